This is an optimization exercise on Yosys and OpenROAD, whose aim is small area, a short achievable clock period and few clock cycles per item, not a production implementation. RTL that was checked went through simulation tests only; none was proved equivalent to the original. The runs stand in the order in which they began. Some may have run side by side, so a run need not build on the results above it, and the first need not be the original design. Not every run is shown, and edits may drop behaviour that the tests do not exercise. Function not checked in runs 3, 4, 6 and 8 to 12: the RTL went through the layout flow alone.

==> flow/design.v <==
module tally_digest (
    input  wire         clk,
    input  wire         rst,           
    input  wire         in_valid,
    output wire         in_ready,
    input  wire [63:0]  in_data,
    input  wire [7:0]   in_len,
    output wire         out_valid,
    input  wire         out_ready,
    output wire [127:0] out_digest
);
    localparam [1:0] S_IDLE  = 2'd0,    
                     S_LOAD  = 2'd1,    
                     S_ROUND = 2'd2,    
                     S_OUT   = 2'd3;    
    reg  [1:0]  state;
    reg  [7:0]  len;           
    reg  [1:0]  blk;           
    reg  [2:0]  widx;          
    reg  [6:0]  rnd;           
    reg  [31:0] w [0:15];      
    reg  [31:0] a, b, c, d, e, f, g, h;
    reg  [31:0] h0, h1, h2, h3, h4, h5, h6, h7;
    function [31:0] rotr(input [31:0] x, input integer n);
        rotr = (x >> n) | (x << (32 - n));
    endfunction
    function [31:0] bsig0(input [31:0] x);
        bsig0 = rotr(x, 2) ^ rotr(x, 13) ^ rotr(x, 22);
    endfunction
    function [31:0] bsig1(input [31:0] x);
        bsig1 = rotr(x, 6) ^ rotr(x, 11) ^ rotr(x, 25);
    endfunction
    function [31:0] ssig0(input [31:0] x);
        ssig0 = rotr(x, 7) ^ rotr(x, 18) ^ (x >> 3);
    endfunction
    function [31:0] ssig1(input [31:0] x);
        ssig1 = rotr(x, 17) ^ rotr(x, 19) ^ (x >> 10);
    endfunction
    reg  [31:0] k_t;
    always @(*) begin
        case (rnd[5:0])
            6'd0:  k_t = 32'h428a2f98;  6'd1:  k_t = 32'h71374491;
            6'd2:  k_t = 32'hb5c0fbcf;  6'd3:  k_t = 32'he9b5dba5;
            6'd4:  k_t = 32'h3956c25b;  6'd5:  k_t = 32'h59f111f1;
            6'd6:  k_t = 32'h923f82a4;  6'd7:  k_t = 32'hab1c5ed5;
            6'd8:  k_t = 32'hd807aa98;  6'd9:  k_t = 32'h12835b01;
            6'd10: k_t = 32'h243185be;  6'd11: k_t = 32'h550c7dc3;
            6'd12: k_t = 32'h72be5d74;  6'd13: k_t = 32'h80deb1fe;
            6'd14: k_t = 32'h9bdc06a7;  6'd15: k_t = 32'hc19bf174;
            6'd16: k_t = 32'he49b69c1;  6'd17: k_t = 32'hefbe4786;
            6'd18: k_t = 32'h0fc19dc6;  6'd19: k_t = 32'h240ca1cc;
            6'd20: k_t = 32'h2de92c6f;  6'd21: k_t = 32'h4a7484aa;
            6'd22: k_t = 32'h5cb0a9dc;  6'd23: k_t = 32'h76f988da;
            6'd24: k_t = 32'h983e5152;  6'd25: k_t = 32'ha831c66d;
            6'd26: k_t = 32'hb00327c8;  6'd27: k_t = 32'hbf597fc7;
            6'd28: k_t = 32'hc6e00bf3;  6'd29: k_t = 32'hd5a79147;
            6'd30: k_t = 32'h06ca6351;  6'd31: k_t = 32'h14292967;
            6'd32: k_t = 32'h27b70a85;  6'd33: k_t = 32'h2e1b2138;
            6'd34: k_t = 32'h4d2c6dfc;  6'd35: k_t = 32'h53380d13;
            6'd36: k_t = 32'h650a7354;  6'd37: k_t = 32'h766a0abb;
            6'd38: k_t = 32'h81c2c92e;  6'd39: k_t = 32'h92722c85;
            6'd40: k_t = 32'ha2bfe8a1;  6'd41: k_t = 32'ha81a664b;
            6'd42: k_t = 32'hc24b8b70;  6'd43: k_t = 32'hc76c51a3;
            6'd44: k_t = 32'hd192e819;  6'd45: k_t = 32'hd6990624;
            6'd46: k_t = 32'hf40e3585;  6'd47: k_t = 32'h106aa070;
            6'd48: k_t = 32'h19a4c116;  6'd49: k_t = 32'h1e376c08;
            6'd50: k_t = 32'h2748774c;  6'd51: k_t = 32'h34b0bcb5;
            6'd52: k_t = 32'h391c0cb3;  6'd53: k_t = 32'h4ed8aa4a;
            6'd54: k_t = 32'h5b9cca4f;  6'd55: k_t = 32'h682e6ff3;
            6'd56: k_t = 32'h748f82ee;  6'd57: k_t = 32'h78a5636f;
            6'd58: k_t = 32'h84c87814;  6'd59: k_t = 32'h8cc70208;
            6'd60: k_t = 32'h90befffa;  6'd61: k_t = 32'ha4506ceb;
            6'd62: k_t = 32'hbef9a3f7;  default: k_t = 32'hc67178f2;
        endcase
    end
    function [63:0] pad_word(input [63:0] data, input [7:0] n, input [4:0] gw);
        reg [8:0]  pos;
        reg [2:0]  nblk;
        integer    i;
        begin
            nblk = (({1'b0, n} + 9'd72) >> 6);
            if (gw == {nblk - 3'd1, 3'd7}) begin
                pad_word = {48'd0, 5'd0, n, 3'd0};
            end else begin
                for (i = 0; i < 8; i = i + 1) begin
                    pos = {1'b0, gw, 3'd0} + i;
                    if (pos < {1'b0, n})
                        pad_word[63 - 8*i -: 8] = data[63 - 8*i -: 8];
                    else if (pos == {1'b0, n})
                        pad_word[63 - 8*i -: 8] = 8'h80;
                    else
                        pad_word[63 - 8*i -: 8] = 8'h00;
                end
            end
        end
    endfunction
    wire [7:0]  cur_len   = (state == S_IDLE) ? in_len : len;
    wire [4:0]  gword     = {blk, widx};
    wire        need_in   = ({gword, 3'd0} < {3'd0, cur_len});
    wire [2:0]  nblocks   = (({1'b0, len} + 9'd72) >> 6);
    wire        last_blk  = ({1'b0, blk} == nblocks - 3'd1);
    assign in_ready   = (state == S_IDLE) || (state == S_LOAD && need_in);
    assign out_valid  = (state == S_OUT);
    assign out_digest = {h0, h1, h2, h3};
    wire        load_now  = (state == S_IDLE && in_valid) ||
                            (state == S_LOAD && (!need_in || in_valid));
    wire [63:0] new_word  = pad_word(in_data, cur_len, gword);
    wire [31:0] t1    = h + bsig1(e) + ((e & f) ^ (~e & g)) + k_t + w[0];
    wire [31:0] t2    = bsig0(a) + ((a & b) ^ (a & c) ^ (b & c));
    wire [31:0] w_new = ssig1(w[14]) + w[9] + ssig0(w[1]) + w[0];
    integer k;
    always @(posedge clk) begin
        if (rst) begin
            state <= S_IDLE;
            blk   <= 2'd0;
            widx  <= 3'd0;
            rnd   <= 7'd0;
        end else begin
            case (state)
                S_IDLE: begin
                    if (in_valid) begin
                        len  <= in_len;
                        h0 <= 32'h6a09e667; h1 <= 32'hbb67ae85;
                        h2 <= 32'h3c6ef372; h3 <= 32'ha54ff53a;
                        h4 <= 32'h510e527f; h5 <= 32'h9b05688c;
                        h6 <= 32'h1f83d9ab; h7 <= 32'h5be0cd19;
                        w[0] <= new_word[63:32];
                        w[1] <= new_word[31:0];
                        blk  <= 2'd0;
                        widx <= 3'd1;
                        state <= S_LOAD;
                    end
                end
                S_LOAD: begin
                    if (load_now) begin
                        w[{widx, 1'b0}] <= new_word[63:32];
                        w[{widx, 1'b1}] <= new_word[31:0];
                        widx <= widx + 3'd1;
                        if (widx == 3'd7) begin
                            a <= h0; b <= h1; c <= h2; d <= h3;
                            e <= h4; f <= h5; g <= h6; h <= h7;
                            rnd   <= 7'd0;
                            state <= S_ROUND;
                        end
                    end
                end
                S_ROUND: begin
                    if (rnd == 7'd64) begin
                        h0 <= h0 + a; h1 <= h1 + b; h2 <= h2 + c; h3 <= h3 + d;
                        h4 <= h4 + e; h5 <= h5 + f; h6 <= h6 + g; h7 <= h7 + h;
                        if (last_blk) begin
                            blk   <= 2'd0;
                            state <= S_OUT;
                        end else begin
                            blk   <= blk + 2'd1;
                            widx  <= 3'd0;
                            state <= S_LOAD;
                        end
                    end else begin
                        h <= g; g <= f; f <= e; e <= d + t1;
                        d <= c; c <= b; b <= a; a <= t1 + t2;
                        for (k = 0; k < 15; k = k + 1)
                            w[k] <= w[k + 1];
                        w[15] <= w_new;
                        rnd <= rnd + 7'd1;
                    end
                end
                S_OUT: begin
                    if (out_ready)
                        state <= S_IDLE;
                end
            endcase
        end
    end
endmodule
==> flow/run.sh <==
#!/bin/bash
# synth_recipe.tcl (not shown) runs the flow's synth.tcl, then flattens the netlist and writes it again
# the make line also repeats each setting of config.mk as NAME=value (left out here)
make -C /OpenROAD-flow-scripts/flow DESIGN_CONFIG=/design/flow/config.mk WORK_HOME=/design/flow/orfs CLKGATE_MAP_FILE= SYNTH_SCRIPT=/design/flow/synth_recipe.tcl finish
==> flow/config.mk <==
export PLATFORM = sky130hd
export DESIGN_NAME = tally_digest
export DESIGN_NICKNAME = tally_digest
export VERILOG_FILES = /design/flow/design.v
export SDC_FILE = /design/flow/constraint.sdc
export NUM_CORES = 4
export LEC_CHECK = 0
export CAP_MARGIN = 20
export CORE_MARGIN = 2
export CORE_UTILIZATION = 40
export SLEW_MARGIN = 20
==> flow/constraint.sdc <==
create_clock -name core_clock -period 12.0 [get_ports {clk}]
set_input_delay 2.4000 -clock core_clock [delete_from_list [all_inputs] [get_ports {clk}]]
set_output_delay 2.4000 -clock core_clock [all_outputs]
set_load 0.01 [all_outputs]
==> summary.md, run 1 <==
| Metric | Value |
|---|---|
| Clock latency at the later pin of the worst-skew pair | `about 0.79 ns` |
| Fmax | `roughly 110 MHz` |
| Footprint of the multi-input gates | `0.0361 mm^2` |
| Max stage delay on crit path | `0.60 ns` |
| Detailed-route via count | `roughly 53000` |
| Post-synthesis cell type count | `~110` |
| Crit path time final | `8.94 ns` |
| Worst-case clock buffer depth | `3` |
| Mean post-synth cell area | `approximately 11 um^2` |
| GP Congestion | `approximately 0.96` |
| Hold Buf Count CTS | `0` |
| Slew @ Worst Pin | `~1.3 ns` |
| Combined area of all synthesized cells | `slightly above 0.07 mm^2` |
| Root buf cell | `clkbuf_16` |
| Worst r2r path cells | `32` |
| Share of flip-flops with an asynchronous set or reset | `0%` |
| Fin. Hold Viols | `0` |
| Num CTS Buffers | `roughly 130` |
| Most frequent CP cell | `fa_1` |
| Syn nets | `between 7000 and 8000` |
| IO Pins | `a little over 200` |
| Finish-stage setup viols | `0` |
| Ratio of final minimum period to clock period | `74.5%` |
| DRC viols | `0` |
| RSZ-0062 raised after global routing | `false` |
| Number of synthesized register bits | `1078` |
| Slowest CP cell | `o41ai_1` |
| Grt ovf | `0` |
| First-pass DRT Iterations | `5` |
| Post_cts resized | `0` |
| CP max FO | `6` |
| FILL cells | `between 15000 and 20000` |
| WS Path Type | `register to register` |
| Final Slew Violations | `0` |
| Core Region | `~0.18 mm^2` |
| Antenna-violating nets left | `0` |
| Initial DRC count | `~5200` |
| Min-delay worst type | `register to register` |
| Vias in the first global route | `approximately 51000` |
| WL/cell | `between 20 and 25 um` |
| DIE AREA | `between 0.15 and 0.2 mm^2` |
| Max-Cap Viols | `0` |
| Num Clock Sinks | `between 1000 and 1500` |
| Status | `no timing/DRC/antenna violations` |
| Clock-pin slew on the worst setup and hold paths | `0.07 ns` |
| Cell depth of the worst hold path | `2` |
| Initial Util | `between 40% and 50%` |
| Share of layout cells above drive strength 1 | `under 10%` |
| Critical Path AT | `9.42 ns` |
| Die Span X | `~420 um` |
| Req. time, crit path | `~12 ns` |
| Worst Setup End Kind | `register` |
| Max_slew headroom | `between 10% and 20%` |
| First-pass GRT wire length | `approximately 340000 um` |
| CTS tree | `done` |
| CP Launch Type | `register` |
| Pin count of the biggest net entering global routing | `175` |
| Gr usage total | `24.7%` |
| Final Skew | `a little under 0.04 ns` |
| Layout area overhead | `12.1%` |
| Antenna violations before repair | `2` |
| Setup TNS | `0 ns` |
| DR vias/cell | `5.68` |
| Rows | `roughly 150` |
| Synthesized instance count | `about 6700` |
| Post-DP HPWL | `168000 um` |
| Die Y-Extent | `between 400 and 500 um` |
| Final WL | `228000 um` |
| H-tree Lvls | `4` |
| Register area | `0.0319 mm^2` |
| Number of synthesized flops with an enable pin | `1032` |
| Nets | `7527` |
| IO buf count | `~200` |
| Synth Flop Type | `edfxtp_1` |
| Synth warnings | `1` |
| Seq/Total Area, Yosys | `45.1%` |
| Postcts setup bufs | `0` |
| Fin util | `45.1%` |
## cells in the mapped netlist, types with 12 or more instances
| cell type | count | share of area, % |
|---|---|---|
| a21boi_0 | 12 | 0.13 |
| a21o_1 | 335 | 3.6 |
| o21ai_1 | 21 | 0.15 |
| a2111oi_0 | 14 | 0.17 |
| a31o_2 | 12 | 0.15 |
| nor2_1 | 411 | 2.2 |
| or3_1 | 38 | 0.34 |
| clkbuf_1 | 222 | 1.2 |
| nand3_1 | 90 | 0.64 |
| or2_2 | 13 | 0.11 |
| o311ai_0 | 12 | 0.15 |
| edfxtp_1 | 1032 | 44 |
| o211ai_1 | 31 | 0.33 |
| buf_1 | 19 | 0.10 |
| o21bai_1 | 44 | 0.47 |
| nand2_1 | 765 | 4.1 |
| nor4_1 | 17 | 0.15 |
| ha_1 | 407 | 7.2 |
| mux2_2 | 264 | 4.2 |
| o22ai_1 | 19 | 0.17 |
| o21ai_0 | 562 | 4.0 |
| a211oi_1 | 54 | 0.57 |
| mux2i_1 | 20 | 0.28 |
| xor2_1 | 200 | 2.5 |
| o31ai_1 | 23 | 0.24 |
| a21oi_1 | 360 | 2.5 |
| a221oi_1 | 14 | 0.17 |
| xnor2_1 | 354 | 4.4 |
| nor2b_1 | 43 | 0.38 |
| o21a_1 | 65 | 0.69 |
| nand4_1 | 25 | 0.22 |
| nor3b_1 | 16 | 0.17 |
| inv_1 | 446 | 2.4 |
| and3_1 | 33 | 0.29 |
| and2_1 | 41 | 0.36 |
| buf_2 | 36 | 0.25 |
| nand2b_1 | 74 | 0.65 |
| a211o_1 | 19 | 0.24 |
| fa_1 | 195 | 5.5 |
| dfxtp_1 | 46 | 1.3 |
| nor3_1 | 78 | 0.55 |
| a31oi_1 | 60 | 0.53 |
## layout make-up
cell class	count	area share [%]
multi-input combinational	4927	45.5
sequential	1078	40.2
clock buffer	163	4.47
tap	2340	3.69
timing repair buffer	261	3.20
inverter	450	2.14
clock inverter	73	0.733
antenna	2	0.00631
## metal layers
| layer | vias to the layer above | GRT usage, % | share of wire, % |
|---|---|---|---|
| met5 | - | 0 | 0 |
| met3 | 361 | 3.09 | 5.4 |
| met4 | 0 | 9.31 | 3.9 |
| li1 | 24444 | - | - |
| met1 | 26234 | 33.0 | 43 |
| met2 | 1762 | 40.8 | 48 |
## registers in the layout (all words and copies together) (netlist names), 7 cells and up
| register | flops |
|---|---|
| h4 | 32 |
| h | 32 |
| w | 512 |
| h1 | 32 |
| g | 32 |
| h7 | 32 |
| h0 | 32 |
| k_t | 32 |
| h6 | 32 |
| rnd | 7 |
| f | 32 |
| d | 32 |
| e | 32 |
| a | 32 |
| h2 | 32 |
| h3 | 32 |
| h5 | 32 |
| c | 32 |
| b | 32 |
| len | 8 |
## cells by family after synthesis
| kind of cell | Yosys count | share of synthesized area (%) |
|---|---|---|
| fa+ha+maj | 605 | 12.8 |
| flops | 1078 | 45.1 |
| xor+xnor | 555 | 6.89 |
| simple gates | 1695 | 10.7 |
| buf+inv | 734 | 4.02 |
| compound gates | 1785 | 16.0 |
| mux | 287 | 4.56 |
## cells in the final DEF (no fill, tap or decap), types with 54 or more instances in the layout
cell type	n
a211oi_1	54
a21o_1	335
a21oi_1	359
a31oi_1	60
clkbuf_16	137
clkdlybuf4s50_1	205
edfxtp_1	1032
fa_1	195
ha_1	406
inv_1	445
mux2_2	264
nand2_1	760
nand2b_1	74
nand3_1	88
nor2_1	409
nor3_1	78
o21a_1	64
o21ai_0	560
xnor2_1	354
xor2_1	200
## critical path, delay by kind of cell, from the launching register on
| kind | cells | cell delay (ns) |
|---|---|---|
| adders and majority gates | 7 | 2.88 |
| AOI/OAI and AO/OA | 10 | 2.38 |
| and+or+nand+nor | 6 | 1.44 |
| xor gates and xnor gates | 5 | 1.15 |
| DFF | 1 | 0.54 |
| buffers and inverters | 4 | 0.27 |
## stage by stage
stage	hold slack (ns)	instance area (um^2)	cells	setup slack, ns
5_1_grt	0.529	79300	9292	2.59
4_1_cts	0.515	79300	9291	3.13
3_3_place_gp	0.482	75200	9055	3.27
6_report	0.510	79300	9294	3.06
3_5_place_dp	0.503	75200	9055	3.18
2_1_floorplan	0.463	70800	6739	1.18
## final timing paths
path | start | endpoint | slack (ns)
setup reg to reg | e[26]$_DFFE_PP_ | a[31]$_DFFE_PP_ | 3.06
hold / removal | w[2][39]$_DFFE_PP_ | w[2][7]$_DFFE_PP_ | 0.51
hold reg to reg | w[2][39]$_DFFE_PP_ | w[2][7]$_DFFE_PP_ | 0.51
setup / recovery | e[26]$_DFFE_PP_ | a[31]$_DFFE_PP_ | 3.06
Testbench counts, summed over its fixed seeds: cycles 361,818, items 1,920.
Power of run 1 is left out: the tool's default activity adds up to more than one toggle a clock period on the data nets, which glitch-free logic cannot reach.
==> run 2: changes to the inputs <==
==> flow/design.v (replaced) <==
module tally_digest (
    input  wire         clk,
    input  wire         rst,           
    input  wire         in_valid,
    output wire         in_ready,
    input  wire [63:0]  in_data,
    input  wire [7:0]   in_len,
    output wire         out_valid,
    input  wire         out_ready,
    output wire [127:0] out_digest
);
    localparam [31:0] IV0 = 32'h6a09e667, IV1 = 32'hbb67ae85,
                      IV2 = 32'h3c6ef372, IV3 = 32'ha54ff53a,
                      IV4 = 32'h510e527f, IV5 = 32'h9b05688c,
                      IV6 = 32'h1f83d9ab, IV7 = 32'h5be0cd19;
    function [31:0] rotr(input [31:0] x, input integer n);
        rotr = (x >> n) | (x << (32 - n));
    endfunction
    function [31:0] bsig0(input [31:0] x);
        bsig0 = rotr(x, 2) ^ rotr(x, 13) ^ rotr(x, 22);
    endfunction
    function [31:0] bsig1(input [31:0] x);
        bsig1 = rotr(x, 6) ^ rotr(x, 11) ^ rotr(x, 25);
    endfunction
    function [31:0] ssig0(input [31:0] x);
        ssig0 = rotr(x, 7) ^ rotr(x, 18) ^ (x >> 3);
    endfunction
    function [31:0] ssig1(input [31:0] x);
        ssig1 = rotr(x, 17) ^ rotr(x, 19) ^ (x >> 10);
    endfunction
    function [31:0] kconst(input [5:0] i);
        case (i)
            6'd0:  kconst = 32'h428a2f98;  6'd1:  kconst = 32'h71374491;
            6'd2:  kconst = 32'hb5c0fbcf;  6'd3:  kconst = 32'he9b5dba5;
            6'd4:  kconst = 32'h3956c25b;  6'd5:  kconst = 32'h59f111f1;
            6'd6:  kconst = 32'h923f82a4;  6'd7:  kconst = 32'hab1c5ed5;
            6'd8:  kconst = 32'hd807aa98;  6'd9:  kconst = 32'h12835b01;
            6'd10: kconst = 32'h243185be;  6'd11: kconst = 32'h550c7dc3;
            6'd12: kconst = 32'h72be5d74;  6'd13: kconst = 32'h80deb1fe;
            6'd14: kconst = 32'h9bdc06a7;  6'd15: kconst = 32'hc19bf174;
            6'd16: kconst = 32'he49b69c1;  6'd17: kconst = 32'hefbe4786;
            6'd18: kconst = 32'h0fc19dc6;  6'd19: kconst = 32'h240ca1cc;
            6'd20: kconst = 32'h2de92c6f;  6'd21: kconst = 32'h4a7484aa;
            6'd22: kconst = 32'h5cb0a9dc;  6'd23: kconst = 32'h76f988da;
            6'd24: kconst = 32'h983e5152;  6'd25: kconst = 32'ha831c66d;
            6'd26: kconst = 32'hb00327c8;  6'd27: kconst = 32'hbf597fc7;
            6'd28: kconst = 32'hc6e00bf3;  6'd29: kconst = 32'hd5a79147;
            6'd30: kconst = 32'h06ca6351;  6'd31: kconst = 32'h14292967;
            6'd32: kconst = 32'h27b70a85;  6'd33: kconst = 32'h2e1b2138;
            6'd34: kconst = 32'h4d2c6dfc;  6'd35: kconst = 32'h53380d13;
            6'd36: kconst = 32'h650a7354;  6'd37: kconst = 32'h766a0abb;
            6'd38: kconst = 32'h81c2c92e;  6'd39: kconst = 32'h92722c85;
            6'd40: kconst = 32'ha2bfe8a1;  6'd41: kconst = 32'ha81a664b;
            6'd42: kconst = 32'hc24b8b70;  6'd43: kconst = 32'hc76c51a3;
            6'd44: kconst = 32'hd192e819;  6'd45: kconst = 32'hd6990624;
            6'd46: kconst = 32'hf40e3585;  6'd47: kconst = 32'h106aa070;
            6'd48: kconst = 32'h19a4c116;  6'd49: kconst = 32'h1e376c08;
            6'd50: kconst = 32'h2748774c;  6'd51: kconst = 32'h34b0bcb5;
            6'd52: kconst = 32'h391c0cb3;  6'd53: kconst = 32'h4ed8aa4a;
            6'd54: kconst = 32'h5b9cca4f;  6'd55: kconst = 32'h682e6ff3;
            6'd56: kconst = 32'h748f82ee;  6'd57: kconst = 32'h78a5636f;
            6'd58: kconst = 32'h84c87814;  6'd59: kconst = 32'h8cc70208;
            6'd60: kconst = 32'h90befffa;  6'd61: kconst = 32'ha4506ceb;
            6'd62: kconst = 32'hbef9a3f7;  default: kconst = 32'hc67178f2;
        endcase
    endfunction
    reg  [31:0] ring [0:15];
    reg  [31:0] a, b, c, d, e, f, g, h;
    reg  [31:0] ha0, ha1, ha2, ha3;    
    reg  [31:0] he0, he1, he2, he3;    
    reg  [31:0] p;
    reg         run;           
    reg  [6:0]  t;             
    reg  [4:0]  nrecv;         
    reg  [1:0]  blk;           
    reg  [7:0]  len;           
    reg         fin1, fin2;    
    reg         fin_first;     
    reg         fin_last;      
    reg  [1:0]  cform;         
    reg         ov;            
    reg         in_ready_r;
    assign in_ready   = in_ready_r;
    assign out_valid  = ov;
    assign out_digest = {ha0, ha1, ha2, ha3};
    wire [3:0]  s      = t[3:0];
    wire        early  = (t[6:4] == 3'd0);
    wire        first  = (blk == 2'd0);
    wire [7:0]  len8   = len + 8'd8;
    wire        last   = (blk == len8[7:6]);         
    wire        fresh  = run && early && ({1'b0, s} >= nrecv);
    wire        sched_sel = run && !early;
    wire        need   = ({blk, s[3:1], 3'b000} < len) || (first && s[3:1] == 3'd0);
    wire        abort_in  = fresh && !s[0] && need && !in_valid;
    wire        abort_out = run && (t == 7'd15) && first && ov && !out_ready;
    wire        abort  = abort_in || abort_out;
    wire        st1    = run && (t == 7'd1);
    wire        restart = (nrecv == 5'd0 || s == 4'd15) &&
                          (first || (cform == 2'd3 && !fin1 && !fin2));
    wire        st0  = first && (s == 4'd0);
    wire [31:0] half = s[0] ? in_data[31:0] : in_data[63:32];
    reg  [31:0] nw;
    reg  [7:0]  pos;
    reg         keep, is80;
    integer     i;
    always @(*) begin
        for (i = 0; i < 4; i = i + 1) begin
            pos = {blk, s, i[1:0]};
            if (st0) begin
                keep = (in_len > i[7:0]);
                is80 = (in_len == i[7:0]);
            end else begin
                keep = (pos < len);
                is80 = (pos == len);
            end
            nw[31 - 8*i -: 8] = keep ? half[31 - 8*i -: 8] : (is80 ? 8'h80 : 8'h00);
        end
        if (last && s == 4'd15)
            nw = nw | {21'd0, len, 3'd0};
    end
    wire [31:0] sched   = ssig1(ring[14]) + ring[9] + ssig0(ring[1]) + ring[0];
    wire [31:0] tail_in = sched_sel ? sched : (fresh ? nw : ring[0]);
    integer k;
    always @(posedge clk) begin
        for (k = 0; k < 15; k = k + 1)
            ring[k] <= ring[k + 1];
        ring[15] <= tail_in;
    end
    wire        comp   = (run && (t == 7'd63 || t == 7'd64)) || fin1 || fin2;
    wire        rot    = !run && !first && (cform != 2'd3) && !fin1 && !fin2;
    wire        cshift = comp || rot || (st1 && !first);
    wire [1:0]  ck     = fin2 ? 2'd0 : (fin1 ? 2'd1 : (t[0] ? 2'd3 : 2'd2));
    reg  [31:0] iva, ive;
    always @(*) begin
        case (ck)
            2'd0: begin iva = IV0; ive = IV4; end
            2'd1: begin iva = IV1; ive = IV5; end
            2'd2: begin iva = IV2; ive = IV6; end
            default: begin iva = IV3; ive = IV7; end
        endcase
    end
    wire [31:0] tail_a = (comp && fin_first) ? iva : ha3;
    wire [31:0] tail_e = (comp && fin_first) ? ive : he3;
    wire [31:0] sum_a  = tail_a + (comp ? a : 32'd0);
    wire [31:0] sum_e  = tail_e + (comp ? e : 32'd0);
    always @(posedge clk) begin
        if (cshift) begin
            ha0 <= sum_a; ha1 <= ha0; ha2 <= ha1; ha3 <= ha2;
            he0 <= sum_e; he1 <= he0; he2 <= he1; he3 <= he2;
        end
    end
    wire [31:0] gsel = st1 ? (first ? IV7 : he2) : g;
    wire [31:0] t1   = p + bsig1(e) + ((e & f) ^ (~e & g));
    wire [31:0] t2   = bsig0(a) + ((a & b) ^ (a & c) ^ (b & c));
    wire [5:0]  kidx = t[5:0] - 6'd1;
    always @(posedge clk) begin
        p <= ring[15] + kconst(kidx) + gsel;
        if (st1) begin
            if (first) begin
                a <= IV0; b <= IV1; c <= IV2; d <= IV3;
                e <= IV4; f <= IV5; g <= IV6; h <= IV7;
            end else begin
                a <= sum_a; b <= ha0; c <= ha1; d <= ha2;
                e <= sum_e; f <= he0; g <= he1; h <= he2;
            end
        end else begin
            a <= t1 + t2; b <= a; c <= b; d <= c;
            e <= d + t1;  f <= e; g <= f; h <= g;
        end
    end
    always @(posedge clk) begin
        if (rst) begin
            run        <= 1'b0;
            t          <= 7'd0;
            nrecv      <= 5'd0;
            blk        <= 2'd0;
            fin1       <= 1'b0;
            fin2       <= 1'b0;
            ov         <= 1'b0;
            in_ready_r <= 1'b0;
        end else begin
            fin1 <= run && (t == 7'd64);
            fin2 <= fin1;
            if (run && t == 7'd62) begin
                fin_first <= first;
                fin_last  <= last;
            end
            if (fin2 && fin_last)
                ov <= 1'b1;
            else if (ov && out_ready)
                ov <= 1'b0;
            if (fin2)
                cform <= 2'd0;
            else if (cshift)
                cform <= cform + 2'd1;
            in_ready_r <= fresh && !s[0] && need && in_valid;
            if (fresh && st0)
                len <= in_len;
            if (fresh && !abort_in)
                nrecv <= {1'b0, s} + 5'd1;
            else if (run && t == 7'd16)
                nrecv <= 5'd0;
            if (run) begin
                if (abort) begin
                    run <= 1'b0;
                    t   <= {3'd0, s + 4'd1};
                end else if (t == 7'd64) begin
                    t   <= 7'd0;
                    blk <= last ? 2'd0 : blk + 2'd1;
                end else begin
                    t   <= t + 7'd1;
                end
            end else if (restart) begin
                run <= 1'b1;
                t   <= 7'd0;
            end else begin
                t   <= {3'd0, s + 4'd1};
            end
        end
    end
endmodule
==> run 2 against run 1 <==
Clock skew rose by 0.017 ns. Maximum frequency rose by 10%. First-iteration DRC count fell by 33%. Synthesized area fell by 28%. Synthesized cell count fell by 24%. Routed wire length fell by 29%. Die area fell by 28%. Critical path type unchanged.
==> summary.md, run 2 <==
| Metric | Value |
|---|---|
| Most flop-heavy register | `ring` |
| Fin. Hold Viols | `0` |
| Antenna violations before repair | `2` |
| Register area | `roughly 0.024 mm^2` |
| DR vias/cell | `~5.4` |
| Most common library cells after synthesis | `787 x dfxtp_1, 584 x nand2_1, 392 x o21ai_0` |
| WS Path Type | `register to register` |
| Seq/Total Area, Yosys | `47.0%` |
| Root buf cell | `clkbuf_16` |
| Final WL | `161000 um` |
| Max stage delay on crit path | `0.78 ns` |
| Final Slew Violations | `0` |
| Post_cts resized | `0` |
| Pin count of the biggest net entering global routing | `roughly 150` |
| Cell taking the most area after synthesis | `dfxtp_1` |
| Max-Cap Viols | `0` |
| Footprint of the multi-input gates | `about 0.025 mm^2` |
| Post-synthesis cell type count | `96` |
| Antenna-violating nets left | `0` |
| DRC viols | `0` |
| Most frequent cells in the layout | `786 x dfxtp_1, 582 x nand2_1, 392 x o21ai_0, 335 x inv_1, 300 x xnor2_1` |
| IO buf count | `slightly above 200` |
| Clock-pin slew on the worst setup and hold paths | `approximately 0.070 ns` |
| Slowest CP cell | `ha_1` |
| Synth warnings | `2` |
| CP startpoint | `t[1]$_SDFF_PP0_` |
| Most common cell after layout, fill and taps aside | `dfxtp_1` |
| Combined area of all synthesized cells | `~0.051 mm^2` |
| Dpl ws | `a little over 4 ns` |
| Rows | `130` |
| Ratio of final minimum period to clock period | `a little under 70%` |
| Min-delay worst type | `register to register` |
| Hold EP | `ring[10][20]$_DFF_P_` |
| WL/cell | `23.2 um` |
| Layout area overhead | `15.0%` |
| Syn nets | `between 5000 and 6000` |
| Max_slew headroom | `26.0%` |
| Critical Path AT | `8.75 ns` |
| Slew @ Worst Pin | `1.11 ns` |
| Share of layout cells above drive strength 1 | `5.62%` |
| Worst Setup End Kind | `register` |
| Req. time, crit path | `12.66 ns` |
| DIE AREA | `0.129 mm^2` |
| CTS tree | `done` |
| Crit path time final | `between 8 and 9 ns` |
| Synth area leaders | `dfxtp_1 31%, edfxtp_1 16%, fa_1 6.5%` |
| Die Span X | `between 300 and 400 um` |
| Initial Util | `between 40% and 50%` |
| Num CTS Buffers | `between 100 and 150` |
| Top-area cell type share of the netlist area | `a little under a third` |
| Fmax | `124 MHz` |
| Vias in the first global route | `~36000` |
| Nets | `roughly 5700` |
| Worst r2r path cells | `26` |
| Worst-case clock buffer depth | `3` |
| Final Skew | `roughly 0.056 ns` |
| H-tree Lvls | `3` |
| Initial DRC count | `3515` |
| GP Congestion | `a little under 1` |
| Setup TNS | `0 ns` |
| Clock latency at the later pin of the worst-skew pair | `0.77 ns` |
| Die Y-Extent | `roughly 360 um` |
| Hold Buf Count CTS | `0` |
| Synthesized instance count | `between 5000 and 6000` |
| R2r endpoint | `p[30]$_DFF_P_` |
| Mean post-synth cell area | `slightly below 10 um^2` |
| First-pass GRT wire length | `241000 um` |
| Dpl cells | `just under 7000` |
| Num Clock Sinks | `between 1000 and 1500` |
| Max FFs per register | `between 500 and 600` |
| CP max FO | `approximately 80` |
| Status | `no timing/DRC/antenna violations` |
| Most frequent CP cell | `a21oi_1` |
| Grt ovf | `0` |
| Non-Filler Instances | `6956` |
| R2r setup slk | `just under 4 ns` |
| CP Launch Type | `register` |
| Most common cell in the netlist | `dfxtp_1` |
| Gr usage total | `between 20% and 30%` |
| Finish-stage setup viols | `0` |
| Share of flip-flops with an asynchronous set or reset | `0%` |
| HP Start | `ring[11][20]$_DFF_P_` |
| Postcts setup bufs | `0` |
| RSZ-0062 raised after global routing | `false` |
| Post-DP HPWL | `around 120000 um` |
| Core Region | `between 0.1 and 0.15 mm^2` |
| Worst hold-check slack | `~0.27 ns` |
| First-pass DRT Iterations | `8` |
| IO Pins | `a little over 200` |
| Detailed-route via count | `approximately 37000` |
| Synth Flop Type | `dfxtp_1` |
| Worst Slack Setup Final | `approximately 4 ns` |
| Cell depth of the worst hold path | `0` |
| Number of synthesized register bits | `between 1000 and 1500` |
| RR Startpoint | `t[1]$_SDFF_PP0_` |
| FILL cells | `11858` |
| Number of synthesized flops with an enable pin | `~270` |
==> run 2: changes by cell type after synthesis, sizes merged, moves of 152 or more <==
cell    previous run  this run
edfxtp          1032       268
dfxtp             46       787
mux2             265         3
a21o             336       139
nand2            769       585
o21ai            585       417
ha               407       253
nor2             421       269
==> run 2: cells by family (layout without fill, tap and decap cells) <==
logic type                 Yosys count  in the layout  synth area share (%)
xor gates and xnor gates           453            453                  7.85
buffers and inverters              597            796                  4.49
AOI/OAI and AO/OA                 1213           1213                  14.8
DFF                               1055           1055                  47.0
and+or+nand+nor                   1300           1300                  11.6
other                                0              1                     0
adders and majority gates          420            420                  12.8
muxes                               68             68                  1.40
==> run 2: final cells by class <==
class / count / area share [%]
multi-input combinational: 3454 / 42.4
sequential: 1055 / 40.9
clock buffer: 139 / 5.25
timing repair buffer: 255 / 4.19
tap: 1650 / 3.55
inverter: 338 / 2.18
clock inverter: 64 / 1.50
antenna: 1 / 0.00430
==> run 2: how the worst max path moves through the flow <==
| stage | end | slack (ns) | cells past startpoint |
|---|---|---|---|
| after detailed placement | p[30]$_DFF_P_ | 4.12 | 26 |
| after global routing | p[30]$_DFF_P_ | 3.36 | 26 |
| after CTS | p[30]$_DFF_P_ | 4.10 | 26 |
| after global placement | p[30]$_DFF_P_ | 4.30 | 26 |
| after floorplan | ha0[0]$_DFFE_PP_ | 3.45 | 10 |
| final | p[30]$_DFF_P_ | 3.91 | 26 |
==> run 2: worst max-delay path: cells and delay by family, from the launching register on <==
family	cells	cell delay [ns]
AO/OA/AOI/OAI	13	3.32
adder cells (fa/ha/maj)	4	2.18
buffers and inverters	5	1.57
AND/OR/NAND/NOR	3	0.42
flip-flops	1	0.29
XOR/XNOR	1	0.13
==> run 2: routing by layer <==
| metal | vias to the layer above | share of wire (%) | GRT usage (%) |
|---|---|---|---|
| li1 | 17663 | - | - |
| met1 | 18203 | 45 | 34.6 |
| met2 | 1411 | 45 | 39.0 |
| met4 | 0 | 3.1 | 7.48 |
| met3 | 222 | 6.8 | 3.70 |
| met5 | - | 0 | 0 |
==> run 2: metrics by stage <==
stage	cell area, um^2	utilization [%]
final	58200	46.4
after global routing	58200	46.4
after CTS	58200	46.4
after detailed placement	54300	43.2
after global placement	54300	43.2
after floorplan	50600	-
Testbench counts for the RTL of run 2, summed over its fixed seeds: cycles 320,482, items 1,920.
Power of run 2 is left out for the same reason.
==> run 3: changes to the inputs <==
--- a/flow/design.v
+++ b/flow/design.v
@@ -28,40 +28,43 @@
     function [31:0] ssig1(input [31:0] x);
         ssig1 = rotr(x, 17) ^ rotr(x, 19) ^ (x >> 10);
     endfunction
+    function [30:0] maj(input [30:0] x, input [30:0] y, input [30:0] z);
+        maj = (x & y) | (x & z) | (y & z);
+    endfunction
     function [31:0] kconst(input [5:0] i);
         case (i)
-            6'd0:  kconst = 32'h428a2f98;  6'd1:  kconst = 32'h71374491;
-            6'd2:  kconst = 32'hb5c0fbcf;  6'd3:  kconst = 32'he9b5dba5;
-            6'd4:  kconst = 32'h3956c25b;  6'd5:  kconst = 32'h59f111f1;
-            6'd6:  kconst = 32'h923f82a4;  6'd7:  kconst = 32'hab1c5ed5;
-            6'd8:  kconst = 32'hd807aa98;  6'd9:  kconst = 32'h12835b01;
-            6'd10: kconst = 32'h243185be;  6'd11: kconst = 32'h550c7dc3;
-            6'd12: kconst = 32'h72be5d74;  6'd13: kconst = 32'h80deb1fe;
-            6'd14: kconst = 32'h9bdc06a7;  6'd15: kconst = 32'hc19bf174;
-            6'd16: kconst = 32'he49b69c1;  6'd17: kconst = 32'hefbe4786;
-            6'd18: kconst = 32'h0fc19dc6;  6'd19: kconst = 32'h240ca1cc;
-            6'd20: kconst = 32'h2de92c6f;  6'd21: kconst = 32'h4a7484aa;
-            6'd22: kconst = 32'h5cb0a9dc;  6'd23: kconst = 32'h76f988da;
-            6'd24: kconst = 32'h983e5152;  6'd25: kconst = 32'ha831c66d;
-            6'd26: kconst = 32'hb00327c8;  6'd27: kconst = 32'hbf597fc7;
-            6'd28: kconst = 32'hc6e00bf3;  6'd29: kconst = 32'hd5a79147;
-            6'd30: kconst = 32'h06ca6351;  6'd31: kconst = 32'h14292967;
-            6'd32: kconst = 32'h27b70a85;  6'd33: kconst = 32'h2e1b2138;
-            6'd34: kconst = 32'h4d2c6dfc;  6'd35: kconst = 32'h53380d13;
-            6'd36: kconst = 32'h650a7354;  6'd37: kconst = 32'h766a0abb;
-            6'd38: kconst = 32'h81c2c92e;  6'd39: kconst = 32'h92722c85;
-            6'd40: kconst = 32'ha2bfe8a1;  6'd41: kconst = 32'ha81a664b;
-            6'd42: kconst = 32'hc24b8b70;  6'd43: kconst = 32'hc76c51a3;
-            6'd44: kconst = 32'hd192e819;  6'd45: kconst = 32'hd6990624;
-            6'd46: kconst = 32'hf40e3585;  6'd47: kconst = 32'h106aa070;
-            6'd48: kconst = 32'h19a4c116;  6'd49: kconst = 32'h1e376c08;
-            6'd50: kconst = 32'h2748774c;  6'd51: kconst = 32'h34b0bcb5;
-            6'd52: kconst = 32'h391c0cb3;  6'd53: kconst = 32'h4ed8aa4a;
-            6'd54: kconst = 32'h5b9cca4f;  6'd55: kconst = 32'h682e6ff3;
-            6'd56: kconst = 32'h748f82ee;  6'd57: kconst = 32'h78a5636f;
-            6'd58: kconst = 32'h84c87814;  6'd59: kconst = 32'h8cc70208;
-            6'd60: kconst = 32'h90befffa;  6'd61: kconst = 32'ha4506ceb;
-            6'd62: kconst = 32'hbef9a3f7;  default: kconst = 32'hc67178f2;
+            6'd0:  kconst = 32'hc67178f2;  6'd1:  kconst = 32'h428a2f98;
+            6'd2:  kconst = 32'h71374491;  6'd3:  kconst = 32'hb5c0fbcf;
+            6'd4:  kconst = 32'he9b5dba5;  6'd5:  kconst = 32'h3956c25b;
+            6'd6:  kconst = 32'h59f111f1;  6'd7:  kconst = 32'h923f82a4;
+            6'd8:  kconst = 32'hab1c5ed5;  6'd9:  kconst = 32'hd807aa98;
+            6'd10: kconst = 32'h12835b01;  6'd11: kconst = 32'h243185be;
+            6'd12: kconst = 32'h550c7dc3;  6'd13: kconst = 32'h72be5d74;
+            6'd14: kconst = 32'h80deb1fe;  6'd15: kconst = 32'h9bdc06a7;
+            6'd16: kconst = 32'hc19bf174;  6'd17: kconst = 32'he49b69c1;
+            6'd18: kconst = 32'hefbe4786;  6'd19: kconst = 32'h0fc19dc6;
+            6'd20: kconst = 32'h240ca1cc;  6'd21: kconst = 32'h2de92c6f;
+            6'd22: kconst = 32'h4a7484aa;  6'd23: kconst = 32'h5cb0a9dc;
+            6'd24: kconst = 32'h76f988da;  6'd25: kconst = 32'h983e5152;
+            6'd26: kconst = 32'ha831c66d;  6'd27: kconst = 32'hb00327c8;
+            6'd28: kconst = 32'hbf597fc7;  6'd29: kconst = 32'hc6e00bf3;
+            6'd30: kconst = 32'hd5a79147;  6'd31: kconst = 32'h06ca6351;
+            6'd32: kconst = 32'h14292967;  6'd33: kconst = 32'h27b70a85;
+            6'd34: kconst = 32'h2e1b2138;  6'd35: kconst = 32'h4d2c6dfc;
+            6'd36: kconst = 32'h53380d13;  6'd37: kconst = 32'h650a7354;
+            6'd38: kconst = 32'h766a0abb;  6'd39: kconst = 32'h81c2c92e;
+            6'd40: kconst = 32'h92722c85;  6'd41: kconst = 32'ha2bfe8a1;
+            6'd42: kconst = 32'ha81a664b;  6'd43: kconst = 32'hc24b8b70;
+            6'd44: kconst = 32'hc76c51a3;  6'd45: kconst = 32'hd192e819;
+            6'd46: kconst = 32'hd6990624;  6'd47: kconst = 32'hf40e3585;
+            6'd48: kconst = 32'h106aa070;  6'd49: kconst = 32'h19a4c116;
+            6'd50: kconst = 32'h1e376c08;  6'd51: kconst = 32'h2748774c;
+            6'd52: kconst = 32'h34b0bcb5;  6'd53: kconst = 32'h391c0cb3;
+            6'd54: kconst = 32'h4ed8aa4a;  6'd55: kconst = 32'h5b9cca4f;
+            6'd56: kconst = 32'h682e6ff3;  6'd57: kconst = 32'h748f82ee;
+            6'd58: kconst = 32'h78a5636f;  6'd59: kconst = 32'h84c87814;
+            6'd60: kconst = 32'h8cc70208;  6'd61: kconst = 32'h90befffa;
+            6'd62: kconst = 32'ha4506ceb;  default: kconst = 32'hbef9a3f7;
         endcase
     endfunction
     reg  [31:0] ring [0:15];
@@ -118,7 +121,13 @@
         if (last && s == 4'd15)
             nw = nw | {21'd0, len, 3'd0};
     end
-    wire [31:0] sched   = ssig1(ring[14]) + ring[9] + ssig0(ring[1]) + ring[0];
+    wire [31:0] ss0 = ssig0(ring[1]);
+    wire [31:0] ss1 = ssig1(ring[14]);
+    wire [31:0] sx1 = ring[0] ^ ring[9] ^ ss0;
+    wire [31:0] sc1 = {maj(ring[0][30:0], ring[9][30:0], ss0[30:0]), 1'b0};
+    wire [31:0] sx2 = sx1 ^ sc1 ^ ss1;
+    wire [31:0] sc2 = {maj(sx1[30:0], sc1[30:0], ss1[30:0]), 1'b0};
+    wire [31:0] sched   = sx2 + sc2;
     wire [31:0] tail_in = sched_sel ? sched : (fresh ? nw : ring[0]);
     integer k;
     always @(posedge clk) begin
@@ -150,11 +159,25 @@
         end
     end
     wire [31:0] gsel = st1 ? (first ? IV7 : he2) : g;
-    wire [31:0] t1   = p + bsig1(e) + ((e & f) ^ (~e & g));
-    wire [31:0] t2   = bsig0(a) + ((a & b) ^ (a & c) ^ (b & c));
-    wire [5:0]  kidx = t[5:0] - 6'd1;
-    always @(posedge clk) begin
-        p <= ring[15] + kconst(kidx) + gsel;
+    wire [31:0] rs1 = bsig1(e);
+    wire [31:0] rch = (e & f) ^ (~e & g);
+    wire [31:0] rs0 = bsig0(a);
+    wire [31:0] rmj = (a & b) | (a & c) | (b & c);
+    wire [31:0] x1  = p ^ rs1 ^ rch;
+    wire [31:0] c1  = {maj(p[30:0], rs1[30:0], rch[30:0]), 1'b0};
+    wire [31:0] xe  = x1 ^ c1 ^ d;
+    wire [31:0] ce  = {maj(x1[30:0], c1[30:0], d[30:0]), 1'b0};
+    wire [31:0] x2  = x1 ^ c1 ^ rs0;
+    wire [31:0] c2  = {maj(x1[30:0], c1[30:0], rs0[30:0]), 1'b0};
+    wire [31:0] x3  = x2 ^ c2 ^ rmj;
+    wire [31:0] c3  = {maj(x2[30:0], c2[30:0], rmj[30:0]), 1'b0};
+    wire [31:0] a_new = x3 + c3;
+    wire [31:0] e_new = xe + ce;
+    wire [31:0] kk   = kconst(t[5:0]);
+    wire [31:0] px   = ring[15] ^ kk ^ gsel;
+    wire [31:0] pc   = {maj(ring[15][30:0], kk[30:0], gsel[30:0]), 1'b0};
+    always @(posedge clk) begin
+        p <= px + pc;
         if (st1) begin
             if (first) begin
                 a <= IV0; b <= IV1; c <= IV2; d <= IV3;
@@ -164,8 +187,8 @@
                 e <= sum_e; f <= he0; g <= he1; h <= he2;
             end
         end else begin
-            a <= t1 + t2; b <= a; c <= b; d <= c;
-            e <= d + t1;  f <= e; g <= f; h <= g;
+            a <= a_new; b <= a; c <= b; d <= c;
+            e <= e_new; f <= e; g <= f; h <= g;
         end
     end
     always @(posedge clk) begin
--- a/flow/config.mk
+++ b/flow/config.mk
@@ -5,7 +5,9 @@
 export SDC_FILE = /design/flow/constraint.sdc
 export NUM_CORES = 4
 export LEC_CHECK = 0
+export ABC_CLOCK_PERIOD_IN_PS = 3500
 export CAP_MARGIN = 20
 export CORE_MARGIN = 2
 export CORE_UTILIZATION = 40
+export SETUP_SLACK_MARGIN = 5
 export SLEW_MARGIN = 20
==> run 3 against run 2 <==
Still clean on timing, DRC and antenna. Sequential cell count is the same. Clock skew down 0.020 ns. Critical path depth decreased by 1. Via count fell by 5.2%. Sequential share of layout area is 0.81 points higher. Global-route usage is 0.23 points lower. Final cell count down 4.3%. Register-to-register slack gained 1.4 ns. Synthesized area down 1.6%. Utilization decreased by 0.17 points. Critical path type unchanged. Highest routed layer unchanged.
==> summary.md, run 3 <==
| Metric | Value |
|---|---|
| Status | `no timing/DRC/antenna violations` |
| Grt ovf | `0` |
| RSZ-0062 raised after global routing | `false` |
| Antenna-violating nets left | `0` |
| Core Region | `~0.12 mm^2` |
| Final WL | `roughly 160000 um` |
| Seq/Total Area, Yosys | `between 40% and 50%` |
| Most frequent cells in the layout | `782 x dfxtp_1, 608 x nand2_1, 351 x o21ai_0, 310 x inv_1, 308 x xnor2_1` |
| Worst r2r path cells | `25` |
| DIE AREA | `0.127 mm^2` |
| Critical Path AT | `7.23 ns` |
| Final Slew Violations | `0` |
| Synth warnings | `2` |
| DRC viols | `0` |
| Ratio of final minimum period to clock period | `between 50% and 60%` |
| R2r endpoint | `e[30]$_DFF_P_` |
| Max_slew headroom | `roughly 14%` |
| Req. time, crit path | `between 10 and 15 ns` |
| First-pass DRT Iterations | `7` |
| Max FFs per register | `between 500 and 600` |
| HP Start | `ring[7][5]$_DFF_P_` |
| Antenna violations before repair | `1` |
| Hold EP | `ring[6][5]$_DFF_P_` |
| Crit path time final | `6.66 ns` |
| Ant diodes | `0` |
| Worst Setup End Kind | `register` |
| Syn nets | `between 5000 and 6000` |
| Fmax | `150 MHz` |
| Layout area overhead | `14.7%` |
| IO buf count | `205` |
| Max-Cap Viols | `0` |
| CP Launch Type | `register` |
| Initial Util | `40.3%` |
| Post-DP HPWL | `about 120000 um` |
| Design area | `approximately 0.057 mm^2` |
| Top-area cell type share of the netlist area | `a little under a third` |
| Number of synthesized flops with an enable pin | `around 270` |
| Combined area of all synthesized cells | `between 0.04 and 0.05 mm^2` |
| Synth area leaders | `dfxtp_1 32%, edfxtp_1 16%, fa_1 8.8%` |
| Share of layout cells above drive strength 1 | `6.63%` |
| Finish-stage setup viols | `0` |
| Num CTS Buffers | `around 110` |
| IO Pins | `around 210` |
| Num Clock Sinks | `about 1100` |
| Rows | `approximately 130` |
| Synth Flop Type | `dfxtp_1` |
| R2r setup slk | `around 5.3 ns` |
| Mean post-synth cell area | `around 10 um^2` |
| Nets | `around 5400` |
| Most common library cells after synthesis | `787 x dfxtp_1, 612 x nand2_1, 352 x o21ai_0` |
| Post-synthesis cell type count | `93` |
| DR vias/cell | `approximately 5.3` |
| Cell taking the most area after synthesis | `dfxtp_1` |
| Gr usage total | `roughly a quarter` |
| H-tree Lvls | `3` |
| Setup TNS | `0 ns` |
| Die Y-Extent | `around 360 um` |
| CP max FO | `57` |
| Number of synthesized register bits | `1055` |
| Synthesized instance count | `between 4000 and 5000` |
| Detailed-route via count | `around 36000` |
| Share of flip-flops with an asynchronous set or reset | `0%` |
| Fin. Hold Viols | `0` |
| Final Skew | `roughly 0.037 ns` |
| Clock-pin slew on the worst setup and hold paths | `around 0.08 ns` |
| WS Path Type | `register to register` |
| WL/cell | `about 24 um` |
| RR Startpoint | `t[1]$_SDFF_PP0_` |
| Most common cell after layout, fill and taps aside | `dfxtp_1` |
| Most common cell in the netlist | `dfxtp_1` |
| Pin count of the biggest net entering global routing | `135` |
| GP Congestion | `0.979` |
| Min-delay worst type | `register to register` |
| Most flop-heavy register | `ring` |
| Cell depth of the worst hold path | `0` |
| Vias in the first global route | `about 35000` |
| Clock latency at the later pin of the worst-skew pair | `~0.73 ns` |
| CTS tree | `done` |
| Fin util | `a little under half` |
| Worst-case clock buffer depth | `3` |
| Die Span X | `between 300 and 400 um` |
| Slew @ Worst Pin | `roughly 1.3 ns` |
| Root buf cell | `clkbuf_16` |
| First-pass GRT wire length | `between 200000 and 250000 um` |
| Placed cell area | `about 0.053 mm^2` |
| Initial DRC count | `3053` |
run 3: layout make-up:
cell class              count  area, um^2
clock buffers             143        3010
clock inverters            59         614
fillers                 11599       66500
inverters                 316        1190
multi-input cells        3197       24000
flip-flops and latches   1055       23800
well taps                1637        2050
repair buffers            249        2440
run 3: how the worst max path moves through the flow:
stage / from / end / slack (ns) / cells after the start
4_1_cts: t[1]$_SDFF_PP0_ / e[30]$_DFF_P_ / 5.04 / 24
3_5_place_dp: t[0]$_SDFF_PP0_ / a[30]$_DFF_P_ / 4.17 / 26
3_3_place_gp: t[0]$_SDFF_PP0_ / a[30]$_DFF_P_ / 4.41 / 26
5_1_grt: t[1]$_SDFF_PP0_ / e[30]$_DFF_P_ / 4.93 / 25
6_report: t[1]$_SDFF_PP0_ / e[30]$_DFF_P_ / 5.34 / 25
2_1_floorplan: t[0]$_SDFF_PP0_ / cform[0]$_SDFFCE_PP0P_ / 6.15 / 10
run 3: worst max-delay path: stages, from the launching register on:
cell        delay (ns)
dfxtp_4           0.44
clkinvlp_4        0.19
ha_1              0.33
nand2b_1          0.08
buf_4             0.22
nor2_2            0.25
nand4_2           0.33
o211ai_4          0.21
buf_6             0.30
buf_8             0.30
nand2_2           0.11
buf_6             0.30
a21o_1            0.25
ha_1              0.21
fa_1              0.49
a211oi_1          0.29
o211ai_1          0.22
a21oi_1           0.33
o221ai_1          0.26
o41ai_2           0.39
buf_4             0.20
o21ai_1           0.11
o41ai_2           0.25
xnor2_1           0.12
o21ai_0           0.14
o21ai_1           0.09
run 3: through the flow:
step,hold slack [ns],std cells,worst slack (ns)
6_report,0.316,6656,5.34
3_5_place_dp,0.312,6447,4.17
4_1_cts,0.318,6649,5.04
5_1_grt,0.318,6656,4.93
2_1_floorplan,0.310,4809,6.15
3_3_place_gp,0.310,6447,4.41
run 3: timing repair:
item / CTS / global route
pin swaps: 0 / 1
setup buffers: 0 / 7
resized for setup: 10 / 8
gates cloned: 0 / 0
hold buffers: 0 / 0
setup endpoints to repair: 45 / 24
run 3: metal layers:
metal  track usage [%]  up-vias  routed length, um
met5                 0        -                  0
met3              3.45      298               9110
met1              31.6    17304              65400
li1                  -    16612                  -
met2              41.6     1335              76100
met4              8.48        0               6070
run 3: cell families (layout without fill, tap and decap cells):
family / count (synthesis) / in the layout / synth area share (%)
compound gates: 1055 / 1055 / 13.2
xor+xnor: 421 / 421 / 7.40
fa+ha+maj: 475 / 475 / 15.1
buf+inv: 557 / 767 / 4.23
flops: 1055 / 1055 / 47.8
mux: 80 / 80 / 1.90
simple gates: 1166 / 1166 / 10.4
Power of run 3 is left out for the same reason.
==> run 4: changes to the inputs <==
--- a/flow/design.v
+++ b/flow/design.v
@@ -83,6 +83,12 @@
     reg  [1:0]  cform;         
     reg         ov;            
     reg         in_ready_r;
+    reg         c63, c64;      
+    reg         comp;          
+    reg         civ;           
+    reg  [1:0]  ck;            
+    reg         ld_iv;         
+    reg         ld_ch;         
     assign in_ready   = in_ready_r;
     assign out_valid  = ov;
     assign out_digest = {ha0, ha1, ha2, ha3};
@@ -97,7 +103,6 @@
     wire        abort_in  = fresh && !s[0] && need && !in_valid;
     wire        abort_out = run && (t == 7'd15) && first && ov && !out_ready;
     wire        abort  = abort_in || abort_out;
-    wire        st1    = run && (t == 7'd1);
     wire        restart = (nrecv == 5'd0 || s == 4'd15) &&
                           (first || (cform == 2'd3 && !fin1 && !fin2));
     wire        st0  = first && (s == 4'd0);
@@ -135,10 +140,8 @@
             ring[k] <= ring[k + 1];
         ring[15] <= tail_in;
     end
-    wire        comp   = (run && (t == 7'd63 || t == 7'd64)) || fin1 || fin2;
     wire        rot    = !run && !first && (cform != 2'd3) && !fin1 && !fin2;
-    wire        cshift = comp || rot || (st1 && !first);
-    wire [1:0]  ck     = fin2 ? 2'd0 : (fin1 ? 2'd1 : (t[0] ? 2'd3 : 2'd2));
+    wire        cshift = comp || rot || ld_ch;
     reg  [31:0] iva, ive;
     always @(*) begin
         case (ck)
@@ -148,8 +151,8 @@
             default: begin iva = IV3; ive = IV7; end
         endcase
     end
-    wire [31:0] tail_a = (comp && fin_first) ? iva : ha3;
-    wire [31:0] tail_e = (comp && fin_first) ? ive : he3;
+    wire [31:0] tail_a = civ ? iva : ha3;
+    wire [31:0] tail_e = civ ? ive : he3;
     wire [31:0] sum_a  = tail_a + (comp ? a : 32'd0);
     wire [31:0] sum_e  = tail_e + (comp ? e : 32'd0);
     always @(posedge clk) begin
@@ -158,7 +161,7 @@
             he0 <= sum_e; he1 <= he0; he2 <= he1; he3 <= he2;
         end
     end
-    wire [31:0] gsel = st1 ? (first ? IV7 : he2) : g;
+    wire [31:0] gsel = ld_iv ? IV7 : (ld_ch ? he2 : g);
     wire [31:0] rs1 = bsig1(e);
     wire [31:0] rch = (e & f) ^ (~e & g);
     wire [31:0] rs0 = bsig0(a);
@@ -178,14 +181,12 @@
     wire [31:0] pc   = {maj(ring[15][30:0], kk[30:0], gsel[30:0]), 1'b0};
     always @(posedge clk) begin
         p <= px + pc;
-        if (st1) begin
-            if (first) begin
-                a <= IV0; b <= IV1; c <= IV2; d <= IV3;
-                e <= IV4; f <= IV5; g <= IV6; h <= IV7;
-            end else begin
-                a <= sum_a; b <= ha0; c <= ha1; d <= ha2;
-                e <= sum_e; f <= he0; g <= he1; h <= he2;
-            end
+        if (ld_iv) begin
+            a <= IV0; b <= IV1; c <= IV2; d <= IV3;
+            e <= IV4; f <= IV5; g <= IV6; h <= IV7;
+        end else if (ld_ch) begin
+            a <= sum_a; b <= ha0; c <= ha1; d <= ha2;
+            e <= sum_e; f <= he0; g <= he1; h <= he2;
         end else begin
             a <= a_new; b <= a; c <= b; d <= c;
             e <= e_new; f <= e; g <= f; h <= g;
@@ -199,11 +200,25 @@
             blk        <= 2'd0;
             fin1       <= 1'b0;
             fin2       <= 1'b0;
+            c63        <= 1'b0;
+            c64        <= 1'b0;
+            comp       <= 1'b0;
+            civ        <= 1'b0;
+            ld_iv      <= 1'b0;
+            ld_ch      <= 1'b0;
             ov         <= 1'b0;
             in_ready_r <= 1'b0;
         end else begin
-            fin1 <= run && (t == 7'd64);
+            c63  <= run && (t == 7'd62);
+            c64  <= c63;
+            fin1 <= c64;
             fin2 <= fin1;
+            comp <= (run && t == 7'd62) || c63 || c64 || fin1;
+            civ  <= ((run && t == 7'd62) || c63 || c64 || fin1) &&
+                    ((run && t == 7'd62) ? first : fin_first);
+            ck   <= fin1 ? 2'd0 : (c64 ? 2'd1 : (c63 ? 2'd2 : 2'd3));
+            ld_iv <= run && (t == 7'd0) && !abort && first;
+            ld_ch <= run && (t == 7'd0) && !abort && !first;
             if (run && t == 7'd62) begin
                 fin_first <= first;
                 fin_last  <= last;
==> flow/flow/run.sh (new file) <==
#!/bin/bash
# Standard layout, with timing repair aiming at a larger setup margin.
set -euo pipefail
bash standard.sh SETUP_SLACK_MARGIN=8 finish > standard.log 2>&1
==> flow/standard.sh (new file) <==
#!/bin/bash
# synth_recipe.tcl (not shown) runs the flow's synth.tcl, then flattens the netlist and writes it again
# the make line also repeats each setting of config.mk as NAME=value (left out here)
make -C /OpenROAD-flow-scripts/flow DESIGN_CONFIG=/design/flow/config.mk WORK_HOME=/design/flow/orfs CLKGATE_MAP_FILE= SYNTH_SCRIPT=/design/flow/synth_recipe.tcl "${@:-finish}"
removed: flow/run.sh
==> run 4 against run 3 <==
Synthesized area rose by 1.6%. Maximum frequency grew 29%. First-iteration DRC count shrank 1.7%. Utilization increased by 4.4 points. Register-to-register slack gained 1.5 ns. Count of clock-buffer cells in the layout grew 8. Via count up 2.8%. Sequential cell count rose by 8. Critical path depth decreased by 5. Worst setup slack better by 1.5 ns. Non-clock buffer count up 250.
==> summary.md, run 4 <==
| Metric | Value |
|---|---|
| Status | `no timing/DRC/antenna violations` |
| Number of synthesized flops with an enable pin | `270` |
| Finish-stage setup viols | `0` |
| Critical path's top delay family | `compound AO/OA/AOI/OAI gates` |
| Root buf cell | `clkbuf_16` |
| IO buf count | `roughly 210` |
| Num CTS Buffers | `110` |
| DRC viols | `0` |
| Most common cell after layout, fill and taps aside | `dfxtp_1` |
| CTS tree | `done` |
| Slowest CP cell | `mux4_2` |
| Number of synthesized register bits | `around 1100` |
| Max-Cap Viols | `0` |
| Gr usage total | `24.2%` |
| Synth Flop Type | `dfxtp_1` |
| WL/cell | `around 24 um` |
| Core Region | `around 0.13 mm^2` |
| DR vias/cell | `roughly 5.3` |
| Detailed-route via count | `between 30000 and 40000` |
| Die Span X | `between 300 and 400 um` |
| RSZ-0062 raised after global routing | `true` |
| Setup TNS | `0 ns` |
| Num Clock Sinks | `1063` |
| Placed cell area | `0.0545 mm^2` |
| Max FFs per register | `512` |
| Crit path time final | `about 5.2 ns` |
| Most frequent cells in the layout | `729 x dfxtp_1, 352 x inv_1, 307 x nand2_1, 299 x nor2_1, 270 x edfxtp_1` |
| Cell taking the most area after synthesis | `dfxtp_1` |
| Vias in the first global route | `about 36000` |
| Worst r2r path cells | `20` |
| Initial Util | `40.3%` |
| Slew @ Worst Pin | `about 1.1 ns` |
| First-pass DRT Iterations | `6` |
| Nets | `5634` |
| Final Slew Violations | `0` |
| Share of layout cells above drive strength 1 | `19.8%` |
| Max_slew headroom | `between 20% and 30%` |
| Combined area of all synthesized cells | `approximately 0.05 mm^2` |
| Footprint of the multi-input gates | `roughly 0.027 mm^2` |
| Clock latency at the later pin of the worst-skew pair | `a little under 0.8 ns` |
| Final Skew | `0.0784 ns` |
| Seq/Total Area, Yosys | `about 47%` |
| Most common cell in the netlist | `dfxtp_1` |
| CP max FO | `5` |
| Initial DRC count | `3001` |
| Fmax | `between 150 and 200 MHz` |
| Post-DP HPWL | `around 120000 um` |
| Synth area leaders | `dfxtp_1 31%, edfxtp_1 16%, fa_1 8.7%` |
| Antenna-violating nets left | `0` |
| Buf/Inv on CP | `3` |
| Worst Slack Setup Final | `~7 ns` |
| H-tree Lvls | `3` |
| Min-delay worst type | `register to register` |
| Crit. path cell count | `20` |
| Critical path, cell by cell | `clkinvlp_4 -> ha_4 -> buf_8 -> nor2_4 -> o31ai_4 -> mux4_2 -> fa_1 -> inv_1 -> ha_2 -> fa_2 -> a211oi_2 -> nor2_2 -> o31a_1 -> o31a_1 -> o2111ai_2 -> a31oi_4 -> a21oi_4 -> o31ai_4 -> or4_1 -> nand4_1` |
| Critical Path AT | `approximately 5.8 ns` |
| Cell depth of the worst hold path | `0` |
| FILL cells | `approximately 11000` |
| Antenna violations before repair | `7` |
| Grt ovf | `0` |
| Fin. Hold Viols | `0` |
| Ratio of final minimum period to clock period | `a little over two fifths` |
| DIE AREA | `0.129 mm^2` |
| Die Y-Extent | `approximately 360 um` |
| Syn nets | `between 5000 and 6000` |
| Design area | `about 0.064 mm^2` |
| Post-synthesis cell type count | `between 90 and 100` |
| Register area | `between 0.02 and 0.025 mm^2` |
| First-pass GRT wire length | `~230000 um` |
| Final WL | `161000 um` |
| Rows | `130` |
| IO Pins | `about 210` |
| Pin count of the biggest net entering global routing | `about 130` |
| WS Path Type | `register to register` |
| Most common library cells after synthesis | `793 x dfxtp_1, 373 x inv_1, 334 x nand2_1` |
| Mean post-synth cell area | `~11 um^2` |
| Clock-pin slew on the worst setup and hold paths | `0.06 ns` |
| Share of flip-flops with an asynchronous set or reset | `0%` |
| Most flop-heavy register | `ring` |
| Req. time, crit path | `between 10 and 15 ns` |
| Max stage delay on crit path | `between 0.5 and 0.6 ns` |
| Worst Setup End Kind | `register` |
| Dpl ws | `5.58 ns` |
| Layout area overhead | `25.5%` |
| Top-area cell type share of the netlist area | `between 30% and 40%` |
| Synth warnings | `2` |
| GP Congestion | `approximately 0.94` |
| Synthesized instance count | `4725` |
| CP Launch Type | `register` |
| Worst-case clock buffer depth | `3` |
run 4: changes by cell type after synthesis, sizes merged, moves of 14 or more:
cell    delta
o21ai    -166
mux2i    +190
clkbuf    -25
nand2b    -18
inv       +62
and3      -14
o211ai    +21
nor2     +119
a31oi     -14
nand2    -278
o21bai    +14
run 4: final timing paths:
kind,endpoint,start,slack (ns)
hold reg to reg,ring[6][3]$_DFF_P_,ring[7][3]$_DFF_P_,0.28
setup reg to reg,p[31]$_DFF_P_,t[1]$_SDFF_PP0_,6.83
hold / removal,ring[6][3]$_DFF_P_,ring[7][3]$_DFF_P_,0.28
setup / recovery,p[31]$_DFF_P_,t[1]$_SDFF_PP0_,6.83
run 4: timing repair:
item | 4_1_cts | 5_1_grt
cloned | 3 | 1
setup buffers | 181 | 74
pin swaps | 187 | 214
setup endpoints to repair | 338 | 162
resized for setup | 565 | 264
hold buffers | 0 | 0
run 4: cell type report:
class                   instances  area share, %
multi-input cells            3066           42.8
flip-flops and latches       1063           38.0
repair inverters                1         0.0138
clock inverters                57           1.29
repair buffers                499           7.37
well taps                    1650           3.25
clock buffers                 151           4.91
diodes                          3         0.0118
inverters                     376           2.29
run 4: cells by family after synthesis:
logic type / count (synthesis) / share of synthesized area [%]
compound gates: 902 / 11.5
xor+xnor: 422 / 7.30
fa+ha+maj: 472 / 14.8
buf+inv: 596 / 4.43
flops: 1063 / 47.4
mux: 275 / 5.72
simple gates: 995 / 8.90
run 4: through the flow:
step | hold WS, ns | cells | utilization, %
4_1_cts | 0.274 | 6787 | 49.1
3_5_place_dp | 0.312 | 6395 | 43.4
3_3_place_gp | 0.310 | 6395 | 43.4
6_report | 0.277 | 6866 | 50.6
2_1_floorplan | 0.310 | 4725 | -
5_1_grt | 0.289 | 6863 | 50.6
run 4: metal layers:
metal  global-route usage, %  vias to the layer above  share of wire, %
li1                        -                    16911                 -
met1                    33.8                    18252                44
met2                    38.6                     1183                46
met3                    4.57                      193               7.2
met4                    6.06                        4               2.3
met5                       0                        -             0.017
Power of run 4 is left out for the same reason.
==> run 5: changes to the inputs <==
--- a/flow/design.v
+++ b/flow/design.v
@@ -33,38 +33,38 @@
     endfunction
     function [31:0] kconst(input [5:0] i);
         case (i)
-            6'd0:  kconst = 32'hc67178f2;  6'd1:  kconst = 32'h428a2f98;
-            6'd2:  kconst = 32'h71374491;  6'd3:  kconst = 32'hb5c0fbcf;
-            6'd4:  kconst = 32'he9b5dba5;  6'd5:  kconst = 32'h3956c25b;
-            6'd6:  kconst = 32'h59f111f1;  6'd7:  kconst = 32'h923f82a4;
-            6'd8:  kconst = 32'hab1c5ed5;  6'd9:  kconst = 32'hd807aa98;
-            6'd10: kconst = 32'h12835b01;  6'd11: kconst = 32'h243185be;
-            6'd12: kconst = 32'h550c7dc3;  6'd13: kconst = 32'h72be5d74;
-            6'd14: kconst = 32'h80deb1fe;  6'd15: kconst = 32'h9bdc06a7;
-            6'd16: kconst = 32'hc19bf174;  6'd17: kconst = 32'he49b69c1;
-            6'd18: kconst = 32'hefbe4786;  6'd19: kconst = 32'h0fc19dc6;
-            6'd20: kconst = 32'h240ca1cc;  6'd21: kconst = 32'h2de92c6f;
-            6'd22: kconst = 32'h4a7484aa;  6'd23: kconst = 32'h5cb0a9dc;
-            6'd24: kconst = 32'h76f988da;  6'd25: kconst = 32'h983e5152;
-            6'd26: kconst = 32'ha831c66d;  6'd27: kconst = 32'hb00327c8;
-            6'd28: kconst = 32'hbf597fc7;  6'd29: kconst = 32'hc6e00bf3;
-            6'd30: kconst = 32'hd5a79147;  6'd31: kconst = 32'h06ca6351;
-            6'd32: kconst = 32'h14292967;  6'd33: kconst = 32'h27b70a85;
-            6'd34: kconst = 32'h2e1b2138;  6'd35: kconst = 32'h4d2c6dfc;
-            6'd36: kconst = 32'h53380d13;  6'd37: kconst = 32'h650a7354;
-            6'd38: kconst = 32'h766a0abb;  6'd39: kconst = 32'h81c2c92e;
-            6'd40: kconst = 32'h92722c85;  6'd41: kconst = 32'ha2bfe8a1;
-            6'd42: kconst = 32'ha81a664b;  6'd43: kconst = 32'hc24b8b70;
-            6'd44: kconst = 32'hc76c51a3;  6'd45: kconst = 32'hd192e819;
-            6'd46: kconst = 32'hd6990624;  6'd47: kconst = 32'hf40e3585;
-            6'd48: kconst = 32'h106aa070;  6'd49: kconst = 32'h19a4c116;
-            6'd50: kconst = 32'h1e376c08;  6'd51: kconst = 32'h2748774c;
-            6'd52: kconst = 32'h34b0bcb5;  6'd53: kconst = 32'h391c0cb3;
-            6'd54: kconst = 32'h4ed8aa4a;  6'd55: kconst = 32'h5b9cca4f;
-            6'd56: kconst = 32'h682e6ff3;  6'd57: kconst = 32'h748f82ee;
-            6'd58: kconst = 32'h78a5636f;  6'd59: kconst = 32'h84c87814;
-            6'd60: kconst = 32'h8cc70208;  6'd61: kconst = 32'h90befffa;
-            6'd62: kconst = 32'ha4506ceb;  default: kconst = 32'hbef9a3f7;
+            6'd0:  kconst = 32'h428a2f98;  6'd1:  kconst = 32'h71374491;
+            6'd2:  kconst = 32'hb5c0fbcf;  6'd3:  kconst = 32'he9b5dba5;
+            6'd4:  kconst = 32'h3956c25b;  6'd5:  kconst = 32'h59f111f1;
+            6'd6:  kconst = 32'h923f82a4;  6'd7:  kconst = 32'hab1c5ed5;
+            6'd8:  kconst = 32'hd807aa98;  6'd9:  kconst = 32'h12835b01;
+            6'd10: kconst = 32'h243185be;  6'd11: kconst = 32'h550c7dc3;
+            6'd12: kconst = 32'h72be5d74;  6'd13: kconst = 32'h80deb1fe;
+            6'd14: kconst = 32'h9bdc06a7;  6'd15: kconst = 32'hc19bf174;
+            6'd16: kconst = 32'he49b69c1;  6'd17: kconst = 32'hefbe4786;
+            6'd18: kconst = 32'h0fc19dc6;  6'd19: kconst = 32'h240ca1cc;
+            6'd20: kconst = 32'h2de92c6f;  6'd21: kconst = 32'h4a7484aa;
+            6'd22: kconst = 32'h5cb0a9dc;  6'd23: kconst = 32'h76f988da;
+            6'd24: kconst = 32'h983e5152;  6'd25: kconst = 32'ha831c66d;
+            6'd26: kconst = 32'hb00327c8;  6'd27: kconst = 32'hbf597fc7;
+            6'd28: kconst = 32'hc6e00bf3;  6'd29: kconst = 32'hd5a79147;
+            6'd30: kconst = 32'h06ca6351;  6'd31: kconst = 32'h14292967;
+            6'd32: kconst = 32'h27b70a85;  6'd33: kconst = 32'h2e1b2138;
+            6'd34: kconst = 32'h4d2c6dfc;  6'd35: kconst = 32'h53380d13;
+            6'd36: kconst = 32'h650a7354;  6'd37: kconst = 32'h766a0abb;
+            6'd38: kconst = 32'h81c2c92e;  6'd39: kconst = 32'h92722c85;
+            6'd40: kconst = 32'ha2bfe8a1;  6'd41: kconst = 32'ha81a664b;
+            6'd42: kconst = 32'hc24b8b70;  6'd43: kconst = 32'hc76c51a3;
+            6'd44: kconst = 32'hd192e819;  6'd45: kconst = 32'hd6990624;
+            6'd46: kconst = 32'hf40e3585;  6'd47: kconst = 32'h106aa070;
+            6'd48: kconst = 32'h19a4c116;  6'd49: kconst = 32'h1e376c08;
+            6'd50: kconst = 32'h2748774c;  6'd51: kconst = 32'h34b0bcb5;
+            6'd52: kconst = 32'h391c0cb3;  6'd53: kconst = 32'h4ed8aa4a;
+            6'd54: kconst = 32'h5b9cca4f;  6'd55: kconst = 32'h682e6ff3;
+            6'd56: kconst = 32'h748f82ee;  6'd57: kconst = 32'h78a5636f;
+            6'd58: kconst = 32'h84c87814;  6'd59: kconst = 32'h8cc70208;
+            6'd60: kconst = 32'h90befffa;  6'd61: kconst = 32'ha4506ceb;
+            6'd62: kconst = 32'hbef9a3f7;  default: kconst = 32'hc67178f2;
         endcase
     endfunction
     reg  [31:0] ring [0:15];
@@ -72,6 +72,7 @@
     reg  [31:0] ha0, ha1, ha2, ha3;    
     reg  [31:0] he0, he1, he2, he3;    
     reg  [31:0] p;
+    reg  [31:0] kr;            
     reg         run;           
     reg  [6:0]  t;             
     reg  [4:0]  nrecv;         
@@ -176,11 +177,11 @@
     wire [31:0] c3  = {maj(x2[30:0], c2[30:0], rmj[30:0]), 1'b0};
     wire [31:0] a_new = x3 + c3;
     wire [31:0] e_new = xe + ce;
-    wire [31:0] kk   = kconst(t[5:0]);
-    wire [31:0] px   = ring[15] ^ kk ^ gsel;
-    wire [31:0] pc   = {maj(ring[15][30:0], kk[30:0], gsel[30:0]), 1'b0};
-    always @(posedge clk) begin
-        p <= px + pc;
+    wire [31:0] px   = ring[15] ^ kr ^ gsel;
+    wire [31:0] pc   = {maj(ring[15][30:0], kr[30:0], gsel[30:0]), 1'b0};
+    always @(posedge clk) begin
+        kr <= kconst(t[5:0]);
+        p  <= px + pc;
         if (ld_iv) begin
             a <= IV0; b <= IV1; c <= IV2; d <= IV3;
             e <= IV4; f <= IV5; g <= IV6; h <= IV7;
==> flow/flow/run.sh (replaced) <==
#!/bin/bash
# Standard layout, with timing repair aiming at a larger setup margin.
set -euo pipefail
bash standard.sh SETUP_SLACK_MARGIN=9 finish > standard.log 2>&1
==> run 5 against run 4 <==
Still clean. Synthesized area up 1.6%. Utilization up 1.7 points. Critical path depth up 1. Final cell count up 3.5%. Clock skew up 0.0041 ns. Largest cell class unchanged.
==> summary.md, run 5 <==
| Metric | Value |
|---|---|
| Number of synthesized register bits | `1095` |
| Vias in the first global route | `between 30000 and 40000` |
| DR vias/cell | `5.31` |
| CTS tree | `done` |
| Buf/Inv on CP | `5` |
| Worst r2r path cells | `21` |
| Most common library cells after synthesis | `825 x dfxtp_1, 376 x inv_1, 321 x nor2_1, 321 x xnor2_1, 304 x nand2_1` |
| Synth Flop Type | `dfxtp_1` |
| First-pass DRT Iterations | `5` |
| Mean post-synth cell area | `roughly 11 um^2` |
| Num CTS Buffers | `~110` |
| Post-synthesis cell type count | `87` |
| R2r setup slk | `just over 7 ns` |
| Grt ovf | `0` |
| Min-delay worst type | `register to register` |
| Slew @ Worst Pin | `0.951 ns` |
| Design area | `~0.067 mm^2` |
| Combined area of all synthesized cells | `roughly 0.051 mm^2` |
| IO buf count | `about 200` |
| Most frequent CP cell | `fa_1` |
| Synthesized instance count | `~4800` |
| Critical Path AT | `approximately 5.4 ns` |
| Req. time, crit path | `roughly 13 ns` |
| Antenna-violating nets left | `0` |
| Post-DP HPWL | `about 120000 um` |
| H-tree Lvls | `3` |
| Most flop-heavy register | `ring` |
| Worst-case clock buffer depth | `3` |
| Fin. Hold Viols | `0` |
| Final Skew | `0.0825 ns` |
| FILL cells | `between 10000 and 15000` |
| Final Slew Violations | `0` |
| Setup TNS | `0 ns` |
| Share of flip-flops with an asynchronous set or reset | `0%` |
| Synth area leaders | `dfxtp_1 32%, edfxtp_1 16%, fa_1 8.5%` |
| Cell depth of the worst hold path | `0` |
| Nets | `approximately 6000` |
| Root buf cell | `clkbuf_16` |
| Layout area overhead | `29.6%` |
| WS Path Type | `register to register` |
| Clock latency at the later pin of the worst-skew pair | `between 0.7 and 0.8 ns` |
| Top-area cell type share of the netlist area | `32.1%` |
| RR Startpoint | `e[26]$_SDFF_PP0_` |
| CP max FO | `6` |
| R2r endpoint | `a[31]$_SDFF_PP0_` |
| Fin util | `a little over half` |
| Hold EP | `ring[6][4]$_DFF_P_` |
| Die Span X | `363 um` |
| RSZ-0062 raised after global routing | `true` |
| Worst Setup End Kind | `register` |
| Fmax | `212 MHz` |
| Max stage delay on crit path | `between 0.4 and 0.5 ns` |
| Max-Cap Viols | `0` |
| Detailed-route via count | `~38000` |
| Synth warnings | `2` |
| Seq/Total Area, Yosys | `about 48%` |
| Most frequent cells in the layout | `761 x dfxtp_1, 345 x inv_1, 324 x buf_4, 284 x nand2_1, 283 x nor2_1` |
| Rows | `about 130` |
| Number of synthesized flops with an enable pin | `270` |
| Register area | `0.0248 mm^2` |
| Syn nets | `5318` |
| Num Clock Sinks | `about 1100` |
| Cell taking the most area after synthesis | `dfxtp_1` |
| DRC viols | `0` |
| Most common cell in the netlist | `dfxtp_1` |
| Crit path time final | `about 4.7 ns` |
| Gr usage total | `about a quarter` |
| WL/cell | `23.5 um` |
| DIE AREA | `0.131 mm^2` |
| Core Region | `0.128 mm^2` |
| GP Congestion | `0.941` |
| Max_slew headroom | `36.6%` |
| Crit. path cell count | `21` |
| Initial DRC count | `between 3000 and 4000` |
| Initial Util | `between 40% and 50%` |
| Status | `no timing/DRC/antenna violations` |
| Max FFs per register | `512` |
| Footprint of the multi-input gates | `~0.029 mm^2` |
| Slowest CP cell | `fa_1` |
| CP Launch Type | `register` |
| Placed cell area | `about 0.056 mm^2` |
| Finish-stage setup viols | `0` |
| Critical path's top delay family | `adder cells` |
| HP Start | `ring[7][4]$_DFF_P_` |
| Worst hold-check slack | `between 0.2 and 0.3 ns` |
| Most common cell after layout, fill and taps aside | `dfxtp_1` |
| Final WL | `about 170000 um` |
| Ratio of final minimum period to clock period | `between 30% and 40%` |
| Pin count of the biggest net entering global routing | `just under 80` |
| Critical path, cell by cell | `xnor2_4 -> xnor2_2 -> fa_1 -> inv_2 -> fa_1 -> fa_1 -> inv_1 -> ha_2 -> inv_2 -> fa_2 -> nand2b_4 -> a21oi_4 -> o211ai_1 -> buf_4 -> a311oi_2 -> buf_4 -> o31ai_4 -> o21ai_2 -> nand3_2 -> a31o_2 -> a31o_2` |
| Share of layout cells above drive strength 1 | `a little over a quarter` |
| Die Y-Extent | `between 300 and 400 um` |
| Antenna violations before repair | `2` |
| First-pass GRT wire length | `242000 um` |
| Clock-pin slew on the worst setup and hold paths | `approximately 0.06 ns` |
| IO Pins | `around 200` |
[run 5: changes by cell type after synthesis, moves of 13 or more]
cell	previous run	this run
o21ai_0	175	219
o21ai_1	20	0
dfxtp_1	793	825
o21a_1	36	49
xor2_1	115	100
xnor2_1	307	321
nor2b_1	32	45
nand2_1	334	304
[run 5: logic make-up (layout without fill, tap and decap cells)]
group                    Yosys count  count (layout)  share of synthesized area (%)
AND/OR/NAND/NOR                 1000            1002                           8.92
flip-flops                      1095            1095                           47.9
AO/OA/AOI/OAI                    931             932                           11.5
XOR/XNOR                         422             422                           7.20
other                              0               1                              0
adder cells (fa/ha/maj)          475             475                           14.6
buffers and inverters            611            1252                           4.53
multiplexers                     264             264                           5.38
[run 5: worst max path at each step]
stage                                 from               end
after CTS                 e[12]$_SDFF_PP1_  a[31]$_SDFF_PP0_
after global routing       e[2]$_SDFF_PP1_  a[27]$_SDFF_PP1_
after floorplan            e[1]$_SDFF_PP1_  a[31]$_SDFF_PP0_
after global placement    e[26]$_SDFF_PP0_  a[27]$_SDFF_PP1_
after detailed placement  ld_ch$_SDFF_PP0_     p[30]$_DFF_P_
final                     e[26]$_SDFF_PP0_  a[31]$_SDFF_PP0_
[run 5: metal layers]
| metal | vias up | wire length [um] | track usage (%) |
|---|---|---|---|
| met3 | 256 | 10800 | 4.67 |
| met4 | 6 | 4850 | 7.02 |
| met1 | 18841 | 73100 | 33.9 |
| li1 | 17469 | - | - |
| met5 | - | 41 | 0 |
| met2 | 1186 | 78600 | 40.0 |
[run 5: worst register-to-register path: stages (launching register included)]
cell      delay [ns]
dfxtp_4         0.39
xnor2_4         0.15
xnor2_2         0.25
fa_1            0.47
inv_2           0.08
fa_1            0.43
fa_1            0.43
inv_1           0.07
ha_2            0.19
inv_2           0.04
fa_2            0.36
nand2b_4        0.16
a21oi_4         0.14
o211ai_1        0.11
buf_4           0.18
a311oi_2        0.19
buf_4           0.19
o31ai_4         0.08
o21ai_2         0.23
nand3_2         0.09
a31o_2          0.21
a31o_2          0.20
[run 5: layout make-up]
type,count,share of cell area [%]
Inverter,382,2.18
Multi-Input combinational cell,3095,42.9
Clock inverter,62,1.11
Tap cell,1662,3.12
Timing Repair Buffer,655,8.63
Antenna cell,1,0.00375
Clock buffer,153,4.87
Sequential cell,1095,37.2
[run 5: per-stage QoR]
stage	worst slack, ns	std cells
3_3_place_gp	6.68	6467
2_1_floorplan	7.58	4798
6_report	7.28	7105
5_1_grt	7.18	7104
3_5_place_dp	6.71	6467
4_1_cts	7.22	6981
[run 5: repair_timing]
item                                    in CTS  in global routing
cloned                                      11                  0
hold buffers                                 0                  0
gates resized for setup                   1080                252
endpoints found under the setup margin     588                402
setup buffers                              288                123
pin swaps                                  298                210
Testbench counts for the RTL of run 5, summed over its fixed seeds: cycles 320,482, items 1,920.
Power of run 5 is left out for the same reason.
==> run 6: changes to the inputs <==
--- a/flow/design.v
+++ b/flow/design.v
@@ -30,6 +30,26 @@
     endfunction
     function [30:0] maj(input [30:0] x, input [30:0] y, input [30:0] z);
         maj = (x & y) | (x & z) | (y & z);
+    endfunction
+    function [31:0] bkadd(input [31:0] x, input [31:0] z);
+        reg [31:0] gn, pn, gg, pp;
+        integer i, l;
+        begin
+            gn = x & z; pn = x ^ z; gg = gn; pp = pn;
+            for (l = 0; l < 5; l = l + 1)             
+                for (i = 0; i < 32; i = i + 1)
+                    if ((i % (2 << l)) == (2 << l) - 1) begin
+                        gg[i] = gg[i] | (pp[i] & gg[i - (1 << l)]);
+                        pp[i] = pp[i] & pp[i - (1 << l)];
+                    end
+            for (l = 3; l >= 0; l = l - 1)            
+                for (i = 0; i < 32; i = i + 1)
+                    if (i >= (3 << l) - 1 && (i % (2 << l)) == (1 << l) - 1) begin
+                        gg[i] = gg[i] | (pp[i] & gg[i - (1 << l)]);
+                        pp[i] = pp[i] & pp[i - (1 << l)];
+                    end
+            bkadd = pn ^ {gg[30:0], 1'b0};
+        end
     endfunction
     function [31:0] kconst(input [5:0] i);
         case (i)
@@ -88,6 +108,7 @@
     reg         comp;          
     reg         civ;           
     reg  [1:0]  ck;            
+    reg         ld;            
     reg         ld_iv;         
     reg         ld_ch;         
     assign in_ready   = in_ready_r;
@@ -154,15 +175,23 @@
     end
     wire [31:0] tail_a = civ ? iva : ha3;
     wire [31:0] tail_e = civ ? ive : he3;
-    wire [31:0] sum_a  = tail_a + (comp ? a : 32'd0);
-    wire [31:0] sum_e  = tail_e + (comp ? e : 32'd0);
+    wire [31:0] sum_a  = bkadd(tail_a, comp ? a : 32'd0);
+    wire [31:0] sum_e  = bkadd(tail_e, comp ? e : 32'd0);
     always @(posedge clk) begin
         if (cshift) begin
             ha0 <= sum_a; ha1 <= ha0; ha2 <= ha1; ha3 <= ha2;
             he0 <= sum_e; he1 <= he0; he2 <= he1; he3 <= he2;
         end
     end
-    wire [31:0] gsel = ld_iv ? IV7 : (ld_ch ? he2 : g);
+    wire [31:0] la = ld_iv ? IV0 : sum_a;
+    wire [31:0] lb = ld_iv ? IV1 : ha0;
+    wire [31:0] lc = ld_iv ? IV2 : ha1;
+    wire [31:0] ld_d = ld_iv ? IV3 : ha2;
+    wire [31:0] le = ld_iv ? IV4 : sum_e;
+    wire [31:0] lf = ld_iv ? IV5 : he0;
+    wire [31:0] lg = ld_iv ? IV6 : he1;
+    wire [31:0] lh = ld_iv ? IV7 : he2;
+    wire [31:0] gsel = ld ? lh : g;
     wire [31:0] rs1 = bsig1(e);
     wire [31:0] rch = (e & f) ^ (~e & g);
     wire [31:0] rs0 = bsig0(a);
@@ -181,13 +210,10 @@
     wire [31:0] pc   = {maj(ring[15][30:0], kr[30:0], gsel[30:0]), 1'b0};
     always @(posedge clk) begin
         kr <= kconst(t[5:0]);
-        p  <= px + pc;
-        if (ld_iv) begin
-            a <= IV0; b <= IV1; c <= IV2; d <= IV3;
-            e <= IV4; f <= IV5; g <= IV6; h <= IV7;
-        end else if (ld_ch) begin
-            a <= sum_a; b <= ha0; c <= ha1; d <= ha2;
-            e <= sum_e; f <= he0; g <= he1; h <= he2;
+        p  <= bkadd(px, pc);
+        if (ld) begin
+            a <= la; b <= lb; c <= lc; d <= ld_d;
+            e <= le; f <= lf; g <= lg; h <= lh;
         end else begin
             a <= a_new; b <= a; c <= b; d <= c;
             e <= e_new; f <= e; g <= f; h <= g;
@@ -205,6 +231,7 @@
             c64        <= 1'b0;
             comp       <= 1'b0;
             civ        <= 1'b0;
+            ld         <= 1'b0;
             ld_iv      <= 1'b0;
             ld_ch      <= 1'b0;
             ov         <= 1'b0;
@@ -218,6 +245,7 @@
             civ  <= ((run && t == 7'd62) || c63 || c64 || fin1) &&
                     ((run && t == 7'd62) ? first : fin_first);
             ck   <= fin1 ? 2'd0 : (c64 ? 2'd1 : (c63 ? 2'd2 : 2'd3));
+            ld    <= run && (t == 7'd0) && !abort;
             ld_iv <= run && (t == 7'd0) && !abort && first;
             ld_ch <= run && (t == 7'd0) && !abort && !first;
             if (run && t == 7'd62) begin
==> flow/flow/run.sh (replaced) <==
#!/bin/bash
# Standard layout, with timing repair aiming at a larger setup margin.
set -euo pipefail
bash standard.sh SETUP_SLACK_MARGIN=8 finish > standard.log 2>&1
--- a/flow/config.mk
+++ b/flow/config.mk
@@ -8,6 +8,6 @@
 export ABC_CLOCK_PERIOD_IN_PS = 3500
 export CAP_MARGIN = 20
 export CORE_MARGIN = 2
-export CORE_UTILIZATION = 40
+export CORE_UTILIZATION = 55
 export SETUP_SLACK_MARGIN = 5
 export SLEW_MARGIN = 20
==> run 6 against run 5 <==
Still clean on timing, DRC and antenna. Maximum frequency shrank 2.9%. Synthesized cell count down 7.2%. Synthesized area decreased by 3.2%. Hold slack got worse by 0.021 ns. Sequential share of layout area up 3.5 points. Design area decreased by 8.4%. Count of clock-buffer cells in the layout decreased by 30. Global-route usage grew 8.4 points. Final cell count decreased by 14%. Register-to-register slack lost 0.14 ns. First-iteration DRC count is 5.4% higher. Utilization up 16 points. Largest cell class unchanged.
==> summary.md, run 6 <==
| Metric | Value |
|---|---|
| Fmax | `206 MHz` |
| Rows | `110` |
| Final Slew Violations | `0` |
| Number of synthesized flops with an enable pin | `270` |
| Max stage delay on crit path | `about 0.46 ns` |
| First-pass GRT wire length | `between 200000 and 250000 um` |
| RSZ-0062 raised after global routing | `true` |
| Root buf cell | `clkbuf_16` |
| Worst-case clock buffer depth | `3` |
| CP max FO | `3` |
| Die Span X | `slightly above 300 um` |
| Most common cell after layout, fill and taps aside | `dfxtp_1` |
| Grt ovf | `0` |
| Min-delay worst type | `register to register` |
| Synth area leaders | `dfxtp_1 33%, edfxtp_1 16%, fa_1 11%` |
| Worst r2r path cells | `18` |
| WL/cell | `around 26 um` |
| Critical Path AT | `between 5 and 6 ns` |
| Final WL | `between 150000 and 200000 um` |
| Share of layout cells above drive strength 1 | `18.1%` |
| Slew @ Worst Pin | `0.961 ns` |
| DR vias/cell | `5.84` |
| Most flop-heavy register | `ring` |
| Core Region | `0.0899 mm^2` |
| Gr usage total | `33.2%` |
| Num CTS Buffers | `approximately 110` |
| Synth warnings | `2` |
| HP Start | `ring[3][2]$_DFF_P_` |
| Mean post-synth cell area | `between 10 and 15 um^2` |
| Most common library cells after synthesis | `826 x dfxtp_1, 464 x inv_1, 283 x xnor2_1` |
| Hold EP | `ring[2][2]$_DFF_P_` |
| Combined area of all synthesized cells | `approximately 0.05 mm^2` |
| DRC viols | `0` |
| Most common cell in the netlist | `dfxtp_1` |
| FILL cells | `6820` |
| Synthesized instance count | `4453` |
| Finish-stage setup viols | `0` |
| Layout area overhead | `22.7%` |
| Worst Setup End Kind | `register` |
| Cell taking the most area after synthesis | `dfxtp_1` |
| Nets | `about 5400` |
| R2r endpoint | `he0[31]$_DFFE_PP_` |
| Post-synthesis cell type count | `just under 80` |
| Antenna violations before repair | `5` |
| Req. time, crit path | `between 10 and 15 ns` |
| Vias in the first global route | `roughly 34000` |
| Top-area cell type share of the netlist area | `around 33%` |
| WS Path Type | `register to register` |
| Syn nets | `around 5000` |
| Num Clock Sinks | `1096` |
| First-pass DRT Iterations | `6` |
| Clock-pin slew on the worst setup and hold paths | `around 0.060 ns` |
| Critical path, cell by cell | `inv_2 -> ha_4 -> nand2b_4 -> o21ai_2 -> ha_2 -> fa_2 -> a21o_1 -> a21o_1 -> a2111oi_4 -> o31ai_4 -> a211oi_4 -> o21a_1 -> a31oi_4 -> a41o_1 -> o41a_1 -> fa_2 -> xor2_2 -> xnor2_2` |
| IO Pins | `between 200 and 250` |
| CP Launch Type | `register` |
| Cell depth of the worst hold path | `0` |
| Seq/Total Area, Yosys | `between 40% and 50%` |
| Synth Flop Type | `dfxtp_1` |
| Setup TNS | `0 ns` |
| DIE AREA | `0.0930 mm^2` |
| R2r setup slk | `just over 7 ns` |
| Pin count of the biggest net entering global routing | `76` |
| Antenna-violating nets left | `0` |
| GP Congestion | `around 0.97` |
| Die Y-Extent | `approximately 300 um` |
| Ratio of final minimum period to clock period | `approximately 41%` |
| Max_slew headroom | `35.9%` |
| Initial Util | `between 50% and 60%` |
| Initial DRC count | `~3400` |
| Most frequent cells in the layout | `760 x dfxtp_1, 433 x inv_1, 270 x edfxtp_1, 244 x fa_1, 233 x xnor2_1` |
| Slowest CP cell | `edfxtp_1` |
| Max FFs per register | `between 500 and 600` |
| Max-Cap Viols | `0` |
| Post-DP HPWL | `between 100000 and 150000 um` |
| Status | `no timing/DRC/antenna violations` |
| Detailed-route via count | `between 30000 and 40000` |
| Clock latency at the later pin of the worst-skew pair | `0.75 ns` |
| RR Startpoint | `ck[1]$_SDFFCE_PP0N_` |
| Fin. Hold Viols | `0` |
| Number of synthesized register bits | `approximately 1100` |
| Share of flip-flops with an asynchronous set or reset | `0%` |
| Final Skew | `~0.076 ns` |
| IO buf count | `205` |
| CTS tree | `done` |
| H-tree Lvls | `3` |
| Crit path time final | `~4.9 ns` |
==> run 6: cell types whose count changed in the layout (fill, tap and decap cells not counted), sizes merged, moves of 83 or more <==
cell,delta
inv,+87
buf,-329
nor2,-138
mux2i,-177
dlygate4sd2,+128
o22a,+93
nand2,-83
==> run 6: area by class of cell <==
cell class,instances,area (um^2),area share (%)
timing repair buffer,457,4270,6.98
inverter,468,1770,2.90
clock inverter,81,1110,1.82
timing repair inverter,1,8.76,0.0143
clock buffer,123,2770,4.53
multi-input combinational,2674,24900,40.7
tap,1176,1470,2.41
sequential,1096,24800,40.6
antenna,2,5.00,0.00819
==> run 6: timing repair <==
action	CTS	global route
hold buffers	0	0
pin swaps	134	176
endpoints found under the setup margin	329	165
setup buffers	142	67
gates cloned	10	1
gates resized for setup	439	209
==> run 6: how the worst max path moves through the flow <==
stage          cells past startpoint           startpoint                 to  slack, ns
3_5_place_dp                      19       civ$_SDFF_PP0_      a[30]$_DFF_P_       6.18
6_report                          18  ck[1]$_SDFFCE_PP0N_  he0[31]$_DFFE_PP_       7.14
3_3_place_gp                      19       civ$_SDFF_PP0_      a[30]$_DFF_P_       6.29
5_1_grt                           20  ck[1]$_SDFFCE_PP0N_      e[31]$_DFF_P_       7.02
4_1_cts                           20  ck[1]$_SDFFCE_PP0N_      e[31]$_DFF_P_       7.20
2_1_floorplan                     19         e[1]$_DFF_P_      a[31]$_DFF_P_       7.70
==> run 6: critical path, delay by kind of cell (launching register included) <==
kind / cells / cell delay [ns]
XOR/XNOR: 2 / 0.33
buffers and inverters: 1 / 0.15
adder cells (fa/ha/maj): 4 / 1.14
AO/OA/AOI/OAI: 10 / 2.33
AND/OR/NAND/NOR: 1 / 0.20
flip-flops: 1 / 0.46
==> run 6: cell families after synthesis <==
group / count (synthesis) / share of synthesized area [%]
mux: 83 / 1.86
xor+xnor: 380 / 6.68
buf+inv: 686 / 5.17
fa+ha+maj: 508 / 16.6
compound gates: 989 / 13.5
simple gates: 711 / 6.68
flops: 1096 / 49.5
==> run 6: layer usage <==
layer  up-vias  part of all wire, %  track usage [%]
met4         2                  3.0             9.76
li1      15986                    -                -
met3       264                  9.6             7.28
met2      1559                   43             48.1
met5         -               0.0063                0
met1     17709                   44             49.7
==> run 6: through the flow <==
stage	hold WS, ns	cell area [um^2]	setup WS [ns]	utilization [%]	std cells
after floorplan	0.310	50400	7.70	-	4453
after global placement	0.309	53200	6.29	59.2	5652
after detailed placement	0.312	53200	6.18	59.2	5652
after CTS	0.271	59500	7.20	66.2	6008
after global routing	0.272	61100	7.02	68.0	6076
final	0.272	61100	7.14	68.0	6078
Power of run 6 is left out for the same reason.
==> run 7: changes to the inputs <==
==> flow/design.v: back to that of run 5 <==
--- a/flow/config.mk
+++ b/flow/config.mk
@@ -8,6 +8,6 @@
 export ABC_CLOCK_PERIOD_IN_PS = 3500
 export CAP_MARGIN = 20
 export CORE_MARGIN = 2
-export CORE_UTILIZATION = 55
+export CORE_UTILIZATION = 40
 export SETUP_SLACK_MARGIN = 5
 export SLEW_MARGIN = 20
==> run 7 against run 6 <==
Still clean. Global-route usage fell by 9.2 points. Utilization fell by 18 points. Sequential share of layout area fell by 1.6 points. Critical path depth rose by 2. Non-clock buffer count down 29. Maximum frequency down 2.0%. Largest cell class unchanged.
==> summary.md, run 7 <==
| Metric | Value |
|---|---|
| Fmax | `202 MHz` |
| Placed cell area | `around 0.055 mm^2` |
| Most common library cells after synthesis | `825 x dfxtp_1, 376 x inv_1, 321 x nor2_1, 321 x xnor2_1, 304 x nand2_1` |
| Initial DRC count | `between 3000 and 4000` |
| First-pass DRT Iterations | `6` |
| DR vias/cell | `5.36` |
| Footprint of the multi-input gates | `~0.027 mm^2` |
| Num CTS Buffers | `between 100 and 150` |
| IO Pins | `just over 200` |
| Number of synthesized register bits | `around 1100` |
| Nets | `between 5000 and 6000` |
| Register area | `0.0248 mm^2` |
| RSZ-0062 raised after global routing | `true` |
| Share of flip-flops with an asynchronous set or reset | `0%` |
| WL/cell | `roughly 24 um` |
| Post-DP HPWL | `116000 um` |
| FILL cells | `11469` |
| WS Path Type | `register to register` |
| Syn nets | `between 5000 and 6000` |
| Hold Buf Count CTS | `0` |
| IO buf count | `~210` |
| Finish-stage setup viols | `0` |
| Number of synthesized flops with an enable pin | `270` |
| Clock latency at the later pin of the worst-skew pair | `around 0.77 ns` |
| Antenna violations before repair | `5` |
| Top-area cell type share of the netlist area | `approximately 32%` |
| Dpl cells | `roughly 6500` |
| H-tree Lvls | `3` |
| Gr usage total | `around a quarter` |
| Min-delay worst type | `register to register` |
| Root buf cell | `clkbuf_16` |
| Most flop-heavy register | `ring` |
| CP Launch Type | `register` |
| Crit path time final | `between 4 and 5 ns` |
| Critical Path AT | `~5.6 ns` |
| Max FFs per register | `between 500 and 600` |
| Slew @ Worst Pin | `1.02 ns` |
| Vias in the first global route | `35743` |
| Fin util | `around half` |
| Initial Util | `roughly two fifths` |
| Synth Flop Type | `dfxtp_1` |
| Max_slew headroom | `between 30% and 40%` |
| R2r setup slk | `between 7 and 8 ns` |
| Num Clock Sinks | `around 1100` |
| First-pass GRT wire length | `234000 um` |
| Ratio of final minimum period to clock period | `slightly above 40%` |
| Most frequent cells in the layout | `766 x dfxtp_1, 358 x inv_1, 309 x nor2_1, 296 x nand2_1, 272 x xnor2_1` |
| Most common cell in the netlist | `dfxtp_1` |
| Status | `no timing/DRC/antenna violations` |
| Clock-pin slew on the worst setup and hold paths | `approximately 0.060 ns` |
| Post-synthesis cell type count | `between 80 and 90` |
| Detailed-route via count | `36891` |
| Cell taking the most area after synthesis | `dfxtp_1` |
| CP max FO | `5` |
| DIE AREA | `roughly 0.13 mm^2` |
| Worst-case clock buffer depth | `3` |
| Max-Cap Viols | `0` |
| Seq/Total Area, Yosys | `between 40% and 50%` |
| Most common cell after layout, fill and taps aside | `dfxtp_1` |
| Pin count of the biggest net entering global routing | `about 140` |
| Synth warnings | `2` |
| Rows | `131` |
| DRC viols | `0` |
| Synthesized instance count | `around 4800` |
| CTS tree | `done` |
| Fin. Hold Viols | `0` |
| Combined area of all synthesized cells | `around 0.05 mm^2` |
| Req. time, crit path | `between 10 and 15 ns` |
| Non-Filler Instances | `a little under 7000` |
| Share of layout cells above drive strength 1 | `16.8%` |
| Final Slew Violations | `0` |
| Layout area overhead | `23.3%` |
| Antenna-violating nets left | `0` |
| Worst Setup End Kind | `register` |
| Die Y-Extent | `363 um` |
| Setup TNS | `0 ns` |
| GP Congestion | `0.943` |
| Final WL | `about 160000 um` |
| Grt ovf | `0` |
| Mean post-synth cell area | `around 11 um^2` |
| Core Region | `0.128 mm^2` |
| Synth area leaders | `dfxtp_1 32%, edfxtp_1 16%, fa_1 8.5%` |
| Final Skew | `~0.085 ns` |
| Design area | `around 0.063 mm^2` |
| Die Span X | `between 300 and 400 um` |
[run 7: cell types whose count changed after synthesis, moves of 38 or more]
cell     delta
fa_1       -44
a21oi_1    +53
mux2i_1   +177
nor2_1    +137
a22o_1     -66
xnor2_1    +38
inv_1      -88
nand2_1    +83
o22a_1     -93
[run 7: area by class of cell]
| type | instances | area share, % |
|---|---|---|
| clock inverter | 65 | 1.37 |
| inverter | 382 | 2.27 |
| timing repair buffer | 428 | 6.47 |
| tap | 1662 | 3.28 |
| sequential | 1095 | 39.1 |
| antenna | 1 | 0.00395 |
| multi-input combinational | 3092 | 42.5 |
| clock buffer | 152 | 5.04 |
[run 7: final timing paths]
path | from | to | cells after the start
setup / recovery | e[10]$_SDFF_PP0_ | a[31]$_SDFF_PP0_ | 20
hold / removal | ring[8][17]$_DFF_P_ | ring[7][17]$_DFF_P_ | 0
setup reg to reg | e[10]$_SDFF_PP0_ | a[31]$_SDFF_PP0_ | 20
hold reg to reg | ring[8][17]$_DFF_P_ | ring[7][17]$_DFF_P_ | 0
[run 7: timing repair]
| action | 4_1_cts | 5_1_grt |
|---|---|---|
| pin swaps | 149 | 170 |
| setup buffers | 115 | 68 |
| cloned | 4 | 3 |
| endpoints found under the setup margin | 267 | 108 |
| gates resized for setup | 481 | 232 |
[run 7: cells by family after synthesis]
logic type,Yosys count,share of synthesized area [%]
XOR/XNOR,422,7.20
buffers and inverters,611,4.53
flip-flops,1095,47.9
multiplexers,264,5.38
adder cells (fa/ha/maj),475,14.6
AO/OA/AOI/OAI,931,11.5
AND/OR/NAND/NOR,1000,8.92
[run 7: routing by layer]
metal	share of wire (%)	vias up	GRT usage [%]	wire (um)
met3	6.5	248	3.57	10600
li1	-	17022	-	-
met4	3.1	2	7.56	5040
met2	47	1244	38.2	75600
met5	0.0074	-	0	12
met1	44	18375	33.5	71000
[run 7: worst max-delay path, cell delays in order, from the launching register on]
cell	delay, ns
dfxtp_4	0.37
xnor2_2	0.15
xnor2_2	0.18
fa_1	0.59
inv_2	0.06
fa_1	0.47
inv_1	0.05
fa_1	0.48
ha_2	0.27
o211ai_1	0.30
a21oi_4	0.07
o211ai_1	0.47
a311oi_2	0.18
buf_4	0.20
o31ai_4	0.25
buf_6	0.16
o21ai_4	0.07
nand3_2	0.08
a21oi_1	0.06
a31o_2	0.21
a31o_2	0.20
[run 7: through the flow]
step | setup slack, ns | hold slack (ns)
floorplan | 7.57 | 0.310
global placement | 6.20 | 0.310
detailed placement | 6.57 | 0.312
CTS | 6.97 | 0.261
global route | 6.96 | 0.286
finish | 7.04 | 0.274
Testbench counts for the RTL of run 7, summed over its fixed seeds: cycles 320,482, items 1,920.
Power of run 7 is left out for the same reason.
==> run 8: changes to the inputs <==
--- a/flow/design.v
+++ b/flow/design.v
@@ -30,6 +30,26 @@
     endfunction
     function [30:0] maj(input [30:0] x, input [30:0] y, input [30:0] z);
         maj = (x & y) | (x & z) | (y & z);
+    endfunction
+    function [31:0] bkadd(input [31:0] x, input [31:0] z);
+        reg [31:0] gn, pn, gg, pp;
+        integer i, l;
+        begin
+            gn = x & z; pn = x ^ z; gg = gn; pp = pn;
+            for (l = 0; l < 5; l = l + 1)             
+                for (i = 0; i < 32; i = i + 1)
+                    if ((i % (2 << l)) == (2 << l) - 1) begin
+                        gg[i] = gg[i] | (pp[i] & gg[i - (1 << l)]);
+                        pp[i] = pp[i] & pp[i - (1 << l)];
+                    end
+            for (l = 3; l >= 0; l = l - 1)            
+                for (i = 0; i < 32; i = i + 1)
+                    if (i >= (3 << l) - 1 && (i % (2 << l)) == (1 << l) - 1) begin
+                        gg[i] = gg[i] | (pp[i] & gg[i - (1 << l)]);
+                        pp[i] = pp[i] & pp[i - (1 << l)];
+                    end
+            bkadd = pn ^ {gg[30:0], 1'b0};
+        end
     endfunction
     function [31:0] kconst(input [5:0] i);
         case (i)
@@ -88,6 +108,7 @@
     reg         comp;          
     reg         civ;           
     reg  [1:0]  ck;            
+    reg         ld;            
     reg         ld_iv;         
     reg         ld_ch;         
     assign in_ready   = in_ready_r;
@@ -162,7 +183,15 @@
             he0 <= sum_e; he1 <= he0; he2 <= he1; he3 <= he2;
         end
     end
-    wire [31:0] gsel = ld_iv ? IV7 : (ld_ch ? he2 : g);
+    wire [31:0] la = ld_iv ? IV0 : sum_a;
+    wire [31:0] lb = ld_iv ? IV1 : ha0;
+    wire [31:0] lc = ld_iv ? IV2 : ha1;
+    wire [31:0] ld_d = ld_iv ? IV3 : ha2;
+    wire [31:0] le = ld_iv ? IV4 : sum_e;
+    wire [31:0] lf = ld_iv ? IV5 : he0;
+    wire [31:0] lg = ld_iv ? IV6 : he1;
+    wire [31:0] lh = ld_iv ? IV7 : he2;
+    wire [31:0] gsel = ld ? lh : g;
     wire [31:0] rs1 = bsig1(e);
     wire [31:0] rch = (e & f) ^ (~e & g);
     wire [31:0] rs0 = bsig0(a);
@@ -181,13 +210,10 @@
     wire [31:0] pc   = {maj(ring[15][30:0], kr[30:0], gsel[30:0]), 1'b0};
     always @(posedge clk) begin
         kr <= kconst(t[5:0]);
-        p  <= px + pc;
-        if (ld_iv) begin
-            a <= IV0; b <= IV1; c <= IV2; d <= IV3;
-            e <= IV4; f <= IV5; g <= IV6; h <= IV7;
-        end else if (ld_ch) begin
-            a <= sum_a; b <= ha0; c <= ha1; d <= ha2;
-            e <= sum_e; f <= he0; g <= he1; h <= he2;
+        p  <= bkadd(px, pc);
+        if (ld) begin
+            a <= la; b <= lb; c <= lc; d <= ld_d;
+            e <= le; f <= lf; g <= lg; h <= lh;
         end else begin
             a <= a_new; b <= a; c <= b; d <= c;
             e <= e_new; f <= e; g <= f; h <= g;
@@ -205,6 +231,7 @@
             c64        <= 1'b0;
             comp       <= 1'b0;
             civ        <= 1'b0;
+            ld         <= 1'b0;
             ld_iv      <= 1'b0;
             ld_ch      <= 1'b0;
             ov         <= 1'b0;
@@ -218,6 +245,7 @@
             civ  <= ((run && t == 7'd62) || c63 || c64 || fin1) &&
                     ((run && t == 7'd62) ? first : fin_first);
             ck   <= fin1 ? 2'd0 : (c64 ? 2'd1 : (c63 ? 2'd2 : 2'd3));
+            ld    <= run && (t == 7'd0) && !abort;
             ld_iv <= run && (t == 7'd0) && !abort && first;
             ld_ch <= run && (t == 7'd0) && !abort && !first;
             if (run && t == 7'd62) begin
--- a/flow/config.mk
+++ b/flow/config.mk
@@ -5,9 +5,8 @@
 export SDC_FILE = /design/flow/constraint.sdc
 export NUM_CORES = 4
 export LEC_CHECK = 0
-export ABC_CLOCK_PERIOD_IN_PS = 3500
 export CAP_MARGIN = 20
 export CORE_MARGIN = 2
-export CORE_UTILIZATION = 40
+export CORE_UTILIZATION = 55
 export SETUP_SLACK_MARGIN = 5
 export SLEW_MARGIN = 20
==> run 8 against run 7 <==
Design area decreased by 2.4%. Utilization rose by 19 points. Non-clock buffer count increased by 11. Sequential cell count rose by 1. First-iteration DRC count rose by 29%. Via count is 1.5% lower. Clock skew down 0.019 ns. Synthesized cell count decreased by 4.8%. Critical path type unchanged. Critical endpoint is now e[29]$_DFF_P_. Largest cell class unchanged. Highest routed layer is now met4.
==> summary.md, run 8 <==
| Metric | Value |
|---|---|
| Status | `no timing/DRC/antenna violations` |
| CTS tree | `done` |
| IO buf count | `205` |
| Pin count of the biggest net entering global routing | `between 100 and 150` |
| Antenna violations before repair | `2` |
| DIE AREA | `0.0939 mm^2` |
| Final Skew | `0.0657 ns` |
| Share of flip-flops with an asynchronous set or reset | `0%` |
| Critical path, cell by cell | `xnor2_4 -> xnor2_2 -> fa_1 -> inv_2 -> buf_4 -> fa_1 -> inv_1 -> ha_2 -> fa_2 -> a211o_1 -> o211ai_4 -> o221ai_4 -> a211oi_4 -> nor3b_4 -> a221o_2 -> o41ai_4 -> xor2_1 -> o21ai_0` |
| Max stage delay on crit path | `0.50 ns` |
| Met2 Track Usage GR | `a little under half` |
| Req. time, crit path | `approximately 13 ns` |
| Gr busiest metal | `met1` |
| Final WL | `between 150000 and 200000 um` |
| Synth warnings | `2` |
| Ratio of final minimum period to clock period | `40.3%` |
| Setup TNS | `0 ns` |
| Post-synthesis cell type count | `between 90 and 100` |
| Core Region | `0.0903 mm^2` |
| Register area | `0.0248 mm^2` |
| Slowest CP cell | `fa_1` |
| Worst Setup End Kind | `register` |
| Root buf cell | `clkbuf_16` |
| Fin. Hold Viols | `0` |
| Number of synthesized flops with an enable pin | `270` |
| First-pass GRT wire length | `228000 um` |
| CP startpoint | `e[12]$_DFF_P_` |
| Footprint of the multi-input gates | `~0.026 mm^2` |
| Clock-pin slew on the worst setup and hold paths | `roughly 0.060 ns` |
| Critical Path AT | `about 5.4 ns` |
| Share of layout cells above drive strength 1 | `between 10% and 20%` |
| Top-area cell type share of the netlist area | `between 30% and 40%` |
| Global Route met3 Usage | `under 10%` |
| Vias in the first global route | `~35000` |
| Mean post-synth cell area | `11.0 um^2` |
| Nets | `roughly 5400` |
| Most frequent cells in the layout | `762 x dfxtp_1, 429 x inv_1, 270 x edfxtp_1, 259 x xnor2_1, 220 x a21oi_1` |
| DRC viols | `0` |
| Synth Flop Type | `dfxtp_1` |
| H-tree Lvls | `3` |
| Finish-stage setup viols | `0` |
| Final Slew Violations | `0` |
| Most frequent CP cell | `fa_1` |
| Rows | `110` |
| Antenna-violating nets left | `0` |
| CP Launch Type | `register` |
| GR Layer Usage met1 | `just under 50%` |
| Gr usage total | `33.0%` |
| Most common library cells after synthesis | `826 x dfxtp_1, 449 x inv_1, 304 x xnor2_1` |
| RSZ-0062 raised after global routing | `true` |
| Min-delay worst type | `register to register` |
| Syn nets | `5097` |
| Worst-case clock buffer depth | `3` |
| Synth area leaders | `dfxtp_1 33%, edfxtp_1 16%, fa_1 9.3%` |
| Detailed-route via count | `36349` |
| Max_slew headroom | `27.4%` |
| Die Y-Extent | `roughly 310 um` |
| IO Pins | `206` |
| Crit path time final | `slightly below 5 ns` |
| FILL cells | `6773` |
| Post-DP HPWL | `~110000 um` |
| Initial Util | `between 50% and 60%` |
| Cell taking the most area after synthesis | `dfxtp_1` |
| Fmax | `around 210 MHz` |
| Initial DRC count | `between 4000 and 5000` |
| Slew @ Worst Pin | `roughly 1.1 ns` |
| Layout area overhead | `23.0%` |
| Max FFs per register | `roughly 500` |
| Most common cell in the netlist | `dfxtp_1` |
| DR vias/cell | `roughly 5.9` |
| Clock latency at the later pin of the worst-skew pair | `between 0.7 and 0.8 ns` |
| WS Path Type | `register to register` |
| Num CTS Buffers | `110` |
| Die Span X | `around 310 um` |
| Synthesized instance count | `between 4000 and 5000` |
| Critical path's top delay family | `compound AO/OA/AOI/OAI gates` |
| First-pass DRT Iterations | `7` |
| Seq/Total Area, Yosys | `49.0%` |
| Hold Buf Count CTS | `0` |
| Most common cell after layout, fill and taps aside | `dfxtp_1` |
| CP max FO | `3` |
| Combined area of all synthesized cells | `between 0.05 and 0.06 mm^2` |
| Max-Cap Viols | `0` |
| Number of synthesized register bits | `1096` |
| Grt ovf | `0` |
| Buf/Inv on CP | `3` |
| GP Congestion | `~0.96` |
| Most flop-heavy register | `ring` |
| RR Startpoint | `e[12]$_DFF_P_` |
| HP Start | `ring[3][31]$_DFF_P_` |
| Num Clock Sinks | `1096` |
| WL/cell | `around 26 um` |
[run 8: changes by cell type after synthesis, sizes merged, moves of 14 or more]
cell	previous run	this run
mux2i	219	37
nand2	304	186
nor2	322	221
o22a	3	96
a22o	7	82
inv	379	450
o211ai	65	28
o22ai	5	27
xnor2	321	304
nor2b	45	29
a22oi	5	20
o21a	49	34
fa	219	233
[run 8: routing by layer]
metal,wire length [um],vias up
met5,0,-
met1,69900,18058
met2,68500,1623
li1,-,16407
met4,4390,0
met3,15200,261
[run 8: area by class of cell]
class,instances,area share [%]
multi-input combinational,2804,41.4
sequential,1096,40.1
timing repair buffer,439,6.86
clock buffer,147,5.08
inverter,454,2.79
tap,1176,2.38
clock inverter,61,1.37
antenna,2,0.00809
[run 8: worst paths after layout]
path | to | slack [ns] | depth (start not counted)
hold reg to reg | ring[2][31]$_DFF_P_ | 0.28 | 0
hold / removal | ring[2][31]$_DFF_P_ | 0.28 | 0
setup reg to reg | e[29]$_DFF_P_ | 7.17 | 18
setup / recovery | e[29]$_DFF_P_ | 7.17 | 18
[run 8: cells by family (layout without fill, tap and decap cells)]
logic type      Yosys count  in the layout  synth area share (%)
simple gates            745            746                  7.07
fa+ha+maj               482            482                  15.3
buf+inv                 669           1101                  5.06
xor+xnor                405            405                  7.05
compound gates         1091           1091                  14.7
mux                      80             80                  1.81
other cells               0              2                     0
flops                  1096           1096                  49.0
[run 8: metrics by stage]
step / setup WS, ns / std cells / util [%] / hold WS, ns / area (um^2)
after global placement: 6.08 / 5768 / 59.4 / 0.310 / 53600
final: 7.17 / 6179 / 68.5 / 0.282 / 61900
after detailed placement: 6.04 / 5768 / 59.4 / 0.312 / 53600
after global routing: 7.09 / 6177 / 68.5 / 0.288 / 61900
after floorplan: 7.59 / 4568 / - / 0.310 / 50700
after CTS: 7.31 / 6121 / 66.7 / 0.288 / 60300
[run 8: repair_timing]
item | CTS | global route
pin swaps | 114 | 146
gates cloned | 10 | 1
setup buffers | 135 | 55
gates resized for setup | 469 | 243
endpoints found under the setup margin | 274 | 116
Power of run 8 is left out for the same reason.
==> run 9: changes to the inputs <==
--- a/flow/config.mk
+++ b/flow/config.mk
@@ -7,6 +7,6 @@
 export LEC_CHECK = 0
 export CAP_MARGIN = 20
 export CORE_MARGIN = 2
-export CORE_UTILIZATION = 55
+export CORE_UTILIZATION = 70
 export SETUP_SLACK_MARGIN = 5
 export SLEW_MARGIN = 20
==> run 9 against run 8 <==
The run now fails in global routing. Synthesized area stayed put. Synthesized cell count stayed put.
==> summary.md, run 9 <==
| Metric | Value |
|---|---|
| Pin count of the biggest net entering global routing | `roughly 120` |
| Log Error | `[ERROR GRT-0232] Routing congestion too high. Check the congestion heatmap in the GUI.` |
| Seq/Total Area, Yosys | `approximately half` |
| Rows | `slightly below 100` |
| H-tree Lvls | `3` |
| Num Clock Sinks | `approximately 1100` |
| Most common library cells after synthesis | `826 x dfxtp_1, 449 x inv_1, 304 x xnor2_1` |
| Last stage | `global routing` |
| Number of synthesized flops with an enable pin | `between 200 and 300` |
| Combined area of all synthesized cells | `0.0503 mm^2` |
| Num CTS Buffers | `approximately 100` |
| Synth Flop Type | `dfxtp_1` |
| Die Span X | `roughly 270 um` |
| Status | `did not finish` |
| Root buf cell | `clkbuf_16` |
| Initial Util | `between 70% and 80%` |
| Most common cell in the netlist | `dfxtp_1` |
| IO buf count | `205` |
| Grt ovf | `12` |
| Synth warnings | `2` |
| Mean post-synth cell area | `about 11 um^2` |
| Post-DP HPWL | `approximately 110000 um` |
| Share of flip-flops with an asynchronous set or reset | `0%` |
| GP Congestion | `~1.0` |
| Synth area leaders | `dfxtp_1 33%, edfxtp_1 16%, fa_1 9.3%` |
| Post-synthesis cell type count | `96` |
| Worst-case clock buffer depth | `3` |
| Die Y-Extent | `~270 um` |
| Number of synthesized register bits | `between 1000 and 1500` |
| Top-area cell type share of the netlist area | `between 30 and 40%` |
| Synthesized instance count | `between 4000 and 5000` |
| IO Pins | `between 200 and 250` |
| Cell taking the most area after synthesis | `dfxtp_1` |
| Gr usage total | `roughly 65%` |
| Syn nets | `between 5000 and 6000` |
[run 9: cell counts after synthesis]
No cell type changed its count.
[run 9: metal layers]
layer	GRT overflow	track usage (%)
met2	4	80.1
met5	0	37.3
met3	4	48.4
met4	2	51.6
met1	2	69.6
[run 9: cells by family after synthesis]
group / count (synthesis) / synth area share (%)
adder cells (fa/ha/maj): 482 / 15.3
AND/OR/NAND/NOR: 745 / 7.07
multiplexers: 80 / 1.81
flip-flops: 1096 / 49.0
AO/OA/AOI/OAI: 1091 / 14.7
XOR/XNOR: 405 / 7.05
buffers and inverters: 669 / 5.06
[run 9: metrics by stage]
step / area [um^2] / setup slack, ns / utilization [%] / std cells / hold WS (ns)
floorplan: 50700 / 7.59 / - / 4568 / 0.310
CTS: 60200 / 7.08 / 84.4 / 5898 / 0.305
global placement: 53300 / 6.19 / 74.6 / 5538 / 0.310
detailed placement: 53300 / 5.98 / 74.6 / 5538 / 0.312
[run 9: worst max-delay path by stage]
stage | startpoint | to | depth (start not counted)
detailed placement | ld$_SDFF_PP0_ | p[31]$_DFF_P_ | 21
CTS | e[26]$_DFF_P_ | a[31]$_DFF_P_ | 19
global placement | ld$_SDFF_PP0_ | p[31]$_DFF_P_ | 21
floorplan | e[1]$_DFF_P_ | a[31]$_DFF_P_ | 19
[run 9: what timing repair did]
item	4_1_cts
cloned	9
setup buffers	158
gates resized for setup	568
endpoints found under the hold margin	0
hold buffers	0
pin swaps	181
endpoints found under the setup margin	348
==> run 10: changes to the inputs <==
--- a/flow/config.mk
+++ b/flow/config.mk
@@ -7,6 +7,6 @@
 export LEC_CHECK = 0
 export CAP_MARGIN = 20
 export CORE_MARGIN = 2
-export CORE_UTILIZATION = 70
+export CORE_UTILIZATION = 45
 export SETUP_SLACK_MARGIN = 5
 export SLEW_MARGIN = 20
==> run 10 against run 9 <==
The run now finishes clean. Synthesized area unchanged. Synthesized cell count is the same.
==> summary.md, run 10 <==
| Metric | Value |
|---|---|
| Clock-pin slew on the worst setup and hold paths | `approximately 0.060 ns` |
| First-pass DRT Iterations | `6` |
| Mean post-synth cell area | `11.0 um^2` |
| DRC viols | `0` |
| Finish-stage setup viols | `0` |
| Nets | `around 5400` |
| CTS tree | `done` |
| Critical path, cell by cell | `xnor2_4 -> xnor2_2 -> fa_1 -> inv_2 -> fa_1 -> fa_1 -> inv_2 -> ha_4 -> inv_2 -> fa_2 -> nor2b_4 -> o2111ai_4 -> nand3_4 -> a31oi_4 -> o21a_4 -> o211ai_1 -> a221oi_2 -> xnor2_1 -> a221o_1` |
| Final WL | `around 160000 um` |
| WL/cell | `about 25 um` |
| CP startpoint | `e[26]$_DFF_P_` |
| Root buf cell | `clkbuf_16` |
| Ratio of final minimum period to clock period | `approximately two fifths` |
| Most frequent cells in the layout | `762 x dfxtp_1, 424 x inv_1, 270 x edfxtp_1, 263 x xnor2_1, 227 x a21oi_1` |
| Final Skew | `~0.052 ns` |
| Synth warnings | `2` |
| Pin count of the biggest net entering global routing | `140` |
| Detailed-route via count | `between 30000 and 40000` |
| Non-Filler Instances | `between 6000 and 7000` |
| Share of flip-flops with an asynchronous set or reset | `0%` |
| Antenna violations before repair | `16` |
| Max-Cap Viols | `0` |
| Max stage delay on crit path | `roughly 0.46 ns` |
| WS Path Type | `register to register` |
| HP Start | `ring[12][16]$_DFF_P_` |
| Critical path's top delay family | `adder cells` |
| Number of synthesized flops with an enable pin | `270` |
| Gr usage total | `~27%` |
| Combined area of all synthesized cells | `slightly above 0.05 mm^2` |
| Most common cell after layout, fill and taps aside | `dfxtp_1` |
| Worst Setup End Kind | `register` |
| Worst-case clock buffer depth | `3` |
| CP max FO | `3` |
| Most flop-heavy register | `ring` |
| FILL cells | `about 9700` |
| Layout area overhead | `22.7%` |
| RSZ-0062 raised after global routing | `true` |
| H-tree Lvls | `3` |
| First-pass GRT wire length | `approximately 230000 um` |
| Die Y-Extent | `~340 um` |
| RR Startpoint | `e[26]$_DFF_P_` |
| Slew @ Worst Pin | `1.04 ns` |
| GP Congestion | `just under 1` |
| Initial Util | `about 45%` |
| Req. time, crit path | `around 13 ns` |
| Cell taking the most area after synthesis | `dfxtp_1` |
| Rows | `between 100 and 150` |
| Initial DRC count | `3377` |
| Max FFs per register | `approximately 510` |
| Synthesized instance count | `~4600` |
| Crit path time final | `around 4.7 ns` |
| Post-synthesis cell type count | `96` |
| Seq/Total Area, Yosys | `49.0%` |
| Slowest CP cell | `fa_1` |
| Final Slew Violations | `0` |
| Share of layout cells above drive strength 1 | `about 17%` |
| Dpl cells | `between 6000 and 7000` |
| Post-DP HPWL | `between 100000 and 150000 um` |
| Worst Slack Setup Final | `7.28 ns` |
| Most common cell in the netlist | `dfxtp_1` |
| Synth area leaders | `dfxtp_1 33%, edfxtp_1 16%, fa_1 9.3%` |
| Dpl ws | `~6 ns` |
| DR vias/cell | `between 5 and 6` |
| Hold Buf Count CTS | `0` |
| Fin. Hold Viols | `0` |
| IO buf count | `205` |
| Core Region | `between 0.1 and 0.15 mm^2` |
| Top-area cell type share of the netlist area | `32.9%` |
| Clock latency at the later pin of the worst-skew pair | `approximately 0.74 ns` |
| Setup TNS | `0 ns` |
| Num CTS Buffers | `between 100 and 150` |
| Syn nets | `5097` |
| Fmax | `about 210 MHz` |
| Num Clock Sinks | `about 1100` |
| Min-delay worst type | `register to register` |
| Worst hold-check slack | `approximately 0.31 ns` |
| Synth Flop Type | `dfxtp_1` |
| Most common library cells after synthesis | `826 x dfxtp_1, 449 x inv_1, 304 x xnor2_1` |
| Die Span X | `approximately 340 um` |
| Antenna-violating nets left | `0` |
| Grt ovf | `0` |
| Critical Path AT | `5.30 ns` |
| Vias in the first global route | `~35000` |
| Number of synthesized register bits | `1096` |
| IO Pins | `about 210` |
| Max_slew headroom | `roughly 30%` |
| DIE AREA | `about 0.11 mm^2` |
| Buf/Inv on CP | `3` |
| CP Launch Type | `register` |
| Status | `no timing/DRC/antenna violations` |
## run 10: layer usage
layer / vias to the layer above / share of wire, % / track usage (%)
met5: - / 0 / 0
li1: 16412 / - / -
met4: 0 / 2.2 / 6.19
met2: 1347 / 44 / 40.7
met1: 17997 / 46 / 40.2
met3: 188 / 7.8 / 4.59
## run 10: final cells by class
type / instances / area (um^2) / area share (%)
diodes: 2 / 5.00 / 0.00811
multi-input cells: 2806 / 25400 / 41.2
clock inverters: 43 / 514 / 0.833
inverters: 454 / 1740 / 2.81
repair buffers: 431 / 4040 / 6.54
repair inverters: 2 / 17.5 / 0.0284
clock buffers: 169 / 3320 / 5.38
well taps: 1488 / 1860 / 3.02
flip-flops and latches: 1096 / 24800 / 40.2
## run 10: kinds of logic after synthesis
group / count (synthesis) / share of synthesized area (%)
compound gates: 1091 / 14.7
xor+xnor: 405 / 7.05
fa+ha+maj: 482 / 15.3
buf+inv: 669 / 5.06
flops: 1096 / 49.0
mux: 80 / 1.81
simple gates: 745 / 7.07
## run 10: worst paths after layout
kind	endpoint	slack [ns]	cells past startpoint
min reg2reg	ring[11][16]$_DFF_P_	0.31	0
max reg2reg	a[31]$_DFF_P_	7.28	19
min	ring[11][16]$_DFF_P_	0.31	0
max	a[31]$_DFF_P_	7.28	19
## run 10: repair_timing
action                                  in CTS  in global routing
cloned                                       9                  1
resized for setup                          436                244
pin swaps                                  102                187
endpoints found under the setup margin     318                112
setup buffers                              125                 64
## run 10: through the flow
| step | utilization (%) | cell area, um^2 |
|---|---|---|
| floorplan | - | 50700 |
| global placement | 48.7 | 54000 |
| detailed placement | 48.7 | 54000 |
| CTS | 54.2 | 60100 |
| global route | 55.7 | 61700 |
| finish | 55.7 | 61700 |
Power of run 10 is left out for the same reason.
==> run 11: changes to the inputs <==
--- a/flow/config.mk
+++ b/flow/config.mk
@@ -10,3 +10,4 @@
 export CORE_UTILIZATION = 45
 export SETUP_SLACK_MARGIN = 5
 export SLEW_MARGIN = 20
+export TNS_END_PERCENT = 5
==> run 11 against run 10 <==
Still clean on timing, DRC and antenna. Utilization down 1.1 points. Highest routed layer is now met5. Final cell count down 1.2%. Clock skew up 0.023 ns. Critical path type unchanged. Non-clock buffer count down 69.
==> summary.md, run 11 <==
| Metric | Value |
|---|---|
| DRC viols | `0` |
| Slowest CP cell | `fa_1` |
| Req. time, crit path | `approximately 13 ns` |
| Most common cell in the netlist | `dfxtp_1` |
| Slew @ Worst Pin | `between 1 and 1.5 ns` |
| IO Pins | `206` |
| DR vias/cell | `5.54` |
| Setup TNS | `0 ns` |
| Most common library cells after synthesis | `826 x dfxtp_1, 449 x inv_1, 304 x xnor2_1` |
| Buf/Inv on CP | `3` |
| Pin count of the biggest net entering global routing | `~100` |
| Num CTS Buffers | `110` |
| IO buf count | `205` |
| GP Congestion | `about 0.94` |
| Grt ovf | `0` |
| Rows | `~120` |
| Number of synthesized register bits | `between 1000 and 1500` |
| First-pass GRT wire length | `roughly 230000 um` |
| Combined area of all synthesized cells | `approximately 0.050 mm^2` |
| H-tree Lvls | `3` |
| R2r setup slk | `7.23 ns` |
| Min-delay worst type | `register to register` |
| CP Launch Type | `register` |
| Nets | `~5400` |
| Worst Slack Setup Final | `just over 7 ns` |
| CTS tree | `done` |
| DIE AREA | `0.114 mm^2` |
| Top-area cell type share of the netlist area | `around 33%` |
| Post-DP HPWL | `113000 um` |
| Clock latency at the later pin of the worst-skew pair | `0.75 ns` |
| Seq/Total Area, Yosys | `around 50%` |
| Finish-stage setup viols | `0` |
| Antenna-violating nets left | `0` |
| Layout area overhead | `20.3%` |
| Critical path, cell by cell | `xnor2_4 -> xnor2_2 -> fa_1 -> inv_2 -> fa_1 -> inv_2 -> fa_1 -> inv_1 -> fa_2 -> nor2b_2 -> o2111ai_2 -> nand3_2 -> a31oi_4 -> o21a_4 -> o211ai_1 -> a221oi_2 -> xnor2_1 -> a221o_1` |
| Crit path time final | `4.77 ns` |
| Final Slew Violations | `0` |
| Most flop-heavy register | `ring` |
| Die Y-Extent | `~340 um` |
| Antenna violations before repair | `8` |
| FILL cells | `about 9700` |
| Dpl ws | `between 5 and 6 ns` |
| RSZ-0062 raised after global routing | `true` |
| CP max FO | `3` |
| Detailed-route via count | `35519` |
| Vias in the first global route | `34342` |
| Worst r2r path cells | `18` |
| Initial DRC count | `3740` |
| WS Path Type | `register to register` |
| Share of layout cells above drive strength 1 | `13.9%` |
| Cell depth of the worst hold path | `0` |
| Most common cell after layout, fill and taps aside | `dfxtp_1` |
| Core Region | `~0.11 mm^2` |
| Initial Util | `45.4%` |
| Max stage delay on crit path | `~0.52 ns` |
| Clock-pin slew on the worst setup and hold paths | `0.07 ns` |
| Ratio of final minimum period to clock period | `between 30% and 40%` |
| Gr usage total | `26.5%` |
| HP Start | `ring[10][0]$_DFF_P_` |
| Syn nets | `approximately 5100` |
| Num Clock Sinks | `~1100` |
| Worst Setup End Kind | `register` |
| Max-Cap Viols | `0` |
| Die Span X | `between 300 and 400 um` |
| Final Skew | `roughly 0.075 ns` |
| Max_slew headroom | `between 20% and 30%` |
| Share of flip-flops with an asynchronous set or reset | `0%` |
| Fmax | `roughly 210 MHz` |
| Synth area leaders | `dfxtp_1 33%, edfxtp_1 16%, fa_1 9.3%` |
| Status | `no timing/DRC/antenna violations` |
| WL/cell | `24.3 um` |
| Synth Flop Type | `dfxtp_1` |
| Hold Buf Count CTS | `0` |
| Synthesized instance count | `4568` |
| Hold EP | `ring[9][0]$_DFF_P_` |
| Critical Path AT | `about 5.4 ns` |
| Fin. Hold Viols | `0` |
| Cell taking the most area after synthesis | `dfxtp_1` |
| Mean post-synth cell area | `11.0 um^2` |
| Most frequent CP cell | `fa_1` |
| Post-synthesis cell type count | `between 90 and 100` |
| Root buf cell | `clkbuf_16` |
| Number of synthesized flops with an enable pin | `270` |
| RR Startpoint | `e[27]$_DFF_P_` |
| Synth warnings | `2` |
| Final WL | `approximately 160000 um` |
| Worst-case clock buffer depth | `3` |
| Max FFs per register | `approximately 500` |
| Most frequent cells in the layout | `763 x dfxtp_1, 434 x inv_1, 271 x xnor2_1, 270 x edfxtp_1, 247 x a21oi_1` |
| First-pass DRT Iterations | `5` |
| Critical path's top delay family | `adder cells` |
| R2r endpoint | `a[31]$_DFF_P_` |
| Crit. path cell count | `18` |
## run 11: changes by cell type in the layout (fill, tap and decap cells not counted), sizes merged, moves of 2 or more
cell,change
bufbuf,+2
bufinv,+5
dlygate4sd2,-130
inv,+7
clkdlybuf4s50,+134
clkbuf,-21
buf,-69
dlymetal6s2s,-4
## run 11: final cells by class
class	count	area, um^2	share of cell area (%)
sequential	1096	24800	41.0
multi-input combinational	2804	24500	40.6
timing repair buffer	362	3620	5.98
clock buffer	150	3150	5.20
tap	1488	1860	3.08
inverter	454	1720	2.84
clock inverter	57	803	1.33
timing repair inverter	1	8.76	0.0145
antenna	1	2.50	0.00414
## run 11: how the worst max path moves through the flow
stage	startpoint	end
after floorplan	e[1]$_DFF_P_	a[31]$_DFF_P_
after global placement	ld$_SDFF_PP0_	p[31]$_DFF_P_
after detailed placement	ld$_SDFF_PP0_	p[31]$_DFF_P_
after CTS	e[6]$_DFF_P_	a[16]$_DFF_P_
after global routing	e[12]$_DFF_P_	a[31]$_DFF_P_
final	e[27]$_DFF_P_	a[31]$_DFF_P_
## run 11: per-layer routing
metal	routed length [um]	vias up	GRT usage, %
met4	3340	6	6.17
li1	-	16276	-
met2	68300	1262	39.6
met5	39	-	0
met3	12900	211	5.54
met1	71100	17764	39.2
## run 11: kinds of logic (layout without fill, tap and decap cells)
group	after synthesis	in the layout	synth area share [%]
compound gates	1091	1091	14.7
simple gates	745	746	7.07
buf+inv	669	1024	5.06
flops	1096	1096	49.0
fa+ha+maj	482	482	15.3
xor+xnor	405	405	7.05
mux	80	80	1.81
other cells	0	1	0
## run 11: repair_timing
item,CTS,global route
pin swaps,34,96
endpoints found under the setup margin,329,322
resized for setup,172,202
setup buffers,64,50
cloned,8,0
## run 11: stage by stage
step	util [%]	hold slack, ns	instance area, um^2	cells
after CTS	53.4	0.276	59100	6362
after floorplan	-	0.310	50400	4568
final	54.6	0.290	60500	6413
after global routing	54.6	0.291	60500	6413
after global placement	48.5	0.310	53700	6083
after detailed placement	48.5	0.312	53700	6083
Power of run 11 is left out for the same reason.
==> run 12: changes to the inputs <==
==> flow/flow/run.sh (replaced) <==
#!/bin/bash
# Standard layout; timing repair aims at a larger setup margin, and the
# port buffers are the smallest buffer (repair resizes them as needed).
set -euo pipefail
bash standard.sh SETUP_SLACK_MARGIN=8 "BUFFER_PORTS_ARGS=-buffer_cell sky130_fd_sc_hd__buf_1" finish > standard.log 2>&1
==> run 12 against run 11 <==
The flow now stops in detailed routing. Synthesized cell count unchanged. Synthesized area stayed put. Global-route usage shrank 0.62 points.
==> summary.md, run 12 <==
| Metric | Value |
|---|---|
| Post-DP HPWL | `roughly 110000 um` |
| Die Span X | `338 um` |
| Pin count of the biggest net entering global routing | `between 80 and 90` |
| GP Congestion | `between 0.9 and 1` |
| Combined area of all synthesized cells | `~0.050 mm^2` |
| Synth area leaders | `dfxtp_1 33%, edfxtp_1 16%, fa_1 9.3%` |
| Top-area cell type share of the netlist area | `between 30% and 40%` |
| Syn nets | `approximately 5100` |
| Share of flip-flops with an asynchronous set or reset | `0%` |
| Most common cell in the netlist | `dfxtp_1` |
| Num CTS Buffers | `between 100 and 150` |
| Number of synthesized register bits | `~1100` |
| Vias in the first global route | `34189` |
| Die Y-Extent | `338 um` |
| Number of synthesized flops with an enable pin | `270` |
| Status | `did not finish` |
| Gr usage total | `25.9%` |
| Synthesized instance count | `4568` |
| IO buf count | `~210` |
| Post-synthesis cell type count | `96` |
| Hold Buf Count CTS | `0` |
| Grt ovf | `0` |
| First-pass GRT wire length | `between 200000 and 250000 um` |
| Seq/Total Area, Yosys | `49.0%` |
| IO Pins | `slightly above 200` |
| Most common library cells after synthesis | `826 x dfxtp_1, 449 x inv_1, 304 x xnor2_1` |
| Synth warnings | `2` |
| Last stage | `detailed routing` |
| Synth Flop Type | `dfxtp_1` |
| Rows | `roughly 120` |
| Worst_ep grt | `a[31]$_DFF_P_/D` |
| Num Clock Sinks | `between 1000 and 1500` |
| Log Error | `[ERROR DRT-1231] Pin _6864_/A does not have access point` |
| Cell taking the most area after synthesis | `dfxtp_1` |
| Worst_ep kind | `register input` |
| Antenna violations before repair | `19` |
| Mean post-synth cell area | `about 11 um^2` |
| H-tree Lvls | `3` |
| Initial Util | `a little under half` |
| Root buf cell | `clkbuf_16` |
| Worst-case clock buffer depth | `3` |
[run 12: cells by family after synthesis]
family	synth area share, %
AOI/OAI and AO/OA	14.7
buffers and inverters	5.06
and+or+nand+nor	7.07
adders and majority gates	15.3
muxes	1.81
DFF	49.0
xor gates and xnor gates	7.05
[run 12: worst max-delay path by stage]
stage | startpoint | to | slack, ns | cells after the start
floorplan | e[1]$_DFF_P_ | a[31]$_DFF_P_ | 7.55 | 19
global placement | ld$_SDFF_PP0_ | p[31]$_DFF_P_ | 6.05 | 20
detailed placement | ld$_SDFF_PP0_ | p[31]$_DFF_P_ | 6.08 | 20
CTS | e[26]$_DFF_P_ | a[31]$_DFF_P_ | 7.31 | 19
global route | e[26]$_DFF_P_ | a[31]$_DFF_P_ | 7.19 | 19
[run 12: layer usage]
metal / track usage (%)
met5: 0.667
met1: 36.6
met4: 10.4
met3: 6.77
met2: 37.5
[run 12: metrics by stage]
| stage | worst slack, ns | cells | hold slack (ns) | area, um^2 |
|---|---|---|---|---|
| 3_5_place_dp | 6.08 | 6083 | 0.312 | 52500 |
| 5_1_grt | 7.19 | 6349 | 0.303 | 57800 |
| 4_1_cts | 7.31 | 6329 | 0.294 | 57200 |
| 3_3_place_gp | 6.05 | 6083 | 0.310 | 52500 |
| 2_1_floorplan | 7.55 | 4568 | 0.310 | 50400 |
[run 12: timing repair]
item | CTS | global route
resized for setup | 129 | 110
pin swaps | 31 | 38
endpoints found under the setup margin | 258 | 233
gates cloned | 6 | 0
setup buffers | 35 | 19
==> run 13: changes to the inputs <==
--- a/flow/design.v
+++ b/flow/design.v
@@ -31,24 +31,20 @@
     function [30:0] maj(input [30:0] x, input [30:0] y, input [30:0] z);
         maj = (x & y) | (x & z) | (y & z);
     endfunction
-    function [31:0] bkadd(input [31:0] x, input [31:0] z);
-        reg [31:0] gn, pn, gg, pp;
+    function [31:0] ksadd_ld(input [31:0] x, input [31:0] z, input ld, input [31:0] v);
+        reg [31:0] gg, pp, gn, pn;
         integer i, l;
         begin
-            gn = x & z; pn = x ^ z; gg = gn; pp = pn;
-            for (l = 0; l < 5; l = l + 1)             
-                for (i = 0; i < 32; i = i + 1)
-                    if ((i % (2 << l)) == (2 << l) - 1) begin
-                        gg[i] = gg[i] | (pp[i] & gg[i - (1 << l)]);
-                        pp[i] = pp[i] & pp[i - (1 << l)];
+            gg = x & z; pp = x ^ z; gn = gg; pn = pp;
+            for (l = 0; l < 5; l = l + 1) begin
+                for (i = 31; i >= 0; i = i - 1)
+                    if (i >= (1 << l)) begin
+                        gn[i] = gg[i] | (pp[i] & gg[i - (1 << l)]);
+                        pn[i] = pp[i] & pp[i - (1 << l)];
                     end
-            for (l = 3; l >= 0; l = l - 1)            
-                for (i = 0; i < 32; i = i + 1)
-                    if (i >= (3 << l) - 1 && (i % (2 << l)) == (1 << l) - 1) begin
-                        gg[i] = gg[i] | (pp[i] & gg[i - (1 << l)]);
-                        pp[i] = pp[i] & pp[i - (1 << l)];
-                    end
-            bkadd = pn ^ {gg[30:0], 1'b0};
+                gg = gn; pp = pn;
+            end
+            ksadd_ld = (ld ? v : (x ^ z)) ^ ({gg[30:0], 1'b0} & {32{!ld}});
         end
     endfunction
     function [31:0] kconst(input [5:0] i);
@@ -154,7 +150,7 @@
     wire [31:0] sc1 = {maj(ring[0][30:0], ring[9][30:0], ss0[30:0]), 1'b0};
     wire [31:0] sx2 = sx1 ^ sc1 ^ ss1;
     wire [31:0] sc2 = {maj(sx1[30:0], sc1[30:0], ss1[30:0]), 1'b0};
-    wire [31:0] sched   = sx2 + sc2;
+    wire [31:0] sched   = ksadd_ld(sx2, sc2, 1'b0, 32'd0);
     wire [31:0] tail_in = sched_sel ? sched : (fresh ? nw : ring[0]);
     integer k;
     always @(posedge clk) begin
@@ -175,8 +171,8 @@
     end
     wire [31:0] tail_a = civ ? iva : ha3;
     wire [31:0] tail_e = civ ? ive : he3;
-    wire [31:0] sum_a  = tail_a + (comp ? a : 32'd0);
-    wire [31:0] sum_e  = tail_e + (comp ? e : 32'd0);
+    wire [31:0] sum_a  = ksadd_ld(tail_a, comp ? a : 32'd0, 1'b0, 32'd0);
+    wire [31:0] sum_e  = ksadd_ld(tail_e, comp ? e : 32'd0, 1'b0, 32'd0);
     always @(posedge clk) begin
         if (cshift) begin
             ha0 <= sum_a; ha1 <= ha0; ha2 <= ha1; ha3 <= ha2;
@@ -204,19 +200,21 @@
     wire [31:0] c2  = {maj(x1[30:0], c1[30:0], rs0[30:0]), 1'b0};
     wire [31:0] x3  = x2 ^ c2 ^ rmj;
     wire [31:0] c3  = {maj(x2[30:0], c2[30:0], rmj[30:0]), 1'b0};
-    wire [31:0] a_new = x3 + c3;
-    wire [31:0] e_new = xe + ce;
+    wire [31:0] a_nxt = ksadd_ld(x3, c3, ld, la);
+    wire [31:0] e_nxt = ksadd_ld(xe, ce, ld, le);
     wire [31:0] px   = ring[15] ^ kr ^ gsel;
     wire [31:0] pc   = {maj(ring[15][30:0], kr[30:0], gsel[30:0]), 1'b0};
     always @(posedge clk) begin
         kr <= kconst(t[5:0]);
-        p  <= bkadd(px, pc);
+        p  <= ksadd_ld(px, pc, 1'b0, 32'd0);
+        a <= a_nxt;
+        e <= e_nxt;
         if (ld) begin
-            a <= la; b <= lb; c <= lc; d <= ld_d;
-            e <= le; f <= lf; g <= lg; h <= lh;
+            b <= lb; c <= lc; d <= ld_d;
+            f <= lf; g <= lg; h <= lh;
         end else begin
-            a <= a_new; b <= a; c <= b; d <= c;
-            e <= e_new; f <= e; g <= f; h <= g;
+            b <= a; c <= b; d <= c;
+            f <= e; g <= f; h <= g;
         end
     end
     always @(posedge clk) begin
==> run 13 against run 12 <==
Now clean on timing, DRC and antenna. Global-route usage up 0.93 points. Synthesized area down 1.4%. Synthesized cell count down 0.48%.
==> summary.md, run 13 <==
| Metric | Value |
|---|---|
| Slowest CP cell | `fa_2` |
| Fmax | `~220 MHz` |
| Final Slew Violations | `0` |
| XOR/XNOR share of the synthesized area | `8.32%` |
| Layout area overhead | `16.2%` |
| Min-delay worst type | `register to register` |
| Slew @ Worst Pin | `roughly 1.1 ns` |
| Most common cell after layout, fill and taps aside | `dfxtp_1` |
| Vias in the first global route | `around 34000` |
| Most flop-heavy register | `ring` |
| Share of layout cells above drive strength 1 | `a little over a tenth` |
| Num Clock Sinks | `about 1100` |
| Number of synthesized flops with an enable pin | `270` |
| WS Path Type | `register to register` |
| Cell taking the most area after synthesis | `dfxtp_1` |
| DR vias/cell | `about 5.5` |
| DIE AREA | `0.113 mm^2` |
| CP Launch Type | `register` |
| H-tree Lvls | `3` |
| Most frequent cells in the layout | `774 x dfxtp_1, 402 x inv_1, 308 x xnor2_1, 270 x edfxtp_1, 249 x a21oi_1` |
| Core Region | `0.109 mm^2` |
| Max_slew headroom | `27.0%` |
| First-pass DRT Iterations | `6` |
| Max stage delay on crit path | `around 0.54 ns` |
| Fin util | `approximately 53%` |
| Max-Cap Viols | `0` |
| Synth Flop Type | `dfxtp_1` |
| Critical path, cell by cell | `xor2_2 -> xnor2_2 -> fa_2 -> xnor2_2 -> xnor2_1 -> fa_1 -> ha_4 -> a211oi_4 -> nor3_4 -> nor4_4 -> buf_6 -> buf_12 -> nor4_4 -> o21ai_2 -> a31oi_2 -> buf_4 -> nand4_1 -> nand2_1 -> xnor2_1 -> a21oi_1` |
| Gr usage total | `26.8%` |
| Worst-case clock buffer depth | `3` |
| GP Congestion | `~0.95` |
| Synth warnings | `2` |
| Top-area cell type share of the netlist area | `approximately 33%` |
| Fin. Hold Viols | `0` |
| Root buf cell | `clkbuf_16` |
| Crit path time final | `between 4 and 5 ns` |
| Detailed-route via count | `approximately 35000` |
| Final Skew | `between 0.1 and 0.15 ns` |
| Seq/Total Area, Yosys | `49.7%` |
| Compound-gate portion of the synthesized area | `about 14%` |
| Antenna violations before repair | `3` |
| Synthesized instance count | `between 4000 and 5000` |
| DRC viols | `0` |
| Max FFs per register | `just over 500` |
| Final WL | `153000 um` |
| Clock-pin slew on the worst setup and hold paths | `about 0.060 ns` |
| Share of flip-flops with an asynchronous set or reset | `0%` |
| IO buf count | `slightly above 200` |
| CTS tree | `done` |
| Die Span X | `between 300 and 400 um` |
| Mean post-synth cell area | `~11 um^2` |
| Hold Buf Count CTS | `0` |
| IO Pins | `approximately 200` |
| WL/cell | `24.2 um` |
| Grt ovf | `0` |
| Synth area leaders | `dfxtp_1 33%, edfxtp_1 16%, fa_1 7.6%` |
| Pin count of the biggest net entering global routing | `80` |
| Post-synthesis cell type count | `84` |
| FILL cells | `approximately 9600` |
| Most common cell in the netlist | `dfxtp_1` |
| Syn nets | `between 5000 and 6000` |
| Clock latency at the later pin of the worst-skew pair | `between 0.7 and 0.8 ns` |
| Adder-cell share of the synthesized area | `14.2%` |
| Rows | `around 120` |
| Worst Setup End Kind | `register` |
| Ratio of final minimum period to clock period | `between 30% and 40%` |
| Post-DP HPWL | `about 110000 um` |
| Most common library cells after synthesis | `826 x dfxtp_1, 409 x inv_1, 339 x xnor2_1` |
| R2r setup slk | `around 7.4 ns` |
| Initial DRC count | `3170` |
| Number of synthesized register bits | `roughly 1100` |
| Antenna-violating nets left | `0` |
| Simple-gate share of the synthesized area | `around 7.4%` |
| Nets | `approximately 5200` |
| Num CTS Buffers | `113` |
| Placed cell area | `0.0518 mm^2` |
| Design area | `around 0.058 mm^2` |
| Combined area of all synthesized cells | `just under 0.05 mm^2` |
| RSZ-0062 raised after global routing | `true` |
| Finish-stage setup viols | `0` |
| Req. time, crit path | `between 10 and 15 ns` |
| Setup TNS | `0 ns` |
| CP max FO | `6` |
| Status | `no timing/DRC/antenna violations` |
| Critical Path AT | `around 5.2 ns` |
| First-pass GRT wire length | `approximately 220000 um` |
| Initial Util | `between 40% and 50%` |
| Die Y-Extent | `roughly 340 um` |
| Post-synthesis mux area share | `1.88%` |
| Largest family of logic cells by synthesized area | `adder cells` |
==> run 13: cell count changes after synthesis, moves of 31 or more <==
cell / delta
nand2_1: +52
o21ai_1: +38
xor2_1: +31
inv_1: -40
fa_1: -44
xnor2_1: +35
==> run 13: through the flow <==
| step | cells | hold slack, ns | setup slack, ns |
|---|---|---|---|
| final | 6332 | 0.274 | 7.45 |
| after global routing | 6331 | 0.278 | 7.26 |
| after CTS | 6317 | 0.273 | 7.50 |
| after detailed placement | 6058 | 0.312 | 6.53 |
| after global placement | 6058 | 0.310 | 6.54 |
| after floorplan | 4546 | 0.310 | 7.68 |
==> run 13: metal layers <==
metal | vias up | track usage (%) | routed length [um]
met4 | 4 | 8.43 | 4740
met2 | 1200 | 41.5 | 69600
met5 | - | 0 | 26
met3 | 242 | 4.16 | 10000
li1 | 16057 | - | -
met1 | 17353 | 38.5 | 69100
==> run 13: cell type report <==
class	instances	area, um^2	share of cell area [%]
sequential	1096	24800	43.0
clock buffer	159	3270	5.68
multi-input combinational	2836	23700	41.2
tap	1476	1850	3.20
antenna	1	2.50	0.00434
timing repair buffer	296	1770	3.07
inverter	413	1560	2.70
clock inverter	55	697	1.21
==> run 13: timing repair <==
item	4_1_cts	5_1_grt
setup buffers	40	14
resized for setup	199	66
cloned	5	0
pin swaps	60	38
setup endpoints to repair	136	128
==> run 13: path summary, 6_finish.rpt <==
check | from | to | cells past startpoint
worst min-delay path | ring[7][30]$_DFF_P_ | ring[6][30]$_DFF_P_ | 0
worst max-delay path | e[13]$_DFF_P_ | a[31]$_DFF_P_ | 20
worst min register to register | ring[7][30]$_DFF_P_ | ring[6][30]$_DFF_P_ | 0
worst max register to register | e[13]$_DFF_P_ | a[31]$_DFF_P_ | 20
==> run 13: cell families (layout without fill, tap and decap cells) <==
group	after synthesis	after routing
fa+ha+maj	459	459
flops	1096	1096
buf+inv	614	923
compound gates	1037	1037
simple gates	789	789
other cells	0	1
mux	80	80
xor+xnor	471	471
==> run 13: critical path: cells and delay by family, from the launching register on <==
kind	cells	cell delay (ns)
DFF	1	0.39
and+or+nand+nor	5	0.88
AOI/OAI and AO/OA	4	0.45
xor gates and xnor gates	5	0.96
buffers and inverters	3	0.41
adders and majority gates	3	1.34
Testbench counts for the RTL of run 13, summed over its fixed seeds: cycles 320,482, items 1,920.
Power of run 13 is left out for the same reason.
==> run 14: changes to the inputs <==
--- a/flow/design.v
+++ b/flow/design.v
@@ -30,6 +30,26 @@
     endfunction
     function [30:0] maj(input [30:0] x, input [30:0] y, input [30:0] z);
         maj = (x & y) | (x & z) | (y & z);
+    endfunction
+    function [31:0] bkadd(input [31:0] x, input [31:0] z);
+        reg [31:0] gn, pn, gg, pp;
+        integer i, l;
+        begin
+            gn = x & z; pn = x ^ z; gg = gn; pp = pn;
+            for (l = 0; l < 5; l = l + 1)             
+                for (i = 0; i < 32; i = i + 1)
+                    if ((i % (2 << l)) == (2 << l) - 1) begin
+                        gg[i] = gg[i] | (pp[i] & gg[i - (1 << l)]);
+                        pp[i] = pp[i] & pp[i - (1 << l)];
+                    end
+            for (l = 3; l >= 0; l = l - 1)            
+                for (i = 0; i < 32; i = i + 1)
+                    if (i >= (3 << l) - 1 && (i % (2 << l)) == (1 << l) - 1) begin
+                        gg[i] = gg[i] | (pp[i] & gg[i - (1 << l)]);
+                        pp[i] = pp[i] & pp[i - (1 << l)];
+                    end
+            bkadd = pn ^ {gg[30:0], 1'b0};
+        end
     endfunction
     function [31:0] ksadd_ld(input [31:0] x, input [31:0] z, input ld, input [31:0] v);
         reg [31:0] gg, pp, gn, pn;
@@ -150,7 +170,7 @@
     wire [31:0] sc1 = {maj(ring[0][30:0], ring[9][30:0], ss0[30:0]), 1'b0};
     wire [31:0] sx2 = sx1 ^ sc1 ^ ss1;
     wire [31:0] sc2 = {maj(sx1[30:0], sc1[30:0], ss1[30:0]), 1'b0};
-    wire [31:0] sched   = ksadd_ld(sx2, sc2, 1'b0, 32'd0);
+    wire [31:0] sched   = sx2 + sc2;
     wire [31:0] tail_in = sched_sel ? sched : (fresh ? nw : ring[0]);
     integer k;
     always @(posedge clk) begin
@@ -171,8 +191,8 @@
     end
     wire [31:0] tail_a = civ ? iva : ha3;
     wire [31:0] tail_e = civ ? ive : he3;
-    wire [31:0] sum_a  = ksadd_ld(tail_a, comp ? a : 32'd0, 1'b0, 32'd0);
-    wire [31:0] sum_e  = ksadd_ld(tail_e, comp ? e : 32'd0, 1'b0, 32'd0);
+    wire [31:0] sum_a  = tail_a + (comp ? a : 32'd0);
+    wire [31:0] sum_e  = tail_e + (comp ? e : 32'd0);
     always @(posedge clk) begin
         if (cshift) begin
             ha0 <= sum_a; ha1 <= ha0; ha2 <= ha1; ha3 <= ha2;
@@ -206,7 +226,7 @@
     wire [31:0] pc   = {maj(ring[15][30:0], kr[30:0], gsel[30:0]), 1'b0};
     always @(posedge clk) begin
         kr <= kconst(t[5:0]);
-        p  <= ksadd_ld(px, pc, 1'b0, 32'd0);
+        p  <= bkadd(px, pc);
         a <= a_nxt;
         e <= e_nxt;
         if (ld) begin
==> flow/flow/run.sh (replaced) <==
#!/bin/bash
# Standard layout, with timing repair aiming at a larger setup margin.
set -euo pipefail
bash standard.sh SETUP_SLACK_MARGIN=8 finish > standard.log 2>&1
==> run 14 against run 13 <==
Final cell count fell by 2.2%. Routed wire length down 0.76%. Non-clock buffer count grew 31. Utilization increased by 1.8 points. Largest cell class unchanged. First-iteration DRC count shrank 7.9%.
==> summary.md, run 14 <==
| Metric | Value |
|---|---|
| Grt ovf | `0` |
| Synth warnings | `2` |
| Max stage delay on crit path | `0.59 ns` |
| Critical path, cell by cell | `clkinvlp_4 -> xnor2_4 -> fa_2 -> a21oi_1 -> a21o_1 -> fa_1 -> ha_4 -> a211oi_4 -> nor4_4 -> o211ai_1 -> o211ai_1 -> buf_4 -> a311o_1 -> a21o_1 -> a221oi_2 -> xor2_1 -> o21ai_1` |
| DRC viols | `0` |
| Most common cell after layout, fill and taps aside | `dfxtp_1` |
| Antenna violations before repair | `1` |
| Post-DP HPWL | `~110000 um` |
| Crit path time final | `approximately 4.6 ns` |
| Ratio of final minimum period to clock period | `approximately two fifths` |
| Num Clock Sinks | `approximately 1100` |
| Root buf cell | `clkbuf_16` |
| First-pass DRT Iterations | `6` |
| Fmax | `219 MHz` |
| Gr usage total | `a little over a quarter` |
| RSZ-0062 raised after global routing | `true` |
| Setup TNS | `0 ns` |
| IO buf count | `~210` |
| Cell taking the most area after synthesis | `dfxtp_1` |
| Layout area overhead | `20.3%` |
| Rows | `approximately 120` |
| Design area | `approximately 0.059 mm^2` |
| Most flop-heavy register | `ring` |
| GP Congestion | `roughly 0.95` |
| CTS tree | `done` |
| Vias in the first global route | `about 34000` |
| Ant diodes | `0` |
| Most common library cells after synthesis | `826 x dfxtp_1, 369 x xnor2_1, 351 x inv_1` |
| Worst-case clock buffer depth | `3` |
| Num CTS Buffers | `about 110` |
| Synthesized instance count | `approximately 4400` |
| Share of flip-flops with an asynchronous set or reset | `0%` |
| Post-synthesis cell type count | `just under 90` |
| Critical path's top delay family | `compound AO/OA/AOI/OAI gates` |
| Placed cell area | `0.0527 mm^2` |
| H-tree Lvls | `3` |
| Req. time, crit path | `approximately 13 ns` |
| Max FFs per register | `between 500 and 600` |
| Pin count of the biggest net entering global routing | `160` |
| Synth area leaders | `dfxtp_1 33%, edfxtp_1 16%, fa_1 8.2%` |
| Initial DRC count | `slightly below 3000` |
| Number of synthesized register bits | `about 1100` |
| WS Path Type | `register to register` |
| Most common cell in the netlist | `dfxtp_1` |
| Clock-pin slew on the worst setup and hold paths | `0.06 ns` |
| Nets | `between 5000 and 6000` |
| DIE AREA | `around 0.11 mm^2` |
| Seq/Total Area, Yosys | `approximately half` |
| Worst Setup End Kind | `register` |
| Die Y-Extent | `~340 um` |
| WL/cell | `roughly 25 um` |
| Die Span X | `around 340 um` |
| Initial Util | `between 40% and 50%` |
| Final Skew | `roughly 0.056 ns` |
| Most frequent cells in the layout | `767 x dfxtp_1, 339 x inv_1, 320 x xnor2_1, 270 x edfxtp_1, 223 x nand2_1` |
| DR vias/cell | `between 5 and 6` |
| Max-Cap Viols | `0` |
| Synth Flop Type | `dfxtp_1` |
| CP Launch Type | `register` |
| Syn nets | `roughly 4900` |
| First-pass GRT wire length | `221000 um` |
| Finish-stage setup viols | `0` |
| CP max FO | `4` |
| Clock latency at the later pin of the worst-skew pair | `approximately 0.74 ns` |
| Max_slew headroom | `23.5%` |
| Min-delay worst type | `register to register` |
| Final WL | `152000 um` |
| Buf/Inv on CP | `2` |
| Top-area cell type share of the netlist area | `between 30% and 40%` |
| Final Slew Violations | `0` |
| Combined area of all synthesized cells | `~0.049 mm^2` |
| Fin util | `54.6%` |
| Critical Path AT | `5.19 ns` |
| Detailed-route via count | `approximately 34000` |
| Share of layout cells above drive strength 1 | `around an eighth` |
| Status | `no timing/DRC/antenna violations` |
| Mean post-synth cell area | `about 11 um^2` |
| Antenna-violating nets left | `0` |
| Slew @ Worst Pin | `~1.1 ns` |
| Slowest CP cell | `fa_2` |
| Core Region | `about 0.11 mm^2` |
| Number of synthesized flops with an enable pin | `270` |
| Fin. Hold Viols | `0` |
| IO Pins | `a little over 200` |
| Worst hold-check slack | `about 0.28 ns` |
[run 14: changes by cell type after synthesis, sizes merged, moves of 13 or more]
cell	previous run	this run
inv	412	352
xor2	132	90
a21oi	258	227
a22oi	6	19
xnor2	339	369
a21o	92	76
o21ai	229	206
fa	189	203
[run 14: logic make-up (layout without fill, tap and decap cells)]
kind of cell               after synthesis  in the layout  share of synthesized area (%)
and+or+nand+nor                        772            775                           7.38
adders and majority gates              479            479                           15.0
xor gates and xnor gates               459            459                           8.14
AOI/OAI and AO/OA                      989            989                           13.5
DFF                                   1096           1096                           49.9
buffers and inverters                  560            897                           4.26
muxes                                   82             82                           1.81
[run 14: cell type report]
class	count	area, um^2
sequential	1096	24800
timing repair inverter	1	8.76
timing repair buffer	327	3290
multi-input combinational	2784	24200
inverter	354	1360
tap	1414	1770
fill	9275	49500
clock buffer	158	3240
clock inverter	57	757
[run 14: path summary, 6_finish.rpt]
kind	startpoint	to	slack, ns	depth (start not counted)
setup / recovery	e[26]$_DFF_P_	a[21]$_DFF_P_	7.43	17
setup reg to reg	e[26]$_DFF_P_	a[21]$_DFF_P_	7.43	17
hold reg to reg	ring[3][6]$_DFF_P_	ring[2][6]$_DFF_P_	0.28	0
hold / removal	ring[3][6]$_DFF_P_	ring[2][6]$_DFF_P_	0.28	0
[run 14: what timing repair did]
item | in CTS | in global routing
gates cloned | 9 | 0
hold buffers | 0 | 0
endpoints found under the setup margin | 356 | 261
setup buffers | 67 | 21
pin swaps | 72 | 77
gates resized for setup | 222 | 152
[run 14: metal layers]
metal	global-route usage, %	vias to the layer above	wire length [um]
met5	0	-	0
met4	11.0	0	6650
met3	3.71	288	9010
met2	42.6	1308	69800
met1	36.2	16903	66800
li1	-	15886	-
[run 14: per-stage QoR]
step	setup WS, ns	std cells
2_1_floorplan	7.58	4437
3_3_place_gp	5.30	5879
3_5_place_dp	5.25	5879
4_1_cts	7.44	6170
5_1_grt	7.31	6191
6_report	7.43	6191
Testbench counts for the RTL of run 14, summed over its fixed seeds: cycles 320,482, items 1,920.
Power of run 14 is left out for the same reason.
==> run 15: changes to the inputs <==
--- a/flow/design.v
+++ b/flow/design.v
@@ -30,26 +30,6 @@
     endfunction
     function [30:0] maj(input [30:0] x, input [30:0] y, input [30:0] z);
         maj = (x & y) | (x & z) | (y & z);
-    endfunction
-    function [31:0] bkadd(input [31:0] x, input [31:0] z);
-        reg [31:0] gn, pn, gg, pp;
-        integer i, l;
-        begin
-            gn = x & z; pn = x ^ z; gg = gn; pp = pn;
-            for (l = 0; l < 5; l = l + 1)             
-                for (i = 0; i < 32; i = i + 1)
-                    if ((i % (2 << l)) == (2 << l) - 1) begin
-                        gg[i] = gg[i] | (pp[i] & gg[i - (1 << l)]);
-                        pp[i] = pp[i] & pp[i - (1 << l)];
-                    end
-            for (l = 3; l >= 0; l = l - 1)            
-                for (i = 0; i < 32; i = i + 1)
-                    if (i >= (3 << l) - 1 && (i % (2 << l)) == (1 << l) - 1) begin
-                        gg[i] = gg[i] | (pp[i] & gg[i - (1 << l)]);
-                        pp[i] = pp[i] & pp[i - (1 << l)];
-                    end
-            bkadd = pn ^ {gg[30:0], 1'b0};
-        end
     endfunction
     function [31:0] ksadd_ld(input [31:0] x, input [31:0] z, input ld, input [31:0] v);
         reg [31:0] gg, pp, gn, pn;
@@ -170,7 +150,7 @@
     wire [31:0] sc1 = {maj(ring[0][30:0], ring[9][30:0], ss0[30:0]), 1'b0};
     wire [31:0] sx2 = sx1 ^ sc1 ^ ss1;
     wire [31:0] sc2 = {maj(sx1[30:0], sc1[30:0], ss1[30:0]), 1'b0};
-    wire [31:0] sched   = sx2 + sc2;
+    wire [31:0] sched   = ksadd_ld(sx2, sc2, 1'b0, 32'd0);
     wire [31:0] tail_in = sched_sel ? sched : (fresh ? nw : ring[0]);
     integer k;
     always @(posedge clk) begin
@@ -191,8 +171,8 @@
     end
     wire [31:0] tail_a = civ ? iva : ha3;
     wire [31:0] tail_e = civ ? ive : he3;
-    wire [31:0] sum_a  = tail_a + (comp ? a : 32'd0);
-    wire [31:0] sum_e  = tail_e + (comp ? e : 32'd0);
+    wire [31:0] sum_a  = ksadd_ld(tail_a, comp ? a : 32'd0, 1'b0, 32'd0);
+    wire [31:0] sum_e  = ksadd_ld(tail_e, comp ? e : 32'd0, 1'b0, 32'd0);
     always @(posedge clk) begin
         if (cshift) begin
             ha0 <= sum_a; ha1 <= ha0; ha2 <= ha1; ha3 <= ha2;
@@ -226,7 +206,7 @@
     wire [31:0] pc   = {maj(ring[15][30:0], kr[30:0], gsel[30:0]), 1'b0};
     always @(posedge clk) begin
         kr <= kconst(t[5:0]);
-        p  <= bkadd(px, pc);
+        p  <= ksadd_ld(px, pc, 1'b0, 32'd0);
         a <= a_nxt;
         e <= e_nxt;
         if (ld) begin
==> flow/flow/run.sh (replaced) <==
#!/bin/bash
# Standard layout; timing repair aims at a larger setup margin, and the
# port buffers are the smallest buffer (repair resizes them as needed).
# If detailed routing fails (a pin without access point, say), the layout
# is made again from scratch with one site of padding beside each cell.
set -uo pipefail
ARGS=(SETUP_SLACK_MARGIN=8 "BUFFER_PORTS_ARGS=-buffer_cell sky130_fd_sc_hd__buf_1")
if ! bash standard.sh "${ARGS[@]}" finish > standard.log 2>&1; then
    mv orfs orfs_failed && rm -rf orfs_failed/results orfs_failed/objects
    rm -f out/final.def
    bash standard.sh "${ARGS[@]}" CELL_PAD_IN_SITES_DETAIL_PLACEMENT=1 finish > standard_retry.log 2>&1
fi
==> run 15 against run 14 <==
Still clean. Hold slack worse by 0.0079 ns. Die area is 0.45% higher. Global-route usage is 0.18 points higher. Sequential cell count stayed put. Clock skew is 0.045 ns higher. Non-clock buffer count is 31 lower. Routed wire length is 0.77% higher. Synthesized area is 0.46% higher. Highest routed layer is now met5.
==> summary.md, run 15 <==
| Metric | Value |
|---|---|
| CP max FO | `6` |
| Clock latency at the later pin of the worst-skew pair | `about 0.75 ns` |
| Layout area overhead | `16.2%` |
| CP Launch Type | `register` |
| Final Slew Violations | `0` |
| Syn nets | `5031` |
| Footprint of the multi-input gates | `roughly 0.024 mm^2` |
| Min-delay worst type | `register to register` |
| Worst hold-check slack | `roughly 0.27 ns` |
| GP Congestion | `about 0.95` |
| Initial Util | `45.4%` |
| Num Clock Sinks | `1096` |
| Seq/Total Area, Yosys | `around half` |
| Most common cell in the netlist | `dfxtp_1` |
| Post-DP HPWL | `111000 um` |
| First-pass DRT Iterations | `6` |
| Root buf cell | `clkbuf_16` |
| IO buf count | `around 210` |
| Share of flip-flops with an asynchronous set or reset | `0%` |
| Final WL | `roughly 150000 um` |
| Mean post-synth cell area | `about 11 um^2` |
| Fmax | `approximately 220 MHz` |
| Die Y-Extent | `336 um` |
| Synth warnings | `2` |
| Crit path time final | `~4.6 ns` |
| Pin count of the biggest net entering global routing | `80` |
| Nets | `approximately 5200` |
| Max-Cap Viols | `0` |
| Die Span X | `roughly 340 um` |
| Final Skew | `0.102 ns` |
| Number of synthesized register bits | `~1100` |
| Most flop-heavy register | `ring` |
| Top-area cell type share of the netlist area | `33.3%` |
| Cell taking the most area after synthesis | `dfxtp_1` |
| FILL cells | `about 9600` |
| Vias in the first global route | `between 30000 and 40000` |
| IO Pins | `206` |
| Synth Flop Type | `dfxtp_1` |
| CTS tree | `done` |
| WS Path Type | `register to register` |
| Most frequent cells in the layout | `774 x dfxtp_1, 402 x inv_1, 308 x xnor2_1, 270 x edfxtp_1, 249 x a21oi_1` |
| Detailed-route via count | `between 30000 and 40000` |
| Initial DRC count | `3170` |
| Slew @ Worst Pin | `1.10 ns` |
| Adder-cell share of the synthesized area | `14.2%` |
| Max_slew headroom | `27.0%` |
| Share of layout cells above drive strength 1 | `~11%` |
| DRC viols | `0` |
| RSZ-0062 raised after global routing | `true` |
| Setup TNS | `0 ns` |
| Gr usage total | `26.8%` |
| Rows | `between 100 and 150` |
| Number of synthesized flops with an enable pin | `between 200 and 300` |
| Register area | `roughly 0.025 mm^2` |
| Status | `no timing/DRC/antenna violations` |
| H-tree Lvls | `3` |
| Ratio of final minimum period to clock period | `between 30 and 40%` |
| Worst-case clock buffer depth | `3` |
| WL/cell | `~24 um` |
| Hold Buf Count CTS | `0` |
| Num CTS Buffers | `between 100 and 150` |
| DIE AREA | `between 0.1 and 0.15 mm^2` |
| XOR/XNOR share of the synthesized area | `about 8.3%` |
| Max FFs per register | `between 500 and 600` |
| First-pass GRT wire length | `roughly 220000 um` |
| Combined area of all synthesized cells | `approximately 0.050 mm^2` |
| Largest family of logic cells by synthesized area | `adder cells` |
| Fin. Hold Viols | `0` |
| Antenna violations before repair | `3` |
| Antenna-violating nets left | `0` |
| Grt ovf | `0` |
| Most common cell after layout, fill and taps aside | `dfxtp_1` |
| Worst Setup End Kind | `register` |
| Post-synthesis mux area share | `between 1.5 and 2%` |
| DR vias/cell | `between 5 and 6` |
| Post-synthesis cell type count | `84` |
| Compound-gate portion of the synthesized area | `roughly 14%` |
| Core Region | `0.109 mm^2` |
| Simple-gate share of the synthesized area | `under 10%` |
| Synth area leaders | `dfxtp_1 33%, edfxtp_1 16%, fa_1 7.6%` |
| Most common library cells after synthesis | `826 x dfxtp_1, 409 x inv_1, 339 x xnor2_1` |
| Synthesized instance count | `around 4500` |
| Critical Path AT | `approximately 5.2 ns` |
| Finish-stage setup viols | `0` |
| Req. time, crit path | `around 13 ns` |
| Clock-pin slew on the worst setup and hold paths | `~0.060 ns` |
run 15: stage by stage:
step / util (%) / setup slack, ns / std cells / cell area, um^2
floorplan: - / 7.68 / 4546 / 49600
global placement: 47.4 / 6.54 / 6058 / 51800
detailed placement: 47.4 / 6.53 / 6058 / 51800
CTS: 52.4 / 7.50 / 6317 / 57200
global route: 52.8 / 7.26 / 6331 / 57600
finish: 52.8 / 7.45 / 6332 / 57600
run 15: cells by family after synthesis:
kind of cell,Yosys count
mux,80
flops,1096
fa+ha+maj,459
buf+inv,614
xor+xnor,471
compound gates,1037
simple gates,789
run 15: worst paths after layout:
check | start | endpoint | slack, ns | depth (start not counted)
setup / recovery | e[13]$_DFF_P_ | a[31]$_DFF_P_ | 7.45 | 20
hold / removal | ring[7][30]$_DFF_P_ | ring[6][30]$_DFF_P_ | 0.27 | 0
setup reg to reg | e[13]$_DFF_P_ | a[31]$_DFF_P_ | 7.45 | 20
hold reg to reg | ring[7][30]$_DFF_P_ | ring[6][30]$_DFF_P_ | 0.27 | 0
run 15: cell type report:
| class | instances | share of cell area [%] |
|---|---|---|
| antenna | 1 | 0.00434 |
| clock buffer | 159 | 5.68 |
| clock inverter | 55 | 1.21 |
| inverter | 413 | 2.70 |
| multi-input combinational | 2836 | 41.2 |
| sequential | 1096 | 43.0 |
| tap | 1476 | 3.20 |
| timing repair buffer | 296 | 3.07 |
run 15: worst max-delay path: stages, from the launching register on:
cell	delay, ns
dfxtp_4	0.39
xor2_2	0.20
xnor2_2	0.29
fa_2	0.54
xnor2_2	0.20
xnor2_1	0.16
fa_1	0.48
ha_4	0.32
a211oi_4	0.08
nor3_4	0.24
nor4_4	0.05
buf_6	0.14
buf_12	0.12
nor4_4	0.41
o21ai_2	0.12
a31oi_2	0.17
buf_4	0.15
nand4_1	0.09
nand2_1	0.09
xnor2_1	0.11
a21oi_1	0.08
run 15: repair_timing:
action                     CTS  global route
setup buffers               40            14
pin swaps                   60            38
setup endpoints to repair  136           128
gates cloned                 5             0
resized for setup          199            66
run 15: metal layers:
metal / up-vias / global-route usage, % / part of all wire (%)
li1: 16057 / - / -
met4: 4 / 8.43 / 3.1
met2: 1200 / 41.5 / 45
met5: - / 0 / 0.017
met3: 242 / 4.16 / 6.5
met1: 17353 / 38.5 / 45
Testbench counts for the RTL of run 15, summed over its fixed seeds: cycles 320,482, items 1,920.
Power of run 15 is left out for the same reason.
==> run 16: changes to the inputs <==
--- a/flow/config.mk
+++ b/flow/config.mk
@@ -8,6 +8,8 @@
 export CAP_MARGIN = 20
 export CORE_MARGIN = 2
 export CORE_UTILIZATION = 45
+export CTS_CLUSTER_DIAMETER = 100
+export CTS_CLUSTER_SIZE = 24
 export SETUP_SLACK_MARGIN = 5
 export SLEW_MARGIN = 20
 export TNS_END_PERCENT = 5
==> run 16 against run 15 <==
Via count is 1.4% lower. Global-route usage is 0.35 points lower. Count of clock-buffer cells in the layout is 83 lower. Maximum frequency is 0.37% lower. Utilization is 2.3 points lower. Worst setup slack worse by 0.017 ns. First-iteration DRC count is 6.4% higher. Die area stayed put. Synthesized cell count stayed put. Clock skew is 0.031 ns lower. Highest routed layer unchanged.
==> summary.md, run 16 <==
| Metric | Value |
|---|---|
| DR vias/cell | `between 5 and 6` |
| Gr usage total | `between 20% and 30%` |
| Critical Path AT | `roughly 5.2 ns` |
| FILL cells | `between 9000 and 10000` |
| CP Launch Type | `register` |
| Pin count of the biggest net entering global routing | `80` |
| Fin. Hold Viols | `0` |
| Nets | `around 5200` |
| Cell taking the most area after synthesis | `dfxtp_1` |
| Status | `no timing/DRC/antenna violations` |
| Synth Flop Type | `dfxtp_1` |
| Seq/Total Area, Yosys | `about half` |
| Top-area cell type share of the netlist area | `33.3%` |
| Worst-case clock buffer depth | `3` |
| Share of flip-flops with an asynchronous set or reset | `0%` |
| Finish-stage setup viols | `0` |
| CTS tree | `done` |
| Die Span X | `around 340 um` |
| Vias in the first global route | `approximately 33000` |
| Critical path, cell by cell | `xor2_2 -> xnor2_2 -> fa_2 -> xnor2_4 -> xnor2_2 -> fa_1 -> ha_4 -> a211oi_4 -> nor3_4 -> nor4_4 -> buf_6 -> buf_12 -> o31ai_4 -> a31oi_4 -> o21ai_4 -> o31ai_4 -> o21ai_1 -> xnor2_1 -> o21ai_1` |
| Initial DRC count | `~3400` |
| Syn nets | `5031` |
| Antenna violations before repair | `7` |
| RSZ-0062 raised after global routing | `true` |
| Antenna-violating nets left | `0` |
| Post-synthesis cell type count | `between 80 and 90` |
| Share of layout cells above drive strength 1 | `8.13%` |
| Max FFs per register | `just over 500` |
| IO buf count | `about 210` |
| Most common library cells after synthesis | `826 x dfxtp_1, 409 x inv_1, 339 x xnor2_1` |
| Fmax | `219 MHz` |
| First-pass DRT Iterations | `6` |
| Most common cell after layout, fill and taps aside | `dfxtp_1` |
| WS Path Type | `register to register` |
| Slew @ Worst Pin | `approximately 1.1 ns` |
| CP max FO | `5` |
| Synth area leaders | `dfxtp_1 33%, edfxtp_1 16%, fa_1 7.6%` |
| Num Clock Sinks | `1096` |
| Synth warnings | `2` |
| Number of synthesized register bits | `around 1100` |
| Core Region | `about 0.11 mm^2` |
| Root buf cell | `clkbuf_16` |
| Slowest CP cell | `fa_2` |
| Min-delay worst type | `register to register` |
| Die Y-Extent | `~340 um` |
| Most flop-heavy register | `ring` |
| DRC viols | `0` |
| Synthesized instance count | `between 4000 and 5000` |
| Clock-pin slew on the worst setup and hold paths | `roughly 0.11 ns` |
| Crit path time final | `4.57 ns` |
| First-pass GRT wire length | `220000 um` |
| Most common cell in the netlist | `dfxtp_1` |
| Ratio of final minimum period to clock period | `38.1%` |
| Setup TNS | `0 ns` |
| Max stage delay on crit path | `about 0.57 ns` |
| Final WL | `152000 um` |
| Initial Util | `a little under half` |
| DIE AREA | `~0.11 mm^2` |
| Max_slew headroom | `between 20% and 30%` |
| H-tree Lvls | `2` |
| WL/cell | `24.5 um` |
| Grt ovf | `0` |
| Worst Setup End Kind | `register` |
| Rows | `between 100 and 150` |
| Layout area overhead | `11.3%` |
| Combined area of all synthesized cells | `between 0.04 and 0.05 mm^2` |
| Final Skew | `0.0712 ns` |
| GP Congestion | `0.951` |
| Detailed-route via count | `approximately 34000` |
| Max-Cap Viols | `0` |
| Final Slew Violations | `0` |
| Hold Buf Count CTS | `0` |
| Mean post-synth cell area | `between 10 and 15 um^2` |
| Req. time, crit path | `roughly 13 ns` |
| Post-DP HPWL | `roughly 110000 um` |
| Most frequent cells in the layout | `775 x dfxtp_1, 400 x inv_1, 309 x xnor2_1, 270 x edfxtp_1, 249 x a21oi_1` |
| Number of synthesized flops with an enable pin | `270` |
| Num CTS Buffers | `53` |
| Clock latency at the later pin of the worst-skew pair | `0.72 ns` |
| IO Pins | `a little over 200` |
==> run 16: routing by layer <==
metal | wire length, um | track usage, % | vias to the layer above
met3 | 10700 | 3.20 | 208
li1 | - | - | 15844
met4 | 4460 | 7.57 | 4
met2 | 68600 | 41.2 | 1241
met5 | 27 | 0 | -
met1 | 68100 | 38.7 | 17066
==> run 16: worst paths after layout <==
path	start	endpoint	slack, ns	cells past startpoint
hold reg to reg	ring[3][5]$_DFF_P_	ring[2][5]$_DFF_P_	0.29	0
setup reg to reg	e[13]$_DFF_P_	a[24]$_DFF_P_	7.43	19
hold / removal	ring[3][5]$_DFF_P_	ring[2][5]$_DFF_P_	0.29	0
setup / recovery	e[13]$_DFF_P_	a[24]$_DFF_P_	7.43	19
==> run 16: kinds of logic after synthesis <==
logic type / after synthesis / synth area share [%]
buf+inv: 614 / 4.65
xor+xnor: 471 / 8.32
mux: 80 / 1.88
simple gates: 789 / 7.44
fa+ha+maj: 459 / 14.2
compound gates: 1037 / 13.8
flops: 1096 / 49.7
==> run 16: area by class of cell <==
type                            count  area, um^2  share of cell area (%)
Inverter                          413        1560                    2.83
Multi-Input combinational cell   2836       23700                    42.9
Timing Repair Buffer              293        1790                    3.25
Clock buffer                       76        1410                    2.56
Sequential cell                  1096       24800                    44.9
Clock inverter                      9         128                   0.231
Tap cell                         1476        1850                    3.35
Antenna cell                        1        2.50                 0.00454
==> run 16: critical path, delay by kind of cell, from the launching register on <==
kind / cells / cell delay [ns]
compound gates: 7 / 1.26
xor+xnor: 5 / 0.95
fa+ha+maj: 3 / 1.37
buf+inv: 2 / 0.26
flops: 1 / 0.39
simple gates: 2 / 0.24
==> run 16: repair_timing <==
item                                    4_1_cts  5_1_grt
cloned                                        7        0
setup buffers                                36       13
pin swaps                                    43       38
endpoints found under the setup margin      135      129
gates resized for setup                     183       71
==> run 16: per-stage QoR <==
stage | cell area (um^2) | cells | hold slack (ns) | setup WS, ns | util (%)
after CTS | 54700 | 6186 | 0.284 | 7.46 | 50.1
final | 55200 | 6200 | 0.295 | 7.43 | 50.5
after global routing | 55200 | 6199 | 0.291 | 7.24 | 50.5
after floorplan | 49600 | 4546 | 0.310 | 7.68 | -
after global placement | 51800 | 6058 | 0.310 | 6.54 | 47.4
after detailed placement | 51800 | 6058 | 0.312 | 6.53 | 47.4
Power of run 16 is left out for the same reason.
==> run 17: changes to the inputs <==
--- a/flow/config.mk
+++ b/flow/config.mk
@@ -8,8 +8,8 @@
 export CAP_MARGIN = 20
 export CORE_MARGIN = 2
 export CORE_UTILIZATION = 45
-export CTS_CLUSTER_DIAMETER = 100
-export CTS_CLUSTER_SIZE = 24
+export CTS_CLUSTER_DIAMETER = 90
+export CTS_CLUSTER_SIZE = 20
 export SETUP_SLACK_MARGIN = 5
 export SLEW_MARGIN = 20
 export TNS_END_PERCENT = 5
==> run 17 against run 16 <==
Register-to-register slack about the same. Design area is 0.82% higher. Via count grew 0.30%. Critical path type unchanged. Sequential cell count did not move. Still clean on timing, DRC and antenna. Synthesized cell count stayed put.
==> summary.md, run 17 <==
| Metric | Value |
|---|---|
| Status | `no timing/DRC/antenna violations` |
| GP Congestion | `0.951` |
| Fmax | `around 220 MHz` |
| Clock-pin slew on the worst setup and hold paths | `~0.090 ns` |
| Worst r2r path cells | `20` |
| Die Y-Extent | `roughly 340 um` |
| Final WL | `between 150000 and 200000 um` |
| Core Region | `0.109 mm^2` |
| First-pass GRT wire length | `between 200000 and 250000 um` |
| H-tree Lvls | `3` |
| DRC viols | `0` |
| CP Launch Type | `register` |
| Worst Setup End Kind | `register` |
| Mean post-synth cell area | `~11 um^2` |
| Finish-stage setup viols | `0` |
| Register area | `0.0248 mm^2` |
| Min-delay worst type | `register to register` |
| Max stage delay on crit path | `approximately 0.55 ns` |
| Max FFs per register | `about 510` |
| Critical Path AT | `5.14 ns` |
| Synth Flop Type | `dfxtp_1` |
| Most frequent cells in the layout | `779 x dfxtp_1, 401 x inv_1, 316 x xnor2_1, 270 x edfxtp_1, 249 x a21oi_1` |
| R2r endpoint | `a[31]$_DFF_P_` |
| Detailed-route via count | `between 30000 and 40000` |
| WL/cell | `roughly 24 um` |
| Cell depth of the worst hold path | `0` |
| First-pass DRT Iterations | `6` |
| Worst-case clock buffer depth | `3` |
| Hold EP | `ring[2][30]$_DFF_P_` |
| Number of synthesized register bits | `roughly 1100` |
| Final Slew Violations | `0` |
| Layout area overhead | `12.2%` |
| Top-area cell type share of the netlist area | `33.3%` |
| Fin. Hold Viols | `0` |
| Gr usage total | `a little over a quarter` |
| Compound-gate portion of the synthesized area | `between 10% and 20%` |
| WS Path Type | `register to register` |
| Vias in the first global route | `roughly 33000` |
| Grt ovf | `0` |
| Cell taking the most area after synthesis | `dfxtp_1` |
| Setup TNS | `0 ns` |
| Max_slew headroom | `26.1%` |
| FILL cells | `~9800` |
| Max-Cap Viols | `0` |
| Simple-gate share of the synthesized area | `7.44%` |
| Post-synthesis cell type count | `84` |
| Num Clock Sinks | `between 1000 and 1500` |
| Most common cell after layout, fill and taps aside | `dfxtp_1` |
| Antenna violations before repair | `3` |
| Req. time, crit path | `approximately 13 ns` |
| HP Start | `ring[3][30]$_DFF_P_` |
| Synth area leaders | `dfxtp_1 33%, edfxtp_1 16%, fa_1 7.6%` |
| Share of flip-flops with an asynchronous set or reset | `0%` |
| CP max FO | `6` |
| Largest family of logic cells by synthesized area | `adder cells` |
| RSZ-0062 raised after global routing | `true` |
| Ratio of final minimum period to clock period | `a little under two fifths` |
| CP startpoint | `e[14]$_DFF_P_` |
| XOR/XNOR share of the synthesized area | `8.32%` |
| Slew @ Worst Pin | `~1.1 ns` |
| Rows | `121` |
| Antenna-violating nets left | `0` |
| Critical path, cell by cell | `xor2_2 -> xnor2_2 -> fa_2 -> xnor2_2 -> xnor2_1 -> fa_1 -> ha_4 -> o21ai_4 -> nor3_4 -> nor4_4 -> buf_6 -> buf_12 -> nor4_4 -> o21ai_2 -> a31oi_2 -> buf_4 -> nand4_1 -> nand2_1 -> xnor2_1 -> a21oi_1` |
| Adder-cell share of the synthesized area | `between 10 and 15%` |
| Most common cell in the netlist | `dfxtp_1` |
| Final Skew | `0.0348 ns` |
| Crit path time final | `approximately 4.6 ns` |
| Clock latency at the later pin of the worst-skew pair | `approximately 0.66 ns` |
| Number of synthesized flops with an enable pin | `270` |
| DR vias/cell | `about 5.5` |
| Num CTS Buffers | `67` |
| CTS tree | `done` |
| Pin count of the biggest net entering global routing | `80` |
| Die Span X | `~340 um` |
| Initial DRC count | `between 3000 and 4000` |
| Critical path's top delay family | `adder cells` |
| Most common library cells after synthesis | `826 x dfxtp_1, 409 x inv_1, 339 x xnor2_1` |
| Initial Util | `approximately 45%` |
| Post-DP HPWL | `roughly 110000 um` |
| Synthesized instance count | `4546` |
| RR Startpoint | `e[14]$_DFF_P_` |
| Combined area of all synthesized cells | `around 0.050 mm^2` |
| Nets | `roughly 5200` |
| Slowest CP cell | `fa_1` |
| R2r setup slk | `approximately 7.4 ns` |
| Seq/Total Area, Yosys | `49.7%` |
| DIE AREA | `roughly 0.11 mm^2` |
| Footprint of the multi-input gates | `roughly 0.024 mm^2` |
| Most flop-heavy register | `ring` |
| Root buf cell | `clkbuf_16` |
| Hold Buf Count CTS | `0` |
| IO Pins | `~210` |
| Buf/Inv on CP | `3` |
| Synth warnings | `2` |
| Post-synthesis mux area share | `under 10%` |
| IO buf count | `205` |
| Syn nets | `between 5000 and 6000` |
| Share of layout cells above drive strength 1 | `under 10%` |
run 17: cell counts after synthesis:
No cell type changed its count.
run 17: repair_timing:
action	CTS	global route
cloned	6	0
setup endpoints to repair	135	133
resized for setup	197	57
setup buffers	40	12
pin swaps	57	41
run 17: worst max-delay path by stage:
stage / end / cells after the start
2_1_floorplan: a[24]$_DFF_P_ / 18
3_3_place_gp: a[24]$_DFF_P_ / 17
3_5_place_dp: a[24]$_DFF_P_ / 17
4_1_cts: a[31]$_DFF_P_ / 17
5_1_grt: a[31]$_DFF_P_ / 20
6_report: a[31]$_DFF_P_ / 20
run 17: per-stage QoR:
step                      util, %  instances  setup slack (ns)  hold WS (ns)  cell area [um^2]
after CTS                    50.6       6210              7.51         0.320             55200
after floorplan                 -       4546              7.68         0.310             49600
after global routing         51.0       6222              7.27         0.325             55600
after detailed placement     47.4       6058              6.53         0.312             51800
final                        51.0       6223              7.43         0.316             55600
after global placement       47.4       6058              6.54         0.310             51800
run 17: worst reg2reg max path: cells and delay by family (launching register included):
| kind | cells | cell delay (ns) |
|---|---|---|
| adder cells (fa/ha/maj) | 3 | 1.41 |
| XOR/XNOR | 5 | 0.96 |
| AND/OR/NAND/NOR | 5 | 0.88 |
| AO/OA/AOI/OAI | 4 | 0.45 |
| buffers and inverters | 3 | 0.42 |
| flip-flops | 1 | 0.38 |
run 17: layout make-up:
cell class | count | share of cell area [%]
flip-flops and latches | 1096 | 44.5
repair buffers | 295 | 3.18
diodes | 1 | 0.00450
clock buffers | 95 | 3.28
inverters | 413 | 2.80
clock inverters | 11 | 0.337
well taps | 1476 | 3.32
multi-input cells | 2836 | 42.6
run 17: logic make-up (layout without fill, tap and decap cells):
family,count (synthesis),in the layout
AND/OR/NAND/NOR,789,789
other,0,1
AO/OA/AOI/OAI,1037,1037
XOR/XNOR,471,471
adder cells (fa/ha/maj),459,459
flip-flops,1096,1096
multiplexers,80,80
buffers and inverters,614,814
run 17: per-layer routing:
layer / GRT usage (%) / wire [um] / up-vias
met5: 0 / 0 / -
met4: 7.36 / 4200 / 0
met3: 3.34 / 9580 / 205
met2: 41.4 / 68800 / 1165
met1: 38.8 / 69400 / 17217
li1: - / - / 15880
Power of run 17 is left out for the same reason.
==> run 18: changes to the inputs <==
--- a/flow/config.mk
+++ b/flow/config.mk
@@ -10,6 +10,7 @@
 export CORE_UTILIZATION = 45
 export CTS_CLUSTER_DIAMETER = 90
 export CTS_CLUSTER_SIZE = 20
+export GPL_ROUTABILITY_DRIVEN = 0
 export SETUP_SLACK_MARGIN = 5
 export SLEW_MARGIN = 20
 export TNS_END_PERCENT = 5
==> run 18 against run 17 <==
Still clean on timing, DRC and antenna. Critical path depth is 4 lower. Sequential cell count did not move. Worst setup slack got worse by 0.023 ns. Sequential share of layout area increased by 0.075 points. Count of clock-buffer cells in the layout is 4 lower. Register-to-register slack got worse by 0.02 ns. Via count is 0.48% higher. Maximum frequency shrank 0.51%. Routed wire length is 4.7% lower. Synthesized cell count is the same. Design area is 0.17% lower. First-iteration DRC count is 4.6% higher. Critical endpoint is now e[28]$_DFF_P_. Largest cell class unchanged. Highest routed layer is now met5.
==> summary.md, run 18 <==
| Metric | Value |
|---|---|
| Post-DP HPWL | `106000 um` |
| Most common cell after layout, fill and taps aside | `dfxtp_1` |
| Share of layout cells above drive strength 1 | `8.61%` |
| Clock latency at the later pin of the worst-skew pair | `about 0.7 ns` |
| Num Clock Sinks | `between 1000 and 1500` |
| Pin count of the biggest net entering global routing | `roughly 160` |
| Worst setup path end | `e[28]$_DFF_P_` |
| Synth warnings | `2` |
| Max FFs per register | `around 510` |
| CTS tree | `done` |
| CP startpoint | `e[13]$_DFF_P_` |
| Detailed-route via count | `~35000` |
| Seq/Total Area, Yosys | `about half` |
| Mean post-synth cell area | `between 10 and 15 um^2` |
| Cell taking the most area after synthesis | `dfxtp_1` |
| Req. time, crit path | `12.50 ns` |
| Synth area leaders | `dfxtp_1 33%, edfxtp_1 16%, fa_1 7.6%` |
| DR vias/cell | `roughly 5.6` |
| Die Y-Extent | `336 um` |
| Initial Util | `45.4%` |
| Crit path time final | `about 4.6 ns` |
| Status | `no timing/DRC/antenna violations` |
| Final Slew Violations | `0` |
| Synthesized instance count | `4546` |
| Top-area cell type share of the netlist area | `about a third` |
| Dpl ws | `6.51 ns` |
| Die Span X | `between 300 and 400 um` |
| Synth Flop Type | `dfxtp_1` |
| WS Path Type | `register to register` |
| DRC viols | `0` |
| Combined area of all synthesized cells | `slightly below 0.05 mm^2` |
| Worst Slack Setup Final | `approximately 7.4 ns` |
| Core Region | `between 0.1 and 0.15 mm^2` |
| Worst Setup End Kind | `register` |
| Num CTS Buffers | `68` |
| Fin. Hold Viols | `0` |
| Most common library cells after synthesis | `826 x dfxtp_1, 409 x inv_1, 339 x xnor2_1` |
| Root buf cell | `clkbuf_16` |
| Grt ovf | `0` |
| IO buf count | `approximately 200` |
| Max_slew headroom | `26.9%` |
| Final Skew | `0.0626 ns` |
| RSZ-0062 raised after global routing | `true` |
| WL/cell | `between 20 and 25 um` |
| Max-Cap Viols | `0` |
| Rows | `121` |
| Ratio of final minimum period to clock period | `approximately two fifths` |
| First-pass DRT Iterations | `5` |
| Critical Path AT | `approximately 5.1 ns` |
| Most common cell in the netlist | `dfxtp_1` |
| CP Launch Type | `register` |
| R2r endpoint | `e[28]$_DFF_P_` |
| Post-synthesis cell type count | `84` |
| First-pass GRT wire length | `213000 um` |
| Hold Buf Count CTS | `0` |
| Antenna violations before repair | `6` |
| R2r setup slk | `approximately 7.4 ns` |
| Clock-pin slew on the worst setup and hold paths | `around 0.080 ns` |
| Initial DRC count | `approximately 3600` |
| Final WL | `~140000 um` |
| Number of synthesized register bits | `~1100` |
| Most frequent cells in the layout | `776 x dfxtp_1, 400 x inv_1, 303 x xnor2_1, 270 x edfxtp_1, 246 x a21oi_1` |
| Nets | `between 5000 and 6000` |
| Share of flip-flops with an asynchronous set or reset | `0%` |
| Slew @ Worst Pin | `1.10 ns` |
| Fmax | `218 MHz` |
| IO Pins | `roughly 210` |
| Worst r2r path cells | `16` |
| Finish-stage setup viols | `0` |
| RR Startpoint | `e[13]$_DFF_P_` |
| Setup TNS | `0 ns` |
| CP max FO | `5` |
| Worst-case clock buffer depth | `3` |
| Syn nets | `5031` |
| Min-delay worst type | `register to register` |
| Most flop-heavy register | `ring` |
| Layout area overhead | `12.0%` |
| DIE AREA | `~0.11 mm^2` |
| Antenna-violating nets left | `0` |
| Number of synthesized flops with an enable pin | `270` |
| H-tree Lvls | `3` |
| Gr usage total | `around a quarter` |
| Vias in the first global route | `between 30000 and 40000` |
-- run 18: cell counts after synthesis --
Identical to the previous run, type by type.
-- run 18: cell type report --
class | count | area, um^2
fill | 9796 | 53600
clock buffer | 91 | 1810
antenna | 1 | 2.50
timing repair buffer | 284 | 1560
clock inverter | 16 | 308
multi-input combinational | 2838 | 23700
inverter | 413 | 1560
sequential | 1096 | 24800
tap | 1476 | 1850
-- run 18: repair_timing --
| action | in CTS | in global routing |
|---|---|---|
| pin swaps | 47 | 57 |
| gates resized for setup | 177 | 71 |
| setup endpoints to repair | 135 | 117 |
| gates cloned | 5 | 0 |
| setup buffers | 25 | 21 |
-- run 18: layer usage --
metal	share of wire, %	vias to the layer above	GRT usage [%]
met5	0.019	-	0
met4	3.2	4	7.98
met3	7.7	238	3.60
met2	45	1420	39.1
met1	44	17109	36.7
li1	-	15861	-
-- run 18: critical path: stages, from the launching register on --
cell,delay (ns)
dfxtp_4,0.39
xor2_2,0.19
xnor2_2,0.27
fa_2,0.56
xnor2_4,0.20
xnor2_1,0.17
ha_1,0.31
a211oi_2,0.30
o21ai_2,0.12
a221o_1,0.37
o21a_2,0.27
o31a_1,0.34
a21oi_2,0.22
a311oi_2,0.17
a31oi_1,0.23
xor2_1,0.22
a2bb2oi_1,0.08
-- run 18: worst min-delay path by stage --
stage / from / to / cells past startpoint
after floorplan: ring[11][0]$_DFF_P_ / ring[10][0]$_DFF_P_ / 0
after global placement: ring[5][8]$_DFF_P_ / ring[4][8]$_DFF_P_ / 0
after detailed placement: ring[11][21]$_DFF_P_ / ring[10][21]$_DFF_P_ / 0
after CTS: ring[10][6]$_DFF_P_ / ring[9][6]$_DFF_P_ / 0
after global routing: ring[13][31]$_DFF_P_ / ring[12][31]$_DFF_P_ / 0
final: ring[10][6]$_DFF_P_ / ring[9][6]$_DFF_P_ / 0
-- run 18: cells by family (layout without fill, tap and decap cells) --
kind of cell / after synthesis / count (layout) / share of synthesized area (%)
other: 0 / 1 / 0
flip-flops: 1096 / 1096 / 49.7
multiplexers: 80 / 80 / 1.88
AND/OR/NAND/NOR: 789 / 791 / 7.44
buffers and inverters: 614 / 804 / 4.65
AO/OA/AOI/OAI: 1037 / 1037 / 13.8
XOR/XNOR: 471 / 471 / 8.32
adder cells (fa/ha/maj): 459 / 459 / 14.2
-- run 18: metrics by stage --
| step | std cells | instance area (um^2) | hold slack [ns] | utilization (%) |
|---|---|---|---|---|
| final | 6215 | 55500 | 0.309 | 50.9 |
| after global routing | 6214 | 55500 | 0.318 | 50.9 |
| after CTS | 6193 | 55000 | 0.305 | 50.4 |
| after detailed placement | 6056 | 51800 | 0.312 | 47.4 |
| after global placement | 6056 | 51800 | 0.310 | 47.4 |
| after floorplan | 4546 | 49600 | 0.310 | - |
Power of run 18 is left out for the same reason.
==> run 19: changes to the inputs <==
--- a/flow/config.mk
+++ b/flow/config.mk
@@ -7,10 +7,9 @@
 export LEC_CHECK = 0
 export CAP_MARGIN = 20
 export CORE_MARGIN = 2
-export CORE_UTILIZATION = 45
-export CTS_CLUSTER_DIAMETER = 90
-export CTS_CLUSTER_SIZE = 20
-export GPL_ROUTABILITY_DRIVEN = 0
+export CORE_UTILIZATION = 55
+export CTS_CLUSTER_DIAMETER = 100
+export CTS_CLUSTER_SIZE = 24
 export SETUP_SLACK_MARGIN = 5
 export SLEW_MARGIN = 20
 export TNS_END_PERCENT = 5
==> run 19 against run 18 <==
Critical path type unchanged. Utilization increased by 10 points. Synthesized cell count unchanged. Register-to-register slack worse by 0.07 ns.
==> summary.md, run 19 <==
| Metric | Value |
|---|---|
| Layout area overhead | `10.7%` |
| Ratio of final minimum period to clock period | `between 30% and 40%` |
| Die Span X | `between 300 and 400 um` |
| Initial DRC count | `around 3500` |
| Final Slew Violations | `0` |
| Synthesized instance count | `4546` |
| Mean post-synth cell area | `approximately 11 um^2` |
| WL/cell | `about 25 um` |
| Gr usage total | `a little under a third` |
| Worst Setup End Kind | `register` |
| Most common cell in the netlist | `dfxtp_1` |
| Root buf cell | `clkbuf_16` |
| Ant diodes | `0` |
| CP startpoint | `e[3]$_DFF_P_` |
| Max stage delay on crit path | `0.59 ns` |
| Fin util | `between 60% and 70%` |
| Critical Path AT | `5.25 ns` |
| IO buf count | `just over 200` |
| Slew @ Worst Pin | `1.14 ns` |
| Met2 Track Usage GR | `approximately 46%` |
| Nets | `about 5200` |
| Num CTS Buffers | `between 50 and 60` |
| R2r setup slk | `about 7.3 ns` |
| Worst setup path end | `a[29]$_DFF_P_` |
| Worst-case clock buffer depth | `3` |
| First-pass DRT Iterations | `5` |
| Num Clock Sinks | `around 1100` |
| DRC viols | `0` |
| Top-area cell type share of the netlist area | `approximately a third` |
| FILL cells | `about 7600` |
| CTS tree | `done` |
| Share of layout cells above drive strength 1 | `8.63%` |
| Combined area of all synthesized cells | `approximately 0.05 mm^2` |
| R2r endpoint | `a[29]$_DFF_P_` |
| CP max FO | `6` |
| Post-synthesis cell type count | `between 80 and 90` |
| Clock-pin slew on the worst setup and hold paths | `0.10 ns` |
| Pin count of the biggest net entering global routing | `85` |
| Vias in the first global route | `32700` |
| Antenna violations before repair | `3` |
| Synth Flop Type | `dfxtp_1` |
| Gr busiest metal | `met1` |
| Synth warnings | `2` |
| Detailed-route via count | `approximately 34000` |
| Rows | `110` |
| WS Path Type | `register to register` |
| Worst r2r path cells | `17` |
| Fin. Hold Viols | `0` |
| Share of flip-flops with an asynchronous set or reset | `0%` |
| Most flop-heavy register | `ring` |
| Clock latency at the later pin of the worst-skew pair | `around 0.72 ns` |
| Critical path's top delay family | `compound AO/OA/AOI/OAI gates` |
| Global Route met3 Usage | `under 10%` |
| Syn nets | `about 5000` |
| Status | `no timing/DRC/antenna violations` |
| Most frequent cells in the layout | `774 x dfxtp_1, 397 x inv_1, 310 x xnor2_1, 270 x edfxtp_1, 243 x a21oi_1` |
| Setup TNS | `0 ns` |
| Number of synthesized register bits | `approximately 1100` |
| GP Congestion | `~0.96` |
| RSZ-0062 raised after global routing | `true` |
| First-pass GRT wire length | `around 220000 um` |
| Seq/Total Area, Yosys | `between 40% and 50%` |
| Req. time, crit path | `~13 ns` |
| Number of synthesized flops with an enable pin | `270` |
| Most common library cells after synthesis | `826 x dfxtp_1, 409 x inv_1, 339 x xnor2_1` |
| Most frequent CP cell | `xnor2_1` |
| Initial Util | `a little under three fifths` |
| RR Startpoint | `e[3]$_DFF_P_` |
| IO Pins | `206` |
| Fmax | `about 210 MHz` |
| Finish-stage setup viols | `0` |
| Most common cell after layout, fill and taps aside | `dfxtp_1` |
| GR Layer Usage met1 | `a little under half` |
| Min-delay worst type | `register to register` |
| H-tree Lvls | `2` |
| Slowest CP cell | `fa_1` |
| Die Y-Extent | `roughly 300 um` |
| Final WL | `~150000 um` |
| Critical path, cell by cell | `xnor2_1 -> xnor2_1 -> fa_1 -> xnor2_2 -> xor2_1 -> fa_1 -> ha_1 -> a21oi_2 -> o21ai_1 -> a21oi_1 -> o21ai_2 -> o21ai_4 -> a31oi_4 -> a21o_1 -> buf_4 -> xnor2_1 -> o21ai_1` |
| Core Region | `roughly 0.090 mm^2` |
| Synth area leaders | `dfxtp_1 33%, edfxtp_1 16%, fa_1 7.6%` |
| Antenna-violating nets left | `0` |
| Post-DP HPWL | `110000 um` |
| DIE AREA | `between 0.09 and 0.1 mm^2` |
| Max-Cap Viols | `0` |
| Max_slew headroom | `23.7%` |
| Cell taking the most area after synthesis | `dfxtp_1` |
| Final Skew | `approximately 0.044 ns` |
| Grt ovf | `0` |
| Buf/Inv on CP | `1` |
| Crit. path cell count | `17` |
| CP Launch Type | `register` |
| Max FFs per register | `512` |
| DR vias/cell | `a little under 6` |
| Crit path time final | `approximately 4.7 ns` |
run 19: cell counts after synthesis:
No cell type changed its count.
run 19: logic make-up after synthesis:
logic type / count (synthesis) / share of synthesized area [%]
buffers and inverters: 614 / 4.65
and+or+nand+nor: 789 / 7.44
xor gates and xnor gates: 471 / 8.32
AOI/OAI and AO/OA: 1037 / 13.8
DFF: 1096 / 49.7
adders and majority gates: 459 / 14.2
muxes: 80 / 1.88
run 19: stage by stage:
stage               cells  hold slack (ns)  cell area [um^2]  setup WS [ns]
finish               5913            0.298             54900           7.33
global route         5913            0.301             54900           7.24
CTS                  5886            0.302             54200           7.42
detailed placement   5761            0.312             51400           6.46
global placement     5761            0.310             51400           6.52
floorplan            4546            0.310             49600           7.68
run 19: metal layers:
| layer | part of all wire, % | routed length, um |
|---|---|---|
| met2 | 43 | 63700 |
| met4 | 2.9 | 4370 |
| met3 | 8.5 | 12600 |
| met1 | 46 | 68000 |
| met5 | 0.023 | 34 |
run 19: how the worst min path moves through the flow:
| stage | startpoint | end | cells past startpoint | slack [ns] |
|---|---|---|---|---|
| global route | ring[2][30]$_DFF_P_ | ring[1][30]$_DFF_P_ | 0 | 0.30 |
| global placement | ring[12][1]$_DFF_P_ | ring[11][1]$_DFF_P_ | 0 | 0.31 |
| finish | ring[2][30]$_DFF_P_ | ring[1][30]$_DFF_P_ | 0 | 0.30 |
| floorplan | ring[11][0]$_DFF_P_ | ring[10][0]$_DFF_P_ | 0 | 0.31 |
| CTS | ring[2][30]$_DFF_P_ | ring[1][30]$_DFF_P_ | 0 | 0.30 |
| detailed placement | ring[11][12]$_DFF_P_ | ring[10][12]$_DFF_P_ | 0 | 0.31 |
run 19: final cells by class:
type	count	area [um^2]	area share [%]
Clock inverter	10	149	0.271
Tap cell	1176	1470	2.68
Clock buffer	75	1410	2.57
Timing Repair Buffer	307	1840	3.36
Multi-Input combinational cell	2836	23700	43.2
Sequential cell	1096	24800	45.1
Inverter	413	1560	2.84
run 19: what timing repair did:
action / 4_1_cts / 5_1_grt
endpoints found under the setup margin: 153 / 194
gates resized for setup: 181 / 83
pin swaps: 44 / 48
setup buffers: 36 / 26
hold buffers: 0 / 0
hold endpoints to repair: 0 / 0
cloned: 4 / 0
Power of run 19 is left out for the same reason.
==> run 20: changes to the inputs <==
--- a/flow/config.mk
+++ b/flow/config.mk
@@ -8,8 +8,8 @@
 export CAP_MARGIN = 20
 export CORE_MARGIN = 2
 export CORE_UTILIZATION = 55
-export CTS_CLUSTER_DIAMETER = 100
-export CTS_CLUSTER_SIZE = 24
+export CTS_CLUSTER_DIAMETER = 90
+export CTS_CLUSTER_SIZE = 20
 export SETUP_SLACK_MARGIN = 5
 export SLEW_MARGIN = 20
 export TNS_END_PERCENT = 5
==> run 20 against run 19 <==
Global-route usage rose by 0.47 points. Synthesized area is the same. Die area unchanged. Routed wire length is 1.4% higher. Worst setup slack better by 0.017 ns. Sequential cell count unchanged. Design area is 1.7% higher. Critical path depth decreased by 1. Count of clock-buffer cells in the layout is 16 higher. Clock skew is 0.0071 ns lower. Maximum frequency rose by 0.37%. First-iteration DRC count rose by 1.3%.
==> summary.md, run 20 <==
| Metric | Value |
|---|---|
| Status | `no timing/DRC/antenna violations` |
| Fin. Hold Viols | `0` |
| Ratio of final minimum period to clock period | `38.7%` |
| Cell depth of the worst hold path | `0` |
| Most common cell in the netlist | `dfxtp_1` |
| Synth Flop Type | `dfxtp_1` |
| Num CTS Buffers | `66` |
| Worst Setup End Kind | `register` |
| Design area | `between 0.05 and 0.06 mm^2` |
| Non-Filler Instances | `about 5900` |
| Placed cell area | `between 0.05 and 0.06 mm^2` |
| First-pass GRT wire length | `217000 um` |
| Worst r2r path cells | `16` |
| CP Launch Type | `register` |
| DIE AREA | `0.0926 mm^2` |
| Slowest CP cell | `fa_2` |
| Hold EP | `ring[9][5]$_DFF_P_` |
| Most frequent cells in the layout | `773 x dfxtp_1, 397 x inv_1, 298 x xnor2_1, 270 x edfxtp_1, 244 x a21oi_1` |
| CTS tree | `done` |
| IO Pins | `just over 200` |
| Post-DP HPWL | `roughly 110000 um` |
| Share of flip-flops with an asynchronous set or reset | `0%` |
| Share of layout cells above drive strength 1 | `9.96%` |
| Antenna-violating nets left | `0` |
| Max_slew headroom | `a little over a fifth` |
| Detailed-route via count | `34544` |
| Combined area of all synthesized cells | `around 0.050 mm^2` |
| First-pass DRT Iterations | `9` |
| RR Startpoint | `e[30]$_DFF_P_` |
| Slew @ Worst Pin | `1.17 ns` |
| Post-synthesis cell type count | `between 80 and 90` |
| Number of synthesized register bits | `roughly 1100` |
| Die Y-Extent | `between 300 and 400 um` |
| Finish-stage setup viols | `0` |
| Antenna violations before repair | `8` |
| Gr usage total | `a little under a third` |
| Clock-pin slew on the worst setup and hold paths | `~0.090 ns` |
| Worst-case clock buffer depth | `3` |
| Num Clock Sinks | `about 1100` |
| Grt ovf | `0` |
| HP Start | `ring[10][5]$_DFF_P_` |
| Max-Cap Viols | `0` |
| R2r endpoint | `e[28]$_DFF_P_` |
| Fmax | `215 MHz` |
| Max FFs per register | `roughly 500` |
| Max stage delay on crit path | `between 0.6 and 0.7 ns` |
| Vias in the first global route | `32916` |
| Final Slew Violations | `0` |
| DRC viols | `0` |
| CP max FO | `4` |
| Number of synthesized flops with an enable pin | `270` |
| GP Congestion | `about 0.96` |
| Synth warnings | `2` |
| Nets | `5217` |
| Syn nets | `between 5000 and 6000` |
| Synth area leaders | `dfxtp_1 33%, edfxtp_1 16%, fa_1 7.6%` |
| Rows | `110` |
| Dpl cells | `5761` |
| WS Path Type | `register to register` |
| Mean post-synth cell area | `between 10 and 15 um^2` |
| Synthesized instance count | `approximately 4500` |
| WL/cell | `25.4 um` |
| Layout area overhead | `12.5%` |
| H-tree Lvls | `3` |
| Buf/Inv on CP | `1` |
| IO buf count | `205` |
| Pin count of the biggest net entering global routing | `85` |
| Final Skew | `around 0.037 ns` |
| Initial Util | `about 55%` |
| Top-area cell type share of the netlist area | `around 33%` |
| Clock latency at the later pin of the worst-skew pair | `about 0.69 ns` |
| DR vias/cell | `~5.8` |
| Die Span X | `slightly above 300 um` |
| Initial DRC count | `~3600` |
| Critical Path AT | `between 5 and 6 ns` |
| Root buf cell | `clkbuf_16` |
| Cell taking the most area after synthesis | `dfxtp_1` |
| Core Region | `roughly 0.09 mm^2` |
| Crit path time final | `4.65 ns` |
| R2r setup slk | `~7.4 ns` |
| Critical path's top delay family | `compound AO/OA/AOI/OAI gates` |
| Min-delay worst type | `register to register` |
| Critical path, cell by cell | `xor2_4 -> xnor2_4 -> fa_2 -> inv_2 -> maj3_2 -> ha_4 -> or3_4 -> and3_4 -> a221o_1 -> o21a_1 -> o31a_1 -> a21oi_2 -> a311oi_2 -> a31oi_1 -> xor2_1 -> a2bb2oi_1` |
| Seq/Total Area, Yosys | `49.7%` |
| Setup TNS | `0 ns` |
| Most flop-heavy register | `ring` |
| Most common library cells after synthesis | `826 x dfxtp_1, 409 x inv_1, 339 x xnor2_1` |
| Most common cell after layout, fill and taps aside | `dfxtp_1` |
| Final WL | `151000 um` |
| RSZ-0062 raised after global routing | `true` |
| Req. time, crit path | `between 10 and 15 ns` |
==> run 20: cell count changes in the layout (fill, tap and decap cells not counted), sizes merged <==
cell    delta
buf       +11
bufbuf     +1
bufinv     +1
clkbuf    +16
clkinv     +3
diode      +3
inv        -1
==> run 20: through the flow <==
step	utilization (%)	worst slack, ns	hold WS (ns)
finish	62.2	7.35	0.319
global route	62.2	7.23	0.321
CTS	61.2	7.48	0.319
detailed placement	57.3	6.46	0.312
global placement	57.3	6.52	0.310
floorplan	-	7.68	0.310
==> run 20: what timing repair did <==
item / in CTS / in global routing
gates resized for setup: 210 / 110
setup buffers: 42 / 31
setup endpoints to repair: 192 / 195
pin swaps: 64 / 75
hold buffers: 0 / 0
gates cloned: 5 / 0
==> run 20: cell families after synthesis <==
kind of cell,synth area share (%)
compound gates,13.8
xor+xnor,8.32
mux,1.88
simple gates,7.44
flops,49.7
fa+ha+maj,14.2
buf+inv,4.65
==> run 20: area by class of cell <==
class / instances / area [um^2]
Antenna cell: 3 / 7.51
Clock buffer: 91 / 1770
Clock inverter: 13 / 241
Fill cell: 7519 / 33900
Inverter: 413 / 1570
Multi-Input combinational cell: 2836 / 24000
Sequential cell: 1096 / 24800
Tap cell: 1176 / 1470
Timing Repair Buffer: 319 / 2000
==> run 20: routing by layer <==
layer  vias up  track usage [%]  part of all wire, %
met5         -                0                0.023
met4         4             8.19                  2.5
met3       190             7.23                  9.0
met2      1267             46.8                   43
met1     17141             47.6                   45
li1      15942                -                    -
==> run 20: worst max path at each step <==
stage / from / to / cells past startpoint
final: e[30]$_DFF_P_ / e[28]$_DFF_P_ / 16
after detailed placement: e[8]$_DFF_P_ / a[24]$_DFF_P_ / 17
after global placement: e[8]$_DFF_P_ / a[24]$_DFF_P_ / 17
after global routing: ring[1][19]$_DFF_P_ / ring[15][31]$_DFF_P_ / 17
after CTS: e[30]$_DFF_P_ / e[27]$_DFF_P_ / 17
after floorplan: e[13]$_DFF_P_ / a[24]$_DFF_P_ / 18
Power of run 20 is left out for the same reason.
==> run 21: changes to the inputs <==
--- a/flow/config.mk
+++ b/flow/config.mk
@@ -7,7 +7,7 @@
 export LEC_CHECK = 0
 export CAP_MARGIN = 20
 export CORE_MARGIN = 2
-export CORE_UTILIZATION = 55
+export CORE_UTILIZATION = 50
 export CTS_CLUSTER_DIAMETER = 90
 export CTS_CLUSTER_SIZE = 20
 export SETUP_SLACK_MARGIN = 5
==> run 21 against run 20 <==
Still clean on timing, DRC and antenna. Final cell count increased by 1.4%. Global-route usage is 2.4 points lower. First-iteration DRC count is 4.1% lower. Hold slack got worse by 0.0074 ns. Sequential cell count unchanged. Largest cell class unchanged.
==> summary.md, run 21 <==
| Metric | Value |
|---|---|
| Status | `no timing/DRC/antenna violations` |
| Crit path time final | `around 4.6 ns` |
| Max_slew headroom | `about 25%` |
| Simple-gate share of the synthesized area | `under 10%` |
| DIE AREA | `0.102 mm^2` |
| Worst Setup End Kind | `register` |
| Number of synthesized register bits | `about 1100` |
| Final WL | `between 150000 and 200000 um` |
| Initial DRC count | `3424` |
| Max-Cap Viols | `0` |
| Antenna violations before repair | `9` |
| CP startpoint | `e[16]$_DFF_P_` |
| Share of layout cells above drive strength 1 | `around 9%` |
| Mean post-synth cell area | `between 10 and 15 um^2` |
| Fin. Hold Viols | `0` |
| Synthesized instance count | `4546` |
| WL/cell | `~25 um` |
| Largest family of logic cells by synthesized area | `adder cells` |
| XOR/XNOR share of the synthesized area | `roughly 8.3%` |
| Cell taking the most area after synthesis | `dfxtp_1` |
| Req. time, crit path | `12.56 ns` |
| R2r endpoint | `e[28]$_DFF_P_` |
| Nets | `about 5200` |
| First-pass GRT wire length | `222000 um` |
| Syn nets | `~5000` |
| Top-area cell type share of the netlist area | `between 30% and 40%` |
| Detailed-route via count | `approximately 35000` |
| Worst-case clock buffer depth | `3` |
| Ant diodes | `0` |
| Max FFs per register | `approximately 500` |
| Setup TNS | `0 ns` |
| Final Slew Violations | `0` |
| Synth warnings | `2` |
| CP max FO | `6` |
| Hold EP | `ring[4][29]$_DFF_P_` |
| Adder-cell share of the synthesized area | `between 10% and 20%` |
| First-pass DRT Iterations | `5` |
| Most frequent cells in the layout | `778 x dfxtp_1, 400 x inv_1, 299 x xnor2_1, 270 x edfxtp_1, 245 x a21oi_1` |
| Share of flip-flops with an asynchronous set or reset | `0%` |
| Cell depth of the worst hold path | `0` |
| Most common library cells after synthesis | `826 x dfxtp_1, 409 x inv_1, 339 x xnor2_1` |
| Die Span X | `~320 um` |
| Combined area of all synthesized cells | `just under 0.05 mm^2` |
| Synth area leaders | `dfxtp_1 33%, edfxtp_1 16%, fa_1 7.6%` |
| Initial Util | `about half` |
| Worst Slack Setup Final | `between 7 and 8 ns` |
| Critical Path AT | `slightly above 5 ns` |
| Post-synthesis cell type count | `84` |
| Clock latency at the later pin of the worst-skew pair | `0.69 ns` |
| HP Start | `ring[5][29]$_DFF_P_` |
| Clock-pin slew on the worst setup and hold paths | `0.09 ns` |
| Dpl ws | `about 6.4 ns` |
| Die Y-Extent | `~320 um` |
| CTS tree | `done` |
| Post-DP HPWL | `114000 um` |
| Synth Flop Type | `dfxtp_1` |
| Grt ovf | `0` |
| Slew @ Worst Pin | `between 1 and 1.5 ns` |
| H-tree Lvls | `3` |
| DRC viols | `0` |
| Fin util | `between 50% and 60%` |
| Compound-gate portion of the synthesized area | `13.8%` |
| GP Congestion | `approximately 0.99` |
| FILL cells | `between 8000 and 9000` |
| R2r setup slk | `7.40 ns` |
| Pin count of the biggest net entering global routing | `between 150 and 200` |
| IO buf count | `just over 200` |
| Seq/Total Area, Yosys | `~50%` |
| Number of synthesized flops with an enable pin | `270` |
| Core Region | `roughly 0.1 mm^2` |
| Rows | `about 120` |
| Root buf cell | `clkbuf_16` |
| Post-synthesis mux area share | `about 1.9%` |
| Most common cell after layout, fill and taps aside | `dfxtp_1` |
| DR vias/cell | `~5.7` |
| Antenna-violating nets left | `0` |
| Finish-stage setup viols | `0` |
| CP Launch Type | `register` |
| RR Startpoint | `e[16]$_DFF_P_` |
| Layout area overhead | `11.8%` |
| Most flop-heavy register | `ring` |
| RSZ-0062 raised after global routing | `true` |
| Worst r2r path cells | `16` |
| Gr usage total | `29.5%` |
| Final Skew | `0.0367 ns` |
| Ratio of final minimum period to clock period | `38.3%` |
| WS Path Type | `register to register` |
| Most common cell in the netlist | `dfxtp_1` |
| Num Clock Sinks | `about 1100` |
| Min-delay worst type | `register to register` |
| Vias in the first global route | `~33000` |
| Fmax | `between 200 and 250 MHz` |
| IO Pins | `~200` |
| Num CTS Buffers | `67` |
## run 21: cell counts after synthesis
No cell type changed its count.
## run 21: worst max-delay path by stage
stage | to | cells past startpoint
after floorplan | a[24]$_DFF_P_ | 18
after global placement | a[24]$_DFF_P_ | 17
after detailed placement | a[24]$_DFF_P_ | 17
after CTS | a[30]$_DFF_P_ | 19
after global routing | ring[15][24]$_DFF_P_ | 16
final | e[28]$_DFF_P_ | 16
## run 21: final cells by class
type                       instances  area [um^2]  share of cell area [%]
clock inverter                    16          263                   0.474
sequential                      1096        24800                    44.7
inverter                         413         1560                    2.81
multi-input combinational       2836        23900                    43.1
clock buffer                      89         1810                    3.27
tap                             1287         1610                    2.90
timing repair buffer             295         1570                    2.83
## run 21: cells by family after synthesis
family,count (synthesis)
multiplexers,80
buffers and inverters,614
AND/OR/NAND/NOR,789
XOR/XNOR,471
AO/OA/AOI/OAI,1037
flip-flops,1096
adder cells (fa/ha/maj),459
## run 21: what timing repair did
action                                 4_1_cts  5_1_grt
pin swaps                                   47       70
hold buffers                                 0        0
endpoints found under the hold margin        0        0
setup endpoints to repair                  132      118
gates resized for setup                    158      116
setup buffers                               29       22
gates cloned                                 0        2
## run 21: stage by stage
stage                     area, um^2  instances  hold WS (ns)
final                          55400       6032         0.312
after global routing           55400       6032         0.319
after CTS                      54600       6007         0.313
after detailed placement       51600       5873         0.312
after global placement         51600       5873         0.310
after floorplan                49600       4546         0.310
## run 21: critical path, stage by stage (launching register included)
cell       delay (ns)
dfxtp_4          0.39
xor2_2           0.19
xnor2_2          0.29
fa_2             0.57
xnor2_4          0.23
xnor2_2          0.15
ha_4             0.23
or3_4            0.34
and3_4           0.17
a221o_1          0.37
o21a_2           0.28
o31a_1           0.34
a21oi_4          0.22
a311oi_4         0.14
a31oi_1          0.23
xor2_1           0.23
a2bb2oi_1        0.09
## run 21: layer usage
metal / track usage [%] / vias to the layer above / wire (um)
met3: 5.37 / 219 / 12400
met4: 7.42 / 4 / 3870
met5: 0 / - / 27
li1: - / 15864 / -
met2: 42.7 / 1303 / 65100
met1: 45.3 / 17147 / 71700
Power of run 21 is left out for the same reason.
==> run 22: changes to the inputs <==
--- a/flow/config.mk
+++ b/flow/config.mk
@@ -7,7 +7,7 @@
 export LEC_CHECK = 0
 export CAP_MARGIN = 20
 export CORE_MARGIN = 2
-export CORE_UTILIZATION = 50
+export CORE_UTILIZATION = 40
 export CTS_CLUSTER_DIAMETER = 90
 export CTS_CLUSTER_SIZE = 20
 export SETUP_SLACK_MARGIN = 5
==> run 22 against run 21 <==
Still clean. Sequential share of layout area decreased by 0.36 points. Synthesized cell count stayed put. Design area increased by 0.81%. Utilization is 11 points lower. Sequential cell count stayed put. Routed wire length shrank 1.2%. Largest cell class unchanged. Critical endpoint unchanged. Count of clock-buffer cells in the layout rose by 2. Register-to-register slack gained 0.05 ns. Synthesized area stayed put. Clock skew up 0.0021 ns.
==> summary.md, run 22 <==
| Metric | Value |
|---|---|
| Largest family of logic cells by synthesized area | `adder cells` |
| Share of layout cells above drive strength 1 | `under 10%` |
| CP Launch Type | `register` |
| Met3 WL | `~9400 um` |
| Min-delay worst type | `register to register` |
| CP startpoint | `e[30]$_DFF_P_` |
| Combined area of all synthesized cells | `0.0496 mm^2` |
| Compound-gate portion of the synthesized area | `between 10% and 20%` |
| Antenna-violating nets left | `0` |
| Most flop-heavy register | `ring` |
| Synthesized instance count | `~4500` |
| Pin count of the biggest net entering global routing | `approximately 150` |
| WS Path Type | `register to register` |
| Worst hold-check slack | `about 0.32 ns` |
| Most frequent cells in the layout | `781 x dfxtp_1, 398 x inv_1, 300 x xnor2_1, 270 x edfxtp_1, 249 x a21oi_1` |
| Mean post-synth cell area | `10.9 um^2` |
| Top-area cell type share of the netlist area | `between 30% and 40%` |
| Num CTS Buffers | `68` |
| Synth warnings | `2` |
| Most common library cells after synthesis | `826 x dfxtp_1, 409 x inv_1, 339 x xnor2_1` |
| Num Clock Sinks | `about 1100` |
| Max FFs per register | `512` |
| DR vias/cell | `between 5 and 6` |
| WL/cell | `23.7 um` |
| Clock latency at the later pin of the worst-skew pair | `around 0.67 ns` |
| Status | `no timing/DRC/antenna violations` |
| Clock-pin slew on the worst setup and hold paths | `roughly 0.09 ns` |
| Max stage delay on crit path | `~0.53 ns` |
| Post-DP HPWL | `approximately 110000 um` |
| Initial DRC count | `around 3500` |
| CTS tree | `done` |
| Worst-case clock buffer depth | `3` |
| Simple-gate share of the synthesized area | `under 10%` |
| Max-Cap Viols | `0` |
| Cell taking the most area after synthesis | `dfxtp_1` |
| Antenna violations before repair | `4` |
| DRC viols | `0` |
| Root buf cell | `clkbuf_16` |
| Grt ovf | `0` |
| RSZ-0062 raised after global routing | `true` |
| Most common cell in the netlist | `dfxtp_1` |
| Met2 Wirelength | `~70000 um` |
| Seq/Total Area, Yosys | `around 50%` |
| Share of flip-flops with an asynchronous set or reset | `0%` |
| Synth Flop Type | `dfxtp_1` |
| GP Congestion | `approximately 1` |
| Hold Buf Count CTS | `0` |
| Slowest CP cell | `fa_1` |
| Final Slew Violations | `0` |
| Setup TNS | `0 ns` |
| IO Pins | `206` |
| Nets | `slightly above 5000` |
| HP Start | `ring[11][24]$_DFF_P_` |
| First-pass DRT Iterations | `6` |
| RR Startpoint | `e[30]$_DFF_P_` |
| Vias in the first global route | `approximately 33000` |
| Synth area leaders | `dfxtp_1 33%, edfxtp_1 16%, fa_1 7.6%` |
| First-pass GRT wire length | `221000 um` |
| Most frequent CP cell | `xnor2_2` |
| Req. time, crit path | `12.54 ns` |
| Initial Util | `between 40% and 50%` |
| IO buf count | `205` |
| Worst Setup End Kind | `register` |
| Core Region | `around 0.12 mm^2` |
| Layout area overhead | `12.7%` |
| H-tree Lvls | `3` |
| Fin. Hold Viols | `0` |
| Critical path, cell by cell | `xor2_2 -> xnor2_2 -> fa_1 -> xnor2_2 -> xnor2_2 -> ha_4 -> or3_4 -> and3_4 -> a221o_1 -> o21a_1 -> o31a_1 -> a21oi_2 -> a311oi_2 -> a31oi_1 -> xor2_1 -> a2bb2oi_1` |
| Rows | `129` |
| Fmax | `between 200 and 250 MHz` |
| Slew @ Worst Pin | `1.03 ns` |
| Number of synthesized register bits | `approximately 1100` |
| Number of synthesized flops with an enable pin | `270` |
| Final Skew | `0.0388 ns` |
| Syn nets | `~5000` |
| Gr usage total | `between 20% and 30%` |
| Critical Path AT | `approximately 5 ns` |
| Crit path time final | `around 4.5 ns` |
| Die Y-Extent | `between 300 and 400 um` |
| Top layer in use | `met5` |
| Post-synthesis cell type count | `84` |
| CP max FO | `4` |
| DIE AREA | `0.127 mm^2` |
| Ratio of final minimum period to clock period | `37.9%` |
| Finish-stage setup viols | `0` |
| Detailed-route via count | `between 30000 and 40000` |
| Most common cell after layout, fill and taps aside | `dfxtp_1` |
| Die Span X | `356 um` |
| XOR/XNOR share of the synthesized area | `under 10%` |
| Met1 Wirelength | `roughly 67000 um` |
| Adder-cell share of the synthesized area | `14.2%` |
| Final WL | `around 150000 um` |
| Max_slew headroom | `a little under a third` |
| Post-synthesis mux area share | `about 1.9%` |
-- run 22: cell types whose count changed in the layout (fill, tap and decap cells not counted), sizes merged --
cell / delta
diode: +3
bufinv: -1
buf: -2
clkinvlp: +1
bufbuf: +6
clkinv: -2
nand2: +1
inv: +1
clkbuf: -1
-- run 22: area by class of cell --
type	instances	area [um^2]
Tap cell	1637	2050
Multi-Input combinational cell	2837	23700
Sequential cell	1096	24800
Clock buffer	91	1830
Inverter	413	1570
Antenna cell	3	7.51
Fill cell	11588	67400
Timing Repair Buffer	296	1750
Clock inverter	15	204
-- run 22: repair_timing --
item | in CTS | in global routing
setup buffers | 32 | 22
pin swaps | 50 | 48
gates resized for setup | 172 | 93
gates cloned | 7 | 0
endpoints found under the setup margin | 136 | 119
-- run 22: through the flow --
stage / worst slack (ns) / cells / util (%) / area (um^2)
after detailed placement: 6.57 / 6218 / 42.1 / 52000
after global routing: 7.36 / 6385 / 45.3 / 55900
after floorplan: 7.68 / 4546 / - / 49600
after CTS: 7.49 / 6363 / 44.8 / 55200
after global placement: 6.57 / 6218 / 42.1 / 52000
final: 7.45 / 6388 / 45.3 / 55900
-- run 22: cell families after synthesis --
| logic type | after synthesis |
|---|---|
| AO/OA/AOI/OAI | 1037 |
| XOR/XNOR | 471 |
| AND/OR/NAND/NOR | 789 |
| adder cells (fa/ha/maj) | 459 |
| multiplexers | 80 |
| flip-flops | 1096 |
| buffers and inverters | 614 |
-- run 22: routing by layer --
metal,vias to the layer above,GRT usage (%)
met3,247,3.21
li1,15888,-
met2,1094,37.2
met5,-,0
met4,4,8.21
met1,17058,32.7
-- run 22: final timing paths --
path                          endpoint  slack (ns)  depth (start not counted)
setup / recovery         e[28]$_DFF_P_        7.45                         16
hold / removal    ring[10][24]$_DFF_P_        0.32                          0
setup reg to reg         e[28]$_DFF_P_        7.45                         16
hold reg to reg   ring[10][24]$_DFF_P_        0.32                          0
-- run 22: critical path: cells and delay by family (launching register included) --
kind	cells	cell delay, ns
AO/OA/AOI/OAI	7	1.64
XOR/XNOR	5	1.06
adder cells (fa/ha/maj)	2	0.77
AND/OR/NAND/NOR	2	0.57
flip-flops	1	0.38
Power of run 22 is left out for the same reason.

## port drivers added, routing unchanged
The flow's constraints put no driver on any port. The routed layouts listed below were extracted and timed again, unchanged, in two steps. Step 1 assumes that a clkbuf_16 drives the clock port and a buf_2 every other input. Step 2, shift: input delay + t, output delay - t, t = (earliest + latest rising clock arrival at the registers) / 2. This alone moves slack from input paths to output paths. a / b / c = ideal ports / drivers / drivers and shift; a / b = the first two.
run	t (ns)	setup WS [ns]	latest minus earliest clock arrival (ns)	cell pins on the clock port's net
run 1	0.861	3.061 / 3.061 / 3.061	0.041 / 0.042	1
run 2	0.818	3.907 / 3.907 / 3.907	0.060 / 0.060	1
run 3	0.794	5.343 / 5.343 / 5.343	0.037 / 0.037	1
run 4	0.808	6.835 / 6.835 / 6.835	0.079 / 0.079	1
run 5	0.820	7.279 / 7.279 / 7.279	0.087 / 0.087	1
run 6	0.784	7.138 / 7.138 / 7.138	0.078 / 0.078	1
run 7	0.803	7.041 / 7.041 / 7.041	0.093 / 0.093	1
run 8	0.788	7.168 / 7.168 / 7.168	0.071 / 0.070	1
run 10	0.781	7.280 / 7.280 / 7.280	0.053 / 0.052	1
run 11	0.786	7.227 / 7.227 / 6.740	0.093 / 0.093	1
run 13	0.775	7.450 / 7.450 / 7.444	0.106 / 0.106	1
run 14	0.782	7.433 / 7.433 / 7.251	0.060 / 0.060	1
run 15	0.775	7.450 / 7.450 / 7.444	0.106 / 0.106	1
run 16	0.746	7.432 / 7.432 / 7.410	0.075 / 0.075	1
run 17	0.722	7.432 / 7.432 / 7.432	0.048 / 0.048	1
run 18	0.731	7.408 / 7.408 / 7.408	0.069 / 0.068	1
run 19	0.757	7.334 / 7.334 / 7.265	0.054 / 0.054	1
run 20	0.743	7.351 / 7.351 / 7.318	0.040 / 0.040	1
run 21	0.738	7.402 / 7.402 / 7.294	0.037 / 0.037	1
run 22	0.724	7.453 / 7.453 / 7.364	0.040 / 0.039	1
After both steps every run listed still meets setup and hold. For run 11, which loses most, drivers alone change the setup slack by 0.000 ns; drivers and shift together by -0.487 ns.
